Background: an optimization exercise with open tools, aiming at small area, a short achievable clock period and few clock cycles. Do not read the settings as production practice. Where RTL was checked, it was by simulation tests only, not by an equivalence proof against the original. The runs stand in the order in which they began. Some may have run side by side, so a run need not build on the results above it, and the first need not be the original design. Not every run is shown, and edits may drop behaviour that the tests do not exercise. For runs 2 to 9, 17, 18, 20 and 25, only the layout was checked, not whether the RTL still works. Power figures rest on the tool's default switching activity, not on a simulated workload.

==> design.v <==
module crc_engine (
    input  wire        clk,
    input  wire        rst_n,
    input  wire        start,
    input  wire [6:0]  cfg_width,        
    input  wire [63:0] cfg_poly,         
    input  wire [63:0] cfg_init,
    input  wire [63:0] cfg_xorout,
    input  wire        cfg_refin,
    input  wire        cfg_refout,
    input  wire [3:0]  cfg_prefix_len,   
    input  wire [63:0] cfg_prefix,
    input  wire [3:0]  cfg_suffix_len,   
    input  wire [63:0] cfg_suffix,
    input  wire        in_valid,
    input  wire [7:0]  in_data,
    input  wire        in_last,
    output wire        in_ready,
    output wire        busy,
    output reg         done,
    output reg  [63:0] result
);
    localparam [2:0] S_IDLE   = 3'd0,
                     S_PREFIX = 3'd1,
                     S_DATA   = 3'd2,
                     S_SUFFIX = 3'd3,
                     S_FINAL  = 3'd4;
    reg [2:0]  state;
    reg [3:0]  left;         
    reg [63:0] crc;          
    reg [6:0]  width;
    reg [63:0] poly;
    reg [63:0] xorout;
    reg        refin;
    reg        refout;
    reg [63:0] prefix;
    reg [3:0]  suffix_len;
    reg [63:0] suffix;
    assign busy     = (state != S_IDLE);
    assign in_ready = (state == S_DATA);
    wire [63:0] mask = {64{1'b1}} >> (7'd64 - width);
    reg [7:0] cur_byte;
    always @* begin
        case (state)
            S_PREFIX: cur_byte = prefix[(left - 4'd1) * 8 +: 8];
            S_SUFFIX: cur_byte = suffix[(left - 4'd1) * 8 +: 8];
            default:  cur_byte = in_data;
        endcase
    end
    reg [7:0] feed_byte;
    integer k;
    always @* begin
        for (k = 0; k < 8; k = k + 1)
            feed_byte[k] = refin ? cur_byte[7 - k] : cur_byte[k];
    end
    reg [63:0] crc_next;
    reg        fb;
    integer i;
    always @* begin
        crc_next = crc;
        for (i = 7; i >= 0; i = i - 1) begin
            fb       = crc_next[width - 7'd1] ^ feed_byte[i];
            crc_next = (crc_next << 1) & mask;
            if (fb)
                crc_next = crc_next ^ poly;
        end
    end
    reg [63:0] crc_rev;
    reg [63:0] crc_out;
    integer j;
    always @* begin
        for (j = 0; j < 64; j = j + 1)
            crc_rev[j] = crc[63 - j];
        crc_out = refout ? (crc_rev >> (7'd64 - width)) : crc;
        crc_out = (crc_out ^ xorout) & mask;
    end
    always @(posedge clk) begin
        if (!rst_n) begin
            state <= S_IDLE;
            left  <= 4'd0;
            done  <= 1'b0;
        end else begin
            done <= 1'b0;
            case (state)
                S_IDLE: begin
                    if (start) begin
                        width      <= cfg_width;
                        poly       <= cfg_poly;
                        xorout     <= cfg_xorout;
                        refin      <= cfg_refin;
                        refout     <= cfg_refout;
                        prefix     <= cfg_prefix;
                        suffix_len <= cfg_suffix_len;
                        suffix     <= cfg_suffix;
                        crc        <= cfg_init;
                        left       <= cfg_prefix_len;
                        state      <= (cfg_prefix_len != 4'd0) ? S_PREFIX : S_DATA;
                    end
                end
                S_PREFIX: begin
                    crc  <= crc_next;
                    left <= left - 4'd1;
                    if (left == 4'd1)
                        state <= S_DATA;
                end
                S_DATA: begin
                    if (in_valid) begin
                        crc <= crc_next;
                        if (in_last) begin
                            left  <= suffix_len;
                            state <= (suffix_len != 4'd0) ? S_SUFFIX : S_FINAL;
                        end
                    end
                end
                S_SUFFIX: begin
                    crc  <= crc_next;
                    left <= left - 4'd1;
                    if (left == 4'd1)
                        state <= S_FINAL;
                end
                S_FINAL: begin
                    result <= crc_out;
                    done   <= 1'b1;
                    state  <= S_IDLE;
                end
                default: state <= S_IDLE;
            endcase
        end
    end
endmodule
==> run.sh <==
#!/bin/bash
# synth_recipe.tcl (not shown) runs the flow's synth.tcl, then flattens the netlist and writes it again
# the make line also repeats each setting of config.mk as NAME=value (left out here)
make -C /OpenROAD-flow-scripts/flow DESIGN_CONFIG=/design/flow/config.mk WORK_HOME=/design/flow/orfs CLKGATE_MAP_FILE= SYNTH_SCRIPT=/design/flow/synth_recipe.tcl finish
==> config.mk <==
export PLATFORM = sky130hd
export DESIGN_NAME = crc_engine
export DESIGN_NICKNAME = crc_engine
export VERILOG_FILES = /design/flow/design.v
export SDC_FILE = /design/flow/constraint.sdc
export NUM_CORES = 4
export LEC_CHECK = 0
export CAP_MARGIN = 20
export CORE_MARGIN = 2
export CORE_UTILIZATION = 30
export SETUP_SLACK_MARGIN = 1.0
export SLEW_MARGIN = 20
==> constraint.sdc <==
create_clock -name core_clock -period 25.0 [get_ports {clk}]
set_input_delay 5.0000 -clock core_clock [delete_from_list [all_inputs] [get_ports {clk}]]
set_output_delay 5.0000 -clock core_clock [all_outputs]
set_load 0.01 [all_outputs]
==> run_results.csv, run 1 <==
group,metric,value,unit
outcome,status,"finished clean",
global_route,grt_pass1_wl,459000,um
clock_network,cts_buffers,51,
clock_network,clockBufferDepth,3,
yosys,synthArstFlopShare,0,%
routing,antenna_left,0,
placed_design,preCtsSetupSlack,-0.0205,ns
placed_design,gp_congestion,1.12,
routing,drt_wl_total,348000,um
yosys,synth_top_flop_cell,"edfxtp_1",
flow_run,cap_violations,0,
timing,fin_crit,24.22,ns
clock_network,cts.htree.levels,2,
timing,whs,0.539,ns
yosys,synth-seq-cells,405,
yosys,synthesis.nets,5995,
timing,hold_violations,0,
yosys,yosysTopAreaCell,"edfxtp_1",
die,row_count,140,
finish,multi_input_area,29800,um^2
die,core-area,145000,um^2
critical_path,worstSetupEndpointType,"register",
critical_path,r2r_cells,67,
finish,area_growth_syn_to_layout,27.9,%
yosys,synth_area_leaders,"edfxtp_1 27%, nand2_1 7.4%, xnor2_1 5.7%",
timing,finalCritPeriodShare,96.9,%
min_path,min_to,"left[1]",
routing,vias_per_cell,6.75,
die,die-area,149000,um^2
routing,drt_first_pass_iters,9,
global_route,grt_pass1_vias,51500,
yosys,yosysSeqAreaShare,27.5,%
global_route,grt_usage,45.0,%
timing,fin_ws,0.778,ns
timing,setup_violations,0,
timing,slew_violations,0,
yosys,synthTopCellsByCount,"868 x nand2_1, 656 x nor2_1, 397 x edfxtp_1",
yosys,yosys_warnings,1,
finish,final_core_util,38.6,%
critical_path,r2r_slack,2.20,ns
min_path,hp-class,"reg2reg",
yosys,synth_area,43900,um^2
yosys,synth_top_area_share,27.2,%
finish,fillers,15100,
clock_network,tritoncts,"built",
global_route,antenna_found_initial,24,
routing,drc,0,
timing,tightest_slew,1.33,ns
die,io_pins,417,
yosys,synth_edf_count,397,
routing,vias,56100,
clock_network,cts_sinks,405,
yosys,syn_inst,5639,
critical_path,slowest_delay,0.89,ns
timing,skew,0.0285,ns
finish,regArea,12100,um^2
timing,slew_headroom,11.3,%
timing,setup_tns,0,ns
clock_network,clkTransAtPathRegs,0.06,ns
yosys,syn_area_per_cell,7.78,um^2
clock_network,cts-root-buf,"clkbuf_16",
pwr,power_density,155,nW/um^2
global_route,grt_max_degree,133,
global_route,grt_overflow_total,0,
critical_path,reg2reg_from,"width[0]",
yosys,yosysMostFrequentCell,"nand2_1",
min_path,holdPathStages,1,
critical_path,cp_max_fo,44,
timing,max_freq,0.0413,GHz
die,die_y,386,um
min_path,hold_start,"left[1]",
placed_design,io_buffers,416,
yosys,netlist-cell-type-count,126,
critical_path,reg2reg_to,"crc[55]",
pwr,ir_drop,0.0822,mV
routing,wl_per_cell,41.9,um
timing,rsz0062_at_grt,"no",
finish,nNetsFinal,6695,
finish,drive_above_1_share,16.4,%
routing,dr.first_iter.drc_count,10200,
critical_path,crit_type,"in2reg",
critical_path,cp.arrival,24.60,ns
critical_path,crit_path_start_kind,"input port",
clock_network,clk_latency,0.69,ns
critical_path,required,25.38,ns
pwr,power_leakage,19.8,nW
die,dieWidth,386,um
critical_path,cp_slowest_cell,"nor4_1",
die,initial_core_util,30.2,%
critical_path,critical-path-top-cell-by-count,"buf_4",
placed_design,dpl.hpwl,268000,um
==> sequential cells by signal, indices dropped and copies added (netlist names), 3 cells and up <==
register,count
suffix,64
result,64
suffix_len,4
crc,64
prefix,64
xorout,64
left,4
width,7
state,3
poly,64
==> stage by stage <==
step,instance area (um^2),power (W),std cells
floorplan,43900,0.00444,5639
global placement,54200,0.00750,8196
detailed placement,54200,0.00747,8198
CTS,56000,0.00828,8291
global route,56100,0.00880,8296
finish,56100,0.00869,8306
==> cells in the final DEF, fill, tap and decap left out, drive strengths merged, types with 69 or more instances in the layout <==
cell,instances
nor2,658
mux2i,132
a211oi,69
xor2,130
buf,701
o21ai,348
mux4,87
nand2,872
and3,88
clkdlybuf4s50,416
a31oi,179
a21oi,333
edfxtp,397
nand3,182
nor3,190
inv,83
xnor2,292
==> logic make-up after synthesis <==
group | synth area share [%]
AND/OR/NAND/NOR | 24.2
multiplexers | 8.34
flip-flops | 27.5
adder cells (fa/ha/maj) | 0.171
buffers and inverters | 5.23
XOR/XNOR | 8.53
AO/OA/AOI/OAI | 25.9
==> repair_timing <==
| item | CTS | global route |
|---|---|---|
| endpoints found under the setup margin | 64 | 64 |
| gates resized for setup | 3 | 3 |
| hold buffers | 0 | 0 |
| pin swaps | 1 | 2 |
| gates cloned | 1 | 0 |
| setup buffers | 0 | 2 |
==> area by class of cell <==
type | count | area share [%]
Antenna cell | 11 | 0.0491
Clock buffer | 60 | 2.34
Clock inverter | 32 | 0.738
Inverter | 90 | 0.607
Multi-Input combinational cell | 4674 | 53.2
Sequential cell | 405 | 21.5
Tap cell | 1917 | 4.28
Timing Repair Buffer | 1117 | 17.3
==> power by group <==
part           internal [W]  total [W]  switching, W
combinational       0.00224    0.00680       0.00456
sequential         0.000929    0.00111      0.000186
clock              0.000450   0.000777      0.000327
total               0.00362    0.00869       0.00507
==> routing by layer <==
layer / routed length [um] / vias to the layer above / track usage [%]
li1: - / 22500 / -
met1: 131000 / 27200 / 55.9
met2: 134000 / 5020 / 61.5
met3: 50700 / 1316 / 19.2
met4: 32200 / 24 / 32.9
met5: 517 / - / 0
==> how the worst max path moves through the flow <==
stage / slack [ns] / from / end
global placement: -0.1 / in_data[0] / crc[62]
detailed placement: -0.02 / in_data[0] / crc[55]
finish: 0.78 / in_data[0] / crc[55]
global route: 1.01 / in_data[0] / crc[14]
CTS: 1.05 / in_data[0] / crc[55]
floorplan: 5.21 / width[0] / crc[56]
==> critical path, delay by kind of cell <==
family,cells,cell delay [ns]
compound gates,27,7.96
simple gates,16,6.62
buf+inv,14,3.64
xor+xnor,4,1.00
mux,1,0.15
Testbench counts, summed over its fixed seeds: cycles 15,855.
==> run 2: changes to the inputs <==
==> design.v (replaced) <==
module crc_engine (
    input  wire        clk,
    input  wire        rst_n,
    input  wire        start,
    input  wire [6:0]  cfg_width,        
    input  wire [63:0] cfg_poly,         
    input  wire [63:0] cfg_init,
    input  wire [63:0] cfg_xorout,
    input  wire        cfg_refin,
    input  wire        cfg_refout,
    input  wire [3:0]  cfg_prefix_len,   
    input  wire [63:0] cfg_prefix,
    input  wire [3:0]  cfg_suffix_len,   
    input  wire [63:0] cfg_suffix,
    input  wire        in_valid,
    input  wire [7:0]  in_data,
    input  wire        in_last,
    output wire        in_ready,
    output wire        busy,
    output reg         done,
    output reg  [63:0] result
);
    localparam [1:0] S_IDLE  = 2'd0,
                     S_ALIGN = 2'd1,
                     S_RUN   = 2'd2,
                     S_OUT   = 2'd3;
    reg [1:0]  state;
    reg        first;        
    reg [3:0]  pre_left;     
    reg [3:0]  suf_left;     
    reg        got_last;     
    reg        data_done;    
    reg [7:0]  hb;           
    reg        hb_v;
    reg        hb_l;
    reg [63:0] crc;          
    reg [63:0] poly;         
    reg [5:0]  rot;          
    reg        refin;
    reg        refout;
    reg [63:0] xorout;
    reg [63:0] prefix;
    reg [63:0] suffix;
    function [63:0] rev64(input [63:0] v);
        integer n;
        begin
            for (n = 0; n < 64; n = n + 1)
                rev64[n] = v[63 - n];
        end
    endfunction
    wire run       = (state == S_RUN);
    wire pre_ph    = (pre_left != 4'd0);
    wire dat_ph    = !pre_ph && !data_done;
    wire suf_ph    = !pre_ph && data_done;
    wire avail     = run && (pre_ph || suf_ph || hb_v);
    wire is_last   = dat_ph ? (hb_l && suf_left == 4'd0) : (suf_ph && suf_left == 4'd1);
    wire step      = avail;
    wire last_step = step && is_last;
    assign busy     = (state == S_ALIGN) || run;
    assign in_ready = (state == S_ALIGN) || (run && !got_last && !(hb_v && pre_ph));
    wire [63:0] rot_in;
    wire [63:0] rot_out = (rot_in >> rot) | (rot_in << (7'd64 - {1'b0, rot}));
    wire [7:0] pbyte = prefix[(pre_left - 4'd1) * 8 +: 8];
    wire [7:0] sbyte = suffix[(suf_left - 4'd1) * 8 +: 8];
    wire [7:0] cur   = pre_ph ? pbyte : (dat_ph ? hb : sbyte);
    reg [7:0] feed;
    integer k;
    always @* begin
        for (k = 0; k < 8; k = k + 1)
            feed[k] = refin ? cur[7 - k] : cur[k];
    end
    wire [63:0] poly_eff = first ? rot_out : poly;
    reg [63:0] crc_next;
    reg        fb;
    integer i;
    always @* begin
        crc_next = crc;
        for (i = 7; i >= 0; i = i - 1) begin
            fb       = crc_next[63] ^ feed[i];
            crc_next = crc_next << 1;
            if (fb)
                crc_next = crc_next ^ poly_eff;
        end
    end
    assign rot_in = (state == S_ALIGN) ? crc : (first ? poly : rev64(crc));
    wire [63:0] res_pre = refout ? rev64(crc) : rev64(rot_out);
    always @(posedge clk) begin
        result <= res_pre ^ xorout;
        done   <= rst_n && (state == S_OUT);
        if (!busy) begin
            rot       <= cfg_width[5:0];
            refin     <= cfg_refin;
            refout    <= cfg_refout;
            poly      <= cfg_poly;
            crc       <= cfg_init;
            xorout    <= cfg_xorout;
            prefix    <= cfg_prefix;
            suffix    <= cfg_suffix;
            pre_left  <= cfg_prefix_len;
            suf_left  <= cfg_suffix_len;
            first     <= 1'b1;
            got_last  <= 1'b0;
            data_done <= 1'b0;
            hb_v      <= 1'b0;
        end else begin
            if (state == S_ALIGN)
                crc <= rot_out;
            if (run && first) begin
                poly  <= rot_out;
                first <= 1'b0;
            end
            if (step) begin
                crc <= crc_next;
                if (pre_ph)
                    pre_left <= pre_left - 4'd1;
                else if (dat_ph) begin
                    hb_v <= 1'b0;
                    if (hb_l)
                        data_done <= 1'b1;
                end else
                    suf_left <= suf_left - 4'd1;
            end
            if (in_valid && in_ready) begin
                hb       <= in_data;
                hb_v     <= 1'b1;
                hb_l     <= in_last;
                got_last <= in_last;
            end
        end
        if (!rst_n)
            state <= S_IDLE;
        else if (!busy)
            state <= start ? S_ALIGN : S_IDLE;
        else if (state == S_ALIGN)
            state <= S_RUN;
        else if (last_step)
            state <= S_OUT;
    end
endmodule
==> run_results.csv, run 2 <==
group,metric,value,unit
outcome,status,"finished clean",
clock_network,clk_latency,0.67,ns
critical_path,r2r_cells,21,
die,dieWidth,352,um
timing,finalCritPeriodShare,41.8,%
critical_path,cp_max_fo,33,
critical_path,crit_type,"reg2reg",
yosys,synth_top_area_share,28.6,%
yosys,synthTopCellsByCount,"411 x nor2_1, 374 x nand2_1, 368 x xnor2_1",
routing,drc,0,
timing,max_freq,0.0958,GHz
timing,slew_headroom,22.7,%
flow_run,cap_violations,0,
placed_design,io_buffers,415,
routing,drt_wl_total,159000,um
routing,dr.first_iter.drc_count,4468,
yosys,synth_area,36200,um^2
critical_path,crit_path_start_kind,"register",
clock_network,cts-resized-gates,0,
global_route,antenna_found_initial,13,
global_route,grt_usage,25.1,%
critical_path,reg2reg_from,"rot[1]",
yosys,synth_top_flop_cell,"edfxtp_1",
yosys,yosysSeqAreaShare,32.5,%
clock_network,tritoncts,"built",
yosys,synth_area_leaders,"edfxtp_1 29%, mux4_2 13%, xnor2_1 8.9%",
die,io_pins,417,
clock_network,postCtsHoldBufs,0,
routing,vias_per_cell,5.82,
finish,fillers,11900,
critical_path,worstSetupEndpointType,"register",
yosys,synthesis.nets,3854,
routing,vias,31700,
finish,nNetsFinal,4146,
global_route,grt_pass1_wl,224000,um
global_route,grt_max_degree,92,
yosys,synthArstFlopShare,0,%
clock_network,cts_sinks,416,
timing,setup_tns,0,ns
clock_network,postCtsSetupRepairBufs,0,
min_path,min_to,"result[48]",
timing,tightest_slew,1.13,ns
routing,antenna_left,0,
timing,rsz0062_at_grt,"no",
finish,mostFrequentLayoutCells,"415 x clkdlybuf4s50_1, 408 x nor2_1, 373 x nand2_1",
min_path,hold_start,"xorout[48]",
min_path,holdPathStages,1,
die,initial_core_util,30.2,%
global_route,grt_pass1_vias,30300,
die,die_y,352,um
routing,drt_first_pass_iters,8,
finish,area_growth_syn_to_layout,21.4,%
die,row_count,127,
timing,skew,0.0572,ns
finish,drive_above_1_share,15.8,%
yosys,yosysMostFrequentCell,"nor2_1",
clock_network,clkTransAtPathRegs,0.07,ns
yosys,yosysTopAreaCell,"edfxtp_1",
yosys,netlist-cell-type-count,96,
finish,layout_commonest_cell,"clkdlybuf4s50_1",
placed_design,gp_congestion,1.07,
critical_path,required,25.36,ns
critical_path,reg2reg_to,"crc[6]",
timing,slew_violations,0,
yosys,synth-seq-cells,416,
global_route,grt_overflow_total,0,
timing,hold_violations,0,
clock_network,cts_buffers,51,
critical_path,cp.arrival,10.80,ns
clock_network,clockBufferDepth,3,
die,die-area,124000,um^2
timing,fin_crit,10.44,ns
min_path,hp-class,"reg2reg",
timing,setup_violations,0,
yosys,syn_inst,3497,
routing,wl_per_cell,29.3,um
yosys,syn_area_per_cell,10.4,um^2
clock_network,cts-root-buf,"clkbuf_16",
yosys,synth_edf_count,345,
yosys,yosys_warnings,1,
placed_design,dpl.hpwl,122000,um
clock_network,cts.htree.levels,2,
die,core-area,120000,um^2
critical_path,r2r_slack,14.56,ns
==> run 2: cell count changes in the layout (fill, tap and decap cells not counted), moves of 129 or more <==
cell,delta
buf_4,-590
nand2_1,-492
nor2_1,-224
a21oi_1,-220
nand3_1,-166
a31oi_1,-163
mux2i_1,+155
o21ai_0,-154
mux4_2,+129
==> run 2: layer usage <==
metal	global-route usage, %	up-vias	wire, um
met5	0	-	40
met4	13.9	8	10200
met3	5.57	358	17300
met2	38.7	2016	71100
met1	32.6	15700	60800
li1	-	13600	-
==> run 2: cells by family (layout without fill, tap and decap cells) <==
logic type	Yosys count	count (layout)	share of synthesized area, %
and+or+nand+nor	1015	1015	12.1
muxes	642	642	25.7
AOI/OAI and AO/OA	594	594	10.9
xor gates and xnor gates	527	527	15.1
DFF	416	416	32.5
buffers and inverters	296	630	3.47
adders and majority gates	7	7	0.242
other	0	6	0
==> run 2: critical path: stages (launching register included) <==
cell and delay (ns):
edfxtp_1 0.82, clkinv_2 0.44, ha_2 0.91, inv_2 0.47, mux4_2 0.61, a22oi_1 0.44, o21ai_1 0.30, o21ai_2 0.34
o221ai_2 0.31, o31ai_2 0.28, buf_4 0.31, o221a_2 0.91, a221oi_2 0.21, nand4_1 0.17, nor2b_1 0.74, xnor3_1 0.58
a211oi_2 0.48, or2_2 0.81, nand2_1 0.16, xnor3_1 0.39, xnor2_1 0.25, o221ai_1 0.17
==> run 2: worst max path at each step <==
stage / from / endpoint / slack (ns) / cells past startpoint
floorplan: state[0] / busy / 14.41 / 6
global placement: rot[1] / crc[6] / 14.78 / 21
detailed placement: rot[1] / crc[6] / 14.69 / 21
CTS: rot[1] / crc[6] / 14.67 / 21
global route: rot[1] / crc[43] / 14.19 / 21
finish: rot[1] / crc[6] / 14.56 / 21
==> run 2: cell type report <==
type / instances / area, um^2 / share of cell area, %
Tap cell: 1612 / 2020 / 4.59
Clock inverter: 28 / 373 / 0.848
Timing Repair Buffer: 505 / 4850 / 11.0
Sequential cell: 416 / 11800 / 26.8
Inverter: 30 / 121 / 0.276
Multi-Input combinational cell: 2785 / 23400 / 53.3
Clock buffer: 67 / 1380 / 3.13
Antenna cell: 6 / 15.0 / 0.0341
==> run 2: through the flow <==
| stage | worst slack (ns) | hold WS, ns | cells | area, um^2 | util, % |
|---|---|---|---|---|---|
| finish | 14.56 | 0.442 | 5449 | 44000 | 36.7 |
| global placement | 14.78 | 0.431 | 5347 | 42200 | 35.2 |
| global route | 14.19 | 0.455 | 5447 | 44000 | 36.7 |
| floorplan | 14.41 | 0.428 | 3497 | 36200 | - |
| CTS | 14.67 | 0.443 | 5442 | 43900 | 36.7 |
| detailed placement | 14.69 | 0.434 | 5347 | 42200 | 35.2 |
Power of run 2 is left out: the tool's default activity adds up to more than one toggle a clock period on the data nets, which glitch-free logic cannot reach.
==> run 3: changes to the inputs <==
--- a/design.v
+++ b/design.v
@@ -69,7 +69,8 @@
         for (k = 0; k < 8; k = k + 1)
             feed[k] = refin ? cur[7 - k] : cur[k];
     end
-    wire [63:0] poly_eff = first ? rot_out : poly;
+    wire [63:0] poly_eff = poly;
+    wire [63:0] poly_rot = (poly >> rot) | (poly << (7'd64 - {1'b0, rot}));
     reg [63:0] crc_next;
     reg        fb;
     integer i;
@@ -82,7 +83,7 @@
                 crc_next = crc_next ^ poly_eff;
         end
     end
-    assign rot_in = (state == S_ALIGN) ? crc : (first ? poly : rev64(crc));
+    assign rot_in = (state == S_ALIGN) ? crc : rev64(crc);
     wire [63:0] res_pre = refout ? rev64(crc) : rev64(rot_out);
     always @(posedge clk) begin
         result <= res_pre ^ xorout;
@@ -103,11 +104,9 @@
             data_done <= 1'b0;
             hb_v      <= 1'b0;
         end else begin
-            if (state == S_ALIGN)
-                crc <= rot_out;
-            if (run && first) begin
-                poly  <= rot_out;
-                first <= 1'b0;
+            if (state == S_ALIGN) begin
+                crc  <= rot_out;
+                poly <= poly_rot;
             end
             if (step) begin
                 crc <= crc_next;
==> run_results.csv, run 3 <==
group,metric,value,unit
outcome,status,"finished clean",
min_path,hp-class,"reg2reg",
yosys,synth_top_area_share,24.3,%
finish,fillers,14700,
critical_path,startpoint,"pre_left[0]",
timing,fin_crit,9.31,ns
clock_network,tritoncts,"built",
finish,final_cells,7142,
routing,vias,44100,
placed_design,placed_area,48200,um^2
die,core-area,141000,um^2
yosys,syn_inst,5151,
global_route,grt_pass1_vias,40600,
placed_design,dpl.hpwl,160000,um
clock_network,cts_buffers,55,
clock_network,cts-resized-gates,0,
yosys,syn_area_per_cell,8.27,um^2
placed_design,io_buffers,415,
timing,slew_violations,0,
timing,hold_violations,0,
die,row_count,138,
clock_network,clkTransAtPathRegs,0.06,ns
finish,final_area,50100,um^2
timing,setup_tns,0,ns
die,die_y,381,um
yosys,yosysSeqAreaShare,27.6,%
finish,layout_commonest_cell,"nand2_1",
placed_design,place_inst,7038,
critical_path,cp_slowest_cell,"nand3_4",
timing,rsz0062_at_grt,"no",
clock_network,cts.htree.levels,2,
critical_path,reg2reg_from,"pre_left[0]",
finish,nNetsFinal,5562,
min_path,hold_start,"xorout[21]",
critical_path,crit_type,"reg2reg",
yosys,synth_comb_area_leader,"compound AO/OA/AOI/OAI gates",
yosys,synth.area.mux_share,18.7,%
routing,antenna_left,0,
critical_path,cp_max_fo,63,
global_route,grt_overflow_total,0,
critical_path,crit_path_start_kind,"register",
finish,mostFrequentLayoutCells,"649 x nand2_1, 593 x nor2_1, 415 x clkdlybuf4s50_1",
yosys,synth_area,42600,um^2
yosys,yosys.area_share.adder,0.206,%
yosys,synthTopCellsByCount,"653 x nand2_1, 598 x nor2_1, 418 x xnor2_1",
routing,met2_length,94600,um
critical_path,worstSetupEndpointType,"register",
timing,max_freq,0.107,GHz
yosys,synth_xor_area_share,9.66,%
clock_network,cts-root-buf,"clkbuf_16",
timing,finalCritPeriodShare,37.2,%
clock_network,cts_sinks,415,
yosys,yosysMostFrequentCell,"nand2_1",
timing,skew,0.0848,ns
critical_path,critical-path-top-delay-family,"compound AO/OA/AOI/OAI gates",
timing,setup_violations,0,
yosys,synth-seq-cells,415,
routing,dr.first_iter.drc_count,6904,
yosys,yosysTopAreaCell,"edfxtp_1",
routing,met1_length,85300,um
yosys,synth_area_leaders,"edfxtp_1 24%, mux2i_1 9.5%, xnor2_1 8.6%",
finish,multi_input_area,28600,um^2
routing,drc,0,
critical_path,required,25.41,ns
global_route,grt_usage,29.3,%
routing,vias_per_cell,6.18,
yosys,synth_edf_count,345,
clock_network,clk_latency,0.71,ns
clock_network,postCtsHoldBufs,0,
yosys,yosys.area_share.simple,16.9,%
die,dieWidth,381,um
routing,drt_wl_total,223000,um
finish,area_growth_syn_to_layout,17.6,%
yosys,synth_compound_area_share,20.9,%
flow_run,cap_violations,0,
critical_path,cp_cell_sequence,"buf_4 > inv_1 > ha_1 > mux4_2 > or2_1 > a31o_2 > o311ai_2 > mux2i_1 > nand2_4 > o22ai_1 > o21a_2 > nor2_1 > nand3_1 > nand3_1 > nand2_4 > buf_4 > nand3_4 > a211o_1 > a2111oi_0 > nor3b_1",
routing,top_layer_used,"met5",
critical_path,slowest_delay,1.06,ns
yosys,synthArstFlopShare,0,%
critical_path,cp.arrival,9.73,ns
finish,drive_above_1_share,9.24,%
finish,regArea,11800,um^2
yosys,synth_top_flop_cell,"edfxtp_1",
routing,wl_met3,26500,um
routing,drt_first_pass_iters,8,
timing,tightest_slew,1.21,ns
die,io_pins,417,
global_route,grt_pass1_wl,312000,um
yosys,synthesis.nets,5508,
global_route,antenna_found_initial,12,
clock_network,postCtsSetupRepairBufs,0,
global_route,grt_max_degree,125,
placed_design,gp_congestion,1.02,
die,die-area,145000,um^2
clock_network,clockBufferDepth,3,
timing,slew_headroom,19.2,%
routing,wl_per_cell,31.2,um
yosys,yosys_warnings,1,
die,initial_core_util,30.2,%
critical_path,crit_buf_inv,3,
yosys,netlist-cell-type-count,103,
## run 3: cell count changes after synthesis, moves of 108 or more
cell,delta
nor2_1,+187
nand2_1,+279
o21ai_0,+253
a21oi_1,+145
nand3_1,+115
clkbuf_1,+233
mux2i_1,+124
inv_1,+108
## run 3: final cells by class
type / count / area share, %
clock inverter: 41 / 0.892
multi-input combinational: 4077 / 57.0
antenna: 2 / 0.00999
timing repair buffer: 516 / 9.92
tap: 1890 / 4.72
clock buffer: 61 / 2.90
sequential: 415 / 23.5
inverter: 140 / 1.07
## run 3: stage by stage
stage / util [%] / hold slack, ns / setup WS, ns
2_1_floorplan: - / 0.428 / 14.35
4_1_cts: 35.5 / 0.441 / 15.95
6_report: 35.5 / 0.439 / 15.69
3_5_place_dp: 34.1 / 0.432 / 15.96
5_1_grt: 35.5 / 0.453 / 15.28
3_3_place_gp: 34.1 / 0.431 / 16.08
## run 3: final timing paths
kind | endpoint | slack [ns] | depth (start not counted)
worst min register to register | result[21] | 0.44 | 1
worst max-delay path | crc[7] | 15.69 | 20
worst min-delay path | result[21] | 0.44 | 1
worst max register to register | crc[7] | 15.69 | 20
## run 3: cells by family after synthesis
group,Yosys count
buffers and inverters,659
flip-flops,415
AND/OR/NAND/NOR,1694
adder cells (fa/ha/maj),7
multiplexers,605
XOR/XNOR,451
AO/OA/AOI/OAI,1320
## run 3: metal layers
metal | GRT usage (%) | up-vias
met3 | 7.78 | 660
li1 | - | 18900
met4 | 16.7 | 16
met1 | 37.8 | 21200
met2 | 44.0 | 3303
met5 | 0 | -
Power of run 3 is not shown: the default activity estimate is doubtful for this run.
==> run 4: changes to the inputs <==
==> design.v (replaced) <==
module crc_engine (
    input  wire        clk,
    input  wire        rst_n,
    input  wire        start,
    input  wire [6:0]  cfg_width,        
    input  wire [63:0] cfg_poly,         
    input  wire [63:0] cfg_init,
    input  wire [63:0] cfg_xorout,
    input  wire        cfg_refin,
    input  wire        cfg_refout,
    input  wire [3:0]  cfg_prefix_len,   
    input  wire [63:0] cfg_prefix,
    input  wire [3:0]  cfg_suffix_len,   
    input  wire [63:0] cfg_suffix,
    input  wire        in_valid,
    input  wire [7:0]  in_data,
    input  wire        in_last,
    output reg         in_ready,
    output reg         busy,
    output reg         done,
    output reg  [63:0] result
);
    localparam [2:0] S_IDLE = 3'd0,
                     S_AL1  = 3'd1,
                     S_AL2  = 3'd2,
                     S_RUN  = 3'd3,
                     S_OUT  = 3'd4;
    reg [2:0]  state;
    reg [3:0]  pre_left;     
    reg [3:0]  suf_left;     
    reg        got_last;     
    reg        data_done;    
    reg [7:0]  hb;           
    reg        hb_v;
    reg        hb_l;
    reg [7:0]  fr;           
    reg [63:0] crc;          
    reg [63:0] poly;         
    reg [5:0]  rot;          
    reg        refin;
    reg        refout;
    reg [63:0] xorout;
    reg [63:0] prefix;
    reg [63:0] suffix;
    function [63:0] rev64(input [63:0] v);
        integer n;
        begin
            for (n = 0; n < 64; n = n + 1)
                rev64[n] = v[63 - n];
        end
    endfunction
    function [7:0] rev8(input [7:0] v);
        integer n;
        begin
            for (n = 0; n < 8; n = n + 1)
                rev8[n] = v[7 - n];
        end
    endfunction
    wire run     = (state == S_RUN);
    wire pre_ph  = (pre_left != 4'd0);
    wire dat_ph  = !pre_ph && !data_done;
    wire suf_ph  = !pre_ph && data_done;
    wire step    = run && (pre_ph || suf_ph || hb_v);
    wire is_last = dat_ph ? (hb_l && suf_left == 4'd0) : (suf_ph && suf_left == 4'd1);
    wire take    = in_valid && in_ready;
    reg  [63:0] rot_in;
    reg  [5:0]  rot_amt;
    always @* begin
        rot_amt = rot;
        if (state == S_AL1)
            rot_in = crc;
        else if (state == S_AL2)
            rot_in = poly;
        else if (refout) begin
            rot_in  = crc;
            rot_amt = 6'd0;
        end else
            rot_in = rev64(crc);
    end
    reg  [63:0] rot_out;
    integer r;
    always @* begin
        rot_out = rot_in;
        for (r = 0; r < 6; r = r + 1)
            if (rot_amt[r])
                rot_out = (rot_out >> (1 << r)) | (rot_out << (64 - (1 << r)));
    end
    wire [7:0] feed = dat_ph ? hb : fr;
    reg [63:0] crc_next;
    reg        fb;
    integer i;
    always @* begin
        crc_next = crc;
        for (i = 7; i >= 0; i = i - 1) begin
            fb       = crc_next[63] ^ feed[i];
            crc_next = crc_next << 1;
            if (fb)
                crc_next = crc_next ^ poly;
        end
    end
    reg [2:0] state_n;
    reg [3:0] pre_n, suf_n;
    reg       hb_v_n, got_last_n, data_done_n;
    always @* begin
        state_n     = state;
        pre_n       = pre_left;
        suf_n       = suf_left;
        hb_v_n      = hb_v;
        got_last_n  = got_last;
        data_done_n = data_done;
        if (!busy) begin
            state_n     = start ? S_AL1 : S_IDLE;
            pre_n       = cfg_prefix_len;
            suf_n       = cfg_suffix_len;
            hb_v_n      = 1'b0;
            got_last_n  = 1'b0;
            data_done_n = 1'b0;
        end else begin
            if (state == S_AL1)
                state_n = S_AL2;
            if (state == S_AL2)
                state_n = S_RUN;
            if (step) begin
                if (is_last)
                    state_n = S_OUT;
                if (pre_ph)
                    pre_n = pre_left - 4'd1;
                else if (dat_ph) begin
                    hb_v_n = 1'b0;
                    if (hb_l)
                        data_done_n = 1'b1;
                end else
                    suf_n = suf_left - 4'd1;
            end
            if (take) begin
                hb_v_n     = 1'b1;
                got_last_n = in_last;
            end
        end
        if (!rst_n)
            state_n = S_IDLE;
    end
    wire busy_n = (state_n == S_AL1) || (state_n == S_AL2) || (state_n == S_RUN);
    wire pre_ph_n = (pre_n != 4'd0);
    always @(posedge clk) begin
        result   <= rev64(rot_out) ^ xorout;
        done     <= rst_n && (state == S_OUT);
        state     <= state_n;
        busy      <= busy_n;
        in_ready  <= busy_n && !got_last_n && !(hb_v_n && (pre_ph_n || state_n != S_RUN));
        pre_left  <= pre_n;
        suf_left  <= suf_n;
        hb_v      <= hb_v_n;
        got_last  <= got_last_n;
        data_done <= data_done_n;
        if (pre_n != 4'd0)
            fr <= refin ? rev8(prefix[(pre_n - 4'd1) * 8 +: 8]) : prefix[(pre_n - 4'd1) * 8 +: 8];
        else
            fr <= refin ? rev8(suffix[(suf_n - 4'd1) * 8 +: 8]) : suffix[(suf_n - 4'd1) * 8 +: 8];
        if (!busy) begin
            rot    <= cfg_width[5:0];
            refin  <= cfg_refin;
            refout <= cfg_refout;
            poly   <= cfg_poly;
            crc    <= cfg_init;
            xorout <= cfg_xorout;
            prefix <= cfg_prefix;
            suffix <= cfg_suffix;
        end else begin
            if (state == S_AL1)
                crc <= rot_out;
            if (state == S_AL2)
                poly <= rot_out;
            if (step)
                crc <= crc_next;
            if (take) begin
                hb   <= refin ? rev8(in_data) : in_data;
                hb_l <= in_last;
            end
        end
    end
endmodule
==> run_results.csv, run 4 <==
group,metric,value,unit
outcome,status,"finished clean",
yosys,synthArstFlopShare,0,%
critical_path,required,25.50,ns
critical_path,critical-path-top-cell-by-count,"a21oi_1",
clock_network,cts-root-buf,"clkbuf_16",
routing,drc,0,
yosys,synth_comb_area_leader,"multiplexers",
yosys,synth_area_leaders,"edfxtp_1 35%, xnor2_1 13%, mux2i_1 11%",
yosys,yosysSeqAreaShare,40.6,%
timing,slew_violations,0,
die,die-area,100000,um^2
yosys,yosys.area_share.adder,0.341,%
critical_path,slowest_delay,0.73,ns
timing,tightest_slew,1.22,ns
finish,layout_commonest_cell,"nand2_1",
critical_path,crit_type,"in2reg",
yosys,synth_compound_area_share,9.55,%
clock_network,postCtsSetupRepairBufs,0,
routing,drt_wl_total,106000,um
timing,fin_crit,7.59,ns
global_route,grt_usage,20.6,%
clock_network,clockBufferDepth,3,
routing,antenna_left,0,
critical_path,cp_slowest_cell,"ha_2",
clock_network,clkTransAtPathRegs,0.06,ns
yosys,synth_area,29300,um^2
yosys,synth_xor_area_share,17.6,%
timing,rsz0062_at_grt,"no",
placed_design,gp_congestion,0.933,
yosys,syn_area_per_cell,9.86,um^2
global_route,grt_max_degree,98,
yosys,synth_top_area_share,34.5,%
timing,max_freq,0.132,GHz
clock_network,cts_buffers,50,
placed_design,io_buffers,415,
clock_network,postCtsHoldBufs,0,
clock_network,cts-resized-gates,0,
routing,vias_per_cell,5.07,
yosys,synth_edf_count,337,
yosys,netlist-cell-type-count,76,
global_route,use_met2,33.5,%
global_route,grt_pass1_wl,152000,um
clock_network,cts.htree.levels,2,
timing,slew_headroom,16.4,%
routing,dr.first_iter.drc_count,2251,
critical_path,crit_buf_inv,3,
die,io_pins,417,
routing,drt_first_pass_iters,5,
die,core-area,96700,um^2
finish,mostFrequentLayoutCells,"475 x nand2_1, 439 x xnor2_1, 415 x clkdlybuf4s50_1",
flow_run,cap_violations,0,
min_path,hp-class,"reg2reg",
global_route,grt_busiest_layer,"met2",
timing,finalCritPeriodShare,30.3,%
die,die_y,317,um
global_route,antenna_found_initial,16,
clock_network,clk_latency,0.65,ns
timing,skew,0.0528,ns
clock_network,tritoncts,"built",
yosys,yosysTopAreaCell,"edfxtp_1",
global_route,grt_overflow_total,0,
clock_network,cts_sinks,426,
routing,vias,23100,
global_route,met3_usage,2.76,%
die,initial_core_util,30.3,%
yosys,syn_inst,2973,
critical_path,cp_cell_sequence,"clkdlybuf4s50_1 > nor2_1 > a21oi_2 > buf_4 > inv_1 > ha_2 > mux4_2 > a221oi_1 > a21oi_1 > a21oi_1 > mux2i_1",
critical_path,cp_max_fo,19,
critical_path,crit_path_start_kind,"input port",
yosys,yosysMostFrequentCell,"nand2_1",
critical_path,worstSetupEndpointType,"register",
die,dieWidth,317,um
finish,area_growth_syn_to_layout,23.7,%
yosys,yosys_warnings,1,
yosys,synth.area.mux_share,17.8,%
finish,drive_above_1_share,9.51,%
yosys,synthesis.nets,3331,
yosys,synth_top_flop_cell,"edfxtp_1",
routing,wl_per_cell,23.3,um
critical_path,critical-path-top-delay-family,"buffers and inverters",
yosys,synthTopCellsByCount,"482 x nand2_1, 441 x xnor2_1, 337 x edfxtp_1",
timing,hold_violations,0,
timing,setup_violations,0,
yosys,yosys.area_share.simple,10.5,%
finish,nNetsFinal,3585,
die,row_count,114,
placed_design,dpl.hpwl,77800,um
critical_path,cp.arrival,8.08,ns
timing,setup_tns,0,ns
yosys,synth-seq-cells,426,
global_route,grt_pass1_vias,22100,
global_route,grt.met1_usage,27.6,%
run 4: cell count changes after synthesis, sizes merged, moves of 68 or more:
cell    delta
o21ai    -188
xor2     +110
a21oi    -135
nor3     -123
nand2    -173
o211a     -72
o22ai    -106
mux2i     -92
mux4     -115
a211oi   -102
nor2     -465
clkbuf   -208
mux2      +68
inv      -115
run 4: path summary, 6_finish.rpt:
check        cells past startpoint              start         end  slack (ns)
max                             11  cfg_prefix_len[0]       fr[1]       17.41
max reg2reg                     19        pre_left[0]     crc[28]       17.63
min                              1         xorout[42]  result[42]        0.40
min reg2reg                      1         xorout[42]  result[42]        0.40
run 4: final cells by class:
type	count	area, um^2
multi-input combinational	2279	16500
timing repair buffer	450	4440
inverter	20	82.6
sequential	426	11900
clock buffer	65	1400
tap	1276	1600
clock inverter	29	270
fill	9666	60400
antenna	11	27.5
run 4: metal layers:
metal  up-vias  wire [um]
met5         -         43
met4         6       4080
met3       151       6300
met2       782      50400
met1     11300      45200
li1      10900          -
run 4: cell families after synthesis:
group / Yosys count
and+or+nand+nor: 752
xor gates and xnor gates: 579
muxes: 466
AOI/OAI and AO/OA: 474
adders and majority gates: 8
DFF: 426
buffers and inverters: 268
run 4: per-stage QoR:
stage / hold WS (ns) / instance area (um^2) / util (%) / setup WS, ns / cells
after CTS: 0.395 / 36200 / 37.4 / 17.11 / 4545
after detailed placement: 0.433 / 34500 / 35.7 / 16.43 / 4451
final: 0.402 / 36300 / 37.5 / 17.41 / 4556
after global routing: 0.409 / 36300 / 37.5 / 17.16 / 4556
after global placement: 0.429 / 34500 / 35.7 / 16.45 / 4450
after floorplan: 0.428 / 29300 / - / 16.21 / 2973
Power of run 4 is not shown: the default activity estimate is doubtful for this run.
==> run 5: changes to the inputs <==
--- a/design.v
+++ b/design.v
@@ -86,17 +86,33 @@
                 rot_out = (rot_out >> (1 << r)) | (rot_out << (64 - (1 << r)));
     end
     wire [7:0] feed = dat_ph ? hb : fr;
+    reg [7:1]  mc;
+    function [7:1] mcoef(input [63:57] ptop);
+        integer d, e;
+        reg [7:0] m;
+        begin
+            m[0] = 1'b1;
+            for (d = 1; d < 8; d = d + 1) begin
+                m[d] = 1'b0;
+                for (e = 1; e <= d; e = e + 1)
+                    m[d] = m[d] ^ (ptop[64 - e] & m[d - e]);
+            end
+            mcoef = m[7:1];
+        end
+    endfunction
+    wire [7:0] t = crc[63:56] ^ feed;
+    reg  [7:0] fbv;
     reg [63:0] crc_next;
-    reg        fb;
-    integer i;
+    integer i, j;
     always @* begin
-        crc_next = crc;
-        for (i = 7; i >= 0; i = i - 1) begin
-            fb       = crc_next[63] ^ feed[i];
-            crc_next = crc_next << 1;
-            if (fb)
-                crc_next = crc_next ^ poly;
+        for (i = 0; i < 8; i = i + 1) begin
+            fbv[i] = t[i];
+            for (j = i + 1; j < 8; j = j + 1)
+                fbv[i] = fbv[i] ^ (mc[j - i] & t[j]);
         end
+        crc_next = crc << 8;
+        for (i = 0; i < 8; i = i + 1)
+            crc_next = crc_next ^ ({64{fbv[i]}} & (poly << i));
     end
     reg [2:0] state_n;
     reg [3:0] pre_n, suf_n;
@@ -157,6 +173,7 @@
             fr <= refin ? rev8(prefix[(pre_n - 4'd1) * 8 +: 8]) : prefix[(pre_n - 4'd1) * 8 +: 8];
         else
             fr <= refin ? rev8(suffix[(suf_n - 4'd1) * 8 +: 8]) : suffix[(suf_n - 4'd1) * 8 +: 8];
+        mc <= mcoef((state == S_AL2) ? rot_out[63:57] : poly[63:57]);
         if (!busy) begin
             rot    <= cfg_width[5:0];
             refin  <= cfg_refin;
==> run_results.csv, run 5 <==
group,metric,value,unit
global_route,grt_max_degree,90,
finish,mostFrequentLayoutCells,"715 x nand2_1, 452 x xnor2_1, 415 x clkdlybuf4s50_1",
yosys,synth_top_area_share,31.1,%
die,dieWidth,333,um
timing,slew_headroom,16.8,%
placed_design,gp_congestion,1.02,
die,row_count,120,
die,io_pins,417,
clock_network,cts.htree.levels,2,
timing,setup_tns,0,ns
critical_path,crit_type,"reg2reg",
routing,vias_per_cell,5.65,
yosys,syn_area_per_cell,8.77,um^2
yosys,yosysMostFrequentCell,"nand2_1",
yosys,yosys.area_share.adder,0.347,%
timing,finalCritPeriodShare,31.7,%
timing,skew,0.0418,ns
clock_network,cts_buffers,52,
yosys,yosysTopAreaCell,"edfxtp_1",
clock_network,clockBufferDepth,3,
routing,vias,30500,
flow_run,cap_violations,0,
yosys,synth_comb_area_leader,"XOR/XNOR gates",
clock_network,cts-resized-gates,0,
clock_network,clk_latency,0.65,ns
placed_design,dpl.hpwl,117000,um
yosys,synth_edf_count,337,
min_path,hp-class,"reg2reg",
yosys,synth_top_flop_cell,"edfxtp_1",
placed_design,io_buffers,415,
yosys,synth_compound_area_share,15.3,%
finish,drive_above_1_share,8.60,%
yosys,synthTopCellsByCount,"719 x nand2_1, 459 x xnor2_1, 375 x nor2_1",
timing,max_freq,0.126,GHz
yosys,synth-seq-cells,433,
routing,antenna_left,0,
finish,area_growth_syn_to_layout,22.3,%
timing,setup_violations,0,
die,initial_core_util,30.3,%
min_path,min_to,"result[34]",
finish,layout_commonest_cell,"nand2_1",
min_path,holdPathStages,1,
timing,hold_violations,0,
pwr,power_density,165,nW/um^2
critical_path,r2r_cells,19,
critical_path,reg2reg_from,"rot[0]",
die,die-area,111000,um^2
yosys,synthesis.nets,4063,
yosys,synth.area.mux_share,9.93,%
clock_network,cts_sinks,433,
clock_network,clkTransAtPathRegs,0.06,ns
routing,drt_first_pass_iters,6,
routing,drt_wl_total,153000,um
yosys,synth_area_leaders,"edfxtp_1 31%, xnor2_1 12%, nand2_1 8.3%",
routing,wl_per_cell,28.4,um
finish,final_core_util,37.1,%
yosys,yosys.area_share.simple,15.9,%
global_route,grt_pass1_wl,217000,um
routing,dr.first_iter.drc_count,3961,
global_route,grt_usage,26.8,%
finish,multi_input_area,18900,um^2
critical_path,r2r_slack,17.08,ns
finish,final_cells,5405,
yosys,syn_inst,3704,
yosys,netlist-cell-type-count,95,
finish,fillers,10900,
timing,fin_crit,7.92,ns
pwr,power_leakage,14.7,nW
timing,slew_violations,0,
critical_path,crit_path_start_kind,"register",
timing,rsz0062_at_grt,"no",
critical_path,reg2reg_to,"mc[7]",
critical_path,required,25.54,ns
outcome,status,"finished clean",
yosys,yosys_warnings,1,
yosys,synth_area,32500,um^2
global_route,grt_pass1_vias,28900,
timing,tightest_slew,1.21,ns
yosys,synth_xor_area_share,16.3,%
global_route,antenna_found_initial,10,
critical_path,cp.arrival,8.46,ns
pwr,ir_drop,0.175,mV
placed_design,place_inst,5303,
routing,drc,0,
yosys,yosysSeqAreaShare,37.1,%
clock_network,cts-root-buf,"clkbuf_16",
die,die_y,333,um
critical_path,worstSetupEndpointType,"register",
critical_path,cp_max_fo,55,
global_route,grt_overflow_total,0,
die,core-area,107000,um^2
yosys,synthArstFlopShare,0,%
clock_network,postCtsHoldBufs,0,
finish,regArea,12000,um^2
finish,nNetsFinal,4314,
clock_network,tritoncts,"built",
clock_network,postCtsSetupRepairBufs,0,
min_path,hold_start,"xorout[34]",
[run 5: cell types whose count changed after synthesis, moves of 76 or more]
cell,delta
mux2_2,-76
nor2_1,+240
a21oi_1,+105
o21ai_1,-114
mux2i_1,-137
nand2_1,+237
[run 5: kinds of logic after synthesis]
| group | after synthesis |
|---|---|
| mux | 263 |
| compound gates | 735 |
| xor+xnor | 598 |
| simple gates | 1267 |
| fa+ha+maj | 9 |
| buf+inv | 399 |
| flops | 433 |
[run 5: how the worst max path moves through the flow]
stage	start	to	slack, ns	depth (start not counted)
after CTS	cfg_prefix_len[0]	fr[6]	17.10	10
after floorplan	busy	hb[0]	16.48	5
after global routing	cfg_prefix_len[0]	fr[1]	16.87	10
final	rot[0]	mc[7]	17.08	19
after global placement	cfg_prefix_len[0]	fr[1]	16.47	10
after detailed placement	cfg_prefix_len[0]	fr[6]	16.45	10
[run 5: where the power goes]
group	internal, W	switching, W
Combinational	0.00202	0.00271
Sequential	0.000915	0.000147
Clock	0.000452	0.000331
Total	0.00338	0.00319
[run 5: critical path: stages (launching register included)]
cell and delay, ns:
edfxtp_1 0.34, buf_4 0.52, nand2b_1 0.52, o21ai_4 0.44, buf_4 0.72, nand2_1 0.71, o22ai_1 0.40, nor3_1 0.08
nor3_1 0.77, o22ai_1 0.23, a211oi_1 0.64, o21ai_1 0.41, ha_1 0.54, o21a_1 0.16, o21ai_1 0.07, xor2_1 0.27
xor3_2 0.51, nand2_2 0.10, xnor2_2 0.13, xor2_1 0.18
[run 5: cell type report]
| cell class | instances | area share, % |
|---|---|---|
| flip-flops and latches | 433 | 30.3 |
| diodes | 4 | 0.0252 |
| repair buffers | 523 | 12.5 |
| well taps | 1403 | 4.42 |
| clock inverters | 27 | 0.737 |
| clock buffers | 70 | 3.65 |
| inverters | 73 | 0.708 |
| multi-input cells | 2872 | 47.7 |
[run 5: routing by layer]
layer	vias to the layer above	track usage, %	wire, um
met5	-	0	35
met4	6	12.5	8070
met2	1893	41.8	68300
met1	14800	35.1	61300
li1	13500	-	-
met3	325	6.24	15800
[run 5: through the flow]
step	hold slack (ns)	setup slack [ns]	power (W)	area, um^2
floorplan	0.428	16.48	0.00444	32500
global placement	0.431	16.47	0.00567	38000
detailed placement	0.433	16.45	0.00571	38000
CTS	0.437	17.10	0.00653	39700
global route	0.443	16.87	0.00696	39700
finish	0.428	17.08	0.00657	39700
==> run 6: changes to the inputs <==
--- a/design.v
+++ b/design.v
@@ -34,6 +34,7 @@
     reg        hb_v;
     reg        hb_l;
     reg [7:0]  fr;           
+    reg        use_hb;       
     reg [63:0] crc;          
     reg [63:0] poly;         
     reg [5:0]  rot;          
@@ -85,7 +86,7 @@
             if (rot_amt[r])
                 rot_out = (rot_out >> (1 << r)) | (rot_out << (64 - (1 << r)));
     end
-    wire [7:0] feed = dat_ph ? hb : fr;
+    wire [7:0] feed = use_hb ? hb : fr;
     reg [7:1]  mc;
     function [7:1] mcoef(input [63:57] ptop);
         integer d, e;
@@ -164,6 +165,7 @@
         state     <= state_n;
         busy      <= busy_n;
         in_ready  <= busy_n && !got_last_n && !(hb_v_n && (pre_ph_n || state_n != S_RUN));
+        use_hb    <= !pre_ph_n && !data_done_n;
         pre_left  <= pre_n;
         suf_left  <= suf_n;
         hb_v      <= hb_v_n;
==> flow/run.sh (new file) <==
#!/bin/bash
# The standard layout, with two changes to how it is made:
#  - port buffers are sky130_fd_sc_hd__buf_1 instead of the default delay cell
#  - repair_timing aims for a large setup margin, so that the critical paths
#    are sized for a much shorter cycle than the 25 ns clock
# make's output goes to run_standard.log here; ORFS's own logs stay in orfs/logs.
set -euo pipefail
bash standard.sh \
  'BUFFER_PORTS_ARGS=-buffer_cell sky130_fd_sc_hd__buf_1' \
  SETUP_SLACK_MARGIN=18.3 \
  finish > run_standard.log 2>&1
==> standard.sh (new file) <==
#!/bin/bash
# synth_recipe.tcl (not shown) runs the flow's synth.tcl, then flattens the netlist and writes it again
# the make line also repeats each setting of config.mk as NAME=value (left out here)
make -C /OpenROAD-flow-scripts/flow DESIGN_CONFIG=/design/flow/config.mk WORK_HOME=/design/flow/orfs CLKGATE_MAP_FILE= SYNTH_SCRIPT=/design/flow/synth_recipe.tcl "${@:-finish}"
removed: run.sh
==> run_results.csv, run 6 <==
group,metric,value,unit
yosys,synthArstFlopShare,0,%
timing,slew_headroom,18.9,%
critical_path,cp_max_fo,4,
timing,hold_violations,0,
finish,layout_commonest_cell,"nand2_1",
yosys,yosysSeqAreaShare,36.0,%
timing,rsz0062_at_grt,"no",
global_route,grt_pass1_vias,29300,
timing,setup_tns,0,ns
die,core-area,111000,um^2
yosys,yosysTopAreaCell,"edfxtp_1",
finish,drive_above_1_share,8.50,%
yosys,syn_area_per_cell,8.62,um^2
critical_path,required,25.53,ns
yosys,yosysMostFrequentCell,"nand2_1",
placed_design,gp_congestion,1.02,
clock_network,cts.htree.levels,2,
critical_path,crit_path_start_kind,"input port",
finish,mostFrequentLayoutCells,"717 x nand2_1, 458 x xnor2_1, 415 x buf_1",
routing,wl_per_cell,26.0,um
finish,regArea,12100,um^2
placed_design,placed_area,36200,um^2
yosys,synthTopCellsByCount,"722 x nand2_1, 466 x xnor2_1, 362 x nor2_1",
timing,slew_violations,0,
finish,area_growth_syn_to_layout,15.1,%
global_route,grt_usage,24.8,%
timing,finalCritPeriodShare,26.4,%
routing,vias,32100,
die,row_count,122,
routing,vias_per_cell,5.68,
critical_path,r2r_slack,18.56,ns
finish,nNetsFinal,4454,
routing,antenna_left,0,
outcome,status,"finished clean",
global_route,grt_overflow_total,0,
die,dieWidth,338,um
clock_network,cts_buffers,54,
clock_network,cts-root-buf,"clkbuf_16",
timing,max_freq,0.152,GHz
finish,final_area,38500,um^2
yosys,synth_top_area_share,30.2,%
min_path,hp-class,"reg2reg",
global_route,grt_max_degree,172,
routing,dr.first_iter.drc_count,4665,
clock_network,tritoncts,"built",
yosys,synthesis.nets,4240,
yosys,synth-seq-cells,434,
yosys,yosys_warnings,1,
routing,drt_first_pass_iters,7,
finish,fillers,11300,
clock_network,cts_sinks,434,
timing,tightest_slew,1.20,ns
flow_run,cap_violations,0,
critical_path,crit_type,"in2reg",
die,die-area,114000,um^2
die,initial_core_util,30.2,%
placed_design,dpl.hpwl,104000,um
yosys,synth_area_leaders,"edfxtp_1 30%, xnor2_1 12%, nand2_1 8.1%",
yosys,netlist-cell-type-count,88,
routing,drt_wl_total,147000,um
timing,skew,0.0388,ns
global_route,antenna_found_initial,21,
critical_path,worstSetupEndpointType,"register",
yosys,synth_area,33500,um^2
die,io_pins,417,
critical_path,cp.arrival,7.12,ns
clock_network,clkTransAtPathRegs,0.06,ns
timing,fin_crit,6.59,ns
yosys,syn_inst,3881,
finish,multi_input_area,19900,um^2
clock_network,clockBufferDepth,3,
clock_network,clk_latency,0.67,ns
yosys,synth_edf_count,337,
die,die_y,338,um
placed_design,io_buffers,415,
timing,setup_violations,0,
routing,drc,0,
yosys,synth_top_flop_cell,"edfxtp_1",
global_route,grt_pass1_wl,207000,um
-- run 6: changes by cell type in the layout (fill, tap and decap cells not counted), sizes merged, moves of 16 or more --
cell           change
buf              +409
o32a              -16
clkdlybuf4s50    -415
a21oi             +41
a32oi             +19
mux2i             +33
o211ai            +35
-- run 6: stage by stage --
stage               utilization [%]  hold WS, ns  std cells  setup WS (ns)
global route                   34.8        0.457       5641          18.31
detailed placement             32.7        0.436       5493          17.17
global placement               32.7        0.431       5493          17.19
finish                         34.8        0.440       5641          18.41
CTS                            34.5        0.443       5599          18.25
floorplan                         -        0.428       3881          17.80
-- run 6: per-layer routing --
metal | global-route usage [%] | part of all wire, % | vias up
li1 | - | - | 14100
met1 | 32.6 | 38 | 15300
met2 | 36.2 | 43 | 2200
met3 | 7.00 | 13 | 406
met4 | 14.1 | 6.4 | 14
met5 | 0 | 0.059 | -
-- run 6: cells by family (layout without fill, tap and decap cells) --
| kind of cell | Yosys count | in the layout | synth area share (%) |
|---|---|---|---|
| other | 0 | 13 | 0 |
| AND/OR/NAND/NOR | 1252 | 1253 | 15.2 |
| adder cells (fa/ha/maj) | 9 | 9 | 0.337 |
| buffers and inverters | 448 | 705 | 5.45 |
| flip-flops | 434 | 434 | 36.0 |
| XOR/XNOR | 600 | 600 | 15.9 |
| AO/OA/AOI/OAI | 850 | 851 | 17.0 |
| multiplexers | 288 | 288 | 10.2 |
-- run 6: cell type report --
type                    instances  share of cell area, %
well taps                    1488                   4.83
flip-flops and latches        434                   31.3
clock buffers                  66                   3.78
clock inverters                35                  0.926
multi-input cells            3001                   51.8
diodes                         13                 0.0844
repair buffers                517                   6.40
inverters                      87                  0.880
-- run 6: timing repair --
item | CTS | global route
gates cloned | 1 | 1
setup endpoints to repair | 11 | 7
setup buffers | 4 | 28
hold buffers | 0 | 0
pin swaps | 1 | 6
resized for setup | 11 | 31
-- run 6: worst paths after layout --
| path | start | endpoint | depth (start not counted) |
|---|---|---|---|
| worst max-delay path | cfg_suffix_len[1] | fr[0] | 10 |
| worst max register to register | state[1] | mc[7] | 19 |
| worst min-delay path | xorout[3] | result[3] | 1 |
| worst min register to register | xorout[3] | result[3] | 1 |
-- run 6: worst max-delay path, stage by stage --
cell,delay (ns)
buf_1,0.07
nor2_1,0.04
a21oi_1,0.23
inv_1,0.11
ha_4,0.32
buf_12,0.12
mux4_2,0.52
a22oi_1,0.24
o22ai_1,0.17
mux2_2,0.30
Power of run 6 is not shown: the default activity estimate is doubtful for this run.
==> run 7: changes to the inputs <==
==> run.sh (new file) <==
#!/bin/bash
# synth_recipe.tcl (not shown) runs the flow's synth.tcl, then flattens the netlist and writes it again
# the make line also repeats each setting of config.mk as NAME=value (left out here)
make -C /OpenROAD-flow-scripts/flow DESIGN_CONFIG=/design/flow/config.mk WORK_HOME=/design/flow/orfs CLKGATE_MAP_FILE= SYNTH_SCRIPT=/design/flow/synth_recipe.tcl finish
removed: flow/run.sh
removed: standard.sh
==> run_results.csv, run 7 <==
group,metric,value,unit
outcome,status,"finished clean",
die,row_count,122,
critical_path,r2r_slack,17.23,ns
timing,skew,0.0464,ns
yosys,yosys_warnings,1,
yosys,synth_area,33500,um^2
yosys,synthesis.nets,4240,
yosys,synthArstFlopShare,0,%
routing,vias,31600,
clock_network,clkTransAtPathRegs,0.06,ns
critical_path,crit_buf_inv,3,
critical_path,r2r_cells,19,
timing,slew_violations,0,
finish,fillers,11200,
critical_path,cp_cell_sequence,"or3b_2 > buf_4 > nand2_4 > buf_4 > o211ai_1 > a22oi_1 > mux2i_1 > a2111oi_0 > a2111oi_0 > nor3_1 > nand2_1 > o21ai_1 > inv_1 > ha_1 > a2111oi_1 > o21ai_1 > a311oi_2 > mux2i_1 > xor3_1",
yosys,syn_area_per_cell,8.62,um^2
critical_path,crit_type,"reg2reg",
critical_path,reg2reg_to,"mc[7]",
clock_network,cts-root-buf,"clkbuf_16",
finish,nNetsFinal,4431,
yosys,yosysTopAreaCell,"edfxtp_1",
timing,whs,0.441,ns
global_route,grt_pass1_wl,213000,um
critical_path,crit_path_start_kind,"register",
routing,drt_first_pass_iters,6,
routing,dr.first_iter.drc_count,4122,
critical_path,reg2reg_from,"state[1]",
timing,rsz0062_at_grt,"no",
routing,met2_length,66200,um
placed_design,dpl.hpwl,109000,um
pwr,power_leakage,14.9,nW
global_route,grt_max_degree,177,
clock_network,postCtsSetupRepairBufs,0,
min_path,hp-class,"reg2reg",
global_route,grt_overflow_total,0,
clock_network,cts-resized-gates,0,
timing,tightest_slew,1.26,ns
timing,setup_violations,0,
finish,drive_above_1_share,7.48,%
die,core-area,111000,um^2
critical_path,crit_cells,19,
yosys,synth_top_area_share,30.2,%
routing,antenna_left,0,
timing,slew_headroom,13.5,%
die,initial_core_util,30.2,%
die,die_y,338,um
finish,regArea,12100,um^2
timing,finalCritPeriodShare,31.1,%
global_route,antenna_found_initial,11,
finish,layout_commonest_cell,"nand2_1",
clock_network,clk_latency,0.66,ns
routing,drc,0,
critical_path,cp_slowest_cell,"dfxtp_4",
critical_path,critical-path-top-delay-family,"compound AO/OA/AOI/OAI gates",
yosys,netlist-cell-type-count,88,
finish,mostFrequentLayoutCells,"718 x nand2_1, 458 x xnor2_1, 415 x clkdlybuf4s50_1",
finish,area_growth_syn_to_layout,21.2,%
min_path,holdPathStages,1,
global_route,grt_pass1_vias,29500,
critical_path,cp_max_fo,69,
clock_network,tritoncts,"built",
pwr,ir_drop,0.190,mV
timing,setup_tns,0,ns
finish,multi_input_area,19800,um^2
yosys,synth_edf_count,337,
yosys,syn_inst,3881,
timing,hold_violations,0,
global_route,grt_usage,25.5,%
clock_network,postCtsHoldBufs,0,
die,io_pins,417,
clock_network,cts.htree.levels,2,
critical_path,cp.arrival,8.27,ns
clock_network,cts_buffers,51,
yosys,synthTopCellsByCount,"722 x nand2_1, 466 x xnor2_1, 362 x nor2_1",
die,die-area,114000,um^2
critical_path,slowest_delay,0.86,ns
routing,wl_per_cell,26.8,um
critical_path,crit_end,"mc[7]",
routing,wl_met3,17400,um
timing,fin_ws,17.23,ns
yosys,synth-seq-cells,434,
flow_run,cap_violations,0,
critical_path,startpoint,"state[1]",
placed_design,preCtsSetupSlack,16.49,ns
pwr,power_density,159,nW/um^2
die,dieWidth,338,um
critical_path,worstSetupEndpointType,"register",
clock_network,clockBufferDepth,3,
yosys,yosysSeqAreaShare,36.0,%
timing,fin_crit,7.77,ns
routing,vias_per_cell,5.63,
yosys,synth_top_flop_cell,"edfxtp_1",
clock_network,cts_sinks,434,
yosys,synth_area_leaders,"edfxtp_1 30%, xnor2_1 12%, nand2_1 8.1%",
timing,max_freq,0.129,GHz
yosys,yosysMostFrequentCell,"nand2_1",
routing,top_layer_used,"met5",
routing,met1_length,59000,um
placed_design,io_buffers,415,
placed_design,gp_congestion,1.00,
routing,drt_wl_total,151000,um
critical_path,required,25.49,ns
[run 7: kinds of logic after synthesis]
family	Yosys count	synth area share, %
simple gates	1252	15.2
compound gates	850	17.0
xor+xnor	600	15.9
buf+inv	448	5.45
flops	434	36.0
mux	288	10.2
fa+ha+maj	9	0.337
[run 7: through the flow]
stage	util, %	total power (W)	area (um^2)	cells
global route	36.7	0.00679	40600	5608
finish	36.7	0.00643	40600	5608
floorplan	-	0.00437	33500	3881
global placement	35.1	0.00554	38800	5507
detailed placement	35.1	0.00557	38800	5507
CTS	36.6	0.00637	40600	5603
[run 7: worst min-delay path by stage]
stage,endpoint,start,slack [ns]
after global placement,result[44],xorout[44],0.43
final,result[14],xorout[14],0.44
after global routing,result[20],xorout[20],0.45
after floorplan,result[12],xorout[12],0.43
after detailed placement,result[14],xorout[14],0.43
after CTS,result[52],xorout[52],0.44
[run 7: final cells by class]
type | count | share of cell area (%)
Multi-Input combinational cell | 2999 | 48.8
Sequential cell | 434 | 29.7
Timing Repair Buffer | 499 | 11.8
Tap cell | 1488 | 4.59
Clock buffer | 61 | 3.29
Clock inverter | 35 | 0.934
Inverter | 87 | 0.823
Antenna cell | 5 | 0.0308
[run 7: report_power, final]
part	total, W	switching [W]	internal (W)	leakage, nW
logic	0.00458	0.00262	0.00196	9.85
registers	0.00108	0.000160	0.000917	4.25
clock network	0.000774	0.000344	0.000431	0.827
total	0.00643	0.00312	0.00331	14.9
[run 7: per-layer routing]
metal	GRT usage [%]	vias up
met2	38.9	1965
li1	-	14000
met1	33.8	15200
met4	12.0	10
met3	6.28	319
met5	0	-
==> run 8: changes to the inputs <==
--- a/design.v
+++ b/design.v
@@ -69,9 +69,9 @@
     always @* begin
         rot_amt = rot;
         if (state == S_AL1)
+            rot_in = poly;
+        else if (state == S_AL2)
             rot_in = crc;
-        else if (state == S_AL2)
-            rot_in = poly;
         else if (refout) begin
             rot_in  = crc;
             rot_amt = 6'd0;
@@ -175,7 +175,7 @@
             fr <= refin ? rev8(prefix[(pre_n - 4'd1) * 8 +: 8]) : prefix[(pre_n - 4'd1) * 8 +: 8];
         else
             fr <= refin ? rev8(suffix[(suf_n - 4'd1) * 8 +: 8]) : suffix[(suf_n - 4'd1) * 8 +: 8];
-        mc <= mcoef((state == S_AL2) ? rot_out[63:57] : poly[63:57]);
+        mc <= mcoef(poly[63:57]);
         if (!busy) begin
             rot    <= cfg_width[5:0];
             refin  <= cfg_refin;
@@ -187,9 +187,9 @@
             suffix <= cfg_suffix;
         end else begin
             if (state == S_AL1)
+                poly <= rot_out;
+            if (state == S_AL2)
                 crc <= rot_out;
-            if (state == S_AL2)
-                poly <= rot_out;
             if (step)
                 crc <= crc_next;
             if (take) begin
==> run_results.csv, run 8 <==
group,metric,value,unit
clock_network,cts.htree.levels,2,
global_route,grt_pass1_vias,26400,
yosys,yosys.area_share.adder,0.402,%
timing,skew,0.0428,ns
yosys,netlist-cell-type-count,77,
critical_path,crit_type,"in2reg",
yosys,yosys_warnings,1,
yosys,synth_top_flop_cell,"edfxtp_1",
global_route,antenna_found_initial,28,
critical_path,required,25.56,ns
global_route,grt_usage,23.5,%
timing,fin_crit,7.76,ns
yosys,synth_compound_area_share,18.5,%
yosys,synth_top_area_share,32.5,%
die,die_y,326,um
critical_path,slowest_delay,0.95,ns
yosys,yosysMostFrequentCell,"nand2_1",
clock_network,cts_sinks,434,
clock_network,clkTransAtPathRegs,0.06,ns
clock_network,postCtsHoldBufs,0,
routing,drt_first_pass_iters,7,
finish,final_area,38200,um^2
critical_path,cp_slowest_cell,"ha_1",
timing,setup_violations,0,
pwr,power_density,154,nW/um^2
critical_path,cp_max_fo,19,
clock_network,postCtsSetupRepairBufs,0,
finish,mostFrequentLayoutCells,"615 x nand2_1, 457 x xnor2_1, 415 x clkdlybuf4s50_1",
routing,wl_per_cell,25.6,um
yosys,syn_area_per_cell,9.12,um^2
routing,vias,28200,
critical_path,cp.arrival,8.32,ns
yosys,synthesis.nets,3776,
finish,nNetsFinal,4008,
yosys,syn_inst,3416,
yosys,yosysTopAreaCell,"edfxtp_1",
timing,tightest_slew,1.19,ns
critical_path,worstSetupEndpointType,"register",
timing,finalCritPeriodShare,31.1,%
critical_path,r2r_slack,19.63,ns
yosys,synth_area,31200,um^2
outcome,status,"finished clean",
routing,antenna_left,0,
clock_network,tritoncts,"built",
die,die-area,106000,um^2
placed_design,gp_congestion,0.992,
yosys,synth_edf_count,337,
yosys,synth-seq-cells,434,
clock_network,cts-root-buf,"clkbuf_16",
timing,rsz0062_at_grt,"no",
finish,layout_commonest_cell,"nand2_1",
global_route,grt_pass1_wl,187000,um
routing,dr.first_iter.drc_count,3408,
timing,setup_tns,0,ns
pwr,power_leakage,13.5,nW
global_route,grt_overflow_total,0,
pwr,ir_drop,0.221,mV
die,dieWidth,326,um
placed_design,io_buffers,415,
routing,drt_wl_total,130000,um
yosys,yosysSeqAreaShare,38.7,%
clock_network,cts_buffers,55,
yosys,synth_area_leaders,"edfxtp_1 32%, xnor2_1 13%, nand2_1 7.4%",
die,core-area,103000,um^2
global_route,grt_max_degree,100,
timing,slew_violations,0,
finish,final_core_util,37.1,%
routing,vias_per_cell,5.55,
clock_network,cts-resized-gates,0,
timing,hold_violations,0,
die,initial_core_util,30.2,%
yosys,synthTopCellsByCount,"618 x nand2_1, 458 x xnor2_1, 337 x edfxtp_1",
die,row_count,118,
yosys,synth_comb_area_leader,"compound AO/OA/AOI/OAI gates",
min_path,hp-class,"reg2reg",
placed_design,dpl.hpwl,92500,um
timing,slew_headroom,20.7,%
yosys,synth_xor_area_share,16.1,%
timing,max_freq,0.129,GHz
flow_run,cap_violations,0,
die,io_pins,417,
yosys,synthArstFlopShare,0,%
finish,drive_above_1_share,10.6,%
clock_network,clockBufferDepth,3,
critical_path,cp_cell_sequence,"clkdlybuf4s50_1 > nor2_1 > a21oi_1 > buf_4 > inv_1 > ha_1 > mux4_2 > mux2i_1 > o22ai_1 > mux2_2",
yosys,yosys.area_share.simple,16.5,%
routing,drc,0,
finish,area_growth_syn_to_layout,22.7,%
placed_design,placed_area,36400,um^2
yosys,synth.area.mux_share,5.26,%
clock_network,clk_latency,0.68,ns
critical_path,crit_path_start_kind,"input port",
pwr,fin_total_pwr,0.00587,W
-- run 8: kinds of logic after synthesis --
logic type                 after synthesis
AOI/OAI and AO/OA                      846
xor gates and xnor gates               558
adders and majority gates               10
buffers and inverters                  334
DFF                                    434
muxes                                  117
and+or+nand+nor                       1117
-- run 8: final timing paths --
kind / startpoint / endpoint / cells past startpoint
worst max-delay path: cfg_prefix_len[0] / fr[4] / 10
worst min-delay path: xorout[39] / result[39] / 1
worst max register to register: state[0] / crc[33] / 10
worst min register to register: xorout[39] / result[39] / 1
-- run 8: routing by layer --
| layer | vias to the layer above | part of all wire (%) | track usage [%] |
|---|---|---|---|
| met5 | - | 0.22 | 0 |
| met4 | 48 | 6.1 | 12.2 |
| met3 | 385 | 10 | 6.31 |
| met2 | 1630 | 45 | 36.9 |
| met1 | 13400 | 39 | 29.5 |
| li1 | 12800 | - | - |
-- run 8: metrics by stage --
step / worst slack (ns) / std cells / hold slack (ns)
5_1_grt: 17.01 / 5076 / 0.451
2_1_floorplan: 15.87 / 3416 / 0.398
4_1_cts: 17.20 / 5075 / 0.436
6_report: 17.24 / 5079 / 0.437
3_5_place_dp: 16.50 / 4971 / 0.434
3_3_place_gp: 16.55 / 4971 / 0.431
-- run 8: layout make-up --
type | instances | area (um^2)
clock buffer | 72 | 1560
inverter | 27 | 109
antenna | 4 | 10.0
tap | 1380 | 1730
clock inverter | 32 | 287
fill | 10200 | 65000
multi-input combinational | 2648 | 17800
timing repair buffer | 482 | 4660
sequential | 434 | 12100
-- run 8: worst max-delay path: cells and delay by family --
kind            cells  cell delay [ns]
compound gates      2             0.27
simple gates        1             0.04
mux                 3             1.20
fa+ha+maj           1             0.95
buf+inv             3             0.84
-- run 8: power breakdown --
group          switching, W  total, W  internal (W)
registers          0.000124   0.00104      0.000911
logic               0.00228   0.00403       0.00175
clock network      0.000354  0.000811      0.000457
total               0.00275   0.00587       0.00312
==> run 9: changes to the inputs <==
==> design.v (replaced) <==
module crc_engine (
    input  wire        clk,
    input  wire        rst_n,
    input  wire        start,
    input  wire [6:0]  cfg_width,        
    input  wire [63:0] cfg_poly,         
    input  wire [63:0] cfg_init,
    input  wire [63:0] cfg_xorout,
    input  wire        cfg_refin,
    input  wire        cfg_refout,
    input  wire [3:0]  cfg_prefix_len,   
    input  wire [63:0] cfg_prefix,
    input  wire [3:0]  cfg_suffix_len,   
    input  wire [63:0] cfg_suffix,
    input  wire        in_valid,
    input  wire [7:0]  in_data,
    input  wire        in_last,
    output reg         in_ready,
    output reg         busy,
    output reg         done,
    output reg  [63:0] result
);
    localparam [1:0] S_IDLE = 2'd0,
                     S_AL1  = 2'd1,
                     S_AL2  = 2'd2,
                     S_RUN  = 2'd3;
    reg [1:0]  state;
    reg        ld;           
    reg [3:0]  pre_left;     
    reg [3:0]  suf_left;     
    reg        got_last;     
    reg        data_done;    
    reg [7:0]  hb;           
    reg        hb_v;
    reg        hb_l;
    reg [7:0]  fr;           
    reg        use_hb;       
    reg [7:1]  mc;           
    reg [63:0] crc;          
    reg [63:0] poly;         
    reg [5:0]  rot;          
    reg        refin;
    reg        refout;
    reg [63:0] xorout;
    reg [63:0] prefix;
    reg [63:0] suffix;
    function [63:0] rev64(input [63:0] v);
        integer n;
        begin
            for (n = 0; n < 64; n = n + 1)
                rev64[n] = v[63 - n];
        end
    endfunction
    function [7:0] rev8(input [7:0] v);
        integer n;
        begin
            for (n = 0; n < 8; n = n + 1)
                rev8[n] = v[7 - n];
        end
    endfunction
    function [7:1] mcoef(input [63:57] ptop);
        integer d, e;
        reg [7:0] m;
        begin
            m[0] = 1'b1;
            for (d = 1; d < 8; d = d + 1) begin
                m[d] = 1'b0;
                for (e = 1; e <= d; e = e + 1)
                    m[d] = m[d] ^ (ptop[64 - e] & m[d - e]);
            end
            mcoef = m[7:1];
        end
    endfunction
    wire run     = (state == S_RUN);
    wire pre_ph  = (pre_left != 4'd0);
    wire suf_ph  = !pre_ph && data_done;
    wire step    = run && (!use_hb || hb_v);
    wire is_last = use_hb ? (hb_l && suf_left == 4'd0) : (suf_ph && suf_left == 4'd1);
    wire take    = in_valid && in_ready;
    reg  [63:0] crc_next;
    reg  [63:0] rot_in;
    reg  [5:0]  rot_amt;
    always @* begin
        rot_amt = rot;
        if (state == S_AL1)
            rot_in = poly;
        else if (state == S_AL2)
            rot_in = crc;
        else if (refout) begin
            rot_in  = crc_next;
            rot_amt = 6'd0;
        end else
            rot_in = rev64(crc_next);
    end
    reg  [63:0] rot_out;
    integer r;
    always @* begin
        rot_out = rot_in;
        for (r = 0; r < 6; r = r + 1)
            if (rot_amt[r])
                rot_out = (rot_out >> (1 << r)) | (rot_out << (64 - (1 << r)));
    end
    wire [7:0] feed = use_hb ? hb : fr;
    wire [7:0] t    = crc[63:56] ^ feed;
    reg  [7:0]  fbv;
    integer i, j;
    always @* begin
        for (i = 0; i < 8; i = i + 1) begin
            fbv[i] = t[i];
            for (j = i + 1; j < 8; j = j + 1)
                fbv[i] = fbv[i] ^ (mc[j - i] & t[j]);
        end
        crc_next = crc << 8;
        for (i = 0; i < 8; i = i + 1)
            crc_next = crc_next ^ ({64{fbv[i]}} & (poly << i));
    end
    reg [1:0] state_n;
    reg [3:0] pre_n, suf_n;
    reg       hb_v_n, got_last_n, data_done_n;
    always @* begin
        state_n     = state;
        pre_n       = pre_left;
        suf_n       = suf_left;
        hb_v_n      = hb_v;
        got_last_n  = got_last;
        data_done_n = data_done;
        if (state == S_AL1)
            state_n = S_AL2;
        if (state == S_AL2)
            state_n = S_RUN;
        if (step) begin
            if (is_last)
                state_n = S_IDLE;
            if (pre_ph)
                pre_n = pre_left - 4'd1;
            else if (use_hb) begin
                hb_v_n = 1'b0;
                if (hb_l)
                    data_done_n = 1'b1;
            end else
                suf_n = suf_left - 4'd1;
        end
        if (take) begin
            hb_v_n     = 1'b1;
            got_last_n = in_last;
        end
        if (ld) begin
            state_n     = start ? S_AL1 : S_IDLE;
            hb_v_n      = 1'b0;
            got_last_n  = 1'b0;
            data_done_n = 1'b0;
        end
        if (!rst_n)
            state_n = S_IDLE;
    end
    wire [3:0] pre_nn = ld ? cfg_prefix_len : pre_n;
    wire pre_ph_n = (pre_nn != 4'd0);
    wire use_hb_n = !pre_ph_n && !data_done_n;
    wire hb_l_n   = take ? in_last : hb_l;
    wire last_n   = use_hb_n ? (hb_v_n && hb_l_n && suf_n == 4'd0)
                             : (!pre_ph_n && suf_n == 4'd1);
    wire busy_n   = (state_n == S_AL1) || (state_n == S_AL2) || (state_n == S_RUN && !last_n);
    always @(posedge clk) begin
        result    <= rev64(rot_out) ^ xorout;
        done      <= rst_n && step && is_last;
        state     <= state_n;
        busy      <= busy_n;
        ld        <= !busy_n;
        in_ready  <= (state_n != S_IDLE) && !got_last_n && !(hb_v_n && (pre_ph_n || state_n != S_RUN));
        pre_left  <= pre_nn;
        suf_left  <= ld ? cfg_suffix_len : suf_n;
        hb_v      <= hb_v_n;
        got_last  <= got_last_n;
        data_done <= data_done_n;
        use_hb    <= use_hb_n;
        mc        <= mcoef(poly[63:57]);
        if (pre_n != 4'd0)
            fr <= refin ? rev8(prefix[(pre_n - 4'd1) * 8 +: 8]) : prefix[(pre_n - 4'd1) * 8 +: 8];
        else
            fr <= refin ? rev8(suffix[(suf_n - 4'd1) * 8 +: 8]) : suffix[(suf_n - 4'd1) * 8 +: 8];
        if (ld) begin
            rot    <= cfg_width[5:0];
            refin  <= cfg_refin;
            refout <= cfg_refout;
            poly   <= cfg_poly;
            crc    <= cfg_init;
            xorout <= cfg_xorout;
            prefix <= cfg_prefix;
            suffix <= cfg_suffix;
        end else begin
            if (state == S_AL1)
                poly <= rot_out;
            if (state == S_AL2)
                crc <= rot_out;
            if (step)
                crc <= crc_next;
            if (take) begin
                hb   <= refin ? rev8(in_data) : in_data;
                hb_l <= in_last;
            end
        end
    end
endmodule
==> flow/run.sh (new file) <==
#!/bin/bash
# The standard layout, with two changes to how it is made:
#  - port buffers are sky130_fd_sc_hd__buf_1 instead of the default delay cell
#  - repair_timing aims for a large setup margin, so that the critical paths
#    are sized for a much shorter cycle than the 25 ns clock
# make's output goes to run_standard.log here; ORFS's own logs stay in orfs/logs.
set -euo pipefail
bash standard.sh \
  'BUFFER_PORTS_ARGS=-buffer_cell sky130_fd_sc_hd__buf_1' \
  SETUP_SLACK_MARGIN=18.6 \
  finish > run_standard.log 2>&1
==> standard.sh (new file) <==
#!/bin/bash
# synth_recipe.tcl (not shown) runs the flow's synth.tcl, then flattens the netlist and writes it again
# the make line also repeats each setting of config.mk as NAME=value (left out here)
make -C /OpenROAD-flow-scripts/flow DESIGN_CONFIG=/design/flow/config.mk WORK_HOME=/design/flow/orfs CLKGATE_MAP_FILE= SYNTH_SCRIPT=/design/flow/synth_recipe.tcl "${@:-finish}"
removed: run.sh
==> run_results.csv, run 9 <==
group,metric,value,unit
clock_network,clockBufferDepth,3,
timing,tightest_slew,1.15,ns
placed_design,dpl.hpwl,136000,um
critical_path,r2r_slack,18.52,ns
yosys,synth_edf_count,337,
placed_design,io_buffers,415,
global_route,grt_pass1_vias,31300,
flow_run,cap_violations,0,
yosys,syn_area_per_cell,8.80,um^2
clock_network,clkTransAtPathRegs,0.07,ns
critical_path,reg2reg_to,"crc[3]",
critical_path,reg2reg_from,"use_hb",
routing,dr.first_iter.drc_count,4859,
die,die_y,342,um
routing,vias_per_cell,6.03,
die,die-area,117000,um^2
critical_path,worstSetupEndpointType,"register",
clock_network,cts-root-buf,"clkbuf_16",
die,row_count,124,
finish,fillers,11700,
critical_path,cp_cell_sequence,"buf_8 > mux2i_2 > mux2i_1 > xor2_1 > xnor3_1 > xor2_2 > nor2_1 > xnor2_1 > xnor3_1 > a221oi_4 > a22oi_1 > o21ai_1 > mux2i_1 > o22ai_1 > nor3_2 > o211ai_1 > a2bb2oi_1",
critical_path,cp.arrival,6.81,ns
yosys,netlist-cell-type-count,93,
finish,drive_above_1_share,12.4,%
timing,skew,0.0280,ns
timing,setup_violations,0,
clock_network,clk_latency,0.61,ns
critical_path,crit_path_start_kind,"register",
timing,finalCritPeriodShare,25.9,%
finish,mostFrequentLayoutCells,"714 x nand2_1, 415 x buf_1, 385 x nor2_1",
critical_path,critical-path-top-delay-family,"compound AO/OA/AOI/OAI gates",
critical_path,r2r_cells,17,
yosys,synth_top_flop_cell,"edfxtp_1",
critical_path,slowest_delay,0.84,ns
yosys,synth_top_area_share,29.5,%
timing,max_freq,0.154,GHz
timing,slew_violations,0,
routing,wl_per_cell,31.7,um
clock_network,postCtsHoldBufs,0,
global_route,antenna_found_initial,15,
yosys,yosysMostFrequentCell,"nand2_1",
yosys,synthesis.nets,4263,
yosys,yosys_warnings,1,
yosys,yosysTopAreaCell,"edfxtp_1",
routing,drt_wl_total,181000,um
timing,fin_crit,6.48,ns
clock_network,tritoncts,"built",
critical_path,cp_max_fo,14,
timing,rsz0062_at_grt,"yes",
finish,layout_commonest_cell,"nand2_1",
yosys,synthArstFlopShare,0,%
finish,area_growth_syn_to_layout,18.1,%
critical_path,startpoint,"use_hb",
min_path,hp-class,"reg2reg",
die,initial_core_util,30.1,%
global_route,grt_pass1_wl,247000,um
routing,antenna_left,0,
yosys,synth_area,34300,um^2
critical_path,required,25.33,ns
placed_design,gp_congestion,1.05,
clock_network,cts_sinks,434,
yosys,synthTopCellsByCount,"719 x nand2_1, 397 x nor2_1, 337 x edfxtp_1",
routing,drt_first_pass_iters,6,
critical_path,crit_type,"reg2reg",
timing,hold_violations,0,
yosys,synth-seq-cells,434,
critical_path,crit_buf_inv,1,
timing,slew_headroom,23.1,%
yosys,syn_inst,3900,
global_route,grt_overflow_total,0,
finish,nNetsFinal,4510,
outcome,status,"finished clean",
die,core-area,114000,um^2
global_route,grt_usage,29.6,%
critical_path,cp_slowest_cell,"o211ai_1",
critical_path,crit_cells,17,
die,io_pins,417,
die,dieWidth,342,um
yosys,yosysSeqAreaShare,35.1,%
yosys,synth_area_leaders,"edfxtp_1 29%, nand2_1 7.9%, xnor2_1 7.5%",
critical_path,crit_end,"crc[3]",
clock_network,cts.htree.levels,2,
timing,setup_tns,0,ns
routing,drc,0,
clock_network,cts_buffers,46,
routing,vias,34400,
global_route,grt_max_degree,163,
==> run 9: cell types whose count changed in the layout (fill, tap and decap cells not counted), sizes merged, moves of 60 or more <==
cell           before  now
buf                67  525
clkdlybuf4s50     415    0
o22ai             272   27
xnor2             459  303
nor2              242  397
nand2             618  720
a21oi             148  242
o21ai             134  228
a211oi             14   91
xnor3               7   69
o211ai              9   69
==> run 9: layout make-up <==
| cell class | count | area, um^2 | area share, % |
|---|---|---|---|
| Antenna cell | 11 | 27.5 | 0.0679 |
| Clock buffer | 58 | 1250 | 3.07 |
| Clock inverter | 28 | 334 | 0.824 |
| Inverter | 35 | 134 | 0.330 |
| Multi-Input combinational cell | 3100 | 22100 | 54.6 |
| Sequential cell | 434 | 12100 | 29.8 |
| Tap cell | 1512 | 1890 | 4.66 |
| Timing Repair Buffer | 530 | 2730 | 6.73 |
==> run 9: how the worst min path moves through the flow <==
stage | start | endpoint | slack [ns] | cells after the start
4_1_cts | xorout[33] | result[33] | 0.44 | 1
6_report | xorout[49] | result[49] | 0.44 | 1
3_3_place_gp | xorout[23] | result[23] | 0.43 | 1
3_5_place_dp | xorout[17] | result[17] | 0.43 | 1
5_1_grt | xorout[49] | result[49] | 0.45 | 1
2_1_floorplan | xorout[17] | result[17] | 0.43 | 1
==> run 9: routing by layer <==
| metal | vias to the layer above | global-route usage (%) | share of wire, % |
|---|---|---|---|
| met5 | - | 0 | 0.015 |
| met3 | 402 | 6.10 | 11 |
| li1 | 14800 | - | - |
| met4 | 4 | 16.1 | 6.2 |
| met2 | 2182 | 44.0 | 43 |
| met1 | 17100 | 40.1 | 40 |
==> run 9: logic make-up (layout without fill, tap and decap cells) <==
logic type      count (synthesis)  in the layout  synth area share (%)
compound gates               1118           1118                  22.0
xor+xnor                      467            467                  15.2
fa+ha+maj                      13             13                 0.474
buf+inv                       366            651                  4.32
flops                         434            434                  35.1
mux                           179            179                  7.18
other cells                     0             11                     0
simple gates                 1323           1323                  15.7
==> run 9: what timing repair did <==
item | 4_1_cts | 5_1_grt
pin swaps | 22 | 13
gates cloned | 2 | 3
endpoints found under the setup margin | 192 | 128
setup buffers | 24 | 4
gates resized for setup | 202 | 83
==> run 9: metrics by stage <==
stage | cells | util [%] | setup slack (ns) | instance area [um^2] | hold slack [ns]
global route | 5703 | 35.6 | 18.51 | 40600 | 0.451
detailed placement | 5578 | 32.7 | 16.73 | 37300 | 0.434
CTS | 5690 | 35.2 | 18.55 | 40000 | 0.440
floorplan | 3900 | - | 18.76 | 34300 | 0.428
global placement | 5578 | 32.7 | 16.74 | 37300 | 0.430
finish | 5708 | 35.6 | 18.52 | 40600 | 0.442
==> run 9: worst register-to-register path: cells and delay by family, from the launching register on <==
kind	cells	cell delay, ns
buf+inv	1	0.22
xor+xnor	5	2.14
mux	3	0.99
simple gates	2	0.28
flops	1	0.34
compound gates	6	2.25
Power of run 9 is left out: the tool's default activity adds up to more than one toggle a clock period on the data nets, which glitch-free logic cannot reach.
==> run 10: changes to the inputs <==
--- a/design.v
+++ b/design.v
@@ -20,11 +20,12 @@
     output reg         done,
     output reg  [63:0] result
 );
-    localparam [1:0] S_IDLE = 2'd0,
-                     S_AL1  = 2'd1,
-                     S_AL2  = 2'd2,
-                     S_RUN  = 2'd3;
-    reg [1:0]  state;
+    localparam [2:0] S_IDLE = 3'd0,
+                     S_AL1  = 3'd1,
+                     S_AL2  = 3'd2,
+                     S_RUN  = 3'd3,
+                     S_OUT  = 3'd4;
+    reg [2:0]  state;
     reg        ld;           
     reg [3:0]  pre_left;     
     reg [3:0]  suf_left;     
@@ -77,7 +78,6 @@
     wire step    = run && (!use_hb || hb_v);
     wire is_last = use_hb ? (hb_l && suf_left == 4'd0) : (suf_ph && suf_left == 4'd1);
     wire take    = in_valid && in_ready;
-    reg  [63:0] crc_next;
     reg  [63:0] rot_in;
     reg  [5:0]  rot_amt;
     always @* begin
@@ -87,10 +87,10 @@
         else if (state == S_AL2)
             rot_in = crc;
         else if (refout) begin
-            rot_in  = crc_next;
+            rot_in  = crc;
             rot_amt = 6'd0;
         end else
-            rot_in = rev64(crc_next);
+            rot_in = rev64(crc);
     end
     reg  [63:0] rot_out;
     integer r;
@@ -103,6 +103,7 @@
     wire [7:0] feed = use_hb ? hb : fr;
     wire [7:0] t    = crc[63:56] ^ feed;
     reg  [7:0]  fbv;
+    reg  [63:0] crc_next;
     integer i, j;
     always @* begin
         for (i = 0; i < 8; i = i + 1) begin
@@ -114,7 +115,7 @@
         for (i = 0; i < 8; i = i + 1)
             crc_next = crc_next ^ ({64{fbv[i]}} & (poly << i));
     end
-    reg [1:0] state_n;
+    reg [2:0] state_n;
     reg [3:0] pre_n, suf_n;
     reg       hb_v_n, got_last_n, data_done_n;
     always @* begin
@@ -130,7 +131,7 @@
             state_n = S_RUN;
         if (step) begin
             if (is_last)
-                state_n = S_IDLE;
+                state_n = S_OUT;
             if (pre_ph)
                 pre_n = pre_left - 4'd1;
             else if (use_hb) begin
@@ -153,26 +154,22 @@
         if (!rst_n)
             state_n = S_IDLE;
     end
+    wire busy_n   = (state_n == S_AL1) || (state_n == S_AL2) || (state_n == S_RUN);
     wire [3:0] pre_nn = ld ? cfg_prefix_len : pre_n;
     wire pre_ph_n = (pre_nn != 4'd0);
-    wire use_hb_n = !pre_ph_n && !data_done_n;
-    wire hb_l_n   = take ? in_last : hb_l;
-    wire last_n   = use_hb_n ? (hb_v_n && hb_l_n && suf_n == 4'd0)
-                             : (!pre_ph_n && suf_n == 4'd1);
-    wire busy_n   = (state_n == S_AL1) || (state_n == S_AL2) || (state_n == S_RUN && !last_n);
     always @(posedge clk) begin
         result    <= rev64(rot_out) ^ xorout;
-        done      <= rst_n && step && is_last;
+        done      <= rst_n && (state == S_OUT);
         state     <= state_n;
         busy      <= busy_n;
         ld        <= !busy_n;
-        in_ready  <= (state_n != S_IDLE) && !got_last_n && !(hb_v_n && (pre_ph_n || state_n != S_RUN));
+        in_ready  <= busy_n && !got_last_n && !(hb_v_n && (pre_ph_n || state_n != S_RUN));
         pre_left  <= pre_nn;
         suf_left  <= ld ? cfg_suffix_len : suf_n;
         hb_v      <= hb_v_n;
         got_last  <= got_last_n;
         data_done <= data_done_n;
-        use_hb    <= use_hb_n;
+        use_hb    <= !pre_ph_n && !data_done_n;
         mc        <= mcoef(poly[63:57]);
         if (pre_n != 4'd0)
             fr <= refin ? rev8(prefix[(pre_n - 4'd1) * 8 +: 8]) : prefix[(pre_n - 4'd1) * 8 +: 8];
==> run_results.csv, run 10 <==
group,metric,value,unit
timing,hold_violations,0,
die,io_pins,417,
min_path,holdPathStages,1,
global_route,grt_overflow_total,0,
placed_design,io_buffers,415,
outcome,status,"finished clean",
critical_path,r2r_cells,11,
yosys,synth_edf_count,337,
finish,nNetsFinal,3897,
placed_design,place_inst,4850,
finish,fillers,10600,
yosys,yosysSeqAreaShare,39.1,%
critical_path,worstSetupEndpointType,"output port",
global_route,grt_pass1_vias,25300,
timing,rsz0062_at_grt,"no",
timing,finalCritPeriodShare,25.0,%
timing,tightest_slew,1.26,ns
die,initial_core_util,30.3,%
clock_network,clkTransAtPathRegs,0.06,ns
critical_path,cp_cell_sequence,"buf_1",
clock_network,tritoncts,"built",
critical_path,required,20.00,ns
routing,vias_per_cell,5.43,
routing,antenna_left,0,
yosys,synthesis.nets,3678,
yosys,synth_top_area_share,32.8,%
routing,dr.first_iter.drc_count,3106,
critical_path,crit_type,"reg2out",
yosys,synth_area_leaders,"edfxtp_1 33%, xnor2_1 12%, nand2_1 6.7%",
global_route,grt_pass1_wl,172000,um
timing,setup_violations,0,
placed_design,placed_area,33400,um^2
finish,layout_commonest_cell,"nand2_1",
yosys,yosys_warnings,1,
global_route,antenna_found_initial,13,
finish,multi_input_area,17600,um^2
critical_path,crit_buf_inv,1,
global_route,grt_max_degree,157,
global_route,grt_usage,21.5,%
timing,setup_tns,0,ns
yosys,synthArstFlopShare,0,%
timing,slew_violations,0,
yosys,synthTopCellsByCount,"549 x nand2_1, 409 x xnor2_1, 367 x a21oi_1",
placed_design,gp_congestion,0.990,
finish,final_area,35300,um^2
clock_network,postCtsSetupRepairBufs,0,
timing,whs,0.440,ns
timing,max_freq,0.160,GHz
yosys,yosysMostFrequentCell,"nand2_1",
finish,final_cells,4950,
clock_network,postCtsHoldBufs,0,
routing,drc,0,
placed_design,dpl.hpwl,84600,um
yosys,synth_area,30900,um^2
routing,drt_first_pass_iters,6,
timing,fin_crit,6.26,ns
routing,drt_wl_total,118000,um
flow_run,cap_violations,0,
min_path,hp-class,"reg2reg",
critical_path,slowest_delay,0.35,ns
clock_network,cts-resized-gates,0,
yosys,synth-seq-cells,435,
clock_network,cts-root-buf,"clkbuf_16",
yosys,netlist-cell-type-count,65,
timing,fin_ws,18.74,ns
finish,drive_above_1_share,9.52,%
clock_network,clk_latency,0.68,ns
placed_design,preCtsSetupSlack,18.71,ns
yosys,syn_inst,3318,
critical_path,crit_cells,1,
critical_path,critical-path-top-delay-family,"flip-flops",
critical_path,cp.arrival,1.26,ns
die,die_y,325,um
critical_path,crit_path_start_kind,"register",
clock_network,cts_buffers,53,
pwr,power_density,151,nW/um^2
die,dieWidth,325,um
die,die-area,106000,um^2
critical_path,cp_max_fo,3,
critical_path,cp_slowest_cell,"dfxtp_1",
pwr,ir_drop,0.152,mV
routing,wl_per_cell,23.8,um
routing,vias,26900,
clock_network,clockBufferDepth,3,
finish,regArea,12100,um^2
die,row_count,117,
yosys,yosysTopAreaCell,"edfxtp_1",
pwr,power_leakage,12.3,nW
finish,area_growth_syn_to_layout,14.2,%
timing,slew_headroom,13.6,%
clock_network,cts.htree.levels,2,
finish,mostFrequentLayoutCells,"548 x nand2_1, 415 x buf_1, 406 x xnor2_1",
timing,skew,0.0399,ns
yosys,synth_top_flop_cell,"edfxtp_1",
die,core-area,102000,um^2
clock_network,cts_sinks,435,
yosys,syn_area_per_cell,9.31,um^2
-- run 10: power by group --
| part | switching (W) | internal (W) |
|---|---|---|
| clock network | 0.000344 | 0.000460 |
| logic | 0.00203 | 0.00148 |
| registers | 0.000107 | 0.000901 |
| total | 0.00248 | 0.00284 |
-- run 10: worst paths after layout --
check              from         end  slack (ns)
min reg2reg  xorout[58]  result[58]        0.44
min          xorout[58]  result[58]        0.44
max reg2reg    state[0]     crc[20]       19.59
max            in_ready    in_ready       18.74
-- run 10: area by class of cell --
type / count / area share (%)
multi-input cells: 2566 / 50.0
flip-flops and latches: 435 / 34.3
repair buffers: 467 / 5.56
well taps: 1368 / 4.85
clock buffers: 64 / 4.00
clock inverters: 35 / 1.12
inverters: 14 / 0.163
diodes: 1 / 0.00710
-- run 10: kinds of logic after synthesis --
logic type	Yosys count	synth area share, %
buffers and inverters	317	4.44
DFF	435	39.1
muxes	133	5.79
xor gates and xnor gates	529	16.3
adders and majority gates	10	0.405
and+or+nand+nor	1030	15.3
AOI/OAI and AO/OA	864	18.6
-- run 10: through the flow --
stage               utilization [%]  power, W
finish                         34.6   0.00532
detailed placement             32.8   0.00450
global placement               32.8   0.00445
CTS                            34.6   0.00534
global route                   34.6   0.00568
floorplan                         -   0.00384
-- run 10: layer usage --
layer / global-route usage [%] / share of wire (%) / vias up
met5: 0 / 0.094 / -
met4: 9.29 / 4.8 / 18
met3: 5.02 / 8.4 / 226
met2: 35.3 / 48 / 1224
met1: 27.0 / 39 / 13000
li1: - / - / 12500
Testbench counts for the RTL of run 10, summed over its fixed seeds: cycles 16,503.
==> run 11: changes to the inputs <==
--- a/flow/run.sh
+++ b/flow/run.sh
@@ -7,5 +7,5 @@
 set -euo pipefail
 bash standard.sh \
   'BUFFER_PORTS_ARGS=-buffer_cell sky130_fd_sc_hd__buf_1' \
-  SETUP_SLACK_MARGIN=18.6 \
+  SETUP_SLACK_MARGIN=19.0 \
   finish > run_standard.log 2>&1
==> run_results.csv, run 11 <==
group,metric,value,unit
die,core-area,102000,um^2
timing,rsz0062_at_grt,"yes",
placed_design,dpl.hpwl,84600,um
global_route,grt_usage,21.5,%
finish,area_growth_syn_to_layout,15.1,%
yosys,synth_top_area_share,32.8,%
placed_design,io_buffers,415,
yosys,syn_inst,3318,
clock_network,cts_buffers,53,
yosys,yosysTopAreaCell,"edfxtp_1",
timing,slew_violations,0,
global_route,grt_overflow_total,0,
min_path,hp-class,"reg2reg",
finish,drive_above_1_share,12.2,%
critical_path,slowest_delay,0.34,ns
critical_path,crit_buf_inv,1,
flow_run,cap_violations,0,
yosys,syn_area_per_cell,9.31,um^2
timing,hold_violations,0,
yosys,synthArstFlopShare,0,%
critical_path,required,20.00,ns
timing,slew_headroom,16.0,%
routing,vias_per_cell,5.45,
yosys,synthTopCellsByCount,"549 x nand2_1, 409 x xnor2_1, 367 x a21oi_1",
clock_network,clk_latency,0.68,ns
timing,setup_violations,0,
pwr,power_density,151,nW/um^2
finish,mostFrequentLayoutCells,"548 x nand2_1, 406 x xnor2_1, 366 x a21oi_1",
routing,vias,27000,
yosys,synth_area_leaders,"edfxtp_1 33%, xnor2_1 12%, nand2_1 6.7%",
pwr,ir_drop,0.152,mV
timing,max_freq,0.163,GHz
finish,layout_commonest_cell,"nand2_1",
timing,tightest_slew,1.22,ns
critical_path,worstSetupEndpointType,"output port",
timing,setup_tns,0,ns
routing,dr.first_iter.drc_count,2999,
die,dieWidth,325,um
routing,drc,0,
placed_design,gp_congestion,0.990,
die,die_y,325,um
clock_network,tritoncts,"built",
critical_path,crit_path_start_kind,"register",
routing,drt_first_pass_iters,6,
critical_path,cp_slowest_cell,"dfxtp_2",
yosys,yosysSeqAreaShare,39.1,%
critical_path,cp_max_fo,2,
pwr,power_leakage,12.6,nW
timing,fin_crit,6.12,ns
yosys,synth_top_flop_cell,"edfxtp_1",
critical_path,crit_type,"reg2out",
yosys,yosys_warnings,1,
critical_path,critical-path-top-delay-family,"flip-flops",
timing,finalCritPeriodShare,24.5,%
critical_path,cp_cell_sequence,"buf_6",
global_route,grt_max_degree,157,
clock_network,cts-root-buf,"clkbuf_16",
clock_network,cts.htree.levels,2,
finish,final_core_util,34.9,%
critical_path,cp.arrival,1.12,ns
die,row_count,117,
global_route,antenna_found_initial,13,
die,die-area,106000,um^2
routing,wl_per_cell,23.8,um
routing,drt_wl_total,118000,um
yosys,netlist-cell-type-count,65,
yosys,yosysMostFrequentCell,"nand2_1",
yosys,synthesis.nets,3678,
clock_network,cts_sinks,435,
global_route,grt_pass1_vias,25400,
die,initial_core_util,30.3,%
finish,nNetsFinal,3898,
outcome,status,"finished clean",
yosys,synth-seq-cells,435,
yosys,synth_edf_count,337,
clock_network,clkTransAtPathRegs,0.06,ns
pwr,fin_total_pwr,0.00536,W
die,io_pins,417,
routing,antenna_left,0,
yosys,synth_area,30900,um^2
timing,skew,0.0404,ns
clock_network,clockBufferDepth,3,
global_route,grt_pass1_wl,172000,um
[run 11: cell counts after synthesis]
Identical to the previous run, type by type.
[run 11: path summary, 6_finish.rpt]
| kind | start | end | slack, ns | cells past startpoint |
|---|---|---|---|---|
| setup / recovery | in_ready | in_ready | 18.88 | 1 |
| hold / removal | xorout[17] | result[17] | 0.44 | 1 |
| setup reg to reg | state[0] | crc[20] | 19.60 | 11 |
| hold reg to reg | xorout[17] | result[17] | 0.44 | 1 |
[run 11: through the flow]
step	cells	hold WS, ns	setup slack (ns)	cell area [um^2]
after floorplan	3318	0.398	19.06	30900
after global placement	4850	0.430	18.69	33400
after detailed placement	4850	0.434	18.71	33400
after CTS	4950	0.442	18.80	35400
after global routing	4951	0.452	18.81	35600
final	4951	0.439	18.88	35600
[run 11: what timing repair did]
item                                    CTS  global route
hold buffers                              0             0
endpoints found under the setup margin   67            67
setup buffers                             1             0
resized for setup                        89            36
[run 11: power by group]
| group | internal, W | switching (W) |
|---|---|---|
| registers | 0.000905 | 0.000110 |
| clock network | 0.000460 | 0.000344 |
| logic | 0.00151 | 0.00203 |
[run 11: routing by layer]
metal  wire length (um)  global-route usage (%)  vias up
met4               5710                    9.39       18
li1                   -                       -    12500
met1              46600                    27.0    13000
met3               9310                    5.10      228
met5                111                       0        -
met2              56300                    35.3     1236
[run 11: cell families after synthesis]
| kind of cell | after synthesis | synth area share, % |
|---|---|---|
| xor gates and xnor gates | 529 | 16.3 |
| muxes | 133 | 5.79 |
| AOI/OAI and AO/OA | 864 | 18.6 |
| and+or+nand+nor | 1030 | 15.3 |
| buffers and inverters | 317 | 4.44 |
| adders and majority gates | 10 | 0.405 |
| DFF | 435 | 39.1 |
[run 11: cell type report]
type | instances | area [um^2]
diodes | 1 | 2.50
clock buffers | 64 | 1410
clock inverters | 35 | 397
fillers | 10500 | 66300
inverters | 14 | 57.6
multi-input cells | 2566 | 17600
flip-flops and latches | 435 | 12100
well taps | 1368 | 1710
repair buffers | 468 | 2220
==> run 12: changes to the inputs <==
--- a/config.mk
+++ b/config.mk
@@ -8,5 +8,7 @@
 export CAP_MARGIN = 20
 export CORE_MARGIN = 2
 export CORE_UTILIZATION = 30
+export CTS_CLUSTER_DIAMETER = 100
+export CTS_CLUSTER_SIZE = 30
 export SETUP_SLACK_MARGIN = 1.0
 export SLEW_MARGIN = 20
==> run_results.csv, run 12 <==
group,metric,value,unit
critical_path,cp_cell_sequence,"buf_6",
yosys,yosysMostFrequentCell,"nand2_1",
min_path,hold_start,"xorout[62]",
routing,vias,26800,
die,die-area,106000,um^2
clock_network,cts_sinks,435,
placed_design,placed_area,33400,um^2
yosys,synth_top_flop_cell,"edfxtp_1",
yosys,synthTopCellsByCount,"549 x nand2_1, 409 x xnor2_1, 367 x a21oi_1",
global_route,grt_pass1_vias,25000,
critical_path,worstSetupEndpointType,"output port",
critical_path,reg2reg_to,"crc[20]",
placed_design,gp_congestion,0.990,
timing,skew,0.0374,ns
routing,drt_first_pass_iters,7,
critical_path,cp.arrival,1.14,ns
routing,drt_wl_total,117000,um
timing,tightest_slew,1.25,ns
critical_path,reg2reg_from,"state[0]",
routing,antenna_left,0,
timing,hold_violations,0,
timing,finalCritPeriodShare,24.6,%
routing,dr.first_iter.drc_count,3045,
die,core-area,102000,um^2
critical_path,slowest_delay,0.34,ns
yosys,yosys_warnings,1,
min_path,hp-class,"reg2reg",
pwr,ir_drop,0.151,mV
routing,wl_per_cell,23.8,um
timing,setup_violations,0,
clock_network,clk_latency,0.67,ns
critical_path,required,20.00,ns
die,io_pins,417,
critical_path,crit_type,"reg2out",
timing,max_freq,0.163,GHz
yosys,netlist-cell-type-count,65,
timing,slew_violations,0,
clock_network,cts-root-buf,"clkbuf_16",
min_path,min_to,"result[62]",
clock_network,clockBufferDepth,3,
yosys,synth-seq-cells,435,
finish,drive_above_1_share,11.3,%
yosys,yosysSeqAreaShare,39.1,%
yosys,syn_inst,3318,
finish,nNetsFinal,3873,
finish,mostFrequentLayoutCells,"548 x nand2_1, 406 x xnor2_1, 366 x a21oi_1",
yosys,synth_top_area_share,32.8,%
routing,vias_per_cell,5.46,
critical_path,crit_buf_inv,1,
yosys,synthesis.nets,3678,
critical_path,cp_max_fo,2,
die,dieWidth,325,um
timing,slew_headroom,16.3,%
global_route,grt_usage,21.2,%
die,row_count,117,
global_route,grt_pass1_wl,170000,um
clock_network,cts.htree.levels,1,
finish,fillers,10600,
finish,final_area,34900,um^2
routing,drc,0,
yosys,syn_area_per_cell,9.31,um^2
global_route,antenna_found_initial,13,
pwr,power_leakage,12.2,nW
timing,rsz0062_at_grt,"yes",
yosys,synthArstFlopShare,0,%
yosys,synth_edf_count,337,
critical_path,critical-path-top-delay-family,"flip-flops",
yosys,yosysTopAreaCell,"edfxtp_1",
finish,layout_commonest_cell,"nand2_1",
outcome,status,"finished clean",
timing,setup_tns,0,ns
pwr,power_density,147,nW/um^2
finish,final_core_util,34.2,%
die,initial_core_util,30.3,%
clock_network,clkTransAtPathRegs,0.11,ns
die,die_y,325,um
yosys,synth_area_leaders,"edfxtp_1 33%, xnor2_1 12%, nand2_1 6.7%",
finish,area_growth_syn_to_layout,12.9,%
critical_path,r2r_slack,19.60,ns
yosys,synth_area,30900,um^2
critical_path,crit_path_start_kind,"register",
global_route,grt_max_degree,157,
placed_design,dpl.hpwl,84600,um
global_route,grt_overflow_total,0,
timing,whs,0.416,ns
timing,fin_crit,6.14,ns
placed_design,io_buffers,415,
min_path,holdPathStages,1,
clock_network,tritoncts,"built",
critical_path,cp_slowest_cell,"dfxtp_2",
clock_network,cts_buffers,28,
flow_run,cap_violations,0,
critical_path,r2r_cells,11,
## run 12: cell count changes in the layout (fill, tap and decap cells not counted), moves of 4 or more
cell | before | now
clkinv_16 | 2 | 8
clkbuf_1 | 8 | 2
bufinv_16 | 5 | 1
clkinv_1 | 7 | 1
clkinv_2 | 8 | 1
clkbuf_16 | 54 | 28
## run 12: per-layer routing
layer  wire, um  vias to the layer above  track usage, %
li1           -                    12400               -
met1      45700                    12900            26.9
met2      56000                     1206            35.3
met3       9280                      221            4.04
met4       5450                       18            8.67
met5        114                        -               0
## run 12: worst max path at each step
| stage | start | end | slack, ns | cells past startpoint |
|---|---|---|---|---|
| 6_report | in_ready | in_ready | 18.86 | 1 |
| 3_3_place_gp | cfg_prefix_len[2] | in_ready | 18.69 | 5 |
| 5_1_grt | in_ready | in_ready | 18.80 | 1 |
| 3_5_place_dp | in_valid | hb[3] | 18.71 | 3 |
| 2_1_floorplan | cfg_prefix_len[2] | in_ready | 19.06 | 4 |
| 4_1_cts | in_ready | in_ready | 18.80 | 1 |
## run 12: report_power, final
part	total [W]	internal [W]	switching, W
Combinational	0.00353	0.00151	0.00202
Clock	0.000579	0.000249	0.000330
Sequential	0.00101	0.000903	0.000109
Total	0.00512	0.00266	0.00246
## run 12: area by class of cell
| type | instances | area [um^2] | share of cell area [%] |
|---|---|---|---|
| clock inverter | 22 | 444 | 1.27 |
| timing repair buffer | 468 | 2210 | 6.33 |
| inverter | 14 | 57.6 | 0.165 |
| multi-input combinational | 2566 | 17600 | 50.5 |
| clock buffer | 30 | 708 | 2.03 |
| sequential | 435 | 12100 | 34.7 |
| antenna | 1 | 2.50 | 0.00717 |
| tap | 1368 | 1710 | 4.91 |
## run 12: repair_timing
action                     in CTS  in global routing
resized for setup              87                 34
hold buffers                    0                  0
setup buffers                   1                  0
gates cloned                    0                  0
setup endpoints to repair      67                 67
## run 12: through the flow
step | setup WS (ns) | instances | total power [W]
finish | 18.86 | 4904 | 0.00512
global route | 18.80 | 4904 | 0.00548
CTS | 18.80 | 4903 | 0.00512
detailed placement | 18.71 | 4850 | 0.00450
global placement | 18.69 | 4850 | 0.00445
floorplan | 19.06 | 3318 | 0.00384
## run 12: cell families (layout without fill, tap and decap cells)
family | Yosys count | in the layout | synth area share [%]
adders and majority gates | 10 | 10 | 0.405
and+or+nand+nor | 1030 | 1030 | 15.3
other | 0 | 1 | 0
DFF | 435 | 435 | 39.1
muxes | 133 | 133 | 5.79
AOI/OAI and AO/OA | 864 | 864 | 18.6
buffers and inverters | 317 | 534 | 4.44
xor gates and xnor gates | 529 | 529 | 16.3
==> run 13: changes to the inputs <==
--- a/design.v
+++ b/design.v
@@ -101,19 +101,17 @@
                 rot_out = (rot_out >> (1 << r)) | (rot_out << (64 - (1 << r)));
     end
     wire [7:0] feed = use_hb ? hb : fr;
-    wire [7:0] t    = crc[63:56] ^ feed;
-    reg  [7:0]  fbv;
     reg  [63:0] crc_next;
-    integer i, j;
+    reg         fb;
+    integer i;
     always @* begin
-        for (i = 0; i < 8; i = i + 1) begin
-            fbv[i] = t[i];
-            for (j = i + 1; j < 8; j = j + 1)
-                fbv[i] = fbv[i] ^ (mc[j - i] & t[j]);
+        crc_next = crc;
+        for (i = 7; i >= 0; i = i - 1) begin
+            fb       = crc_next[63] ^ feed[i];
+            crc_next = crc_next << 1;
+            if (fb)
+                crc_next = crc_next ^ poly;
         end
-        crc_next = crc << 8;
-        for (i = 0; i < 8; i = i + 1)
-            crc_next = crc_next ^ ({64{fbv[i]}} & (poly << i));
     end
     reg [2:0] state_n;
     reg [3:0] pre_n, suf_n;
@@ -170,7 +168,6 @@
         got_last  <= got_last_n;
         data_done <= data_done_n;
         use_hb    <= !pre_ph_n && !data_done_n;
-        mc        <= mcoef(poly[63:57]);
         if (pre_n != 4'd0)
             fr <= refin ? rev8(prefix[(pre_n - 4'd1) * 8 +: 8]) : prefix[(pre_n - 4'd1) * 8 +: 8];
         else
--- a/config.mk
+++ b/config.mk
@@ -8,7 +8,5 @@
 export CAP_MARGIN = 20
 export CORE_MARGIN = 2
 export CORE_UTILIZATION = 30
-export CTS_CLUSTER_DIAMETER = 100
-export CTS_CLUSTER_SIZE = 30
 export SETUP_SLACK_MARGIN = 1.0
 export SLEW_MARGIN = 20
==> run_results.csv, run 13 <==
group,metric,value,unit
yosys,yosys.area_share.simple,11.2,%
global_route,grt_pass1_vias,23100,
min_path,holdPathStages,1,
timing,rsz0062_at_grt,"yes",
timing,whs,0.431,ns
finish,mostFrequentLayoutCells,"563 x nand2_1, 348 x buf_1, 337 x edfxtp_1",
yosys,synth_edf_count,337,
critical_path,r2r_slack,19.21,ns
global_route,antenna_found_initial,26,
timing,hold_violations,0,
yosys,synth.area.mux_share,16.3,%
clock_network,cts.htree.levels,2,
finish,layout_commonest_cell,"nand2_1",
yosys,yosysMostFrequentCell,"nand2_1",
die,initial_core_util,30.3,%
yosys,yosysSeqAreaShare,39.2,%
yosys,synth_xor_area_share,18.0,%
yosys,syn_inst,3051,
yosys,synth-seq-cells,428,
clock_network,tritoncts,"built",
clock_network,cts-root-buf,"clkbuf_16",
yosys,synth_area_leaders,"edfxtp_1 33%, mux2i_1 9.9%, xnor2_1 9.5%",
critical_path,required,20.00,ns
routing,drc,0,
global_route,grt_usage,20.6,%
critical_path,crit_type,"reg2out",
clock_network,cts_buffers,48,
placed_design,dpl.hpwl,78900,um
yosys,synth_top_area_share,33.2,%
routing,vias,24300,
clock_network,clk_latency,0.63,ns
timing,slew_violations,0,
yosys,synthesis.nets,3409,
yosys,synth_area,30500,um^2
yosys,syn_area_per_cell,9.98,um^2
routing,dr.first_iter.drc_count,2455,
die,die_y,323,um
timing,setup_tns,0,ns
critical_path,r2r_cells,15,
yosys,yosys.area_share.adder,0.329,%
critical_path,cp.arrival,1.07,ns
critical_path,cp_slowest_cell,"dfxtp_2",
timing,tightest_slew,1.20,ns
min_path,hp-class,"reg2reg",
routing,vias_per_cell,5.18,
routing,wl_per_cell,23.5,um
yosys,synth_compound_area_share,11.3,%
flow_run,cap_violations,0,
timing,fin_crit,6.07,ns
timing,slew_headroom,17.9,%
die,core-area,100000,um^2
placed_design,io_buffers,415,
critical_path,reg2reg_from,"use_hb",
routing,drt_wl_total,110000,um
critical_path,crit_buf_inv,1,
global_route,grt_overflow_total,0,
clock_network,cts_sinks,428,
routing,drt_first_pass_iters,6,
yosys,synth_top_flop_cell,"edfxtp_1",
critical_path,cp_max_fo,2,
yosys,synth_comb_area_leader,"XOR/XNOR gates",
min_path,min_to,"result[51]",
critical_path,crit_path_start_kind,"register",
clock_network,clockBufferDepth,3,
global_route,grt_max_degree,188,
finish,drive_above_1_share,14.8,%
timing,max_freq,0.165,GHz
placed_design,gp_congestion,0.930,
critical_path,slowest_delay,0.32,ns
min_path,hold_start,"xorout[51]",
finish,nNetsFinal,3649,
global_route,grt_pass1_wl,159000,um
critical_path,worstSetupEndpointType,"output port",
die,die-area,104000,um^2
clock_network,clkTransAtPathRegs,0.07,ns
yosys,yosys_warnings,1,
critical_path,reg2reg_to,"crc[6]",
timing,setup_violations,0,
die,io_pins,417,
critical_path,critical-path-top-delay-family,"flip-flops",
die,dieWidth,323,um
timing,skew,0.0314,ns
yosys,synthTopCellsByCount,"569 x nand2_1, 337 x edfxtp_1, 330 x xnor2_1",
placed_design,placed_area,33100,um^2
finish,fillers,10200,
yosys,netlist-cell-type-count,70,
yosys,synthArstFlopShare,0,%
die,row_count,116,
yosys,yosysTopAreaCell,"edfxtp_1",
routing,antenna_left,0,
critical_path,cp_cell_sequence,"buf_6",
timing,finalCritPeriodShare,24.3,%
outcome,status,"finished clean",
finish,final_area,35400,um^2
finish,area_growth_syn_to_layout,16.1,%
run 13: layout make-up:
cell class / instances / area [um^2] / area share [%]
multi-input combinational: 2339 / 17600 / 49.7
antenna: 6 / 15.0 / 0.0425
sequential: 428 / 12000 / 34.0
clock buffer: 54 / 1220 / 3.46
clock inverter: 34 / 468 / 1.32
timing repair buffer: 456 / 2290 / 6.48
inverter: 18 / 67.6 / 0.191
tap: 1357 / 1700 / 4.80
run 13: stage by stage:
stage | utilization (%) | std cells | worst slack (ns)
global placement | 33.0 | 4594 | 18.32
detailed placement | 33.0 | 4594 | 18.19
global route | 35.2 | 4689 | 18.89
CTS | 35.1 | 4685 | 18.87
finish | 35.2 | 4692 | 18.93
floorplan | - | 3051 | 19.09
run 13: cells by family (layout without fill, tap and decap cells):
kind of cell,count (synthesis),after routing
AND/OR/NAND/NOR,819,822
other,0,6
buffers and inverters,287,562
multiplexers,440,440
adder cells (fa/ha/maj),8,8
flip-flops,428,428
XOR/XNOR,524,524
AO/OA/AOI/OAI,545,545
run 13: timing repair:
action,CTS,global route
cloned,3,0
endpoints found under the setup margin,131,124
hold buffers,0,0
resized for setup,167,29
pin swaps,2,0
setup buffers,0,1
run 13: worst max path at each step:
stage,startpoint,endpoint,cells after the start
after floorplan,ld,crc[0],5
after global placement,use_hb,crc[6],15
after detailed placement,use_hb,crc[6],15
after CTS,in_ready,in_ready,1
after global routing,result[63],result[63],1
final,in_ready,in_ready,1
run 13: metal layers:
layer / part of all wire, % / vias to the layer above / GRT usage (%)
li1: - / 11200 / -
met1: 43 / 11900 / 28.3
met4: 3.8 / 22 / 7.62
met3: 6.9 / 181 / 3.10
met2: 46 / 989 / 32.8
met5: 0.13 / - / 0
Testbench counts for the RTL of run 13, summed over its fixed seeds: cycles 16,503.
Power of run 13 is not shown: the default activity estimate is doubtful for this run.
==> run 14: changes to the inputs <==
--- a/design.v
+++ b/design.v
@@ -101,17 +101,19 @@
                 rot_out = (rot_out >> (1 << r)) | (rot_out << (64 - (1 << r)));
     end
     wire [7:0] feed = use_hb ? hb : fr;
+    wire [7:0] t    = crc[63:56] ^ feed;
+    reg  [7:0]  fbv;
     reg  [63:0] crc_next;
-    reg         fb;
-    integer i;
-    always @* begin
-        crc_next = crc;
-        for (i = 7; i >= 0; i = i - 1) begin
-            fb       = crc_next[63] ^ feed[i];
-            crc_next = crc_next << 1;
-            if (fb)
-                crc_next = crc_next ^ poly;
-        end
+    integer i, j;
+    always @* begin
+        for (i = 0; i < 8; i = i + 1) begin
+            fbv[i] = t[i];
+            for (j = i + 1; j < 8; j = j + 1)
+                fbv[i] = fbv[i] ^ (mc[j - i] & t[j]);
+        end
+        crc_next = crc << 8;
+        for (i = 0; i < 8; i = i + 1)
+            crc_next = crc_next ^ ({64{fbv[i]}} & (poly << i));
     end
     reg [2:0] state_n;
     reg [3:0] pre_n, suf_n;
@@ -168,6 +170,7 @@
         got_last  <= got_last_n;
         data_done <= data_done_n;
         use_hb    <= !pre_ph_n && !data_done_n;
+        mc        <= mcoef(poly[63:57]);
         if (pre_n != 4'd0)
             fr <= refin ? rev8(prefix[(pre_n - 4'd1) * 8 +: 8]) : prefix[(pre_n - 4'd1) * 8 +: 8];
         else
--- a/config.mk
+++ b/config.mk
@@ -7,6 +7,8 @@
 export LEC_CHECK = 0
 export CAP_MARGIN = 20
 export CORE_MARGIN = 2
-export CORE_UTILIZATION = 30
+export CORE_UTILIZATION = 50
+export CTS_CLUSTER_DIAMETER = 100
+export CTS_CLUSTER_SIZE = 20
 export SETUP_SLACK_MARGIN = 1.0
 export SLEW_MARGIN = 20
==> run_results.csv, run 14 <==
group,metric,value,unit
outcome,status,"finished clean",
die,io_pins,417,
yosys,syn_inst,3318,
finish,nNetsFinal,3882,
routing,top_layer_used,"met5",
routing,vias_per_cell,6.28,
routing,wl_met3,9500,um
yosys,synth_area,30900,um^2
yosys,synth_top_area_share,32.8,%
finish,layout_commonest_cell,"nand2_1",
finish,drive_above_1_share,11.4,%
pwr,power_leakage,12.2,nW
yosys,synth_area_leaders,"edfxtp_1 33%, xnor2_1 12%, nand2_1 6.7%",
yosys,synth-seq-cells,435,
critical_path,cp_slowest_cell,"dfxtp_2",
clock_network,clkTransAtPathRegs,0.09,ns
global_route,grt_pass1_wl,167000,um
critical_path,crit_path_start_kind,"register",
pwr,switchingPower,0.00249,W
critical_path,crit_buf_inv,1,
routing,drt_first_pass_iters,6,
pwr,p_clk_share,9.4,%
finish,antenna_cells,0,
critical_path,worstSetupEndpointType,"output port",
finish,mostFrequentLayoutCells,"548 x nand2_1, 406 x xnor2_1, 366 x a21oi_1",
critical_path,cp_max_fo,2,
yosys,yosysTopAreaCell,"edfxtp_1",
yosys,syn_area_per_cell,9.31,um^2
timing,rsz0062_at_grt,"yes",
die,row_count,91,
clock_network,cts_buffers,28,
timing,skew,0.0480,ns
routing,met2_length,53700,um
yosys,yosys_warnings,1,
critical_path,critical-path-top-delay-family,"flip-flops",
yosys,synth_top_flop_cell,"edfxtp_1",
flow_run,cap_violations,0,
die,initial_core_util,50.3,%
placed_design,gp_congestion,1.01,
pwr,ir_drop,0.158,mV
min_path,hp-class,"reg2reg",
placed_design,preCtsSetupSlack,18.63,ns
critical_path,cp_cell_sequence,"buf_6",
routing,vias,27200,
timing,whs,0.419,ns
timing,slew_violations,0,
die,die_y,253,um
yosys,netlist-cell-type-count,65,
timing,slew_headroom,16.4,%
routing,wl_per_cell,26.5,um
yosys,synthArstFlopShare,0,%
timing,max_freq,0.163,GHz
timing,finalCritPeriodShare,24.5,%
critical_path,slowest_delay,0.36,ns
yosys,yosysMostFrequentCell,"nand2_1",
clock_network,tritoncts,"built",
die,dieWidth,253,um
finish,area_growth_syn_to_layout,10.2,%
timing,fin_ws,18.88,ns
yosys,synthesis.nets,3678,
die,core-area,61400,um^2
clock_network,clk_latency,0.65,ns
yosys,synthTopCellsByCount,"549 x nand2_1, 409 x xnor2_1, 367 x a21oi_1",
global_route,grt_usage,35.0,%
clock_network,cts_sinks,435,
pwr,swShare,48.3,%
timing,tightest_slew,1.22,ns
placed_design,io_buffers,415,
global_route,grt_pass1_vias,25500,
timing,setup_violations,0,
global_route,antenna_found_initial,2,
clock_network,clockBufferDepth,3,
clock_network,cts-root-buf,"clkbuf_16",
global_route,grt_max_degree,124,
clock_network,cts.htree.levels,1,
placed_design,dpl.hpwl,83900,um
pwr,p_seq_share,19.9,%
global_route,grt_overflow_total,0,
pwr,p_int,0.00266,W
yosys,synth_edf_count,337,
pwr,power_density,151,nW/um^2
timing,setup_tns,0,ns
routing,drc,0,
routing,dr.first_iter.drc_count,3243,
critical_path,cp.arrival,1.12,ns
routing,antenna_left,0,
pwr,p_comb_share,70.7,%
routing,met1_length,44200,um
critical_path,required,20.00,ns
die,die-area,63800,um^2
yosys,yosysSeqAreaShare,39.1,%
timing,hold_violations,0,
routing,drt_wl_total,115000,um
timing,fin_crit,6.12,ns
critical_path,crit_type,"reg2out",
==> run 14: changes by cell type in the layout (fill, tap and decap cells not counted), sizes merged, moves of 60 or more <==
cell	before	now
a21oi	176	367
a22oi	76	136
and3	1	61
mux2	106	23
mux2i	302	78
nand3	13	73
nor4	3	67
o21bai	2	65
o31ai	65	1
or2	68	1
xnor2	330	444
==> run 14: worst paths after layout <==
path / cells after the start / slack [ns] / to / startpoint
max: 1 / 18.88 / in_ready / in_ready
min: 1 / 0.42 / result[59] / xorout[59]
max reg2reg: 12 / 19.51 / crc[28] / use_hb
min reg2reg: 1 / 0.42 / result[59] / xorout[59]
==> run 14: per-stage QoR <==
step	area (um^2)	util [%]	std cells	power, W
floorplan	30900	-	3318	0.00384
finish	34000	55.4	4333	0.00515
CTS	33900	55.2	4331	0.00510
global placement	32700	53.3	4278	0.00447
global route	34000	55.4	4333	0.00545
detailed placement	32800	53.4	4279	0.00458
==> run 14: cells by family (layout without fill, tap and decap cells) <==
logic type,Yosys count,in the layout,share of synthesized area [%]
and+or+nand+nor,1030,1030,15.3
AOI/OAI and AO/OA,864,864,18.6
xor gates and xnor gates,529,529,16.3
DFF,435,435,39.1
buffers and inverters,317,542,4.44
muxes,133,133,5.79
adders and majority gates,10,10,0.405
==> run 14: power by group through the flow <==
| stage | clock network (W) | registers (W) | logic [W] |
|---|---|---|---|
| floorplan | 0 | 0.000982 | 0.00286 |
| global placement | 0 | 0.00102 | 0.00345 |
| detailed placement | 0 | 0.00103 | 0.00355 |
| CTS | 0.000496 | 0.00102 | 0.00359 |
| global route | 0.000519 | 0.00103 | 0.00389 |
| finish | 0.000486 | 0.00102 | 0.00364 |
==> run 14: per-layer routing <==
metal	vias to the layer above	track usage, %
met1	13200	44.6
met5	-	0
met4	4	19.8
li1	12400	-
met3	266	6.54
met2	1358	56.0
==> run 14: repair_timing <==
action / in CTS / in global routing
setup buffers: 1 / 1
gates resized for setup: 103 / 42
hold endpoints to repair: 0 / 0
setup endpoints to repair: 67 / 67
hold buffers: 0 / 0
==> run 14: area by class of cell <==
type	instances	area, um^2
Clock buffer	43	767
Clock inverter	8	114
Fill cell	5497	27300
Inverter	14	57.6
Multi-Input combinational cell	2566	17600
Sequential cell	435	12100
Tap cell	790	988
Timing Repair Buffer	477	2370
==> run 14: worst reg2reg max path, cell delays in order, from the launching register on <==
cell and delay (ns):
dfxtp_1 0.85, mux2i_1 0.56, xnor2_2 0.20, buf_4 0.46, nand2_1 0.16, xnor3_1 0.43
xnor2_4 0.80, buf_4 0.56, nand2_1 0.19, xnor2_1 0.23, xnor2_1 0.14, or4_1 0.48
and3_1 0.16
Testbench counts for the RTL of run 14, summed over its fixed seeds: cycles 16,503.
==> run 15: changes to the inputs <==
--- a/design.v
+++ b/design.v
@@ -101,19 +101,17 @@
                 rot_out = (rot_out >> (1 << r)) | (rot_out << (64 - (1 << r)));
     end
     wire [7:0] feed = use_hb ? hb : fr;
-    wire [7:0] t    = crc[63:56] ^ feed;
-    reg  [7:0]  fbv;
     reg  [63:0] crc_next;
-    integer i, j;
+    reg         fb;
+    integer i;
     always @* begin
-        for (i = 0; i < 8; i = i + 1) begin
-            fbv[i] = t[i];
-            for (j = i + 1; j < 8; j = j + 1)
-                fbv[i] = fbv[i] ^ (mc[j - i] & t[j]);
+        crc_next = crc;
+        for (i = 7; i >= 0; i = i - 1) begin
+            fb       = crc_next[63] ^ feed[i];
+            crc_next = crc_next << 1;
+            if (fb)
+                crc_next = crc_next ^ poly;
         end
-        crc_next = crc << 8;
-        for (i = 0; i < 8; i = i + 1)
-            crc_next = crc_next ^ ({64{fbv[i]}} & (poly << i));
     end
     reg [2:0] state_n;
     reg [3:0] pre_n, suf_n;
@@ -170,7 +168,6 @@
         got_last  <= got_last_n;
         data_done <= data_done_n;
         use_hb    <= !pre_ph_n && !data_done_n;
-        mc        <= mcoef(poly[63:57]);
         if (pre_n != 4'd0)
             fr <= refin ? rev8(prefix[(pre_n - 4'd1) * 8 +: 8]) : prefix[(pre_n - 4'd1) * 8 +: 8];
         else
==> run_results.csv, run 15 <==
group,metric,value,unit
outcome,status,"finished clean",
timing,finalCritPeriodShare,24.4,%
yosys,yosysTopAreaCell,"edfxtp_1",
die,row_count,90,
timing,setup_tns,0,ns
yosys,yosysSeqAreaShare,39.2,%
global_route,antenna_found_initial,5,
global_route,grt_max_degree,113,
critical_path,crit_type,"reg2out",
timing,tightest_slew,1.29,ns
routing,wl_per_cell,24.5,um
timing,skew,0.0311,ns
critical_path,cp_cell_sequence,"buf_2",
critical_path,cp_slowest_cell,"dfxtp_1",
clock_network,cts_sinks,428,
timing,slew_headroom,11.2,%
timing,slew_violations,0,
clock_network,cts_buffers,28,
timing,fin_crit,6.09,ns
yosys,synthTopCellsByCount,"569 x nand2_1, 337 x edfxtp_1, 330 x xnor2_1",
global_route,grt_pass1_vias,22700,
global_route,grt_usage,30.6,%
clock_network,cts.htree.levels,1,
timing,hold_violations,0,
critical_path,required,20.00,ns
clock_network,clk_latency,0.63,ns
placed_design,gp_congestion,0.959,
global_route,grt_overflow_total,0,
critical_path,cp_max_fo,1,
clock_network,cts-root-buf,"clkbuf_16",
placed_design,dpl.hpwl,70500,um
yosys,syn_area_per_cell,9.98,um^2
die,core-area,60200,um^2
yosys,synthArstFlopShare,0,%
yosys,netlist-cell-type-count,70,
yosys,synth_area,30500,um^2
yosys,synthesis.nets,3409,
yosys,synth_top_flop_cell,"edfxtp_1",
finish,area_growth_syn_to_layout,10.9,%
finish,mostFrequentLayoutCells,"563 x nand2_1, 348 x buf_1, 337 x edfxtp_1",
critical_path,crit_buf_inv,1,
routing,vias,24100,
placed_design,io_buffers,415,
die,die_y,251,um
critical_path,critical-path-top-delay-family,"flip-flops",
global_route,grt_pass1_wl,146000,um
yosys,yosysMostFrequentCell,"nand2_1",
clock_network,tritoncts,"built",
die,die-area,62900,um^2
yosys,synth_top_area_share,33.2,%
timing,rsz0062_at_grt,"yes",
routing,drt_first_pass_iters,8,
yosys,yosys_warnings,1,
critical_path,crit_path_start_kind,"register",
routing,vias_per_cell,5.92,
critical_path,cp.arrival,1.09,ns
timing,max_freq,0.164,GHz
finish,layout_commonest_cell,"nand2_1",
yosys,synth_edf_count,337,
routing,drt_wl_total,99600,um
die,io_pins,417,
clock_network,clockBufferDepth,3,
critical_path,slowest_delay,0.32,ns
die,initial_core_util,50.6,%
routing,drc,0,
yosys,synth-seq-cells,428,
finish,nNetsFinal,3621,
yosys,syn_inst,3051,
flow_run,cap_violations,0,
finish,final_core_util,56.1,%
timing,setup_violations,0,
yosys,synth_area_leaders,"edfxtp_1 33%, mux2i_1 9.9%, xnor2_1 9.5%",
clock_network,clkTransAtPathRegs,0.09,ns
die,dieWidth,251,um
routing,dr.first_iter.drc_count,2767,
min_path,hp-class,"reg2reg",
critical_path,worstSetupEndpointType,"output port",
finish,drive_above_1_share,13.6,%
routing,antenna_left,0,
finish,fillers,5291,
## run 15: changes by cell type after synthesis, sizes merged, moves of 63 or more
cell    change
mux2       +83
mux2i     +224
a21oi     -191
xnor2     -114
nor4       -64
o31ai      +64
o21bai     -63
or2        +67
## run 15: metal layers
metal / up-vias / global-route usage [%] / wire (um)
li1: 11100 / - / -
met1: 11900 / 45.8 / 44800
met2: 1039 / 45.9 / 43900
met3: 86 / 6.21 / 8980
met4: 0 / 6.24 / 1890
met5: - / 0 / 0
## run 15: cell type report
| class | count | area (um^2) | area share [%] |
|---|---|---|---|
| clock buffer | 43 | 757 | 2.24 |
| tap | 782 | 978 | 2.90 |
| clock inverter | 9 | 121 | 0.359 |
| multi-input combinational | 2338 | 17600 | 52.1 |
| timing repair buffer | 449 | 2230 | 6.61 |
| inverter | 18 | 68.8 | 0.204 |
| antenna | 2 | 5.00 | 0.0148 |
| sequential | 428 | 12000 | 35.5 |
## run 15: what timing repair did
action / 4_1_cts / 5_1_grt
cloned: 1 / 2
gates resized for setup: 145 / 33
setup buffers: 0 / 2
endpoints found under the setup margin: 131 / 131
pin swaps: 0 / 2
hold buffers: 0 / 0
## run 15: cells by family (layout without fill, tap and decap cells)
| group | after synthesis | in the layout | synth area share (%) |
|---|---|---|---|
| simple gates | 819 | 821 | 11.2 |
| mux | 440 | 440 | 16.3 |
| buf+inv | 287 | 519 | 3.74 |
| flops | 428 | 428 | 39.2 |
| xor+xnor | 524 | 524 | 18.0 |
| other cells | 0 | 2 | 0 |
| fa+ha+maj | 8 | 8 | 0.329 |
| compound gates | 545 | 545 | 11.3 |
## run 15: path summary, 6_finish.rpt
check | start | to | slack, ns | depth (start not counted)
worst max-delay path | result[34] | result[34] | 18.91 | 1
worst min-delay path | xorout[45] | result[45] | 0.43 | 1
worst max register to register | use_hb | crc[25] | 19.25 | 15
worst min register to register | xorout[45] | result[45] | 0.43 | 1
## run 15: stage by stage
| step | hold slack (ns) | instances | cell area, um^2 | worst slack (ns) |
|---|---|---|---|---|
| after floorplan | 0.428 | 3051 | 30500 | 19.09 |
| after global placement | 0.433 | 4008 | 32300 | 18.37 |
| after detailed placement | 0.435 | 4008 | 32300 | 18.26 |
| after CTS | 0.430 | 4061 | 33600 | 18.88 |
| after global routing | 0.439 | 4068 | 33800 | 18.88 |
| final | 0.432 | 4069 | 33800 | 18.91 |
Testbench counts for the RTL of run 15, summed over its fixed seeds: cycles 16,503.
Power of run 15 is not shown: the default activity estimate is doubtful for this run.
==> run 16: changes to the inputs <==
--- a/config.mk
+++ b/config.mk
@@ -7,7 +7,7 @@
 export LEC_CHECK = 0
 export CAP_MARGIN = 20
 export CORE_MARGIN = 2
-export CORE_UTILIZATION = 50
+export CORE_UTILIZATION = 65
 export CTS_CLUSTER_DIAMETER = 100
 export CTS_CLUSTER_SIZE = 20
 export SETUP_SLACK_MARGIN = 1.0
==> run_results.csv, run 16 <==
group,metric,value,unit
finish,drive_above_1_share,13.5,%
yosys,synth-seq-cells,428,
finish,multi_input_area,17600,um^2
finish,final_area,33500,um^2
finish,regArea,12000,um^2
critical_path,r2r_cells,16,
yosys,synth_area_leaders,"edfxtp_1 33%, mux2i_1 9.9%, xnor2_1 9.5%",
global_route,grt_pass1_vias,23100,
routing,met1_length,40400,um
finish,final_cells,3896,
clock_network,clkTransAtPathRegs,0.08,ns
routing,drt_first_pass_iters,6,
timing,hold_violations,0,
global_route,grt_pass1_wl,141000,um
timing,skew,0.0338,ns
clock_network,cts_sinks,428,
critical_path,slowest_delay,0.36,ns
finish,nNetsFinal,3621,
critical_path,crit_cells,1,
die,row_count,79,
yosys,synthesis.nets,3409,
critical_path,crit_type,"reg2out",
clock_network,cts_buffers,26,
clock_network,clockBufferDepth,3,
timing,setup_violations,0,
critical_path,cp_cell_sequence,"buf_6",
timing,max_freq,0.164,GHz
critical_path,crit_buf_inv,1,
clock_network,tritoncts,"built",
min_path,hp-class,"reg2reg",
critical_path,required,20.00,ns
finish,mostFrequentLayoutCells,"563 x nand2_1, 348 x buf_1, 337 x edfxtp_1",
routing,wl_met3,11200,um
yosys,synth_top_area_share,33.2,%
timing,tightest_slew,1.24,ns
routing,met2_length,42100,um
finish,final_core_util,72.2,%
finish,area_growth_syn_to_layout,9.88,%
yosys,syn_area_per_cell,9.98,um^2
routing,vias_per_cell,6.35,
yosys,yosys_warnings,1,
clock_network,clk_latency,0.62,ns
die,initial_core_util,65.7,%
timing,rsz0062_at_grt,"yes",
critical_path,critical-path-top-delay-family,"flip-flops",
clock_network,cts-root-buf,"clkbuf_16",
placed_design,dpl.hpwl,68400,um
critical_path,cp.arrival,1.09,ns
timing,setup_tns,0,ns
die,dieWidth,220,um
routing,wl_per_cell,24.9,um
timing,slew_headroom,15.1,%
critical_path,worstSetupEndpointType,"output port",
placed_design,gp_congestion,1.03,
critical_path,cp_slowest_cell,"dfxtp_2",
die,die-area,48600,um^2
flow_run,cap_violations,0,
routing,drc,0,
yosys,netlist-cell-type-count,70,
routing,dr.first_iter.drc_count,3588,
critical_path,cp_max_fo,2,
yosys,yosysSeqAreaShare,39.2,%
timing,slew_violations,0,
die,die_y,220,um
yosys,yosysMostFrequentCell,"nand2_1",
placed_design,placed_area,32200,um^2
yosys,synth_top_flop_cell,"edfxtp_1",
outcome,status,"finished clean",
routing,vias,24700,
critical_path,crit_path_start_kind,"register",
finish,layout_commonest_cell,"nand2_1",
global_route,antenna_found_initial,4,
die,core-area,46400,um^2
clock_network,cts.htree.levels,1,
timing,finalCritPeriodShare,24.4,%
finish,fillers,3259,
placed_design,place_inst,3839,
routing,drt_wl_total,97100,um
die,io_pins,417,
global_route,grt_overflow_total,0,
yosys,synth_edf_count,337,
placed_design,io_buffers,415,
timing,fin_crit,6.09,ns
global_route,grt_max_degree,168,
routing,top_layer_used,"met5",
yosys,synthTopCellsByCount,"569 x nand2_1, 337 x edfxtp_1, 330 x xnor2_1",
yosys,synth_area,30500,um^2
yosys,yosysTopAreaCell,"edfxtp_1",
global_route,grt_usage,38.7,%
yosys,syn_inst,3051,
yosys,synthArstFlopShare,0,%
routing,antenna_left,0,
min_path,holdPathStages,1,
run 16: final timing paths:
| check | start | to | slack (ns) |
|---|---|---|---|
| hold / removal | xorout[42] | result[42] | 0.44 |
| hold reg to reg | xorout[42] | result[42] | 0.44 |
| setup reg to reg | use_hb | crc[33] | 19.22 |
| setup / recovery | in_ready | in_ready | 18.91 |
run 16: cells by family after synthesis:
logic type / count (synthesis) / synth area share (%)
buffers and inverters: 287 / 3.74
AO/OA/AOI/OAI: 545 / 11.3
AND/OR/NAND/NOR: 819 / 11.2
adder cells (fa/ha/maj): 8 / 0.329
flip-flops: 428 / 39.2
multiplexers: 440 / 16.3
XOR/XNOR: 524 / 18.0
run 16: metal layers:
layer / up-vias / track usage, %
li1: 11100 / -
met1: 12000 / 56.7
met2: 1493 / 56.8
met3: 171 / 9.06
met4: 2 / 12.9
met5: - / 0
run 16: per-stage QoR:
| stage | hold WS [ns] | worst slack [ns] |
|---|---|---|
| after floorplan | 0.428 | 19.09 |
| after global placement | 0.431 | 18.50 |
| after detailed placement | 0.433 | 18.32 |
| after CTS | 0.438 | 18.91 |
| after global routing | 0.451 | 18.90 |
| final | 0.440 | 18.91 |
run 16: layout make-up:
type	count	share of cell area [%]
multi-input combinational	2336	52.5
sequential	428	35.9
timing repair buffer	453	6.75
tap	607	2.27
clock buffer	44	2.15
clock inverter	4	0.206
inverter	18	0.206
antenna	6	0.0449
run 16: what timing repair did:
action | 4_1_cts | 5_1_grt
setup buffers | 0 | 2
resized for setup | 134 | 45
hold buffers | 0 | 0
endpoints found under the setup margin | 131 | 128
gates cloned | 0 | 0
Power of run 16 is not shown: the default activity estimate is doubtful for this run.
==> run 17: changes to the inputs <==
--- a/design.v
+++ b/design.v
@@ -36,7 +36,6 @@
     reg        hb_l;
     reg [7:0]  fr;           
     reg        use_hb;       
-    reg [7:1]  mc;           
     reg [63:0] crc;          
     reg [63:0] poly;         
     reg [5:0]  rot;          
@@ -59,19 +58,6 @@
                 rev8[n] = v[7 - n];
         end
     endfunction
-    function [7:1] mcoef(input [63:57] ptop);
-        integer d, e;
-        reg [7:0] m;
-        begin
-            m[0] = 1'b1;
-            for (d = 1; d < 8; d = d + 1) begin
-                m[d] = 1'b0;
-                for (e = 1; e <= d; e = e + 1)
-                    m[d] = m[d] ^ (ptop[64 - e] & m[d - e]);
-            end
-            mcoef = m[7:1];
-        end
-    endfunction
     wire run     = (state == S_RUN);
     wire pre_ph  = (pre_left != 4'd0);
     wire suf_ph  = !pre_ph && data_done;
@@ -86,10 +72,7 @@
             rot_in = poly;
         else if (state == S_AL2)
             rot_in = crc;
-        else if (refout) begin
-            rot_in  = crc;
-            rot_amt = 6'd0;
-        end else
+        else
             rot_in = rev64(crc);
     end
     reg  [63:0] rot_out;
@@ -156,7 +139,7 @@
     wire [3:0] pre_nn = ld ? cfg_prefix_len : pre_n;
     wire pre_ph_n = (pre_nn != 4'd0);
     always @(posedge clk) begin
-        result    <= rev64(rot_out) ^ xorout;
+        result    <= (refout ? rev64(crc) : rev64(rot_out)) ^ xorout;
         done      <= rst_n && (state == S_OUT);
         state     <= state_n;
         busy      <= busy_n;
==> run_results.csv, run 17 <==
group,metric,value,unit
outcome,status,"finished clean",
routing,antenna_left,0,
min_path,hold_start,"xorout[62]",
global_route,antenna_found_initial,2,
critical_path,required,20.00,ns
timing,rsz0062_at_grt,"yes",
yosys,yosysSeqAreaShare,40.4,%
die,io_pins,417,
critical_path,cp_slowest_cell,"dfxtp_2",
global_route,grt_pass1_vias,23000,
die,core-area,45100,um^2
critical_path,crit_buf_inv,1,
yosys,synth_top_area_share,34.3,%
yosys,yosys_warnings,1,
yosys,synth_top_flop_cell,"edfxtp_1",
routing,wl_per_cell,22.6,um
timing,tightest_slew,1.16,ns
clock_network,cts_sinks,428,
yosys,netlist-cell-type-count,72,
finish,nNetsFinal,3627,
critical_path,critical-path-top-delay-family,"flip-flops",
clock_network,cts-root-buf,"clkbuf_16",
critical_path,slowest_delay,0.37,ns
routing,vias_per_cell,6.22,
timing,setup_violations,0,
clock_network,clk_latency,0.59,ns
timing,skew,0.0142,ns
critical_path,startpoint,"result[16]",
placed_design,io_buffers,415,
finish,drive_above_1_share,8.88,%
clock_network,clkTransAtPathRegs,0.09,ns
placed_design,place_inst,3842,
placed_design,gp_congestion,0.963,
routing,vias,24200,
critical_path,cp_cell_sequence,"buf_6",
yosys,yosysMostFrequentCell,"nand2_1",
timing,fin_crit,6.07,ns
critical_path,reg2reg_from,"use_hb",
global_route,grt_usage,36.5,%
routing,dr.first_iter.drc_count,3584,
yosys,synthesis.nets,3425,
die,row_count,78,
routing,drt_wl_total,87800,um
yosys,synth-seq-cells,428,
finish,fillers,3335,
timing,hold_violations,0,
placed_design,preCtsSetupSlack,18.43,ns
clock_network,cts_buffers,25,
clock_network,tritoncts,"built",
critical_path,crit_path_start_kind,"register",
routing,drc,0,
critical_path,crit_type,"reg2out",
die,dieWidth,217,um
routing,drt_first_pass_iters,10,
yosys,synthArstFlopShare,0,%
global_route,grt_pass1_wl,133000,um
critical_path,cp_max_fo,1,
min_path,hp-class,"reg2reg",
yosys,yosysTopAreaCell,"edfxtp_1",
timing,whs,0.431,ns
timing,slew_headroom,21.8,%
timing,fin_ws,18.93,ns
flow_run,cap_violations,0,
timing,setup_tns,0,ns
placed_design,dpl.hpwl,63400,um
critical_path,cp.arrival,1.07,ns
finish,mostFrequentLayoutCells,"703 x nand2_1, 439 x xnor2_1, 348 x buf_1",
yosys,syn_area_per_cell,9.63,um^2
global_route,grt_overflow_total,0,
die,die-area,47200,um^2
yosys,synthTopCellsByCount,"703 x nand2_1, 444 x xnor2_1, 337 x edfxtp_1",
die,initial_core_util,65.5,%
die,die_y,217,um
clock_network,cts.htree.levels,1,
finish,final_cells,3890,
yosys,synth_edf_count,337,
yosys,synth_area_leaders,"edfxtp_1 34%, xnor2_1 13%, nand2_1 8.9%",
global_route,grt_max_degree,201,
yosys,synth_area,29500,um^2
timing,finalCritPeriodShare,24.3,%
timing,slew_violations,0,
finish,layout_commonest_cell,"nand2_1",
timing,max_freq,0.165,GHz
finish,area_growth_syn_to_layout,9.10,%
clock_network,clockBufferDepth,3,
critical_path,worstSetupEndpointType,"output port",
yosys,syn_inst,3067,
-- run 17: cells by family (layout without fill, tap and decap cells) --
logic type      after synthesis  after routing  share of synthesized area, %
xor+xnor                    581            581                          17.7
simple gates                869            869                          11.5
mux                         324            324                          13.9
other cells                   0              2                             0
buf+inv                     352            573                          4.74
compound gates              505            505                          11.4
fa+ha+maj                     8              8                         0.339
flops                       428            428                          40.4
-- run 17: repair_timing --
action	4_1_cts	5_1_grt
gates resized for setup	105	38
hold buffers	0	0
setup buffers	0	0
endpoints found under the setup margin	131	131
-- run 17: through the flow --
step,utilization (%),cell area [um^2]
global route,71.5,32200
finish,71.5,32200
CTS,71.1,32100
global placement,69.0,31100
floorplan,-,29500
detailed placement,69.0,31100
-- run 17: area by class of cell --
type | count | area [um^2] | share of cell area (%)
multi-input cells | 2287 | 16300 | 50.7
flip-flops and latches | 428 | 12000 | 37.2
repair buffers | 447 | 2120 | 6.57
well taps | 600 | 751 | 2.33
clock buffers | 44 | 707 | 2.19
inverters | 80 | 300 | 0.932
clock inverters | 2 | 31.3 | 0.0971
diodes | 2 | 5.00 | 0.0155
-- run 17: worst paths after layout --
| check | end | slack, ns | cells past startpoint |
|---|---|---|---|
| worst max register to register | crc[33] | 19.35 | 18 |
| worst min register to register | result[62] | 0.43 | 1 |
| worst min-delay path | result[62] | 0.43 | 1 |
| worst max-delay path | result[16] | 18.93 | 1 |
-- run 17: metal layers --
| layer | up-vias | share of wire (%) | GRT usage (%) | wire length [um] |
|---|---|---|---|---|
| li1 | 11000 | - | - | - |
| met5 | - | 0 | 0 | 0 |
| met3 | 111 | 10 | 5.95 | 8850 |
| met4 | 0 | 2.8 | 9.66 | 2460 |
| met1 | 11700 | 40 | 51.8 | 35500 |
| met2 | 1356 | 47 | 58.6 | 41000 |
Power of run 17 is not shown: the default activity estimate is doubtful for this run.
==> run 18: changes to the inputs <==
--- a/design.v
+++ b/design.v
@@ -70,8 +70,6 @@
         rot_amt = rot;
         if (state == S_AL1)
             rot_in = poly;
-        else if (state == S_AL2)
-            rot_in = crc;
         else
             rot_in = rev64(crc);
     end
@@ -160,7 +158,7 @@
             refin  <= cfg_refin;
             refout <= cfg_refout;
             poly   <= cfg_poly;
-            crc    <= cfg_init;
+            crc    <= rev64(cfg_init);
             xorout <= cfg_xorout;
             prefix <= cfg_prefix;
             suffix <= cfg_suffix;
==> run_results.csv, run 18 <==
group,metric,value,unit
critical_path,r2r_slack,19.14,ns
yosys,syn_inst,3429,
global_route,grt_pass1_vias,26200,
die,io_pins,417,
yosys,synth_edf_count,337,
outcome,status,"finished clean",
global_route,antenna_found_initial,6,
critical_path,reg2reg_from,"poly[63]",
yosys,synthArstFlopShare,0,%
yosys,synth_xor_area_share,13.0,%
routing,antenna_left,0,
clock_network,cts_buffers,27,
clock_network,clk_latency,0.66,ns
global_route,met3_usage,9.17,%
yosys,yosysSeqAreaShare,38.1,%
timing,finalCritPeriodShare,24.5,%
critical_path,cp_cell_sequence,"buf_6",
yosys,netlist-cell-type-count,68,
placed_design,gp_congestion,1.01,
yosys,yosysTopAreaCell,"edfxtp_1",
global_route,grt_usage,42.2,%
timing,tightest_slew,1.15,ns
global_route,grt_max_degree,169,
min_path,holdPathStages,1,
finish,nNetsFinal,4010,
clock_network,clockBufferDepth,3,
finish,mostFrequentLayoutCells,"577 x nand2_1, 454 x mux2i_1, 367 x xnor2_1",
critical_path,r2r_cells,19,
yosys,synth-seq-cells,428,
timing,skew,0.0597,ns
finish,layout_commonest_cell,"nand2_1",
yosys,synth_comb_area_leader,"multiplexers",
yosys,yosys_warnings,1,
flow_run,cap_violations,0,
die,die-area,50000,um^2
timing,fin_crit,6.13,ns
yosys,yosys.area_share.adder,0.320,%
critical_path,crit_cells,1,
global_route,grt_busiest_layer,"met2",
yosys,synth_top_area_share,32.3,%
die,initial_core_util,65.7,%
yosys,synthesis.nets,3787,
routing,vias_per_cell,6.52,
placed_design,dpl.hpwl,74500,um
timing,setup_violations,0,
yosys,synth_compound_area_share,10.8,%
clock_network,postCtsHoldBufs,0,
critical_path,cp_slowest_cell,"dfxtp_4",
min_path,hp-class,"reg2reg",
die,row_count,80,
yosys,yosysMostFrequentCell,"nand2_1",
critical_path,cp_max_fo,1,
timing,rsz0062_at_grt,"yes",
clock_network,cts-root-buf,"clkbuf_16",
routing,dr.first_iter.drc_count,4457,
routing,drc,0,
global_route,grt_overflow_total,0,
routing,drt_wl_total,110000,um
critical_path,crit_path_start_kind,"register",
critical_path,required,20.00,ns
critical_path,crit_type,"reg2out",
yosys,synth_top_flop_cell,"edfxtp_1",
finish,area_growth_syn_to_layout,10.8,%
die,die_y,224,um
clock_network,clkTransAtPathRegs,0.08,ns
critical_path,critical-path-top-delay-family,"flip-flops",
timing,slew_headroom,21.2,%
routing,wl_per_cell,25.7,um
critical_path,cp.arrival,1.13,ns
yosys,synth_area,31300,um^2
yosys,synth_area_leaders,"edfxtp_1 32%, mux2i_1 15%, xnor2_1 10%",
yosys,yosys.area_share.simple,15.5,%
critical_path,worstSetupEndpointType,"output port",
clock_network,cts.htree.levels,1,
global_route,grt.met1_usage,57.4,%
timing,setup_tns,0,ns
critical_path,crit_buf_inv,1,
clock_network,cts_sinks,428,
timing,slew_violations,0,
yosys,synthTopCellsByCount,"577 x nand2_1, 459 x mux2i_1, 372 x xnor2_1",
routing,vias,28000,
die,core-area,47600,um^2
min_path,hold_start,"xorout[49]",
global_route,use_met2,64.3,%
clock_network,tritoncts,"built",
routing,drt_first_pass_iters,9,
critical_path,startpoint,"result[49]",
timing,max_freq,0.163,GHz
critical_path,slowest_delay,0.37,ns
finish,drive_above_1_share,9.20,%
yosys,syn_area_per_cell,9.13,um^2
global_route,grt_pass1_wl,160000,um
die,dieWidth,224,um
placed_design,io_buffers,415,
timing,hold_violations,0,
yosys,synth.area.mux_share,17.8,%
## run 18: path summary, 6_finish.rpt
path                     end
setup reg to reg      crc[7]
setup / recovery  result[49]
hold / removal    result[49]
hold reg to reg   result[49]
## run 18: through the flow
step	setup slack [ns]	util (%)	hold slack, ns	instances	instance area (um^2)
CTS	18.85	72.1	0.414	4270	34400
global route	18.87	72.8	0.445	4290	34700
finish	18.87	72.8	0.410	4291	34700
detailed placement	17.09	69.2	0.434	4209	33000
floorplan	18.99	-	0.428	3429	31300
global placement	17.31	69.2	0.431	4209	33000
## run 18: kinds of logic (layout without fill, tap and decap cells)
group | after synthesis | after routing
fa+ha+maj | 8 | 8
flops | 428 | 428
compound gates | 558 | 558
other cells | 0 | 4
mux | 513 | 513
xor+xnor | 457 | 459
simple gates | 1111 | 1118
buf+inv | 354 | 588
## run 18: timing repair
item,CTS,global route
pin swaps,4,4
cloned,4,5
endpoints found under the setup margin,131,130
gates resized for setup,159,39
setup buffers,8,11
## run 18: cell type report
| cell class | count | area (um^2) |
|---|---|---|
| antenna | 4 | 10.0 |
| clock buffer | 43 | 739 |
| clock inverter | 6 | 80.1 |
| fill | 3501 | 13000 |
| inverter | 70 | 270 |
| multi-input combinational | 2656 | 18400 |
| sequential | 428 | 12000 |
| tap | 615 | 769 |
| timing repair buffer | 469 | 2400 |
## run 18: worst register-to-register path: cells and delay by family, from the launching register on
kind,cells,cell delay [ns]
xor+xnor,4,1.36
simple gates,5,0.91
flops,1,0.39
buf+inv,5,1.60
mux,2,0.60
compound gates,3,0.78
## run 18: layer usage
layer  up-vias  part of all wire [%]
met5         -                 0.051
met4         8                   6.3
met3       399                    13
met2      2099                    44
met1     13000                    37
li1      12400                     -
Power of run 18 is not shown: default switching activity piles up to over one toggle a cycle in this logic, so the estimate is an artifact.
==> run 19: changes to the inputs <==
--- a/design.v
+++ b/design.v
@@ -65,11 +65,12 @@
     wire is_last = use_hb ? (hb_l && suf_left == 4'd0) : (suf_ph && suf_left == 4'd1);
     wire take    = in_valid && in_ready;
     reg  [63:0] rot_in;
-    reg  [5:0]  rot_amt;
+    wire [5:0]  rot_amt = rot;
     always @* begin
-        rot_amt = rot;
         if (state == S_AL1)
             rot_in = poly;
+        else if (state == S_AL2)
+            rot_in = crc;
         else
             rot_in = rev64(crc);
     end
@@ -158,7 +159,7 @@
             refin  <= cfg_refin;
             refout <= cfg_refout;
             poly   <= cfg_poly;
-            crc    <= rev64(cfg_init);
+            crc    <= cfg_init;
             xorout <= cfg_xorout;
             prefix <= cfg_prefix;
             suffix <= cfg_suffix;
==> run_results.csv, run 19 <==
group,metric,value,unit
outcome,status,"finished clean",
timing,skew,0.0142,ns
finish,multi_input_area,16300,um^2
routing,wl_per_cell,22.6,um
finish,layout_commonest_cell,"nand2_1",
global_route,grt_max_degree,201,
yosys,yosysTopAreaCell,"edfxtp_1",
yosys,netlist-cell-type-count,72,
clock_network,postCtsSetupRepairBufs,0,
routing,dr.first_iter.drc_count,3584,
die,dieWidth,217,um
die,initial_core_util,65.5,%
timing,tightest_slew,1.16,ns
yosys,yosysSeqAreaShare,40.4,%
clock_network,clk_latency,0.59,ns
yosys,yosysMostFrequentCell,"nand2_1",
critical_path,cp.arrival,1.07,ns
global_route,grt_pass1_wl,133000,um
critical_path,cp_cell_sequence,"buf_6",
critical_path,worstSetupEndpointType,"output port",
yosys,syn_area_per_cell,9.63,um^2
yosys,synth_top_flop_cell,"edfxtp_1",
timing,finalCritPeriodShare,24.3,%
yosys,synthTopCellsByCount,"703 x nand2_1, 444 x xnor2_1, 337 x edfxtp_1",
yosys,synth_edf_count,337,
finish,drive_above_1_share,8.88,%
clock_network,tritoncts,"built",
finish,regArea,12000,um^2
finish,fillers,3335,
clock_network,clkTransAtPathRegs,0.09,ns
critical_path,crit_buf_inv,1,
die,die-area,47200,um^2
global_route,grt_overflow_total,0,
yosys,synth_area,29500,um^2
critical_path,crit_path_start_kind,"register",
clock_network,cts_sinks,428,
yosys,yosys_warnings,1,
routing,drc,0,
timing,slew_violations,0,
clock_network,cts_buffers,25,
routing,antenna_left,0,
timing,setup_violations,0,
yosys,synth_area_leaders,"edfxtp_1 34%, xnor2_1 13%, nand2_1 8.9%",
routing,drt_wl_total,87800,um
timing,max_freq,0.165,GHz
yosys,synth_top_area_share,34.3,%
finish,area_growth_syn_to_layout,9.10,%
routing,vias_per_cell,6.22,
critical_path,cp_slowest_cell,"dfxtp_2",
flow_run,cap_violations,0,
routing,drt_first_pass_iters,10,
die,core-area,45100,um^2
timing,slew_headroom,21.8,%
placed_design,dpl.hpwl,63400,um
placed_design,placed_area,31100,um^2
yosys,synthesis.nets,3425,
placed_design,io_buffers,415,
global_route,grt_pass1_vias,23000,
timing,setup_tns,0,ns
timing,hold_violations,0,
placed_design,gp_congestion,0.963,
timing,whs,0.431,ns
critical_path,slowest_delay,0.37,ns
yosys,synth-seq-cells,428,
timing,fin_crit,6.07,ns
critical_path,required,20.00,ns
clock_network,cts-root-buf,"clkbuf_16",
global_route,grt_usage,36.5,%
yosys,synthArstFlopShare,0,%
die,io_pins,417,
finish,final_area,32200,um^2
die,row_count,78,
critical_path,crit_type,"reg2out",
clock_network,clockBufferDepth,3,
finish,mostFrequentLayoutCells,"703 x nand2_1, 439 x xnor2_1, 348 x buf_1",
global_route,antenna_found_initial,2,
finish,nNetsFinal,3627,
critical_path,cp_max_fo,1,
min_path,hp-class,"reg2reg",
yosys,syn_inst,3067,
routing,vias,24200,
timing,rsz0062_at_grt,"yes",
die,die_y,217,um
critical_path,critical-path-top-delay-family,"flip-flops",
clock_network,cts.htree.levels,1,
==> run 19: worst register-to-register path, delay by kind of cell, from the launching register on <==
family | cells | cell delay, ns
multiplexers | 1 | 0.50
AO/OA/AOI/OAI | 4 | 1.32
XOR/XNOR | 5 | 0.92
AND/OR/NAND/NOR | 4 | 0.62
buffers and inverters | 4 | 1.46
flip-flops | 1 | 0.60
==> run 19: cell type report <==
cell class | instances | area share, %
Clock inverter | 2 | 0.0971
Clock buffer | 44 | 2.19
Tap cell | 600 | 2.33
Timing Repair Buffer | 447 | 6.57
Inverter | 80 | 0.932
Multi-Input combinational cell | 2287 | 50.7
Antenna cell | 2 | 0.0155
Sequential cell | 428 | 37.2
==> run 19: repair_timing <==
action                     4_1_cts  5_1_grt
gates resized for setup        105       38
hold buffers                     0        0
setup endpoints to repair      131      131
pin swaps                        0        0
==> run 19: per-stage QoR <==
step                worst slack, ns  util (%)  std cells
global route                  18.91      71.5       3890
detailed placement            18.43      69.0       3842
finish                        18.93      71.5       3890
floorplan                     19.10         -       3067
global placement              18.59      69.0       3842
CTS                           18.92      71.1       3888
==> run 19: path summary, 6_finish.rpt <==
kind                                   end  slack, ns        from  depth (start not counted)
worst min register to register  result[62]       0.43  xorout[62]                          1
worst min-delay path            result[62]       0.43  xorout[62]                          1
worst max register to register     crc[33]      19.35      use_hb                         18
worst max-delay path            result[16]      18.93  result[16]                          1
==> run 19: logic make-up (layout without fill, tap and decap cells) <==
group | count (synthesis) | count (layout) | synth area share [%]
compound gates | 505 | 505 | 11.4
xor+xnor | 581 | 581 | 17.7
fa+ha+maj | 8 | 8 | 0.339
buf+inv | 352 | 573 | 4.74
flops | 428 | 428 | 40.4
mux | 324 | 324 | 13.9
other cells | 0 | 2 | 0
simple gates | 869 | 869 | 11.5
==> run 19: metal layers <==
layer	up-vias	GRT usage, %	routed length [um]	part of all wire (%)
met4	0	9.66	2460	2.8
li1	11000	-	-	-
met5	-	0	0	0
met1	11700	51.8	35500	40
met2	1356	58.6	41000	47
met3	111	5.95	8850	10
Testbench counts for the RTL of run 19, summed over its fixed seeds: cycles 16,503.
Power of run 19 is not shown: the default activity estimate is doubtful for this run.
==> run 20: changes to the inputs <==
--- a/design.v
+++ b/design.v
@@ -20,13 +20,13 @@
     output reg         done,
     output reg  [63:0] result
 );
-    localparam [2:0] S_IDLE = 3'd0,
-                     S_AL1  = 3'd1,
-                     S_AL2  = 3'd2,
-                     S_RUN  = 3'd3,
-                     S_OUT  = 3'd4;
-    reg [2:0]  state;
+    localparam [1:0] S_IDLE = 2'd0,
+                     S_AL   = 2'd1,
+                     S_RUN  = 2'd2,
+                     S_OUT  = 2'd3;
+    reg [1:0]  state;
     reg        ld;           
+    reg        first;        
     reg [3:0]  pre_left;     
     reg [3:0]  suf_left;     
     reg        got_last;     
@@ -36,6 +36,7 @@
     reg        hb_l;
     reg [7:0]  fr;           
     reg        use_hb;       
+    reg [7:1]  mc;           
     reg [63:0] crc;          
     reg [63:0] poly;         
     reg [5:0]  rot;          
@@ -58,6 +59,19 @@
                 rev8[n] = v[7 - n];
         end
     endfunction
+    function [7:1] mcoef(input [63:57] ptop);
+        integer d, e;
+        reg [7:0] m;
+        begin
+            m[0] = 1'b1;
+            for (d = 1; d < 8; d = d + 1) begin
+                m[d] = 1'b0;
+                for (e = 1; e <= d; e = e + 1)
+                    m[d] = m[d] ^ (ptop[64 - e] & m[d - e]);
+            end
+            mcoef = m[7:1];
+        end
+    endfunction
     wire run     = (state == S_RUN);
     wire pre_ph  = (pre_left != 4'd0);
     wire suf_ph  = !pre_ph && data_done;
@@ -65,11 +79,10 @@
     wire is_last = use_hb ? (hb_l && suf_left == 4'd0) : (suf_ph && suf_left == 4'd1);
     wire take    = in_valid && in_ready;
     reg  [63:0] rot_in;
-    wire [5:0]  rot_amt = rot;
     always @* begin
-        if (state == S_AL1)
+        if (state == S_AL)
             rot_in = poly;
-        else if (state == S_AL2)
+        else if (run)
             rot_in = crc;
         else
             rot_in = rev64(crc);
@@ -79,23 +92,26 @@
     always @* begin
         rot_out = rot_in;
         for (r = 0; r < 6; r = r + 1)
-            if (rot_amt[r])
+            if (rot[r])
                 rot_out = (rot_out >> (1 << r)) | (rot_out << (64 - (1 << r)));
     end
-    wire [7:0] feed = use_hb ? hb : fr;
+    wire [63:0] crc_in = first ? rot_out : crc;
+    wire [7:0]  feed   = use_hb ? hb : fr;
+    wire [7:0]  t      = crc_in[63:56] ^ feed;
+    reg  [7:0]  fbv;
     reg  [63:0] crc_next;
-    reg         fb;
-    integer i;
+    integer i, j;
     always @* begin
-        crc_next = crc;
-        for (i = 7; i >= 0; i = i - 1) begin
-            fb       = crc_next[63] ^ feed[i];
-            crc_next = crc_next << 1;
-            if (fb)
-                crc_next = crc_next ^ poly;
+        for (i = 0; i < 8; i = i + 1) begin
+            fbv[i] = t[i];
+            for (j = i + 1; j < 8; j = j + 1)
+                fbv[i] = fbv[i] ^ (mc[j - i] & t[j]);
         end
+        crc_next = crc_in << 8;
+        for (i = 0; i < 8; i = i + 1)
+            crc_next = crc_next ^ ({64{fbv[i]}} & (poly << i));
     end
-    reg [2:0] state_n;
+    reg [1:0] state_n;
     reg [3:0] pre_n, suf_n;
     reg       hb_v_n, got_last_n, data_done_n;
     always @* begin
@@ -105,9 +121,7 @@
         hb_v_n      = hb_v;
         got_last_n  = got_last;
         data_done_n = data_done;
-        if (state == S_AL1)
-            state_n = S_AL2;
-        if (state == S_AL2)
+        if (state == S_AL)
             state_n = S_RUN;
         if (step) begin
             if (is_last)
@@ -126,7 +140,7 @@
             got_last_n = in_last;
         end
         if (ld) begin
-            state_n     = start ? S_AL1 : S_IDLE;
+            state_n     = start ? S_AL : S_IDLE;
             hb_v_n      = 1'b0;
             got_last_n  = 1'b0;
             data_done_n = 1'b0;
@@ -134,7 +148,7 @@
         if (!rst_n)
             state_n = S_IDLE;
     end
-    wire busy_n   = (state_n == S_AL1) || (state_n == S_AL2) || (state_n == S_RUN);
+    wire busy_n   = (state_n == S_AL) || (state_n == S_RUN);
     wire [3:0] pre_nn = ld ? cfg_prefix_len : pre_n;
     wire pre_ph_n = (pre_nn != 4'd0);
     always @(posedge clk) begin
@@ -150,10 +164,13 @@
         got_last  <= got_last_n;
         data_done <= data_done_n;
         use_hb    <= !pre_ph_n && !data_done_n;
+        first     <= ld || (first && !step);
         if (pre_n != 4'd0)
             fr <= refin ? rev8(prefix[(pre_n - 4'd1) * 8 +: 8]) : prefix[(pre_n - 4'd1) * 8 +: 8];
         else
             fr <= refin ? rev8(suffix[(suf_n - 4'd1) * 8 +: 8]) : suffix[(suf_n - 4'd1) * 8 +: 8];
+        if (state == S_AL)
+            mc <= mcoef(rot_out[63:57]);
         if (ld) begin
             rot    <= cfg_width[5:0];
             refin  <= cfg_refin;
@@ -164,10 +181,8 @@
             prefix <= cfg_prefix;
             suffix <= cfg_suffix;
         end else begin
-            if (state == S_AL1)
+            if (state == S_AL)
                 poly <= rot_out;
-            if (state == S_AL2)
-                crc <= rot_out;
             if (step)
                 crc <= crc_next;
             if (take) begin
==> run_results.csv, run 20 <==
group,metric,value,unit
finish,regArea,12200,um^2
finish,nNetsFinal,3927,
clock_network,clockBufferDepth,3,
min_path,hp-class,"reg2reg",
yosys,yosysTopAreaCell,"edfxtp_1",
routing,dr.first_iter.drc_count,6253,
finish,final_cells,4279,
outcome,so_faults,"max-capacitance violations, max-slew violations",
clock_network,cts_sinks,435,
timing,slew_headroom,-17.6,%
timing,setup_tns,0,ns
routing,drt_wl_total,146000,um
clock_network,cts-root-buf,"clkbuf_16",
critical_path,required,25.39,ns
clock_network,clkTransAtPathRegs,0.10,ns
outcome,status,"complete, but fails checks",
timing,slew_violations,2,
timing,hold_violations,0,
yosys,synth-seq-cells,435,
placed_design,dpl.hpwl,92200,um
clock_network,cts.htree.levels,1,
finish,multi_input_area,21100,um^2
yosys,synthArstFlopShare,0,%
global_route,grt_usage,51.2,%
routing,vias,31500,
yosys,synthesis.nets,3636,
timing,setup_violations,0,
yosys,synth_top_area_share,30.3,%
yosys,syn_inst,3277,
critical_path,crit_path_start_kind,"register",
clock_network,cts_buffers,25,
critical_path,cp.arrival,6.91,ns
critical_path,crit_type,"reg2reg",
placed_design,place_inst,4138,
timing,whs,0.427,ns
routing,drt_first_pass_iters,10,
placed_design,io_buffers,415,
critical_path,r2r_slack,18.48,ns
timing,skew,0.0467,ns
die,io_pins,417,
die,dieWidth,233,um
timing,fin_crit,6.52,ns
flow_run,cap_violations,1,
global_route,grt_overflow_total,0,
yosys,yosysSeqAreaShare,35.7,%
yosys,synth_area,34000,um^2
routing,wl_per_cell,34.1,um
timing,tightest_slew,1.75,ns
global_route,grt_pass1_vias,29300,
timing,rsz0062_at_grt,"yes",
yosys,yosysMostFrequentCell,"nand2_1",
clock_network,tritoncts,"built",
yosys,synth_top_flop_cell,"edfxtp_1",
die,row_count,83,
die,core-area,51500,um^2
timing,finalCritPeriodShare,26.1,%
yosys,yosys_warnings,1,
finish,mostFrequentLayoutCells,"743 x nand2_1, 348 x buf_1, 344 x edfxtp_1",
finish,layout_commonest_cell,"nand2_1",
routing,drc,0,
timing,max_freq,0.153,GHz
clock_network,clk_latency,0.63,ns
yosys,synth_edf_count,344,
global_route,grt_pass1_wl,198000,um
finish,drive_above_1_share,18.7,%
yosys,netlist-cell-type-count,81,
critical_path,worstSetupEndpointType,"register",
global_route,antenna_found_initial,11,
placed_design,gp_congestion,1.05,
clock_network,postCtsHoldBufs,0,
finish,fillers,3175,
yosys,synth_area_leaders,"edfxtp_1 30%, xnor3_1 9.2%, nand2_1 8.2%",
yosys,syn_area_per_cell,10.4,um^2
die,die-area,54200,um^2
routing,vias_per_cell,7.35,
global_route,grt_max_degree,178,
die,initial_core_util,66.1,%
yosys,synthTopCellsByCount,"746 x nand2_1, 344 x edfxtp_1, 221 x mux2i_1",
critical_path,cp_max_fo,28,
die,die_y,233,um
finish,area_growth_syn_to_layout,13.7,%
routing,antenna_left,0,
run 20: metrics by stage:
step / instance area (um^2) / worst slack [ns] / utilization (%)
after floorplan: 34100 / 19.04 / -
after global placement: 35600 / 16.62 / 69.1
after detailed placement: 35600 / 16.45 / 69.2
after CTS: 37700 / 18.91 / 73.2
after global routing: 38700 / 18.83 / 75.1
final: 38700 / 18.48 / 75.1
run 20: kinds of logic (layout without fill, tap and decap cells):
group           count (synthesis)  count (layout)  share of synthesized area [%]
mux                           524             524                           20.3
buf+inv                       325             629                           4.35
flops                         435             435                           35.7
xor+xnor                      449             455                           17.4
compound gates                505             505                           9.38
simple gates                 1030            1030                           12.5
fa+ha+maj                       9               9                          0.331
other cells                     0              12                              0
run 20: worst paths after layout:
path | startpoint | to | cells after the start
hold reg to reg | xorout[8] | result[8] | 1
setup / recovery | state[1] | crc[34] | 15
hold / removal | xorout[8] | result[8] | 1
setup reg to reg | state[1] | crc[34] | 15
run 20: per-layer routing:
layer  GRT usage (%)  vias up  wire [um]
met2            75.8     3251      61000
met4            35.6       10      14400
li1                -    12400          -
met5           0.276        -        242
met1            61.4    14800      46100
met3            20.2     1052      23900
run 20: worst max-delay path, cell delays in order (launching register included):
cell	delay [ns]
dfxtp_1	0.41
buf_8	0.28
nand2b_2	0.37
inv_6	0.18
a32oi_1	0.47
a22oi_1	0.27
a221o_1	0.42
mux2i_1	0.30
mux2i_1	0.15
nand2_1	0.09
o21ai_0	0.40
o21ai_0	1.50
xnor3_1	0.56
xnor3_1	0.27
xnor3_1	0.34
mux2_2	0.27
run 20: area by class of cell:
class / count / area share, %
Antenna cell: 12 / 0.0776
Sequential cell: 435 / 31.6
Clock buffer: 45 / 1.87
Tap cell: 680 / 2.20
Multi-Input combinational cell: 2523 / 54.6
Clock inverter: 1 / 0.0226
Inverter: 37 / 0.375
Timing Repair Buffer: 546 / 9.33
run 20: timing repair:
item | CTS | global route
setup endpoints to repair | 137 | 129
resized for setup | 197 | 112
hold endpoints to repair | 0 | 0
setup buffers | 22 | 37
pin swaps | 14 | 19
gates cloned | 14 | 6
Power of run 20 is left out: the tool's default activity adds up to more than one toggle a clock period on the data nets, which glitch-free logic cannot reach.
==> run 21: changes to the inputs <==
==> design.v: back to that of run 19 <==
--- a/config.mk
+++ b/config.mk
@@ -7,7 +7,7 @@
 export LEC_CHECK = 0
 export CAP_MARGIN = 20
 export CORE_MARGIN = 2
-export CORE_UTILIZATION = 65
+export CORE_UTILIZATION = 75
 export CTS_CLUSTER_DIAMETER = 100
 export CTS_CLUSTER_SIZE = 20
 export SETUP_SLACK_MARGIN = 1.0
==> run_results.csv, run 21 <==
group,metric,value,unit
placed_design,io_buffers,415,
finish,final_cells,3816,
routing,vias,27200,
yosys,yosysSeqAreaShare,40.4,%
critical_path,r2r_slack,18.99,ns
finish,layout_commonest_cell,"nand2_1",
min_path,hp-class,"reg2reg",
timing,rsz0062_at_grt,"yes",
die,io_pins,417,
yosys,synth-seq-cells,428,
global_route,antenna_found_initial,8,
yosys,synth_top_flop_cell,"edfxtp_1",
critical_path,crit_buf_inv,1,
global_route,grt_overflow_total,0,
die,row_count,72,
clock_network,cts.htree.levels,1,
yosys,synth_top_area_share,34.3,%
outcome,status,"finished clean",
placed_design,preCtsSetupSlack,18.54,ns
routing,vias_per_cell,7.12,
critical_path,cp_cell_sequence,"buf_6",
die,core-area,38700,um^2
finish,area_growth_syn_to_layout,9.21,%
placed_design,gp_congestion,0.994,
clock_network,tritoncts,"built",
yosys,yosysTopAreaCell,"edfxtp_1",
yosys,netlist-cell-type-count,72,
yosys,synth_area,29500,um^2
routing,drc,0,
finish,fillers,1949,
yosys,yosys_warnings,1,
timing,tightest_slew,1.19,ns
timing,fin_ws,18.92,ns
critical_path,slowest_delay,0.37,ns
global_route,grt_pass1_vias,25600,
critical_path,required,20.00,ns
routing,drt_first_pass_iters,12,
critical_path,crit_type,"reg2out",
global_route,grt_usage,48.3,%
routing,drt_wl_total,106000,um
timing,setup_violations,0,
die,die-area,41000,um^2
die,die_y,202,um
timing,skew,0.0242,ns
critical_path,crit_path_start_kind,"register",
yosys,synthTopCellsByCount,"703 x nand2_1, 444 x xnor2_1, 337 x edfxtp_1",
finish,drive_above_1_share,9.39,%
clock_network,clk_latency,0.62,ns
clock_network,clockBufferDepth,3,
critical_path,cp.arrival,1.08,ns
critical_path,worstSetupEndpointType,"output port",
timing,fin_crit,6.08,ns
yosys,synthesis.nets,3425,
critical_path,cp_slowest_cell,"dfxtp_2",
clock_network,cts_buffers,25,
die,dieWidth,202,um
clock_network,cts_sinks,428,
yosys,synth_edf_count,337,
flow_run,cap_violations,0,
routing,wl_per_cell,27.7,um
global_route,grt_max_degree,111,
routing,dr.first_iter.drc_count,5724,
finish,nNetsFinal,3629,
global_route,grt_pass1_wl,152000,um
yosys,syn_area_per_cell,9.63,um^2
timing,slew_headroom,21.0,%
timing,setup_tns,0,ns
critical_path,critical-path-top-delay-family,"flip-flops",
timing,slew_violations,0,
timing,hold_violations,0,
routing,antenna_left,0,
yosys,synthArstFlopShare,0,%
clock_network,clkTransAtPathRegs,0.10,ns
placed_design,dpl.hpwl,66600,um
die,initial_core_util,76.2,%
finish,mostFrequentLayoutCells,"703 x nand2_1, 439 x xnor2_1, 348 x buf_1",
yosys,syn_inst,3067,
yosys,yosysMostFrequentCell,"nand2_1",
yosys,synth_area_leaders,"edfxtp_1 34%, xnor2_1 13%, nand2_1 8.9%",
placed_design,place_inst,3760,
critical_path,cp_max_fo,1,
clock_network,cts-root-buf,"clkbuf_16",
timing,max_freq,0.164,GHz
timing,finalCritPeriodShare,24.3,%
timing,whs,0.422,ns
## run 21: cell types whose count changed in the layout (fill, tap and decap cells not counted), moves of 25 or more
cell / delta
o22ai_1: +38
o22a_1: +58
xnor2_1: +293
inv_1: +46
buf_4: -50
xnor3_1: -129
xor2_1: -26
mux2_2: -139
a222oi_1: +59
nand3_1: -25
mux4_2: -51
nand2_1: -40
## run 21: worst paths after layout
path         startpoint         end  cells past startpoint
max          result[27]  result[27]                      1
min          xorout[10]  result[10]                      1
max reg2reg      use_hb     crc[45]                     17
min reg2reg  xorout[10]  result[10]                      1
## run 21: layer usage
| metal | vias to the layer above | GRT usage, % | part of all wire [%] |
|---|---|---|---|
| met5 | - | 0 | 0 |
| met4 | 0 | 29.9 | 8.5 |
| met3 | 724 | 13.4 | 16 |
| met1 | 12400 | 61.2 | 32 |
| met2 | 2914 | 74.0 | 43 |
| li1 | 11100 | - | - |
## run 21: cell families after synthesis
group           share of synthesized area, %
xor+xnor                                17.7
simple gates                            11.5
mux                                     13.9
buf+inv                                 4.74
fa+ha+maj                              0.339
compound gates                          11.4
flops                                   40.4
## run 21: metrics by stage
step           utilization [%]  cell area (um^2)
2_1_floorplan                -             29500
3_3_place_gp              80.1             31000
3_5_place_dp              80.1             31000
4_1_cts                   82.7             32000
5_1_grt                   83.2             32200
6_report                  83.3             32300
## run 21: repair_timing
item	CTS	global route
hold buffers	0	0
endpoints found under the setup margin	131	131
setup buffers	1	1
gates resized for setup	119	55
gates cloned	0	0
## run 21: cell type report
type | instances | area [um^2] | share of cell area, %
Sequential cell | 428 | 12000 | 37.2
Clock inverter | 2 | 36.3 | 0.113
Clock buffer | 44 | 697 | 2.16
Timing Repair Buffer | 449 | 2210 | 6.86
Antenna cell | 8 | 20.0 | 0.0621
Inverter | 80 | 300 | 0.931
Multi-Input combinational cell | 2287 | 16300 | 50.6
Tap cell | 518 | 648 | 2.01
Testbench counts for the RTL of run 21, summed over its fixed seeds: cycles 16,503.
Power of run 21 is not shown: the default activity estimate is doubtful for this run.
==> run 22: changes to the inputs <==
--- a/config.mk
+++ b/config.mk
@@ -7,8 +7,8 @@
 export LEC_CHECK = 0
 export CAP_MARGIN = 20
 export CORE_MARGIN = 2
-export CORE_UTILIZATION = 75
-export CTS_CLUSTER_DIAMETER = 100
-export CTS_CLUSTER_SIZE = 20
+export CORE_UTILIZATION = 65
+export CTS_CLUSTER_DIAMETER = 150
+export CTS_CLUSTER_SIZE = 24
 export SETUP_SLACK_MARGIN = 1.0
 export SLEW_MARGIN = 20
==> run_results.csv, run 22 <==
group,metric,value,unit
routing,drc,0,
finish,nNetsFinal,3623,
clock_network,tritoncts,"built",
timing,finalCritPeriodShare,24.2,%
routing,wl_per_cell,22.5,um
yosys,synth_top_flop_cell,"edfxtp_1",
critical_path,cp_max_fo,1,
yosys,netlist-cell-type-count,72,
critical_path,worstSetupEndpointType,"output port",
clock_network,clk_latency,0.58,ns
critical_path,slowest_delay,0.34,ns
min_path,hold_start,"xorout[28]",
yosys,synthesis.nets,3425,
yosys,synth_edf_count,337,
yosys,synthArstFlopShare,0,%
die,row_count,78,
clock_network,postCtsHoldBufs,0,
die,io_pins,417,
timing,hold_violations,0,
timing,setup_tns,0,ns
global_route,antenna_found_initial,2,
timing,tightest_slew,1.20,ns
placed_design,dpl.hpwl,63400,um
clock_network,cts.htree.levels,1,
critical_path,critical-path-top-delay-family,"flip-flops",
timing,fin_crit,6.04,ns
min_path,hp-class,"reg2reg",
die,initial_core_util,65.5,%
placed_design,gp_congestion,0.963,
critical_path,crit_path_start_kind,"register",
timing,max_freq,0.166,GHz
yosys,yosys_warnings,1,
timing,whs,0.429,ns
min_path,min_to,"result[28]",
routing,drt_first_pass_iters,9,
critical_path,crit_buf_inv,1,
critical_path,cp.arrival,1.04,ns
finish,drive_above_1_share,8.75,%
global_route,grt_pass1_wl,133000,um
clock_network,clockBufferDepth,3,
critical_path,reg2reg_from,"use_hb",
yosys,yosysTopAreaCell,"edfxtp_1",
finish,final_cells,3882,
routing,vias_per_cell,6.25,
die,die_y,217,um
routing,antenna_left,0,
min_path,holdPathStages,1,
critical_path,cp_cell_sequence,"buf_6",
yosys,synth-seq-cells,428,
clock_network,cts-root-buf,"clkbuf_16",
timing,rsz0062_at_grt,"yes",
placed_design,place_inst,3842,
finish,area_growth_syn_to_layout,8.66,%
die,die-area,47200,um^2
timing,slew_violations,0,
finish,layout_commonest_cell,"nand2_1",
finish,fillers,3358,
critical_path,crit_type,"reg2out",
die,core-area,45100,um^2
routing,vias,24300,
clock_network,cts_sinks,428,
clock_network,postCtsSetupRepairBufs,0,
routing,dr.first_iter.drc_count,3646,
global_route,grt_usage,36.4,%
yosys,synth_top_area_share,34.3,%
critical_path,r2r_slack,19.30,ns
yosys,synth_area_leaders,"edfxtp_1 34%, xnor2_1 13%, nand2_1 8.9%",
yosys,synthTopCellsByCount,"703 x nand2_1, 444 x xnor2_1, 337 x edfxtp_1",
finish,regArea,12000,um^2
critical_path,reg2reg_to,"crc[37]",
outcome,status,"finished clean",
yosys,yosysMostFrequentCell,"nand2_1",
flow_run,cap_violations,0,
finish,multi_input_area,16300,um^2
global_route,grt_overflow_total,0,
global_route,grt_max_degree,201,
clock_network,clkTransAtPathRegs,0.11,ns
finish,final_core_util,71.2,%
yosys,syn_inst,3067,
finish,mostFrequentLayoutCells,"703 x nand2_1, 440 x xnor2_1, 348 x buf_1",
global_route,grt_pass1_vias,22900,
critical_path,required,20.00,ns
placed_design,io_buffers,415,
critical_path,r2r_cells,17,
yosys,synth_area,29500,um^2
die,dieWidth,217,um
timing,slew_headroom,19.1,%
critical_path,cp_slowest_cell,"dfxtp_2",
yosys,yosysSeqAreaShare,40.4,%
clock_network,cts_buffers,21,
timing,setup_violations,0,
routing,drt_wl_total,87400,um
timing,skew,0.0255,ns
yosys,syn_area_per_cell,9.63,um^2
-- run 22: cell counts after synthesis --
No cell type changed its count.
-- run 22: kinds of logic (layout without fill, tap and decap cells) --
| logic type | count (synthesis) | count (layout) | synth area share, % |
|---|---|---|---|
| flip-flops | 428 | 428 | 40.4 |
| buffers and inverters | 352 | 565 | 4.74 |
| multiplexers | 324 | 324 | 13.9 |
| XOR/XNOR | 581 | 581 | 17.7 |
| other | 0 | 2 | 0 |
| adder cells (fa/ha/maj) | 8 | 8 | 0.339 |
| AND/OR/NAND/NOR | 869 | 869 | 11.5 |
| AO/OA/AOI/OAI | 505 | 505 | 11.4 |
-- run 22: layer usage --
layer	GRT usage, %	part of all wire [%]	wire length (um)	vias to the layer above
met4	9.04	2.7	2360	0
li1	-	-	-	11000
met1	52.4	41	35900	11700
met3	5.37	9.8	8520	121
met5	0	0	0	-
met2	58.2	46	40600	1421
-- run 22: stage by stage --
step / setup slack (ns) / cell area (um^2)
floorplan: 19.10 / 29500
finish: 18.96 / 32100
global placement: 18.59 / 31100
CTS: 18.95 / 32000
global route: 18.93 / 32100
detailed placement: 18.43 / 31100
-- run 22: layout make-up --
class                      instances  area share, %
multi-input combinational       2287           50.8
sequential                       428           37.3
timing repair buffer             447           6.59
tap                              600           2.34
clock buffer                      37           1.89
inverter                          80          0.936
clock inverter                     1         0.0273
antenna                            2         0.0156
-- run 22: worst max path at each step --
stage / end / slack, ns / from / cells after the start
after floorplan: in_ready / 19.10 / cfg_prefix_len[0] / 8
after global placement: crc[37] / 18.59 / use_hb / 18
after detailed placement: crc[1] / 18.43 / use_hb / 18
after CTS: result[17] / 18.95 / result[17] / 1
after global routing: result[17] / 18.93 / result[17] / 1
final: result[34] / 18.96 / result[34] / 1
-- run 22: timing repair --
action | CTS | global route
gates resized for setup | 105 | 38
setup endpoints to repair | 131 | 131
pin swaps | 0 | 0
Power of run 22 is not shown: the default activity estimate is doubtful for this run.
==> run 23: changes to the inputs <==
--- a/flow/run.sh
+++ b/flow/run.sh
@@ -7,5 +7,5 @@
 set -euo pipefail
 bash standard.sh \
   'BUFFER_PORTS_ARGS=-buffer_cell sky130_fd_sc_hd__buf_1' \
-  SETUP_SLACK_MARGIN=19.0 \
+  SETUP_SLACK_MARGIN=19.3 \
   finish > run_standard.log 2>&1
==> run_results.csv, run 23 <==
group,metric,value,unit
outcome,status,"finished clean",
global_route,grt_pass1_vias,22600,
global_route,grt_max_degree,196,
critical_path,crit_path_start_kind,"register",
timing,skew,0.0386,ns
finish,drive_above_1_share,8.75,%
placed_design,io_buffers,415,
clock_network,cts.htree.levels,1,
clock_network,cts_buffers,21,
routing,drt_wl_total,86800,um
timing,setup_tns,0,ns
critical_path,r2r_cells,17,
timing,rsz0062_at_grt,"yes",
die,initial_core_util,65.5,%
clock_network,clockBufferDepth,3,
placed_design,dpl.hpwl,63200,um
yosys,synth_area_leaders,"edfxtp_1 34%, xnor2_1 13%, nand2_1 8.9%",
clock_network,cts-root-buf,"clkbuf_16",
timing,setup_violations,0,
critical_path,cp_max_fo,1,
critical_path,crit_type,"reg2out",
flow_run,cap_violations,0,
die,row_count,78,
finish,fillers,3453,
finish,nNetsFinal,3623,
yosys,synthTopCellsByCount,"703 x nand2_1, 444 x xnor2_1, 337 x edfxtp_1",
yosys,yosys_warnings,1,
routing,wl_per_cell,22.4,um
timing,slew_headroom,26.9,%
yosys,yosysMostFrequentCell,"nand2_1",
yosys,synth-seq-cells,428,
critical_path,crit_buf_inv,1,
finish,layout_commonest_cell,"nand2_1",
min_path,hp-class,"reg2reg",
finish,mostFrequentLayoutCells,"703 x nand2_1, 439 x xnor2_1, 348 x buf_1",
global_route,antenna_found_initial,6,
placed_design,gp_congestion,0.984,
routing,antenna_left,0,
critical_path,cp_slowest_cell,"dfxtp_1",
finish,multi_input_area,16400,um^2
clock_network,clkTransAtPathRegs,0.11,ns
routing,vias,24100,
finish,area_growth_syn_to_layout,8.72,%
clock_network,cts_sinks,428,
finish,regArea,12000,um^2
routing,drt_first_pass_iters,9,
yosys,yosysSeqAreaShare,40.4,%
clock_network,postCtsSetupRepairBufs,0,
clock_network,clk_latency,0.60,ns
die,io_pins,417,
yosys,netlist-cell-type-count,72,
yosys,synthesis.nets,3425,
critical_path,cp.arrival,1.07,ns
yosys,yosysTopAreaCell,"edfxtp_1",
yosys,synth_top_flop_cell,"edfxtp_1",
die,dieWidth,217,um
timing,fin_crit,6.07,ns
yosys,synthArstFlopShare,0,%
die,die_y,217,um
critical_path,worstSetupEndpointType,"output port",
global_route,grt_overflow_total,0,
min_path,holdPathStages,1,
yosys,synth_area,29500,um^2
critical_path,cp_cell_sequence,"buf_2",
timing,hold_violations,0,
clock_network,tritoncts,"built",
routing,dr.first_iter.drc_count,3341,
die,core-area,45100,um^2
critical_path,required,20.00,ns
die,die-area,47200,um^2
timing,slew_violations,0,
timing,max_freq,0.165,GHz
timing,finalCritPeriodShare,24.3,%
global_route,grt_pass1_wl,132000,um
timing,tightest_slew,1.09,ns
critical_path,critical-path-top-delay-family,"flip-flops",
routing,vias_per_cell,6.20,
yosys,synth_edf_count,337,
clock_network,postCtsHoldBufs,0,
yosys,syn_area_per_cell,9.63,um^2
critical_path,slowest_delay,0.34,ns
routing,drc,0,
critical_path,crit_cells,1,
yosys,syn_inst,3067,
yosys,synth_top_area_share,34.3,%
global_route,grt_usage,36.1,%
-- run 23: cell count changes in the layout (fill, tap and decap cells not counted), moves of 2 or more --
| cell | previous run | this run |
|---|---|---|
| dfxtp_2 | 32 | 27 |
| nor3_2 | 0 | 2 |
| nor3_1 | 7 | 5 |
| buf_2 | 37 | 42 |
| diode_2 | 2 | 4 |
| or2_2 | 3 | 0 |
| buf_6 | 32 | 27 |
| dfxtp_1 | 58 | 63 |
| or2_4 | 0 | 3 |
-- run 23: kinds of logic (layout without fill, tap and decap cells) --
kind of cell / count (synthesis) / in the layout / synth area share, %
muxes: 324 / 324 / 13.9
xor gates and xnor gates: 581 / 581 / 17.7
DFF: 428 / 428 / 40.4
adders and majority gates: 8 / 8 / 0.339
other: 0 / 4 / 0
AOI/OAI and AO/OA: 505 / 505 / 11.4
and+or+nand+nor: 869 / 869 / 11.5
buffers and inverters: 352 / 565 / 4.74
-- run 23: worst paths after layout --
check / endpoint / start / slack [ns]
setup / recovery: result[16] / result[16] / 18.93
hold / removal: result[14] / xorout[14] / 0.42
setup reg to reg: crc[47] / use_hb / 19.59
hold reg to reg: result[14] / xorout[14] / 0.42
-- run 23: through the flow --
stage	area, um^2	util (%)	setup slack (ns)	instances	hold slack, ns
after floorplan	29600	-	19.16	3067	0.428
after global placement	31200	69.1	18.67	3842	0.430
after detailed placement	31200	69.1	18.48	3842	0.436
after CTS	32000	71.0	18.94	3880	0.423
after global routing	32100	71.2	18.91	3884	0.439
final	32100	71.2	18.93	3884	0.419
-- run 23: repair_timing --
item / 4_1_cts / 5_1_grt
pin swaps: 0 / 0
setup endpoints to repair: 131 / 131
gates resized for setup: 105 / 29
cloned: 0 / 0
-- run 23: layer usage --
| metal | track usage, % | share of wire, % |
|---|---|---|
| met5 | 0 | 0.012 |
| met4 | 10.7 | 2.7 |
| met3 | 6.62 | 11 |
| met2 | 56.4 | 46 |
| met1 | 51.6 | 41 |
-- run 23: layout make-up --
class,instances,share of cell area (%)
multi-input combinational,2287,51.0
sequential,428,37.3
timing repair buffer,447,6.51
tap,600,2.34
clock buffer,37,1.89
inverter,80,0.935
antenna,4,0.0312
clock inverter,1,0.0273
Power of run 23 is not shown: the default activity estimate is doubtful for this run.
==> run 24: changes to the inputs <==
--- a/flow/run.sh
+++ b/flow/run.sh
@@ -7,5 +7,5 @@
 set -euo pipefail
 bash standard.sh \
   'BUFFER_PORTS_ARGS=-buffer_cell sky130_fd_sc_hd__buf_1' \
-  SETUP_SLACK_MARGIN=19.3 \
+  SETUP_SLACK_MARGIN=18.8 \
   finish > run_standard.log 2>&1
==> run_results.csv, run 24 <==
group,metric,value,unit
outcome,status,"finished clean",
finish,regArea,11900,um^2
die,initial_core_util,65.5,%
critical_path,r2r_slack,19.19,ns
timing,finalCritPeriodShare,24.4,%
die,die_y,217,um
yosys,synth_top_area_share,34.3,%
flow_run,cap_violations,0,
die,io_pins,417,
critical_path,cp_cell_sequence,"buf_1",
die,core-area,45100,um^2
critical_path,reg2reg_to,"crc[36]",
global_route,grt_max_degree,201,
yosys,syn_area_per_cell,9.63,um^2
critical_path,cp_slowest_cell,"dfxtp_1",
yosys,syn_inst,3067,
timing,slew_headroom,22.3,%
min_path,min_to,"result[13]",
clock_network,clkTransAtPathRegs,0.10,ns
clock_network,cts_buffers,21,
routing,dr.first_iter.drc_count,3521,
critical_path,crit_path_start_kind,"register",
yosys,synth-seq-cells,428,
clock_network,postCtsSetupRepairBufs,0,
yosys,yosysSeqAreaShare,40.4,%
global_route,antenna_found_initial,2,
timing,setup_violations,0,
clock_network,clockBufferDepth,3,
routing,antenna_left,0,
routing,drc,0,
finish,fillers,3427,
global_route,grt_pass1_vias,22900,
routing,wl_per_cell,22.3,um
clock_network,tritoncts,"built",
clock_network,cts-root-buf,"clkbuf_16",
critical_path,crit_buf_inv,1,
yosys,synthTopCellsByCount,"703 x nand2_1, 444 x xnor2_1, 337 x edfxtp_1",
routing,vias_per_cell,6.22,
yosys,synthesis.nets,3425,
yosys,synthArstFlopShare,0,%
global_route,grt_usage,36.3,%
critical_path,required,20.00,ns
yosys,synth_top_flop_cell,"edfxtp_1",
clock_network,clk_latency,0.58,ns
die,row_count,78,
routing,drt_wl_total,86500,um
critical_path,r2r_cells,18,
yosys,yosysMostFrequentCell,"nand2_1",
yosys,yosys_warnings,1,
critical_path,cp_max_fo,1,
finish,multi_input_area,16300,um^2
critical_path,worstSetupEndpointType,"output port",
finish,layout_commonest_cell,"nand2_1",
clock_network,cts.htree.levels,1,
timing,tightest_slew,1.15,ns
global_route,grt_overflow_total,0,
finish,mostFrequentLayoutCells,"703 x nand2_1, 440 x xnor2_1, 414 x buf_1",
min_path,holdPathStages,1,
timing,max_freq,0.164,GHz
placed_design,dpl.hpwl,63400,um
yosys,synth_area,29500,um^2
timing,setup_tns,0,ns
finish,drive_above_1_share,5.82,%
routing,vias,24100,
timing,hold_violations,0,
timing,fin_crit,6.10,ns
yosys,synth_edf_count,337,
yosys,netlist-cell-type-count,72,
placed_design,io_buffers,415,
finish,final_core_util,70.5,%
critical_path,critical-path-top-delay-family,"flip-flops",
min_path,hold_start,"xorout[13]",
finish,area_growth_syn_to_layout,7.57,%
timing,slew_violations,0,
clock_network,cts_sinks,428,
timing,skew,0.0252,ns
yosys,yosysTopAreaCell,"edfxtp_1",
critical_path,reg2reg_from,"use_hb",
timing,rsz0062_at_grt,"yes",
yosys,synth_area_leaders,"edfxtp_1 34%, xnor2_1 13%, nand2_1 8.9%",
critical_path,crit_cells,1,
routing,drt_first_pass_iters,9,
critical_path,crit_type,"reg2out",
placed_design,gp_congestion,0.963,
die,die-area,47200,um^2
critical_path,slowest_delay,0.36,ns
die,dieWidth,217,um
min_path,hp-class,"reg2reg",
global_route,grt_pass1_wl,133000,um
critical_path,cp.arrival,1.10,ns
finish,nNetsFinal,3623,
run 24: cell types whose count changed in the layout (fill, tap and decap cells not counted), sizes merged:
cell	previous run	this run
diode	4	2
run 24: routing by layer:
layer  global-route usage [%]  vias up  part of all wire (%)
li1                         -    11000                     -
met1                     52.3    11600                    41
met2                     58.0     1402                    46
met3                     5.38      108                    10
met4                     9.34        0                   2.7
met5                        0        -                     0
run 24: worst max path at each step:
stage                       from          to
3_5_place_dp              use_hb      crc[1]
5_1_grt                   use_hb     crc[41]
2_1_floorplan  cfg_prefix_len[0]    in_ready
6_report              result[17]  result[17]
4_1_cts                   use_hb     crc[29]
3_3_place_gp              use_hb     crc[37]
run 24: cell families (layout without fill, tap and decap cells):
group	count (synthesis)	after routing	share of synthesized area, %
xor gates and xnor gates	581	581	17.7
and+or+nand+nor	869	869	11.5
AOI/OAI and AO/OA	505	505	11.4
buffers and inverters	352	565	4.74
muxes	324	324	13.9
other	0	2	0
DFF	428	428	40.4
adders and majority gates	8	8	0.339
run 24: per-stage QoR:
stage / cells / setup slack, ns / hold WS, ns / cell area, um^2
5_1_grt: 3882 / 18.80 / 0.445 / 31800
3_5_place_dp: 3842 / 18.43 / 0.434 / 31100
2_1_floorplan: 3067 / 19.10 / 0.428 / 29500
6_report: 3882 / 18.90 / 0.434 / 31800
3_3_place_gp: 3842 / 18.59 / 0.430 / 31100
4_1_cts: 3880 / 18.86 / 0.437 / 31700
run 24: repair_timing:
item | CTS | global route
endpoints found under the hold margin | 0 | 0
endpoints found under the setup margin | 65 | 64
hold buffers | 0 | 0
resized for setup | 3 | 6
run 24: layout make-up:
cell class / instances / share of cell area [%]
clock buffer: 37 / 1.91
inverter: 80 / 0.945
antenna: 2 / 0.0158
timing repair buffer: 447 / 5.77
tap: 600 / 2.36
clock inverter: 1 / 0.0276
multi-input combinational: 2287 / 51.4
sequential: 428 / 37.6
Power of run 24 is not shown: the default activity estimate is doubtful for this run.
==> run 25: changes to the inputs <==
--- a/design.v
+++ b/design.v
@@ -134,22 +134,27 @@
         if (!rst_n)
             state_n = S_IDLE;
     end
-    wire busy_n   = (state_n == S_AL1) || (state_n == S_AL2) || (state_n == S_RUN);
     wire [3:0] pre_nn = ld ? cfg_prefix_len : pre_n;
     wire pre_ph_n = (pre_nn != 4'd0);
+    wire use_hb_n = !pre_ph_n && !data_done_n;
+    wire hb_l_n   = take ? in_last : hb_l;
+    wire last_n   = use_hb_n ? (hb_v_n && hb_l_n && suf_n == 4'd0)
+                             : (!pre_ph_n && suf_n == 4'd1);
+    wire busy_n   = (state_n == S_AL1) || (state_n == S_AL2) ||
+                    (state_n == S_RUN && !(refout && last_n));
     always @(posedge clk) begin
-        result    <= (refout ? rev64(crc) : rev64(rot_out)) ^ xorout;
-        done      <= rst_n && (state == S_OUT);
+        result    <= (refout ? rev64(crc_next) : rev64(rot_out)) ^ xorout;
+        done      <= rst_n && ((state == S_OUT) || (refout && step && is_last));
         state     <= state_n;
         busy      <= busy_n;
         ld        <= !busy_n;
-        in_ready  <= busy_n && !got_last_n && !(hb_v_n && (pre_ph_n || state_n != S_RUN));
+        in_ready  <= (state_n != S_IDLE && state_n != S_OUT) && !got_last_n && !(hb_v_n && (pre_ph_n || state_n != S_RUN));
         pre_left  <= pre_nn;
         suf_left  <= ld ? cfg_suffix_len : suf_n;
         hb_v      <= hb_v_n;
         got_last  <= got_last_n;
         data_done <= data_done_n;
-        use_hb    <= !pre_ph_n && !data_done_n;
+        use_hb    <= use_hb_n;
         if (pre_n != 4'd0)
             fr <= refin ? rev8(prefix[(pre_n - 4'd1) * 8 +: 8]) : prefix[(pre_n - 4'd1) * 8 +: 8];
         else
--- a/flow/run.sh
+++ b/flow/run.sh
@@ -7,5 +7,5 @@
 set -euo pipefail
 bash standard.sh \
   'BUFFER_PORTS_ARGS=-buffer_cell sky130_fd_sc_hd__buf_1' \
-  SETUP_SLACK_MARGIN=18.8 \
+  SETUP_SLACK_MARGIN=19.0 \
   finish > run_standard.log 2>&1
==> run_results.csv, run 25 <==
group,metric,value,unit
timing,slew_headroom,24.0,%
min_path,hp-class,"reg2reg",
critical_path,reg2reg_from,"use_hb",
timing,setup_violations,0,
yosys,synth_area,32100,um^2
global_route,grt.met1_usage,52.4,%
timing,slew_violations,0,
global_route,use_met2,60.9,%
global_route,grt_pass1_wl,153000,um
critical_path,cp.arrival,1.09,ns
clock_network,clkTransAtPathRegs,0.12,ns
flow_run,cap_violations,0,
routing,wl_per_cell,24.9,um
global_route,antenna_found_initial,0,
clock_network,clockBufferDepth,3,
critical_path,reg2reg_to,"result[24]",
timing,max_freq,0.164,GHz
finish,final_core_util,71.2,%
die,dieWidth,226,um
critical_path,cp_cell_sequence,"buf_6",
routing,vias_per_cell,6.77,
clock_network,tritoncts,"built",
yosys,synthesis.nets,3599,
yosys,netlist-cell-type-count,78,
die,io_pins,417,
die,core-area,48800,um^2
min_path,holdPathStages,1,
yosys,yosysMostFrequentCell,"xnor2_1",
critical_path,crit_cells,1,
yosys,synthTopCellsByCount,"373 x xnor2_1, 369 x nand2_1, 337 x edfxtp_1",
critical_path,critical-path-top-delay-family,"flip-flops",
critical_path,r2r_cells,15,
routing,drt_first_pass_iters,9,
critical_path,worstSetupEndpointType,"output port",
routing,drt_wl_total,102000,um
finish,nNetsFinal,3768,
yosys,yosys_warnings,1,
critical_path,slowest_delay,0.38,ns
timing,fin_crit,6.09,ns
timing,hold_violations,0,
timing,rsz0062_at_grt,"yes",
critical_path,startpoint,"result[11]",
timing,skew,0.0460,ns
critical_path,crit_end,"result[11]",
yosys,synth_top_area_share,31.5,%
placed_design,dpl.hpwl,71100,um
yosys,yosysSeqAreaShare,37.2,%
yosys,synthArstFlopShare,0,%
clock_network,clk_latency,0.61,ns
yosys,syn_inst,3241,
finish,mostFrequentLayoutCells,"369 x xnor2_1, 368 x nand2_1, 348 x buf_1",
routing,drc,0,
critical_path,crit_path_start_kind,"register",
global_route,met3_usage,8.22,%
placed_design,io_buffers,415,
die,row_count,81,
critical_path,crit_buf_inv,1,
die,die_y,226,um
clock_network,cts-root-buf,"clkbuf_16",
die,initial_core_util,65.7,%
clock_network,cts_buffers,21,
yosys,synth_top_flop_cell,"edfxtp_1",
global_route,grt_overflow_total,0,
global_route,grt_busiest_layer,"met2",
critical_path,cp_slowest_cell,"dfxtp_2",
global_route,grt_max_degree,186,
finish,antenna_cells,0,
finish,layout_commonest_cell,"xnor2_1",
yosys,yosysTopAreaCell,"edfxtp_1",
critical_path,r2r_slack,19.21,ns
yosys,synth_edf_count,337,
finish,drive_above_1_share,11.3,%
clock_network,cts_sinks,428,
routing,antenna_left,0,
timing,setup_tns,0,ns
clock_network,cts.htree.levels,1,
timing,finalCritPeriodShare,24.4,%
global_route,grt_pass1_vias,25800,
finish,area_growth_syn_to_layout,8.40,%
critical_path,cp_max_fo,1,
global_route,grt_usage,39.0,%
routing,dr.first_iter.drc_count,3911,
yosys,synth_area_leaders,"edfxtp_1 32%, xnor2_1 10%, mux4_2 8.0%",
outcome,status,"finished clean",
placed_design,gp_congestion,0.991,
timing,tightest_slew,1.13,ns
yosys,synth-seq-cells,428,
die,die-area,51200,um^2
critical_path,crit_type,"reg2out",
critical_path,required,20.00,ns
routing,vias,27700,
yosys,syn_area_per_cell,9.91,um^2
run 25: what timing repair did:
item,in CTS,in global routing
setup buffers,0,2
hold buffers,0,0
endpoints found under the setup margin,195,194
pin swaps,0,0
resized for setup,116,44
run 25: worst min-delay path by stage:
stage                from    endpoint  slack, ns
2_1_floorplan  xorout[56]  result[56]       0.43
3_3_place_gp   xorout[62]  result[62]       0.43
3_5_place_dp   xorout[62]  result[62]       0.44
4_1_cts        xorout[14]  result[14]       0.40
5_1_grt        xorout[18]  result[18]       0.43
6_report       xorout[14]  result[14]       0.40
run 25: stage by stage:
stage / worst slack [ns] / hold slack [ns] / area, um^2 / instances
final: 18.91 / 0.397 / 34800 / 4087
after global routing: 18.91 / 0.427 / 34800 / 4087
after CTS: 18.89 / 0.403 / 34600 / 4085
after detailed placement: 18.26 / 0.439 / 33700 / 4049
after global placement: 18.37 / 0.432 / 33700 / 4049
after floorplan: 18.79 / 0.428 / 32100 / 3241
run 25: logic make-up after synthesis:
logic type                 Yosys count  synth area share [%]
adders and majority gates            8                 0.312
DFF                                428                  37.2
xor gates and xnor gates           456                  15.3
and+or+nand+nor                    834                  11.2
AOI/OAI and AO/OA                  802                  15.8
buffers and inverters              366                  4.54
muxes                              347                  15.6
run 25: routing by layer:
layer / routed length [um] / up-vias
met5: 0 / -
met4: 5460 / 0
met3: 12800 / 296
met2: 46500 / 1976
met1: 37200 / 13200
li1: - / 12200
run 25: cell type report:
cell class,instances,area (um^2)
fill,3659,14000
inverter,51,196
timing repair buffer,461,2250
sequential,428,12000
tap,664,831
multi-input combinational,2447,18900
clock buffer,35,599
clock inverter,1,8.76
Power of run 25 is not shown: the default activity estimate is doubtful for this run.

## re-timing with driven ports
Ports are ideal in the flow. The routed layouts listed here were re-timed in OpenROAD. Step 1, drivers: a clkbuf_16 drives clk and a buf_2 each remaining input, both assumed. Step 2, shift: input delay + t, output delay - t, t = (earliest + latest rising clock arrival at the registers) / 2. This alone moves slack from input paths to output paths. Three values: no drivers, after step 1, after step 2; two values: the first two.
| run | t, ns | setup slack, ns | hold slack, ns |
|---|---|---|---|
| run 1 | 0.758 | 0.778 / 0.811 / 0.053 | 0.539 / 0.539 / 0.539 |
| run 2 | 0.722 | 14.558 / 14.558 / 14.558 | 0.442 / 0.442 / 0.442 |
| run 3 | 0.742 | 15.689 / 15.689 / 15.689 | 0.439 / 0.439 / 0.439 |
| run 4 | 0.686 | 17.414 / 17.414 / 16.727 | 0.402 / 0.402 / 0.402 |
| run 5 | 0.698 | 17.084 / 17.084 / 16.493 | 0.428 / 0.428 / 0.428 |
| run 6 | 0.728 | 18.407 / 18.365 / 17.698 | 0.440 / 0.440 / 0.440 |
| run 7 | 0.708 | 17.227 / 17.227 / 16.759 | 0.441 / 0.441 / 0.441 |
| run 8 | 0.726 | 17.237 / 17.267 / 16.542 | 0.437 / 0.437 / 0.437 |
| run 9 | 0.669 | 18.515 / 18.515 / 18.427 | 0.442 / 0.442 / 0.442 |
| run 10 | 0.722 | 18.739 / 18.677 / 18.684 | 0.440 / 0.440 / 0.440 |
| run 11 | 0.721 | 18.878 / 18.816 / 18.660 | 0.439 / 0.439 / 0.439 |
| run 12 | 0.716 | 18.861 / 18.800 / 18.678 | 0.416 / 0.416 / 0.416 |
| run 13 | 0.686 | 18.929 / 18.858 / 18.698 | 0.431 / 0.431 / 0.431 |
| run 14 | 0.701 | 18.884 / 18.814 / 18.585 | 0.419 / 0.419 / 0.419 |
| run 15 | 0.682 | 18.911 / 18.846 / 18.812 | 0.432 / 0.432 / 0.432 |
| run 16 | 0.668 | 18.912 / 18.850 / 18.803 | 0.440 / 0.440 / 0.440 |
| run 17 | 0.645 | 18.935 / 18.873 / 18.720 | 0.431 / 0.431 / 0.431 |
| run 18 | 0.692 | 18.870 / 18.806 / 18.791 | 0.410 / 0.410 / 0.410 |
| run 19 | 0.645 | 18.935 / 18.873 / 18.720 | 0.431 / 0.431 / 0.431 |
| run 20 | 0.669 | 18.480 / 18.480 / 18.480 | 0.427 / 0.427 / 0.427 |
| run 21 | 0.662 | 18.917 / 18.857 / 18.712 | 0.422 / 0.422 / 0.422 |
| run 22 | 0.633 | 18.962 / 18.899 / 18.740 | 0.429 / 0.429 / 0.429 |
| run 23 | 0.641 | 18.931 / 18.868 / 18.894 | 0.419 / 0.419 / 0.419 |
| run 24 | 0.631 | 18.898 / 18.836 / 18.742 | 0.434 / 0.434 / 0.434 |
| run 25 | 0.646 | 18.906 / 18.845 / 18.547 | 0.397 / 0.397 / 0.397 |
The setup slack of run 1, which loses most, moves by +0.033 ns with the drivers and by -0.725 ns with both steps.
